This design comes from an exercise in tuning for small area and a short achievable clock period on the open sky130 flow, not from production work.
RTL that was checked went through simulation tests only; none was proved equivalent to the original.
The runs stand in the order in which they began. Some may have run side by side, so a run need not build on the results above it, and the first need not be the original design.
Not every run is shown, and edits may drop behaviour that the tests do not exercise.
The RTL of runs 9 to 11 and 20 was laid out without a check of its function.

==> design/flow/design.v <==
module hdr_merge (
    input  wire        clk,
    input  wire        rst,         
    input  wire        in_valid,
    input  wire        depth,       
    input  wire [1:0]  nexp,        
    input  wire [11:0] code_l,
    input  wire        cg_l,
    input  wire [11:0] code_m,
    input  wire        cg_m,
    input  wire [11:0] code_s,
    input  wire        cg_s,
    input  wire [15:0] dark_l,      
    input  wire [15:0] dark_m,
    input  wire [15:0] dark_s,
    input  wire [31:0] ratio_m,     
    input  wire [31:0] ratio_s,     
    output reg         out_valid,
    output reg  [23:0] lin,
    output reg  [1:0]  lin_src      
);
    localparam [14:0] MERGE_LIMIT = 15'd28672;
    localparam [23:0] LIN_MAX     = 24'hFFFFFF;
    reg        v1;
    reg        depth1;
    reg [1:0]  nexp1;
    reg [11:0] code_l1, code_m1, code_s1;
    reg        cg_l1, cg_m1, cg_s1;
    reg [15:0] dark_l1, dark_m1, dark_s1;
    reg [31:0] ratio_m1, ratio_s1;
    always @(posedge clk) begin
        if (rst) v1 <= 1'b0;
        else     v1 <= in_valid;
        depth1   <= depth;
        nexp1    <= nexp;
        code_l1  <= code_l;   cg_l1 <= cg_l;
        code_m1  <= code_m;   cg_m1 <= cg_m;
        code_s1  <= code_s;   cg_s1 <= cg_s;
        dark_l1  <= dark_l;
        dark_m1  <= dark_m;
        dark_s1  <= dark_s;
        ratio_m1 <= ratio_m;
        ratio_s1 <= ratio_s;
    end
    wire [14:0] v_l, v_m, v_s;
    hdr_conv u_conv_l (.depth(depth1), .code(code_l1), .cg(cg_l1), .dark(dark_l1), .v(v_l));
    hdr_conv u_conv_m (.depth(depth1), .code(code_m1), .cg(cg_m1), .dark(dark_m1), .v(v_m));
    hdr_conv u_conv_s (.depth(depth1), .code(code_s1), .cg(cg_s1), .dark(dark_s1), .v(v_s));
    wire [23:0] lin_m, lin_s;
    hdr_scale u_scale_m (.v(v_m), .ratio(ratio_m1), .lin(lin_m));
    hdr_scale u_scale_s (.v(v_s), .ratio(ratio_s1), .lin(lin_s));
    reg [23:0] lin_d;
    reg [1:0]  src_d;
    always @(*) begin
        if (nexp1 <= 2'd1 || v_l < MERGE_LIMIT) begin
            lin_d = {9'd0, v_l};
            src_d = 2'd0;
        end else if (nexp1 == 2'd3 && v_m < MERGE_LIMIT) begin
            lin_d = lin_m;
            src_d = 2'd1;
        end else begin
            lin_d = lin_s;
            src_d = 2'd2;
        end
    end
    always @(posedge clk) begin
        if (rst) out_valid <= 1'b0;
        else     out_valid <= v1;
        lin     <= lin_d;
        lin_src <= src_d;
    end
endmodule
module hdr_conv (
    input  wire        depth,
    input  wire [11:0] code,
    input  wire        cg,
    input  wire [15:0] dark,
    output reg  [14:0] v
);
    wire [17:0] code16 = depth ? {code, 6'd0} : {2'd0, code, 4'd0};   
    wire signed [19:0] diff  = $signed({2'b00, code16}) - $signed({4'b0000, dark});
    wire signed [22:0] prod  = cg ? (diff <<< 3) : diff;               
    wire signed [22:0] rnd   = prod + 23'sd8;
    wire signed [18:0] q     = rnd >>> 4;                              
    always @(*) begin
        if (q < 0)
            v = 15'd0;
        else if (q > 19'sd32767)
            v = 15'd32767;
        else
            v = q[14:0];
    end
endmodule
module hdr_scale (
    input  wire [14:0] v,
    input  wire [31:0] ratio,
    output wire [23:0] lin
);
    wire [46:0] prod = v * ratio;
    wire [47:0] rnd  = {1'b0, prod} + 48'd32768;
    wire [31:0] q    = rnd[47:16];
    assign lin = (q > 32'h00FFFFFF) ? 24'hFFFFFF : q[23:0];
endmodule
==> design/flow/run.sh <==
#!/bin/bash
# synth_recipe.tcl (not shown) runs the flow's synth.tcl, then flattens the netlist and writes it again
# the make line also repeats each setting of config.mk as NAME=value (left out here)
make -C /OpenROAD-flow-scripts/flow DESIGN_CONFIG=/design/flow/config.mk WORK_HOME=/design/flow/orfs CLKGATE_MAP_FILE= SYNTH_SCRIPT=/design/flow/synth_recipe.tcl finish
==> design/flow/config.mk <==
export PLATFORM = sky130hd
export DESIGN_NAME = hdr_merge
export DESIGN_NICKNAME = hdr_merge
export VERILOG_FILES = /design/flow/design.v
export SDC_FILE = /design/flow/constraint.sdc
export NUM_CORES = 4
export LEC_CHECK = 0
export CAP_MARGIN = 20
export CORE_MARGIN = 2
export CORE_UTILIZATION = 50
export SLEW_MARGIN = 20
==> design/flow/constraint.sdc <==
create_clock -name core_clock -period 13.0 [get_ports {clk}]
set_input_delay 2.6000 -clock core_clock [delete_from_list [all_inputs] [get_ports {clk}]]
set_output_delay 2.6000 -clock core_clock [all_outputs]
set_load 0.01 [all_outputs]
==> out/qor.yml, run 1 <==
yosysUniqueCellTypes: 102
cts_resized: 0
cp-start-kind: "register"
syn_inst: 4949
die_w_um: 294.1
tns_ns: 0
relSlewSlack: 0.3053
cts_tree: "built"
synthTopCellsByArea: "fa_1, ha_1, inv_1"
avgSynthCellArea_sq_um: 8.504
synth_seq_cells: 182
drive_gt1_frac: 0.04015
min_path_type: "register to register"
critPathMaxStageDelay_ns: 0.73
fmax_ghz: 0.08250
cp.arrival_ns: 12.51
dp_hpwl_mm: 93.01
insertion_delay_ns: 0.53
cp.required_ns: 13.39
ys_top_cells_by_count: "inv_1, fa_1, nand2_1, and2_1, ha_1"
postCtsSetupBuffers: 0
dr.pass1.iters: 7
hold_viol: 0
nNetsFinal: 6229
clock-root-buffer: "clkbuf_16"
cp-end-kind: "register"
critPathMaxFanout: 18
tightest_slew_ns: 1.042
grt_pass1_vias: 35280
cts_num_sinks: 182
synth_edf_count: 0
slew_violations: 0
multiInputGateArea_sq_um: 34050
maxCapViolCount: 0
numPortBuffers: 183
synth_top_cell_by_area: "fa_1"
routedWlPerCell_um: 18.72
cts_max_path_buffers: 2
antenna_found_initial: 1
die_h_um: 294.1
ys_async_sr_fraction: 0
clk_pin_slew_worst_paths_ns: 0.09
routed_wl_mm: 113.5
grt_pass1_wl_mm: 188.3
fill_cells: 7885
seq_area_sq_um: 3645
status: "no timing/DRC/antenna violations"
ioPinCount: 184
core_area_sq_um: 83560
synth_top_area_frac: 0.3701
dpl_worst_slack_ns: 0.5658
path_class: "register to register"
fin_crit_sh: 0.9323
drt_iter0_drc: 1756
fin_skew_ns: 0.02401
gp_congestion: 0.9250
grt_util_all_layers: 0.2745
synth-main-ff-cell: "dfxtp_1"
grt_max_degree: 41
finalSetupViolations: 0
vias_per_cell: 5.472
path_common_cell: "fa_1"
area_delta_synth_final_pct: 8.345
cp_slowest_cell: "o2bb2ai_2"
post-synth-top-count-cell: "inv_1"
num_vias: 33174
cts_buffers: 17
min_period_ns: 12.12
initial_core_util: 0.5037
synth_nets: 6210
drc: 0
cts_hold_buf: 0
dieArea_sq_um: 86510
gr-total-overflow: 0
ant_nets: 0
rows: 106
ys.warnings.count: 2
rsz0062_at_grt: "false"
syn-cell-area_sq_um: 42090
yosysSeqAreaShare: 0.08657
setup_slack_ns: 0.8795
ctsHtreeMaxLevel: 4
[flip-flops by register name (all words and copies together) (netlist names), 2 cells and up]
signal	count
lin_src	2
dark_l1	16
dark_s1	16
ratio_s1	32
dark_m1	16
code_l1	12
code_m1	12
lin	24
code_s1	12
ratio_m1	32
nexp1	2
[kinds of logic after synthesis]
logic type / synth area share
flops: 0.08657
fa+ha+maj: 0.4670
mux: 0.01475
buf+inv: 0.1087
xor+xnor: 0.02331
simple gates: 0.1867
compound gates: 0.1130
[cell usage in the layout (no fill, tap or decap), drive strengths merged, types with 39 or more instances in the layout]
cell,Yosys,final
and2,431,431
nor2,128,128
nand3,57,57
nand2,682,682
nand4,43,43
a21oi,215,215
a21o,78,78
xor2,39,39
inv,976,987
xnor2,73,73
dfxtp,182,182
ha,326,326
buf,12,53
nor3,59,59
fa,778,778
o21ai,117,117
clkdlybuf4s50,0,183
[cell type report]
class / count / area share
Antenna cell: 1 / 0.00005488
Clock buffer: 17 / 0.009330
Clock inverter: 15 / 0.004445
Inverter: 976 / 0.08034
Multi-Input combinational cell: 3555 / 0.7467
Sequential cell: 182 / 0.07993
Tap cell: 1080 / 0.02964
Timing Repair Buffer: 236 / 0.04958
[worst max-delay path: cells and delay by family (launching register included)]
family / cells / cell delay, ns
adders and majority gates: 8 / 3.87
AOI/OAI and AO/OA: 15 / 3.85
and+or+nand+nor: 12 / 2.75
DFF: 1 / 0.57
buffers and inverters: 4 / 0.53
muxes: 1 / 0.38
[per-stage QoR]
stage | cells | cell area (sq um) | utilization | hold slack (ns)
6_report | 6062 | 45600 | 0.5457 | 0.4535
5_1_grt | 6061 | 45600 | 0.5457 | 0.4655
3_3_place_gp | 6029 | 44900 | 0.5373 | 0.4187
4_1_cts | 6061 | 45530 | 0.5449 | 0.4535
2_1_floorplan | 4949 | 42090 | - | 0.4138
3_5_place_dp | 6029 | 44900 | 0.5373 | 0.4348
[layer usage]
metal,wire (um),GRT usage
met3,4624,0.03172
met1,49130,0.3559
met4,2016,0.06122
met2,57680,0.4905
met5,0,0
[final timing paths]
check | from | cells after the start | slack (ns) | end
worst max-delay path | depth1$_DFF_P_ | 40 | 0.88 | lin[2]$_DFF_P_
worst min-delay path | v1$_SDFF_PP0_ | 1 | 0.45 | out_valid$_SDFF_PP0_
worst max register to register | depth1$_DFF_P_ | 40 | 0.88 | lin[2]$_DFF_P_
worst min register to register | v1$_SDFF_PP0_ | 1 | 0.45 | out_valid$_SDFF_PP0_
Power of run 1 is not shown: default switching activity piles up to over one toggle a cycle in this logic, so the estimate is an artifact.
==> run 2, diff against run 1 <==
==> design/flow/design.v (replaced) <==
module hdr_merge (
    input  wire        clk,
    input  wire        rst,         
    input  wire        in_valid,
    input  wire        depth,       
    input  wire [1:0]  nexp,        
    input  wire [11:0] code_l,
    input  wire        cg_l,
    input  wire [11:0] code_m,
    input  wire        cg_m,
    input  wire [11:0] code_s,
    input  wire        cg_s,
    input  wire [15:0] dark_l,      
    input  wire [15:0] dark_m,
    input  wire [15:0] dark_s,
    input  wire [31:0] ratio_m,     
    input  wire [31:0] ratio_s,     
    output reg         out_valid,
    output reg  [23:0] lin,
    output reg  [1:0]  lin_src      
);
    wire [14:0] v_l, v_m, v_s;
    wire        hi_l, hi_m;         
    hdr_conv u_conv_l (.depth(depth), .code(code_l), .cg(cg_l), .dark(dark_l), .v(v_l));
    hdr_conv u_conv_m (.depth(depth), .code(code_m), .cg(cg_m), .dark(dark_m), .v(v_m));
    hdr_conv u_conv_s (.depth(depth), .code(code_s), .cg(cg_s), .dark(dark_s), .v(v_s));
    assign hi_l = &v_l[14:12];
    assign hi_m = &v_m[14:12];
    wire use_l = (nexp[1] == 1'b0) | ~hi_l;
    wire use_m = ~use_l & (nexp == 2'd3) & ~hi_m;
    reg        r_valid;
    reg [14:0] r_v;
    reg [31:0] r_ratio;
    reg [1:0]  r_src;
    always @(posedge clk) begin
        if (rst) r_valid <= 1'b0;
        else     r_valid <= in_valid;
        r_v     <= use_l ? v_l : use_m ? v_m : v_s;
        r_ratio <= use_l ? 32'h0001_0000 : use_m ? ratio_m : ratio_s;
        r_src   <= use_l ? 2'd0 : use_m ? 2'd1 : 2'd2;
    end
    wire [23:0] q;
    wire        sat;
    hdr_scale u_scale (.v(r_v), .ratio(r_ratio), .q(q), .sat(sat));
    reg [23:0] r_q;
    reg        r_sat;
    always @(posedge clk) begin
        if (rst) out_valid <= 1'b0;
        else     out_valid <= r_valid;
        r_q     <= q;
        r_sat   <= sat;
        lin_src <= r_src;
    end
    always @(*) lin = r_sat ? 24'hFFFFFF : r_q;
endmodule
module hdr_conv (
    input  wire        depth,
    input  wire [11:0] code,
    input  wire        cg,
    input  wire [15:0] dark,
    output wire [14:0] v
);
    wire [17:0] code16 = depth ? {code, 6'd0} : {2'd0, code, 4'd0};
    wire [17:0] a      = {code16[17:4], cg ? 4'd1 : 4'd8};
    wire [18:0] x      = {1'b0, a} - {3'b000, dark};    
    wire [17:0] q      = cg ? x[17:1] : {4'd0, x[17:4]};
    wire        neg    = x[18];
    wire        ovf    = cg & (|x[17:16]);
    assign v = neg ? 15'd0 : ovf ? 15'h7FFF : q[14:0];
endmodule
module hdr_scale (
    input  wire [14:0] v,
    input  wire [31:0] ratio,
    output wire [23:0] q,       
    output wire        sat      
);
    wire one1 = v[0];
    wire two2 = v[1] & ~v[0];
    wire x3 = ratio[0] ^ v[1];
    wire x4 = ratio[1] ^ v[1];
    wire x5 = ratio[2] ^ v[1];
    wire x6 = ratio[3] ^ v[1];
    wire x7 = ratio[4] ^ v[1];
    wire x8 = ratio[5] ^ v[1];
    wire x9 = ratio[6] ^ v[1];
    wire x10 = ratio[7] ^ v[1];
    wire x11 = ratio[8] ^ v[1];
    wire x12 = ratio[9] ^ v[1];
    wire x13 = ratio[10] ^ v[1];
    wire x14 = ratio[11] ^ v[1];
    wire x15 = ratio[12] ^ v[1];
    wire x16 = ratio[13] ^ v[1];
    wire x17 = ratio[14] ^ v[1];
    wire x18 = ratio[15] ^ v[1];
    wire x19 = ratio[16] ^ v[1];
    wire x20 = ratio[17] ^ v[1];
    wire x21 = ratio[18] ^ v[1];
    wire x22 = ratio[19] ^ v[1];
    wire x23 = ratio[20] ^ v[1];
    wire x24 = ratio[21] ^ v[1];
    wire x25 = ratio[22] ^ v[1];
    wire x26 = ratio[23] ^ v[1];
    wire x27 = ratio[24] ^ v[1];
    wire x28 = ratio[25] ^ v[1];
    wire x29 = ratio[26] ^ v[1];
    wire x30 = ratio[27] ^ v[1];
    wire x31 = ratio[28] ^ v[1];
    wire x32 = ratio[29] ^ v[1];
    wire x33 = ratio[30] ^ v[1];
    wire x34 = ratio[31] ^ v[1];
    wire p35 = (one1 & x3) | (two2 & v[1]);
    wire p36 = (one1 & x4) | (two2 & x3);
    wire p37 = (one1 & x5) | (two2 & x4);
    wire p38 = (one1 & x6) | (two2 & x5);
    wire p39 = (one1 & x7) | (two2 & x6);
    wire p40 = (one1 & x8) | (two2 & x7);
    wire p41 = (one1 & x9) | (two2 & x8);
    wire p42 = (one1 & x10) | (two2 & x9);
    wire p43 = (one1 & x11) | (two2 & x10);
    wire p44 = (one1 & x12) | (two2 & x11);
    wire p45 = (one1 & x13) | (two2 & x12);
    wire p46 = (one1 & x14) | (two2 & x13);
    wire p47 = (one1 & x15) | (two2 & x14);
    wire p48 = (one1 & x16) | (two2 & x15);
    wire p49 = (one1 & x17) | (two2 & x16);
    wire p50 = (one1 & x18) | (two2 & x17);
    wire p51 = (one1 & x19) | (two2 & x18);
    wire p52 = (one1 & x20) | (two2 & x19);
    wire p53 = (one1 & x21) | (two2 & x20);
    wire p54 = (one1 & x22) | (two2 & x21);
    wire p55 = (one1 & x23) | (two2 & x22);
    wire p56 = (one1 & x24) | (two2 & x23);
    wire p57 = (one1 & x25) | (two2 & x24);
    wire p58 = (one1 & x26) | (two2 & x25);
    wire p59 = (one1 & x27) | (two2 & x26);
    wire p60 = (one1 & x28) | (two2 & x27);
    wire p61 = (one1 & x29) | (two2 & x28);
    wire p62 = (one1 & x30) | (two2 & x29);
    wire p63 = (one1 & x31) | (two2 & x30);
    wire p64 = (one1 & x32) | (two2 & x31);
    wire p65 = (one1 & x33) | (two2 & x32);
    wire p66 = (one1 & x34) | (two2 & x33);
    wire p67 = (two2 & x34) | (one1 & v[1]);
    wire p68 = ~v[1];
    wire one69 = v[2] ^ v[1];
    wire two70 = (v[3] & ~v[2] & ~v[1]) | (~v[3] & v[2] & v[1]);
    wire neg71 = v[3] & ~(v[2] & v[1]);
    wire x72 = ratio[0] ^ neg71;
    wire x73 = ratio[1] ^ neg71;
    wire x74 = ratio[2] ^ neg71;
    wire x75 = ratio[3] ^ neg71;
    wire x76 = ratio[4] ^ neg71;
    wire x77 = ratio[5] ^ neg71;
    wire x78 = ratio[6] ^ neg71;
    wire x79 = ratio[7] ^ neg71;
    wire x80 = ratio[8] ^ neg71;
    wire x81 = ratio[9] ^ neg71;
    wire x82 = ratio[10] ^ neg71;
    wire x83 = ratio[11] ^ neg71;
    wire x84 = ratio[12] ^ neg71;
    wire x85 = ratio[13] ^ neg71;
    wire x86 = ratio[14] ^ neg71;
    wire x87 = ratio[15] ^ neg71;
    wire x88 = ratio[16] ^ neg71;
    wire x89 = ratio[17] ^ neg71;
    wire x90 = ratio[18] ^ neg71;
    wire x91 = ratio[19] ^ neg71;
    wire x92 = ratio[20] ^ neg71;
    wire x93 = ratio[21] ^ neg71;
    wire x94 = ratio[22] ^ neg71;
    wire x95 = ratio[23] ^ neg71;
    wire x96 = ratio[24] ^ neg71;
    wire x97 = ratio[25] ^ neg71;
    wire x98 = ratio[26] ^ neg71;
    wire x99 = ratio[27] ^ neg71;
    wire x100 = ratio[28] ^ neg71;
    wire x101 = ratio[29] ^ neg71;
    wire x102 = ratio[30] ^ neg71;
    wire x103 = ratio[31] ^ neg71;
    wire p104 = (one69 & x72) | (two70 & neg71);
    wire p105 = (one69 & x73) | (two70 & x72);
    wire p106 = (one69 & x74) | (two70 & x73);
    wire p107 = (one69 & x75) | (two70 & x74);
    wire p108 = (one69 & x76) | (two70 & x75);
    wire p109 = (one69 & x77) | (two70 & x76);
    wire p110 = (one69 & x78) | (two70 & x77);
    wire p111 = (one69 & x79) | (two70 & x78);
    wire p112 = (one69 & x80) | (two70 & x79);
    wire p113 = (one69 & x81) | (two70 & x80);
    wire p114 = (one69 & x82) | (two70 & x81);
    wire p115 = (one69 & x83) | (two70 & x82);
    wire p116 = (one69 & x84) | (two70 & x83);
    wire p117 = (one69 & x85) | (two70 & x84);
    wire p118 = (one69 & x86) | (two70 & x85);
    wire p119 = (one69 & x87) | (two70 & x86);
    wire p120 = (one69 & x88) | (two70 & x87);
    wire p121 = (one69 & x89) | (two70 & x88);
    wire p122 = (one69 & x90) | (two70 & x89);
    wire p123 = (one69 & x91) | (two70 & x90);
    wire p124 = (one69 & x92) | (two70 & x91);
    wire p125 = (one69 & x93) | (two70 & x92);
    wire p126 = (one69 & x94) | (two70 & x93);
    wire p127 = (one69 & x95) | (two70 & x94);
    wire p128 = (one69 & x96) | (two70 & x95);
    wire p129 = (one69 & x97) | (two70 & x96);
    wire p130 = (one69 & x98) | (two70 & x97);
    wire p131 = (one69 & x99) | (two70 & x98);
    wire p132 = (one69 & x100) | (two70 & x99);
    wire p133 = (one69 & x101) | (two70 & x100);
    wire p134 = (one69 & x102) | (two70 & x101);
    wire p135 = (one69 & x103) | (two70 & x102);
    wire p136 = (two70 & x103) | (one69 & neg71);
    wire p137 = ~neg71;
    wire one138 = v[4] ^ v[3];
    wire two139 = (v[5] & ~v[4] & ~v[3]) | (~v[5] & v[4] & v[3]);
    wire neg140 = v[5] & ~(v[4] & v[3]);
    wire x141 = ratio[0] ^ neg140;
    wire x142 = ratio[1] ^ neg140;
    wire x143 = ratio[2] ^ neg140;
    wire x144 = ratio[3] ^ neg140;
    wire x145 = ratio[4] ^ neg140;
    wire x146 = ratio[5] ^ neg140;
    wire x147 = ratio[6] ^ neg140;
    wire x148 = ratio[7] ^ neg140;
    wire x149 = ratio[8] ^ neg140;
    wire x150 = ratio[9] ^ neg140;
    wire x151 = ratio[10] ^ neg140;
    wire x152 = ratio[11] ^ neg140;
    wire x153 = ratio[12] ^ neg140;
    wire x154 = ratio[13] ^ neg140;
    wire x155 = ratio[14] ^ neg140;
    wire x156 = ratio[15] ^ neg140;
    wire x157 = ratio[16] ^ neg140;
    wire x158 = ratio[17] ^ neg140;
    wire x159 = ratio[18] ^ neg140;
    wire x160 = ratio[19] ^ neg140;
    wire x161 = ratio[20] ^ neg140;
    wire x162 = ratio[21] ^ neg140;
    wire x163 = ratio[22] ^ neg140;
    wire x164 = ratio[23] ^ neg140;
    wire x165 = ratio[24] ^ neg140;
    wire x166 = ratio[25] ^ neg140;
    wire x167 = ratio[26] ^ neg140;
    wire x168 = ratio[27] ^ neg140;
    wire x169 = ratio[28] ^ neg140;
    wire x170 = ratio[29] ^ neg140;
    wire x171 = ratio[30] ^ neg140;
    wire x172 = ratio[31] ^ neg140;
    wire p173 = (one138 & x141) | (two139 & neg140);
    wire p174 = (one138 & x142) | (two139 & x141);
    wire p175 = (one138 & x143) | (two139 & x142);
    wire p176 = (one138 & x144) | (two139 & x143);
    wire p177 = (one138 & x145) | (two139 & x144);
    wire p178 = (one138 & x146) | (two139 & x145);
    wire p179 = (one138 & x147) | (two139 & x146);
    wire p180 = (one138 & x148) | (two139 & x147);
    wire p181 = (one138 & x149) | (two139 & x148);
    wire p182 = (one138 & x150) | (two139 & x149);
    wire p183 = (one138 & x151) | (two139 & x150);
    wire p184 = (one138 & x152) | (two139 & x151);
    wire p185 = (one138 & x153) | (two139 & x152);
    wire p186 = (one138 & x154) | (two139 & x153);
    wire p187 = (one138 & x155) | (two139 & x154);
    wire p188 = (one138 & x156) | (two139 & x155);
    wire p189 = (one138 & x157) | (two139 & x156);
    wire p190 = (one138 & x158) | (two139 & x157);
    wire p191 = (one138 & x159) | (two139 & x158);
    wire p192 = (one138 & x160) | (two139 & x159);
    wire p193 = (one138 & x161) | (two139 & x160);
    wire p194 = (one138 & x162) | (two139 & x161);
    wire p195 = (one138 & x163) | (two139 & x162);
    wire p196 = (one138 & x164) | (two139 & x163);
    wire p197 = (one138 & x165) | (two139 & x164);
    wire p198 = (one138 & x166) | (two139 & x165);
    wire p199 = (one138 & x167) | (two139 & x166);
    wire p200 = (one138 & x168) | (two139 & x167);
    wire p201 = (one138 & x169) | (two139 & x168);
    wire p202 = (one138 & x170) | (two139 & x169);
    wire p203 = (one138 & x171) | (two139 & x170);
    wire p204 = (one138 & x172) | (two139 & x171);
    wire p205 = (two139 & x172) | (one138 & neg140);
    wire p206 = ~neg140;
    wire one207 = v[6] ^ v[5];
    wire two208 = (v[7] & ~v[6] & ~v[5]) | (~v[7] & v[6] & v[5]);
    wire neg209 = v[7] & ~(v[6] & v[5]);
    wire x210 = ratio[0] ^ neg209;
    wire x211 = ratio[1] ^ neg209;
    wire x212 = ratio[2] ^ neg209;
    wire x213 = ratio[3] ^ neg209;
    wire x214 = ratio[4] ^ neg209;
    wire x215 = ratio[5] ^ neg209;
    wire x216 = ratio[6] ^ neg209;
    wire x217 = ratio[7] ^ neg209;
    wire x218 = ratio[8] ^ neg209;
    wire x219 = ratio[9] ^ neg209;
    wire x220 = ratio[10] ^ neg209;
    wire x221 = ratio[11] ^ neg209;
    wire x222 = ratio[12] ^ neg209;
    wire x223 = ratio[13] ^ neg209;
    wire x224 = ratio[14] ^ neg209;
    wire x225 = ratio[15] ^ neg209;
    wire x226 = ratio[16] ^ neg209;
    wire x227 = ratio[17] ^ neg209;
    wire x228 = ratio[18] ^ neg209;
    wire x229 = ratio[19] ^ neg209;
    wire x230 = ratio[20] ^ neg209;
    wire x231 = ratio[21] ^ neg209;
    wire x232 = ratio[22] ^ neg209;
    wire x233 = ratio[23] ^ neg209;
    wire x234 = ratio[24] ^ neg209;
    wire x235 = ratio[25] ^ neg209;
    wire x236 = ratio[26] ^ neg209;
    wire x237 = ratio[27] ^ neg209;
    wire x238 = ratio[28] ^ neg209;
    wire x239 = ratio[29] ^ neg209;
    wire x240 = ratio[30] ^ neg209;
    wire x241 = ratio[31] ^ neg209;
    wire p242 = (one207 & x210) | (two208 & neg209);
    wire p243 = (one207 & x211) | (two208 & x210);
    wire p244 = (one207 & x212) | (two208 & x211);
    wire p245 = (one207 & x213) | (two208 & x212);
    wire p246 = (one207 & x214) | (two208 & x213);
    wire p247 = (one207 & x215) | (two208 & x214);
    wire p248 = (one207 & x216) | (two208 & x215);
    wire p249 = (one207 & x217) | (two208 & x216);
    wire p250 = (one207 & x218) | (two208 & x217);
    wire p251 = (one207 & x219) | (two208 & x218);
    wire p252 = (one207 & x220) | (two208 & x219);
    wire p253 = (one207 & x221) | (two208 & x220);
    wire p254 = (one207 & x222) | (two208 & x221);
    wire p255 = (one207 & x223) | (two208 & x222);
    wire p256 = (one207 & x224) | (two208 & x223);
    wire p257 = (one207 & x225) | (two208 & x224);
    wire p258 = (one207 & x226) | (two208 & x225);
    wire p259 = (one207 & x227) | (two208 & x226);
    wire p260 = (one207 & x228) | (two208 & x227);
    wire p261 = (one207 & x229) | (two208 & x228);
    wire p262 = (one207 & x230) | (two208 & x229);
    wire p263 = (one207 & x231) | (two208 & x230);
    wire p264 = (one207 & x232) | (two208 & x231);
    wire p265 = (one207 & x233) | (two208 & x232);
    wire p266 = (one207 & x234) | (two208 & x233);
    wire p267 = (one207 & x235) | (two208 & x234);
    wire p268 = (one207 & x236) | (two208 & x235);
    wire p269 = (one207 & x237) | (two208 & x236);
    wire p270 = (one207 & x238) | (two208 & x237);
    wire p271 = (one207 & x239) | (two208 & x238);
    wire p272 = (one207 & x240) | (two208 & x239);
    wire p273 = (one207 & x241) | (two208 & x240);
    wire p274 = (two208 & x241) | (one207 & neg209);
    wire p275 = ~neg209;
    wire one276 = v[8] ^ v[7];
    wire two277 = (v[9] & ~v[8] & ~v[7]) | (~v[9] & v[8] & v[7]);
    wire neg278 = v[9] & ~(v[8] & v[7]);
    wire x279 = ratio[0] ^ neg278;
    wire x280 = ratio[1] ^ neg278;
    wire x281 = ratio[2] ^ neg278;
    wire x282 = ratio[3] ^ neg278;
    wire x283 = ratio[4] ^ neg278;
    wire x284 = ratio[5] ^ neg278;
    wire x285 = ratio[6] ^ neg278;
    wire x286 = ratio[7] ^ neg278;
    wire x287 = ratio[8] ^ neg278;
    wire x288 = ratio[9] ^ neg278;
    wire x289 = ratio[10] ^ neg278;
    wire x290 = ratio[11] ^ neg278;
    wire x291 = ratio[12] ^ neg278;
    wire x292 = ratio[13] ^ neg278;
    wire x293 = ratio[14] ^ neg278;
    wire x294 = ratio[15] ^ neg278;
    wire x295 = ratio[16] ^ neg278;
    wire x296 = ratio[17] ^ neg278;
    wire x297 = ratio[18] ^ neg278;
    wire x298 = ratio[19] ^ neg278;
    wire x299 = ratio[20] ^ neg278;
    wire x300 = ratio[21] ^ neg278;
    wire x301 = ratio[22] ^ neg278;
    wire x302 = ratio[23] ^ neg278;
    wire x303 = ratio[24] ^ neg278;
    wire x304 = ratio[25] ^ neg278;
    wire x305 = ratio[26] ^ neg278;
    wire x306 = ratio[27] ^ neg278;
    wire x307 = ratio[28] ^ neg278;
    wire x308 = ratio[29] ^ neg278;
    wire x309 = ratio[30] ^ neg278;
    wire x310 = ratio[31] ^ neg278;
    wire p311 = (one276 & x279) | (two277 & neg278);
    wire p312 = (one276 & x280) | (two277 & x279);
    wire p313 = (one276 & x281) | (two277 & x280);
    wire p314 = (one276 & x282) | (two277 & x281);
    wire p315 = (one276 & x283) | (two277 & x282);
    wire p316 = (one276 & x284) | (two277 & x283);
    wire p317 = (one276 & x285) | (two277 & x284);
    wire p318 = (one276 & x286) | (two277 & x285);
    wire p319 = (one276 & x287) | (two277 & x286);
    wire p320 = (one276 & x288) | (two277 & x287);
    wire p321 = (one276 & x289) | (two277 & x288);
    wire p322 = (one276 & x290) | (two277 & x289);
    wire p323 = (one276 & x291) | (two277 & x290);
    wire p324 = (one276 & x292) | (two277 & x291);
    wire p325 = (one276 & x293) | (two277 & x292);
    wire p326 = (one276 & x294) | (two277 & x293);
    wire p327 = (one276 & x295) | (two277 & x294);
    wire p328 = (one276 & x296) | (two277 & x295);
    wire p329 = (one276 & x297) | (two277 & x296);
    wire p330 = (one276 & x298) | (two277 & x297);
    wire p331 = (one276 & x299) | (two277 & x298);
    wire p332 = (one276 & x300) | (two277 & x299);
    wire p333 = (one276 & x301) | (two277 & x300);
    wire p334 = (one276 & x302) | (two277 & x301);
    wire p335 = (one276 & x303) | (two277 & x302);
    wire p336 = (one276 & x304) | (two277 & x303);
    wire p337 = (one276 & x305) | (two277 & x304);
    wire p338 = (one276 & x306) | (two277 & x305);
    wire p339 = (one276 & x307) | (two277 & x306);
    wire p340 = (one276 & x308) | (two277 & x307);
    wire p341 = (one276 & x309) | (two277 & x308);
    wire p342 = (one276 & x310) | (two277 & x309);
    wire p343 = (two277 & x310) | (one276 & neg278);
    wire p344 = ~neg278;
    wire one345 = v[10] ^ v[9];
    wire two346 = (v[11] & ~v[10] & ~v[9]) | (~v[11] & v[10] & v[9]);
    wire neg347 = v[11] & ~(v[10] & v[9]);
    wire x348 = ratio[0] ^ neg347;
    wire x349 = ratio[1] ^ neg347;
    wire x350 = ratio[2] ^ neg347;
    wire x351 = ratio[3] ^ neg347;
    wire x352 = ratio[4] ^ neg347;
    wire x353 = ratio[5] ^ neg347;
    wire x354 = ratio[6] ^ neg347;
    wire x355 = ratio[7] ^ neg347;
    wire x356 = ratio[8] ^ neg347;
    wire x357 = ratio[9] ^ neg347;
    wire x358 = ratio[10] ^ neg347;
    wire x359 = ratio[11] ^ neg347;
    wire x360 = ratio[12] ^ neg347;
    wire x361 = ratio[13] ^ neg347;
    wire x362 = ratio[14] ^ neg347;
    wire x363 = ratio[15] ^ neg347;
    wire x364 = ratio[16] ^ neg347;
    wire x365 = ratio[17] ^ neg347;
    wire x366 = ratio[18] ^ neg347;
    wire x367 = ratio[19] ^ neg347;
    wire x368 = ratio[20] ^ neg347;
    wire x369 = ratio[21] ^ neg347;
    wire x370 = ratio[22] ^ neg347;
    wire x371 = ratio[23] ^ neg347;
    wire x372 = ratio[24] ^ neg347;
    wire x373 = ratio[25] ^ neg347;
    wire x374 = ratio[26] ^ neg347;
    wire x375 = ratio[27] ^ neg347;
    wire x376 = ratio[28] ^ neg347;
    wire x377 = ratio[29] ^ neg347;
    wire x378 = ratio[30] ^ neg347;
    wire x379 = ratio[31] ^ neg347;
    wire p380 = (one345 & x348) | (two346 & neg347);
    wire p381 = (one345 & x349) | (two346 & x348);
    wire p382 = (one345 & x350) | (two346 & x349);
    wire p383 = (one345 & x351) | (two346 & x350);
    wire p384 = (one345 & x352) | (two346 & x351);
    wire p385 = (one345 & x353) | (two346 & x352);
    wire p386 = (one345 & x354) | (two346 & x353);
    wire p387 = (one345 & x355) | (two346 & x354);
    wire p388 = (one345 & x356) | (two346 & x355);
    wire p389 = (one345 & x357) | (two346 & x356);
    wire p390 = (one345 & x358) | (two346 & x357);
    wire p391 = (one345 & x359) | (two346 & x358);
    wire p392 = (one345 & x360) | (two346 & x359);
    wire p393 = (one345 & x361) | (two346 & x360);
    wire p394 = (one345 & x362) | (two346 & x361);
    wire p395 = (one345 & x363) | (two346 & x362);
    wire p396 = (one345 & x364) | (two346 & x363);
    wire p397 = (one345 & x365) | (two346 & x364);
    wire p398 = (one345 & x366) | (two346 & x365);
    wire p399 = (one345 & x367) | (two346 & x366);
    wire p400 = (one345 & x368) | (two346 & x367);
    wire p401 = (one345 & x369) | (two346 & x368);
    wire p402 = (one345 & x370) | (two346 & x369);
    wire p403 = (one345 & x371) | (two346 & x370);
    wire p404 = (one345 & x372) | (two346 & x371);
    wire p405 = (one345 & x373) | (two346 & x372);
    wire p406 = (one345 & x374) | (two346 & x373);
    wire p407 = (one345 & x375) | (two346 & x374);
    wire p408 = (one345 & x376) | (two346 & x375);
    wire p409 = (one345 & x377) | (two346 & x376);
    wire p410 = (one345 & x378) | (two346 & x377);
    wire p411 = (one345 & x379) | (two346 & x378);
    wire p412 = (two346 & x379) | (one345 & neg347);
    wire p413 = ~neg347;
    wire one414 = v[12] ^ v[11];
    wire two415 = (v[13] & ~v[12] & ~v[11]) | (~v[13] & v[12] & v[11]);
    wire neg416 = v[13] & ~(v[12] & v[11]);
    wire x417 = ratio[0] ^ neg416;
    wire x418 = ratio[1] ^ neg416;
    wire x419 = ratio[2] ^ neg416;
    wire x420 = ratio[3] ^ neg416;
    wire x421 = ratio[4] ^ neg416;
    wire x422 = ratio[5] ^ neg416;
    wire x423 = ratio[6] ^ neg416;
    wire x424 = ratio[7] ^ neg416;
    wire x425 = ratio[8] ^ neg416;
    wire x426 = ratio[9] ^ neg416;
    wire x427 = ratio[10] ^ neg416;
    wire x428 = ratio[11] ^ neg416;
    wire x429 = ratio[12] ^ neg416;
    wire x430 = ratio[13] ^ neg416;
    wire x431 = ratio[14] ^ neg416;
    wire x432 = ratio[15] ^ neg416;
    wire x433 = ratio[16] ^ neg416;
    wire x434 = ratio[17] ^ neg416;
    wire x435 = ratio[18] ^ neg416;
    wire x436 = ratio[19] ^ neg416;
    wire x437 = ratio[20] ^ neg416;
    wire x438 = ratio[21] ^ neg416;
    wire x439 = ratio[22] ^ neg416;
    wire x440 = ratio[23] ^ neg416;
    wire x441 = ratio[24] ^ neg416;
    wire x442 = ratio[25] ^ neg416;
    wire x443 = ratio[26] ^ neg416;
    wire x444 = ratio[27] ^ neg416;
    wire x445 = ratio[28] ^ neg416;
    wire x446 = ratio[29] ^ neg416;
    wire x447 = ratio[30] ^ neg416;
    wire x448 = ratio[31] ^ neg416;
    wire p449 = (one414 & x417) | (two415 & neg416);
    wire p450 = (one414 & x418) | (two415 & x417);
    wire p451 = (one414 & x419) | (two415 & x418);
    wire p452 = (one414 & x420) | (two415 & x419);
    wire p453 = (one414 & x421) | (two415 & x420);
    wire p454 = (one414 & x422) | (two415 & x421);
    wire p455 = (one414 & x423) | (two415 & x422);
    wire p456 = (one414 & x424) | (two415 & x423);
    wire p457 = (one414 & x425) | (two415 & x424);
    wire p458 = (one414 & x426) | (two415 & x425);
    wire p459 = (one414 & x427) | (two415 & x426);
    wire p460 = (one414 & x428) | (two415 & x427);
    wire p461 = (one414 & x429) | (two415 & x428);
    wire p462 = (one414 & x430) | (two415 & x429);
    wire p463 = (one414 & x431) | (two415 & x430);
    wire p464 = (one414 & x432) | (two415 & x431);
    wire p465 = (one414 & x433) | (two415 & x432);
    wire p466 = (one414 & x434) | (two415 & x433);
    wire p467 = (one414 & x435) | (two415 & x434);
    wire p468 = (one414 & x436) | (two415 & x435);
    wire p469 = (one414 & x437) | (two415 & x436);
    wire p470 = (one414 & x438) | (two415 & x437);
    wire p471 = (one414 & x439) | (two415 & x438);
    wire p472 = (one414 & x440) | (two415 & x439);
    wire p473 = (one414 & x441) | (two415 & x440);
    wire p474 = (one414 & x442) | (two415 & x441);
    wire p475 = (one414 & x443) | (two415 & x442);
    wire p476 = (one414 & x444) | (two415 & x443);
    wire p477 = (one414 & x445) | (two415 & x444);
    wire p478 = (one414 & x446) | (two415 & x445);
    wire p479 = (one414 & x447) | (two415 & x446);
    wire p480 = (one414 & x448) | (two415 & x447);
    wire p481 = (two415 & x448) | (one414 & neg416);
    wire p482 = ~neg416;
    wire one483 = v[14] ^ v[13];
    wire two484 = v[14] & v[13];
    wire p485 = (one483 & ratio[0]);
    wire p486 = (one483 & ratio[1]) | (two484 & ratio[0]);
    wire p487 = (one483 & ratio[2]) | (two484 & ratio[1]);
    wire p488 = (one483 & ratio[3]) | (two484 & ratio[2]);
    wire p489 = (one483 & ratio[4]) | (two484 & ratio[3]);
    wire p490 = (one483 & ratio[5]) | (two484 & ratio[4]);
    wire p491 = (one483 & ratio[6]) | (two484 & ratio[5]);
    wire p492 = (one483 & ratio[7]) | (two484 & ratio[6]);
    wire p493 = (one483 & ratio[8]) | (two484 & ratio[7]);
    wire p494 = (one483 & ratio[9]) | (two484 & ratio[8]);
    wire p495 = (one483 & ratio[10]) | (two484 & ratio[9]);
    wire p496 = (one483 & ratio[11]) | (two484 & ratio[10]);
    wire p497 = (one483 & ratio[12]) | (two484 & ratio[11]);
    wire p498 = (one483 & ratio[13]) | (two484 & ratio[12]);
    wire p499 = (one483 & ratio[14]) | (two484 & ratio[13]);
    wire p500 = (one483 & ratio[15]) | (two484 & ratio[14]);
    wire p501 = (one483 & ratio[16]) | (two484 & ratio[15]);
    wire p502 = (one483 & ratio[17]) | (two484 & ratio[16]);
    wire p503 = (one483 & ratio[18]) | (two484 & ratio[17]);
    wire p504 = (one483 & ratio[19]) | (two484 & ratio[18]);
    wire p505 = (one483 & ratio[20]) | (two484 & ratio[19]);
    wire p506 = (one483 & ratio[21]) | (two484 & ratio[20]);
    wire p507 = (one483 & ratio[22]) | (two484 & ratio[21]);
    wire p508 = (one483 & ratio[23]) | (two484 & ratio[22]);
    wire p509 = (one483 & ratio[24]) | (two484 & ratio[23]);
    wire p510 = (one483 & ratio[25]) | (two484 & ratio[24]);
    wire p511 = (one483 & ratio[26]) | (two484 & ratio[25]);
    wire p512 = (one483 & ratio[27]) | (two484 & ratio[26]);
    wire p513 = (one483 & ratio[28]) | (two484 & ratio[27]);
    wire p514 = (one483 & ratio[29]) | (two484 & ratio[28]);
    wire p515 = (one483 & ratio[30]) | (two484 & ratio[29]);
    wire p516 = (one483 & ratio[31]) | (two484 & ratio[30]);
    wire p517 = (two484 & ratio[31]);
    wire s518 = p45 ^ p112;
    wire c519 = p45 & p112;
    wire s520 = p46 ^ p113;
    wire c521 = p46 & p113;
    wire s522 = p47 ^ p114 ^ p181;
    wire c523 = (p47 & p114) | (p181 & (p47 ^ p114));
    wire s524 = p248 ^ p315;
    wire c525 = p248 & p315;
    wire s526 = p48 ^ p115 ^ p182;
    wire c527 = (p48 & p115) | (p182 & (p48 ^ p115));
    wire s528 = p249 ^ p316;
    wire c529 = p249 & p316;
    wire s530 = p49 ^ p116 ^ p183;
    wire c531 = (p49 & p116) | (p183 & (p49 ^ p116));
    wire s532 = p250 ^ p317 ^ p384;
    wire c533 = (p250 & p317) | (p384 & (p250 ^ p317));
    wire s534 = p50 ^ p117 ^ p184;
    wire c535 = (p50 & p117) | (p184 & (p50 ^ p117));
    wire s536 = p251 ^ p318 ^ p385;
    wire c537 = (p251 & p318) | (p385 & (p251 ^ p318));
    wire s538 = p452 ^ p486;
    wire c539 = p452 & p486;
    wire s540 = p51 ^ p118 ^ p185;
    wire c541 = (p51 & p118) | (p185 & (p51 ^ p118));
    wire s542 = p252 ^ p319 ^ p386;
    wire c543 = (p252 & p319) | (p386 & (p252 ^ p319));
    wire s544 = p453 ^ p487;
    wire c545 = p453 & p487;
    wire s546 = p52 ^ p119 ^ p186;
    wire c547 = (p52 & p119) | (p186 & (p52 ^ p119));
    wire s548 = p253 ^ p320 ^ p387;
    wire c549 = (p253 & p320) | (p387 & (p253 ^ p320));
    wire s550 = p454 ^ p488;
    wire c551 = p454 & p488;
    wire s552 = p53 ^ p120 ^ p187;
    wire c553 = (p53 & p120) | (p187 & (p53 ^ p120));
    wire s554 = p254 ^ p321 ^ p388;
    wire c555 = (p254 & p321) | (p388 & (p254 ^ p321));
    wire s556 = p455 ^ p489;
    wire c557 = p455 & p489;
    wire s558 = p54 ^ p121 ^ p188;
    wire c559 = (p54 & p121) | (p188 & (p54 ^ p121));
    wire s560 = p255 ^ p322 ^ p389;
    wire c561 = (p255 & p322) | (p389 & (p255 ^ p322));
    wire s562 = p456 ^ p490;
    wire c563 = p456 & p490;
    wire s564 = p55 ^ p122 ^ p189;
    wire c565 = (p55 & p122) | (p189 & (p55 ^ p122));
    wire s566 = p256 ^ p323 ^ p390;
    wire c567 = (p256 & p323) | (p390 & (p256 ^ p323));
    wire s568 = p457 ^ p491;
    wire c569 = p457 & p491;
    wire s570 = p56 ^ p123 ^ p190;
    wire c571 = (p56 & p123) | (p190 & (p56 ^ p123));
    wire s572 = p257 ^ p324 ^ p391;
    wire c573 = (p257 & p324) | (p391 & (p257 ^ p324));
    wire s574 = p458 ^ p492;
    wire c575 = p458 & p492;
    wire s576 = p57 ^ p124 ^ p191;
    wire c577 = (p57 & p124) | (p191 & (p57 ^ p124));
    wire s578 = p258 ^ p325 ^ p392;
    wire c579 = (p258 & p325) | (p392 & (p258 ^ p325));
    wire s580 = p459 ^ p493;
    wire c581 = p459 & p493;
    wire s582 = p58 ^ p125 ^ p192;
    wire c583 = (p58 & p125) | (p192 & (p58 ^ p125));
    wire s584 = p259 ^ p326 ^ p393;
    wire c585 = (p259 & p326) | (p393 & (p259 ^ p326));
    wire s586 = p460 ^ p494;
    wire c587 = p460 & p494;
    wire s588 = p59 ^ p126 ^ p193;
    wire c589 = (p59 & p126) | (p193 & (p59 ^ p126));
    wire s590 = p260 ^ p327 ^ p394;
    wire c591 = (p260 & p327) | (p394 & (p260 ^ p327));
    wire s592 = p461 ^ p495;
    wire c593 = p461 & p495;
    wire s594 = p60 ^ p127 ^ p194;
    wire c595 = (p60 & p127) | (p194 & (p60 ^ p127));
    wire s596 = p261 ^ p328 ^ p395;
    wire c597 = (p261 & p328) | (p395 & (p261 ^ p328));
    wire s598 = p462 ^ p496;
    wire c599 = p462 & p496;
    wire s600 = p61 ^ p128 ^ p195;
    wire c601 = (p61 & p128) | (p195 & (p61 ^ p128));
    wire s602 = p262 ^ p329 ^ p396;
    wire c603 = (p262 & p329) | (p396 & (p262 ^ p329));
    wire s604 = p463 ^ p497;
    wire c605 = p463 & p497;
    wire s606 = p62 ^ p129 ^ p196;
    wire c607 = (p62 & p129) | (p196 & (p62 ^ p129));
    wire s608 = p263 ^ p330 ^ p397;
    wire c609 = (p263 & p330) | (p397 & (p263 ^ p330));
    wire s610 = p464 ^ p498;
    wire c611 = p464 & p498;
    wire s612 = p63 ^ p130 ^ p197;
    wire c613 = (p63 & p130) | (p197 & (p63 ^ p130));
    wire s614 = p264 ^ p331 ^ p398;
    wire c615 = (p264 & p331) | (p398 & (p264 ^ p331));
    wire s616 = p465 ^ p499;
    wire c617 = p465 & p499;
    wire s618 = p64 ^ p131 ^ p198;
    wire c619 = (p64 & p131) | (p198 & (p64 ^ p131));
    wire s620 = p265 ^ p332 ^ p399;
    wire c621 = (p265 & p332) | (p399 & (p265 ^ p332));
    wire s622 = p466 ^ p500;
    wire c623 = p466 & p500;
    wire s624 = p65 ^ p132 ^ p199;
    wire c625 = (p65 & p132) | (p199 & (p65 ^ p132));
    wire s626 = p266 ^ p333 ^ p400;
    wire c627 = (p266 & p333) | (p400 & (p266 ^ p333));
    wire s628 = p467 ^ p501;
    wire c629 = p467 & p501;
    wire s630 = p66 ^ p133 ^ p200;
    wire c631 = (p66 & p133) | (p200 & (p66 ^ p133));
    wire s632 = p267 ^ p334 ^ p401;
    wire c633 = (p267 & p334) | (p401 & (p267 ^ p334));
    wire s634 = p468 ^ p502;
    wire c635 = p468 & p502;
    wire s636 = p67 ^ p134 ^ p201;
    wire c637 = (p67 & p134) | (p201 & (p67 ^ p134));
    wire s638 = p268 ^ p335 ^ p402;
    wire c639 = (p268 & p335) | (p402 & (p268 ^ p335));
    wire s640 = p469 ^ p503;
    wire c641 = p469 & p503;
    wire s642 = p68 ^ p135 ^ p202;
    wire c643 = (p68 & p135) | (p202 & (p68 ^ p135));
    wire s644 = p269 ^ p336 ^ p403;
    wire c645 = (p269 & p336) | (p403 & (p269 ^ p336));
    wire s646 = ~(p470 ^ p504);
    wire c647 = p470 | p504;
    wire s648 = p136 ^ p203 ^ p270;
    wire c649 = (p136 & p203) | (p270 & (p136 ^ p203));
    wire s650 = p337 ^ p404 ^ p471;
    wire c651 = (p337 & p404) | (p471 & (p337 ^ p404));
    wire s652 = ~p505;
    wire s653 = p137 ^ p204 ^ p271;
    wire c654 = (p137 & p204) | (p271 & (p137 ^ p204));
    wire s655 = p338 ^ p405 ^ p472;
    wire c656 = (p338 & p405) | (p472 & (p338 ^ p405));
    wire s657 = p205 ^ p272 ^ p339;
    wire c658 = (p205 & p272) | (p339 & (p205 ^ p272));
    wire s659 = p406 ^ p473;
    wire c660 = p406 & p473;
    wire s661 = p206 ^ p273 ^ p340;
    wire c662 = (p206 & p273) | (p340 & (p206 ^ p273));
    wire s663 = p274 ^ p341;
    wire c664 = p274 & p341;
    wire s665 = p41 ^ p108;
    wire c666 = p41 & p108;
    wire s667 = p42 ^ p109;
    wire c668 = p42 & p109;
    wire s669 = p43 ^ p110 ^ p177;
    wire c670 = (p43 & p110) | (p177 & (p43 ^ p110));
    wire s671 = p244 ^ p311;
    wire c672 = p244 & p311;
    wire s673 = p44 ^ p111 ^ p178;
    wire c674 = (p44 & p111) | (p178 & (p44 ^ p111));
    wire s675 = p245 ^ p312;
    wire c676 = p245 & p312;
    wire s677 = s518 ^ p179 ^ p246;
    wire c678 = (s518 & p179) | (p246 & (s518 ^ p179));
    wire s679 = p313 ^ p380 ^ neg347;
    wire c680 = (p313 & p380) | (neg347 & (p313 ^ p380));
    wire s681 = c519 ^ s520 ^ p180;
    wire c682 = (c519 & s520) | (p180 & (c519 ^ s520));
    wire s683 = p247 ^ p314 ^ p381;
    wire c684 = (p247 & p314) | (p381 & (p247 ^ p314));
    wire s685 = c521 ^ s522 ^ s524;
    wire c686 = (c521 & s522) | (s524 & (c521 ^ s522));
    wire s687 = p382 ^ p449 ^ neg416;
    wire c688 = (p382 & p449) | (neg416 & (p382 ^ p449));
    wire s689 = c523 ^ c525 ^ s526;
    wire c690 = (c523 & c525) | (s526 & (c523 ^ c525));
    wire s691 = s528 ^ p383 ^ p450;
    wire c692 = (s528 & p383) | (p450 & (s528 ^ p383));
    wire s693 = c527 ^ c529 ^ s530;
    wire c694 = (c527 & c529) | (s530 & (c527 ^ c529));
    wire s695 = s532 ^ p451 ^ p485;
    wire c696 = (s532 & p451) | (p485 & (s532 ^ p451));
    wire s697 = c531 ^ c533 ^ s534;
    wire c698 = (c531 & c533) | (s534 & (c531 ^ c533));
    wire s699 = ~(s536 ^ s538);
    wire c700 = s536 | s538;
    wire s701 = c535 ^ c537 ^ c539;
    wire c702 = (c535 & c537) | (c539 & (c535 ^ c537));
    wire s703 = s540 ^ s542 ^ s544;
    wire c704 = (s540 & s542) | (s544 & (s540 ^ s542));
    wire s705 = c541 ^ c543 ^ c545;
    wire c706 = (c541 & c543) | (c545 & (c541 ^ c543));
    wire s707 = s546 ^ s548 ^ s550;
    wire c708 = (s546 & s548) | (s550 & (s546 ^ s548));
    wire s709 = c547 ^ c549 ^ c551;
    wire c710 = (c547 & c549) | (c551 & (c547 ^ c549));
    wire s711 = s552 ^ s554 ^ s556;
    wire c712 = (s552 & s554) | (s556 & (s552 ^ s554));
    wire s713 = c553 ^ c555 ^ c557;
    wire c714 = (c553 & c555) | (c557 & (c553 ^ c555));
    wire s715 = s558 ^ s560 ^ s562;
    wire c716 = (s558 & s560) | (s562 & (s558 ^ s560));
    wire s717 = c559 ^ c561 ^ c563;
    wire c718 = (c559 & c561) | (c563 & (c559 ^ c561));
    wire s719 = s564 ^ s566 ^ s568;
    wire c720 = (s564 & s566) | (s568 & (s564 ^ s566));
    wire s721 = c565 ^ c567 ^ c569;
    wire c722 = (c565 & c567) | (c569 & (c565 ^ c567));
    wire s723 = s570 ^ s572 ^ s574;
    wire c724 = (s570 & s572) | (s574 & (s570 ^ s572));
    wire s725 = c571 ^ c573 ^ c575;
    wire c726 = (c571 & c573) | (c575 & (c571 ^ c573));
    wire s727 = s576 ^ s578 ^ s580;
    wire c728 = (s576 & s578) | (s580 & (s576 ^ s578));
    wire s729 = c577 ^ c579 ^ c581;
    wire c730 = (c577 & c579) | (c581 & (c577 ^ c579));
    wire s731 = s582 ^ s584 ^ s586;
    wire c732 = (s582 & s584) | (s586 & (s582 ^ s584));
    wire s733 = c583 ^ c585 ^ c587;
    wire c734 = (c583 & c585) | (c587 & (c583 ^ c585));
    wire s735 = s588 ^ s590 ^ s592;
    wire c736 = (s588 & s590) | (s592 & (s588 ^ s590));
    wire s737 = c589 ^ c591 ^ c593;
    wire c738 = (c589 & c591) | (c593 & (c589 ^ c591));
    wire s739 = s594 ^ s596 ^ s598;
    wire c740 = (s594 & s596) | (s598 & (s594 ^ s596));
    wire s741 = c595 ^ c597 ^ c599;
    wire c742 = (c595 & c597) | (c599 & (c595 ^ c597));
    wire s743 = s600 ^ s602 ^ s604;
    wire c744 = (s600 & s602) | (s604 & (s600 ^ s602));
    wire s745 = c601 ^ c603 ^ c605;
    wire c746 = (c601 & c603) | (c605 & (c601 ^ c603));
    wire s747 = s606 ^ s608 ^ s610;
    wire c748 = (s606 & s608) | (s610 & (s606 ^ s608));
    wire s749 = c607 ^ c609 ^ c611;
    wire c750 = (c607 & c609) | (c611 & (c607 ^ c609));
    wire s751 = s612 ^ s614 ^ s616;
    wire c752 = (s612 & s614) | (s616 & (s612 ^ s614));
    wire s753 = c613 ^ c615 ^ c617;
    wire c754 = (c613 & c615) | (c617 & (c613 ^ c615));
    wire s755 = s618 ^ s620 ^ s622;
    wire c756 = (s618 & s620) | (s622 & (s618 ^ s620));
    wire s757 = c619 ^ c621 ^ c623;
    wire c758 = (c619 & c621) | (c623 & (c619 ^ c621));
    wire s759 = s624 ^ s626 ^ s628;
    wire c760 = (s624 & s626) | (s628 & (s624 ^ s626));
    wire s761 = c625 ^ c627 ^ c629;
    wire c762 = (c625 & c627) | (c629 & (c625 ^ c627));
    wire s763 = s630 ^ s632 ^ s634;
    wire c764 = (s630 & s632) | (s634 & (s630 ^ s632));
    wire s765 = c631 ^ c633 ^ c635;
    wire c766 = (c631 & c633) | (c635 & (c631 ^ c633));
    wire s767 = s636 ^ s638 ^ s640;
    wire c768 = (s636 & s638) | (s640 & (s636 ^ s638));
    wire s769 = c637 ^ c639 ^ c641;
    wire c770 = (c637 & c639) | (c641 & (c637 ^ c639));
    wire s771 = s642 ^ s644 ^ s646;
    wire c772 = (s642 & s644) | (s646 & (s642 ^ s644));
    wire s773 = c643 ^ c645 ^ c647;
    wire c774 = (c643 & c645) | (c647 & (c643 ^ c645));
    wire s775 = s648 ^ s650 ^ s652;
    wire c776 = (s648 & s650) | (s652 & (s648 ^ s650));
    wire s777 = c649 ^ c651 ^ p505;
    wire c778 = (c649 & c651) | (p505 & (c649 ^ c651));
    wire s779 = s653 ^ s655 ^ p506;
    wire c780 = (s653 & s655) | (p506 & (s653 ^ s655));
    wire s781 = c654 ^ c656 ^ s657;
    wire c782 = (c654 & c656) | (s657 & (c654 ^ c656));
    wire s783 = ~(s659 ^ p507);
    wire c784 = s659 | p507;
    wire s785 = c658 ^ c660 ^ s661;
    wire c786 = (c658 & c660) | (s661 & (c658 ^ c660));
    wire s787 = p407 ^ p474 ^ p508;
    wire c788 = (p407 & p474) | (p508 & (p407 ^ p474));
    wire s789 = c662 ^ s663 ^ p408;
    wire c790 = (c662 & s663) | (p408 & (c662 ^ s663));
    wire s791 = ~(p475 ^ p509);
    wire c792 = p475 | p509;
    wire s793 = c664 ^ p275 ^ p342;
    wire c794 = (c664 & p275) | (p342 & (c664 ^ p275));
    wire s795 = p409 ^ p476 ^ p510;
    wire c796 = (p409 & p476) | (p510 & (p409 ^ p476));
    wire s797 = p343 ^ p410 ^ p477;
    wire c798 = (p343 & p410) | (p477 & (p343 ^ p410));
    wire s799 = ~p511;
    wire s800 = p344 ^ p411 ^ p478;
    wire c801 = (p344 & p411) | (p478 & (p344 ^ p411));
    wire s802 = p412 ^ p479;
    wire c803 = p412 & p479;
    wire s804 = p39 ^ p106;
    wire c805 = p39 & p106;
    wire s806 = p40 ^ p107;
    wire c807 = p40 & p107;
    wire s808 = s665 ^ p175 ^ p242;
    wire c809 = (s665 & p175) | (p242 & (s665 ^ p175));
    wire s810 = c666 ^ s667 ^ p176;
    wire c811 = (c666 & s667) | (p176 & (c666 ^ s667));
    wire s812 = c668 ^ s669 ^ s671;
    wire c813 = (c668 & s669) | (s671 & (c668 ^ s669));
    wire s814 = c670 ^ c672 ^ s673;
    wire c815 = (c670 & c672) | (s673 & (c670 ^ c672));
    wire s816 = c674 ^ c676 ^ s677;
    wire c817 = (c674 & c676) | (s677 & (c674 ^ c676));
    wire s818 = c678 ^ c680 ^ s681;
    wire c819 = (c678 & c680) | (s681 & (c678 ^ c680));
    wire s820 = c682 ^ c684 ^ s685;
    wire c821 = (c682 & c684) | (s685 & (c682 ^ c684));
    wire s822 = c686 ^ c688 ^ s689;
    wire c823 = (c686 & c688) | (s689 & (c686 ^ c688));
    wire s824 = c690 ^ c692 ^ s693;
    wire c825 = (c690 & c692) | (s693 & (c690 ^ c692));
    wire s826 = c694 ^ c696 ^ s697;
    wire c827 = (c694 & c696) | (s697 & (c694 ^ c696));
    wire s828 = c698 ^ c700 ^ s701;
    wire c829 = (c698 & c700) | (s701 & (c698 ^ c700));
    wire s830 = c702 ^ c704 ^ s705;
    wire c831 = (c702 & c704) | (s705 & (c702 ^ c704));
    wire s832 = c706 ^ c708 ^ s709;
    wire c833 = (c706 & c708) | (s709 & (c706 ^ c708));
    wire s834 = c710 ^ c712 ^ s713;
    wire c835 = (c710 & c712) | (s713 & (c710 ^ c712));
    wire s836 = c714 ^ c716 ^ s717;
    wire c837 = (c714 & c716) | (s717 & (c714 ^ c716));
    wire s838 = c718 ^ c720 ^ s721;
    wire c839 = (c718 & c720) | (s721 & (c718 ^ c720));
    wire s840 = c722 ^ c724 ^ s725;
    wire c841 = (c722 & c724) | (s725 & (c722 ^ c724));
    wire s842 = c726 ^ c728 ^ s729;
    wire c843 = (c726 & c728) | (s729 & (c726 ^ c728));
    wire s844 = c730 ^ c732 ^ s733;
    wire c845 = (c730 & c732) | (s733 & (c730 ^ c732));
    wire s846 = c734 ^ c736 ^ s737;
    wire c847 = (c734 & c736) | (s737 & (c734 ^ c736));
    wire s848 = c738 ^ c740 ^ s741;
    wire c849 = (c738 & c740) | (s741 & (c738 ^ c740));
    wire s850 = c742 ^ c744 ^ s745;
    wire c851 = (c742 & c744) | (s745 & (c742 ^ c744));
    wire s852 = c746 ^ c748 ^ s749;
    wire c853 = (c746 & c748) | (s749 & (c746 ^ c748));
    wire s854 = c750 ^ c752 ^ s753;
    wire c855 = (c750 & c752) | (s753 & (c750 ^ c752));
    wire s856 = c754 ^ c756 ^ s757;
    wire c857 = (c754 & c756) | (s757 & (c754 ^ c756));
    wire s858 = c758 ^ c760 ^ s761;
    wire c859 = (c758 & c760) | (s761 & (c758 ^ c760));
    wire s860 = c762 ^ c764 ^ s765;
    wire c861 = (c762 & c764) | (s765 & (c762 ^ c764));
    wire s862 = c766 ^ c768 ^ s769;
    wire c863 = (c766 & c768) | (s769 & (c766 ^ c768));
    wire s864 = c770 ^ c772 ^ s773;
    wire c865 = (c770 & c772) | (s773 & (c770 ^ c772));
    wire s866 = c774 ^ c776 ^ s777;
    wire c867 = (c774 & c776) | (s777 & (c774 ^ c776));
    wire s868 = c778 ^ c780 ^ s781;
    wire c869 = (c778 & c780) | (s781 & (c778 ^ c780));
    wire s870 = c782 ^ c784 ^ s785;
    wire c871 = (c782 & c784) | (s785 & (c782 ^ c784));
    wire s872 = c786 ^ c788 ^ s789;
    wire c873 = (c786 & c788) | (s789 & (c786 ^ c788));
    wire s874 = c790 ^ c792 ^ s793;
    wire c875 = (c790 & c792) | (s793 & (c790 ^ c792));
    wire s876 = c794 ^ c796 ^ s797;
    wire c877 = (c794 & c796) | (s797 & (c794 ^ c796));
    wire s878 = c798 ^ p511 ^ s800;
    wire c879 = (c798 & p511) | (s800 & (c798 ^ p511));
    wire s880 = c801 ^ s802 ^ p513;
    wire c881 = (c801 & s802) | (p513 & (c801 ^ s802));
    wire s882 = c803 ^ p413 ^ p480;
    wire c883 = (c803 & p413) | (p480 & (c803 ^ p413));
    wire s884 = p481 ^ p515;
    wire c885 = p481 & p515;
    wire s886 = p37 ^ p104;
    wire c887 = p37 & p104;
    wire s888 = p38 ^ p105;
    wire c889 = p38 & p105;
    wire s890 = s804 ^ p173 ^ neg140;
    wire c891 = (s804 & p173) | (neg140 & (s804 ^ p173));
    wire s892 = c805 ^ s806 ^ p174;
    wire c893 = (c805 & s806) | (p174 & (c805 ^ s806));
    wire s894 = c807 ^ s808 ^ neg209;
    wire c895 = (c807 & s808) | (neg209 & (c807 ^ s808));
    wire s896 = c809 ^ s810 ^ p243;
    wire c897 = (c809 & s810) | (p243 & (c809 ^ s810));
    wire s898 = c811 ^ s812 ^ neg278;
    wire c899 = (c811 & s812) | (neg278 & (c811 ^ s812));
    wire s900 = c813 ^ s814 ^ s675;
    wire c901 = (c813 & s814) | (s675 & (c813 ^ s814));
    wire s902 = c815 ^ s816 ^ s679;
    wire c903 = (c815 & s816) | (s679 & (c815 ^ s816));
    wire s904 = c817 ^ s818 ^ s683;
    wire c905 = (c817 & s818) | (s683 & (c817 ^ s818));
    wire s906 = c819 ^ s820 ^ s687;
    wire c907 = (c819 & s820) | (s687 & (c819 ^ s820));
    wire s908 = c821 ^ s822 ^ s691;
    wire c909 = (c821 & s822) | (s691 & (c821 ^ s822));
    wire s910 = c823 ^ s824 ^ s695;
    wire c911 = (c823 & s824) | (s695 & (c823 ^ s824));
    wire s912 = c825 ^ s826 ^ s699;
    wire c913 = (c825 & s826) | (s699 & (c825 ^ s826));
    wire s914 = c827 ^ s828 ^ s703;
    wire c915 = (c827 & s828) | (s703 & (c827 ^ s828));
    wire s916 = c829 ^ s830 ^ s707;
    wire c917 = (c829 & s830) | (s707 & (c829 ^ s830));
    wire s918 = c831 ^ s832 ^ s711;
    wire c919 = (c831 & s832) | (s711 & (c831 ^ s832));
    wire s920 = c833 ^ s834 ^ s715;
    wire c921 = (c833 & s834) | (s715 & (c833 ^ s834));
    wire s922 = c835 ^ s836 ^ s719;
    wire c923 = (c835 & s836) | (s719 & (c835 ^ s836));
    wire s924 = c837 ^ s838 ^ s723;
    wire c925 = (c837 & s838) | (s723 & (c837 ^ s838));
    wire s926 = c839 ^ s840 ^ s727;
    wire c927 = (c839 & s840) | (s727 & (c839 ^ s840));
    wire s928 = c841 ^ s842 ^ s731;
    wire c929 = (c841 & s842) | (s731 & (c841 ^ s842));
    wire s930 = c843 ^ s844 ^ s735;
    wire c931 = (c843 & s844) | (s735 & (c843 ^ s844));
    wire s932 = c845 ^ s846 ^ s739;
    wire c933 = (c845 & s846) | (s739 & (c845 ^ s846));
    wire s934 = c847 ^ s848 ^ s743;
    wire c935 = (c847 & s848) | (s743 & (c847 ^ s848));
    wire s936 = c849 ^ s850 ^ s747;
    wire c937 = (c849 & s850) | (s747 & (c849 ^ s850));
    wire s938 = c851 ^ s852 ^ s751;
    wire c939 = (c851 & s852) | (s751 & (c851 ^ s852));
    wire s940 = c853 ^ s854 ^ s755;
    wire c941 = (c853 & s854) | (s755 & (c853 ^ s854));
    wire s942 = c855 ^ s856 ^ s759;
    wire c943 = (c855 & s856) | (s759 & (c855 ^ s856));
    wire s944 = c857 ^ s858 ^ s763;
    wire c945 = (c857 & s858) | (s763 & (c857 ^ s858));
    wire s946 = c859 ^ s860 ^ s767;
    wire c947 = (c859 & s860) | (s767 & (c859 ^ s860));
    wire s948 = c861 ^ s862 ^ s771;
    wire c949 = (c861 & s862) | (s771 & (c861 ^ s862));
    wire s950 = c863 ^ s864 ^ s775;
    wire c951 = (c863 & s864) | (s775 & (c863 ^ s864));
    wire s952 = c865 ^ s866 ^ s779;
    wire c953 = (c865 & s866) | (s779 & (c865 ^ s866));
    wire s954 = c867 ^ s868 ^ s783;
    wire c955 = (c867 & s868) | (s783 & (c867 ^ s868));
    wire s956 = c869 ^ s870 ^ s787;
    wire c957 = (c869 & s870) | (s787 & (c869 ^ s870));
    wire s958 = c871 ^ s872 ^ s791;
    wire c959 = (c871 & s872) | (s791 & (c871 ^ s872));
    wire s960 = c873 ^ s874 ^ s795;
    wire c961 = (c873 & s874) | (s795 & (c873 ^ s874));
    wire s962 = c875 ^ s876 ^ s799;
    wire c963 = (c875 & s876) | (s799 & (c875 ^ s876));
    wire s964 = c877 ^ s878 ^ p512;
    wire c965 = (c877 & s878) | (p512 & (c877 ^ s878));
    wire s966 = ~(c879 ^ s880);
    wire c967 = c879 | s880;
    wire s968 = c881 ^ s882 ^ p514;
    wire c969 = (c881 & s882) | (p514 & (c881 ^ s882));
    wire s970 = ~(c883 ^ s884);
    wire c971 = c883 | s884;
    wire s972 = c885 ^ p482 ^ p516;
    wire c973 = (c885 & p482) | (p516 & (c885 ^ p482));
    wire s974 = ~p517;
    wire [47:0] opa = {p517, c973, c971, c969, c967, c965, c963, c961, c959, c957, c955, c953, c951, c949, c947, c945, c943, c941, c939, c937, c935, c933, c931, c929, c927, c925, c923, c921, c919, c917, c915, c913, c911, c909, c907, c905, c903, c901, c899, c897, c895, c893, c891, c889, c887, s886, p36, p35};
    wire [47:0] opb = {1'b1, s974, s972, s970, s968, s966, s964, s962, s960, s958, s956, s954, s952, s950, s948, s946, s944, s942, s940, s938, s936, s934, s932, s930, s928, s926, s924, s922, s920, s918, s916, s914, s912, s910, s908, s906, s904, s902, s900, s898, s896, s894, s892, s890, s888, neg71, 1'b0, v[1]};
    wire [47:0] g0 = opa & opb;
    wire [47:0] p0 = opa ^ opb;
    wire g975 = g0[1] | (p0[1] & g0[0]);
    wire pp976 = p0[1] & p0[0];
    wire g977 = g0[3] | (p0[3] & g0[2]);
    wire pp978 = p0[3] & p0[2];
    wire g979 = g0[5] | (p0[5] & g0[4]);
    wire pp980 = p0[5] & p0[4];
    wire g981 = g0[7] | (p0[7] & g0[6]);
    wire pp982 = p0[7] & p0[6];
    wire g983 = g0[9] | (p0[9] & g0[8]);
    wire pp984 = p0[9] & p0[8];
    wire g985 = g0[11] | (p0[11] & g0[10]);
    wire pp986 = p0[11] & p0[10];
    wire g987 = g0[13] | (p0[13] & g0[12]);
    wire pp988 = p0[13] & p0[12];
    wire g989 = g0[15] | (p0[15] & g0[14]);
    wire pp990 = p0[15] & p0[14];
    wire g991 = g0[17] | (p0[17] & g0[16]);
    wire pp992 = p0[17] & p0[16];
    wire g993 = g0[19] | (p0[19] & g0[18]);
    wire pp994 = p0[19] & p0[18];
    wire g995 = g0[21] | (p0[21] & g0[20]);
    wire pp996 = p0[21] & p0[20];
    wire g997 = g0[23] | (p0[23] & g0[22]);
    wire pp998 = p0[23] & p0[22];
    wire g999 = g0[25] | (p0[25] & g0[24]);
    wire pp1000 = p0[25] & p0[24];
    wire g1001 = g0[27] | (p0[27] & g0[26]);
    wire pp1002 = p0[27] & p0[26];
    wire g1003 = g0[29] | (p0[29] & g0[28]);
    wire pp1004 = p0[29] & p0[28];
    wire g1005 = g0[31] | (p0[31] & g0[30]);
    wire pp1006 = p0[31] & p0[30];
    wire g1007 = g0[33] | (p0[33] & g0[32]);
    wire pp1008 = p0[33] & p0[32];
    wire g1009 = g0[35] | (p0[35] & g0[34]);
    wire pp1010 = p0[35] & p0[34];
    wire g1011 = g0[37] | (p0[37] & g0[36]);
    wire pp1012 = p0[37] & p0[36];
    wire g1013 = g0[39] | (p0[39] & g0[38]);
    wire pp1014 = p0[39] & p0[38];
    wire g1015 = g0[41] | (p0[41] & g0[40]);
    wire pp1016 = p0[41] & p0[40];
    wire g1017 = g0[43] | (p0[43] & g0[42]);
    wire pp1018 = p0[43] & p0[42];
    wire g1019 = g0[45] | (p0[45] & g0[44]);
    wire pp1020 = p0[45] & p0[44];
    wire g1021 = g0[47] | (p0[47] & g0[46]);
    wire pp1022 = p0[47] & p0[46];
    wire g1023 = g977 | (pp978 & g975);
    wire pp1024 = pp978 & pp976;
    wire g1025 = g981 | (pp982 & g979);
    wire pp1026 = pp982 & pp980;
    wire g1027 = g985 | (pp986 & g983);
    wire pp1028 = pp986 & pp984;
    wire g1029 = g989 | (pp990 & g987);
    wire pp1030 = pp990 & pp988;
    wire g1031 = g993 | (pp994 & g991);
    wire pp1032 = pp994 & pp992;
    wire g1033 = g997 | (pp998 & g995);
    wire pp1034 = pp998 & pp996;
    wire g1035 = g1001 | (pp1002 & g999);
    wire pp1036 = pp1002 & pp1000;
    wire g1037 = g1005 | (pp1006 & g1003);
    wire pp1038 = pp1006 & pp1004;
    wire g1039 = g1009 | (pp1010 & g1007);
    wire pp1040 = pp1010 & pp1008;
    wire g1041 = g1013 | (pp1014 & g1011);
    wire pp1042 = pp1014 & pp1012;
    wire g1043 = g1017 | (pp1018 & g1015);
    wire pp1044 = pp1018 & pp1016;
    wire g1045 = g1021 | (pp1022 & g1019);
    wire pp1046 = pp1022 & pp1020;
    wire g1047 = g1025 | (pp1026 & g1023);
    wire pp1048 = pp1026 & pp1024;
    wire g1049 = g1029 | (pp1030 & g1027);
    wire pp1050 = pp1030 & pp1028;
    wire g1051 = g1033 | (pp1034 & g1031);
    wire pp1052 = pp1034 & pp1032;
    wire g1053 = g1037 | (pp1038 & g1035);
    wire pp1054 = pp1038 & pp1036;
    wire g1055 = g1041 | (pp1042 & g1039);
    wire pp1056 = pp1042 & pp1040;
    wire g1057 = g1045 | (pp1046 & g1043);
    wire pp1058 = pp1046 & pp1044;
    wire g1059 = g1049 | (pp1050 & g1047);
    wire pp1060 = pp1050 & pp1048;
    wire g1061 = g1053 | (pp1054 & g1051);
    wire pp1062 = pp1054 & pp1052;
    wire g1063 = g1057 | (pp1058 & g1055);
    wire pp1064 = pp1058 & pp1056;
    wire g1065 = g1061 | (pp1062 & g1059);
    wire pp1066 = pp1062 & pp1060;
    wire g1067 = g1063 | (pp1064 & g1065);
    wire pp1068 = pp1064 & pp1066;
    wire g1069 = g1051 | (pp1052 & g1059);
    wire pp1070 = pp1052 & pp1060;
    wire g1071 = g1055 | (pp1056 & g1065);
    wire pp1072 = pp1056 & pp1066;
    wire g1073 = g1027 | (pp1028 & g1047);
    wire pp1074 = pp1028 & pp1048;
    wire g1075 = g1031 | (pp1032 & g1059);
    wire pp1076 = pp1032 & pp1060;
    wire g1077 = g1035 | (pp1036 & g1069);
    wire pp1078 = pp1036 & pp1070;
    wire g1079 = g1039 | (pp1040 & g1065);
    wire pp1080 = pp1040 & pp1066;
    wire g1081 = g1043 | (pp1044 & g1071);
    wire pp1082 = pp1044 & pp1072;
    wire g1083 = g979 | (pp980 & g1023);
    wire pp1084 = pp980 & pp1024;
    wire g1085 = g983 | (pp984 & g1047);
    wire pp1086 = pp984 & pp1048;
    wire g1087 = g987 | (pp988 & g1073);
    wire pp1088 = pp988 & pp1074;
    wire g1089 = g991 | (pp992 & g1059);
    wire pp1090 = pp992 & pp1060;
    wire g1091 = g995 | (pp996 & g1075);
    wire pp1092 = pp996 & pp1076;
    wire g1093 = g999 | (pp1000 & g1069);
    wire pp1094 = pp1000 & pp1070;
    wire g1095 = g1003 | (pp1004 & g1077);
    wire pp1096 = pp1004 & pp1078;
    wire g1097 = g1007 | (pp1008 & g1065);
    wire pp1098 = pp1008 & pp1066;
    wire g1099 = g1011 | (pp1012 & g1079);
    wire pp1100 = pp1012 & pp1080;
    wire g1101 = g1015 | (pp1016 & g1071);
    wire pp1102 = pp1016 & pp1072;
    wire g1103 = g1019 | (pp1020 & g1081);
    wire pp1104 = pp1020 & pp1082;
    wire g1105 = g0[2] | (p0[2] & g975);
    wire pp1106 = p0[2] & pp976;
    wire g1107 = g0[4] | (p0[4] & g1023);
    wire pp1108 = p0[4] & pp1024;
    wire g1109 = g0[6] | (p0[6] & g1083);
    wire pp1110 = p0[6] & pp1084;
    wire g1111 = g0[8] | (p0[8] & g1047);
    wire pp1112 = p0[8] & pp1048;
    wire g1113 = g0[10] | (p0[10] & g1085);
    wire pp1114 = p0[10] & pp1086;
    wire g1115 = g0[12] | (p0[12] & g1073);
    wire pp1116 = p0[12] & pp1074;
    wire g1117 = g0[14] | (p0[14] & g1087);
    wire pp1118 = p0[14] & pp1088;
    wire g1119 = g0[16] | (p0[16] & g1059);
    wire pp1120 = p0[16] & pp1060;
    wire g1121 = g0[18] | (p0[18] & g1089);
    wire pp1122 = p0[18] & pp1090;
    wire g1123 = g0[20] | (p0[20] & g1075);
    wire pp1124 = p0[20] & pp1076;
    wire g1125 = g0[22] | (p0[22] & g1091);
    wire pp1126 = p0[22] & pp1092;
    wire g1127 = g0[24] | (p0[24] & g1069);
    wire pp1128 = p0[24] & pp1070;
    wire g1129 = g0[26] | (p0[26] & g1093);
    wire pp1130 = p0[26] & pp1094;
    wire g1131 = g0[28] | (p0[28] & g1077);
    wire pp1132 = p0[28] & pp1078;
    wire g1133 = g0[30] | (p0[30] & g1095);
    wire pp1134 = p0[30] & pp1096;
    wire g1135 = g0[32] | (p0[32] & g1065);
    wire pp1136 = p0[32] & pp1066;
    wire g1137 = g0[34] | (p0[34] & g1097);
    wire pp1138 = p0[34] & pp1098;
    wire g1139 = g0[36] | (p0[36] & g1079);
    wire pp1140 = p0[36] & pp1080;
    wire g1141 = g0[38] | (p0[38] & g1099);
    wire pp1142 = p0[38] & pp1100;
    wire g1143 = g0[40] | (p0[40] & g1071);
    wire pp1144 = p0[40] & pp1072;
    wire g1145 = g0[42] | (p0[42] & g1101);
    wire pp1146 = p0[42] & pp1102;
    wire g1147 = g0[44] | (p0[44] & g1081);
    wire pp1148 = p0[44] & pp1082;
    wire g1149 = g0[46] | (p0[46] & g1103);
    wire pp1150 = p0[46] & pp1104;
    wire sm1151 = p0[1] ^ g0[0];
    wire sm1152 = p0[2] ^ g975;
    wire sm1153 = p0[3] ^ g1105;
    wire sm1154 = p0[4] ^ g1023;
    wire sm1155 = p0[5] ^ g1107;
    wire sm1156 = p0[6] ^ g1083;
    wire sm1157 = p0[7] ^ g1109;
    wire sm1158 = p0[8] ^ g1047;
    wire sm1159 = p0[9] ^ g1111;
    wire sm1160 = p0[10] ^ g1085;
    wire sm1161 = p0[11] ^ g1113;
    wire sm1162 = p0[12] ^ g1073;
    wire sm1163 = p0[13] ^ g1115;
    wire sm1164 = p0[14] ^ g1087;
    wire sm1165 = p0[15] ^ g1117;
    wire sm1166 = p0[16] ^ g1059;
    wire sm1167 = p0[17] ^ g1119;
    wire sm1168 = p0[18] ^ g1089;
    wire sm1169 = p0[19] ^ g1121;
    wire sm1170 = p0[20] ^ g1075;
    wire sm1171 = p0[21] ^ g1123;
    wire sm1172 = p0[22] ^ g1091;
    wire sm1173 = p0[23] ^ g1125;
    wire sm1174 = p0[24] ^ g1069;
    wire sm1175 = p0[25] ^ g1127;
    wire sm1176 = p0[26] ^ g1093;
    wire sm1177 = p0[27] ^ g1129;
    wire sm1178 = p0[28] ^ g1077;
    wire sm1179 = p0[29] ^ g1131;
    wire sm1180 = p0[30] ^ g1095;
    wire sm1181 = p0[31] ^ g1133;
    wire sm1182 = p0[32] ^ g1065;
    wire sm1183 = p0[33] ^ g1135;
    wire sm1184 = p0[34] ^ g1097;
    wire sm1185 = p0[35] ^ g1137;
    wire sm1186 = p0[36] ^ g1079;
    wire sm1187 = p0[37] ^ g1139;
    wire sm1188 = p0[38] ^ g1099;
    wire sm1189 = p0[39] ^ g1141;
    wire sm1190 = p0[40] ^ g1071;
    wire sm1191 = p0[41] ^ g1143;
    wire sm1192 = p0[42] ^ g1101;
    wire sm1193 = p0[43] ^ g1145;
    wire sm1194 = p0[44] ^ g1081;
    wire sm1195 = p0[45] ^ g1147;
    wire sm1196 = p0[46] ^ g1103;
    wire sm1197 = p0[47] ^ g1149;
    wire [47:0] sum = {sm1197, sm1196, sm1195, sm1194, sm1193, sm1192, sm1191, sm1190, sm1189, sm1188, sm1187, sm1186, sm1185, sm1184, sm1183, sm1182, sm1181, sm1180, sm1179, sm1178, sm1177, sm1176, sm1175, sm1174, sm1173, sm1172, sm1171, sm1170, sm1169, sm1168, sm1167, sm1166, sm1165, sm1164, sm1163, sm1162, sm1161, sm1160, sm1159, sm1158, sm1157, sm1156, sm1155, sm1154, sm1153, sm1152, sm1151, p0[0]};
    assign q = sum[39:16];
    assign sat = |sum[47:40];
endmodule
==> out/qor.yml, run 2 <==
status: "no timing/DRC/antenna violations"
final_cell_mix: "inv_1, fa_1, xnor2_1, clkdlybuf4s50_1, ha_1"
multiInputGateArea_sq_um: 14040
numPortBuffers: 183
yosysSeqAreaShare: 0.08991
fin_crit_sh: 0.6243
drt_iter0_drc: 958
seq_area_sq_um: 1562
reg2reg_depth: 23
cp-start-kind: "register"
gp_congestion: 0.9126
min_path_type: "register to register"
drc: 0
worstReg2RegStart: "r_v[7]$_DFF_P_"
routedWlPerCell_um: 18.59
die_w_um: 190.4
clock-root-buffer: "clkbuf_16"
critPathMaxFanout: 18
diodes: 0
synth_top_cell_by_area: "fa_1"
cts_resized: 0
ioPinCount: 184
fmax_ghz: 0.1232
dr.pass1.iters: 5
rsz0062_at_grt: "false"
tns_ns: 0
ys.warnings.count: 1
synthSimpleGateAreaFrac: 0.09791
drive_gt1_frac: 0.05278
num_vias: 15067
top_regs: "r_ratio (32), r_q (24), r_v (15)"
hold_viol: 0
synth_edf_count: 0
ant_nets: 0
postCtsSetupBuffers: 0
dp_hpwl_mm: 40.02
reg2reg_setup_slack_ns: 4.88
rows: 68
syn_inst: 2110
ys_top_cells_by_count: "inv_1, fa_1, xnor2_1, ha_1, nor2_1"
gr-total-overflow: 0
whs_endpoint: "lin_src[0]$_DFF_P_"
largest_register_ffs: 32
path_class: "register to register"
synth_fa_ha_area_frac: 0.3298
synth_xor_area_frac: 0.1256
post-synth-top-count-cell: "inv_1"
cts_num_sinks: 78
grt_pass1_vias: 15389
core_area_sq_um: 34370
grt_pass1_wl_mm: 79.47
fill_cells: 3257
finalSetupViolations: 0
cts_buffers: 9
avgSynthCellArea_sq_um: 8.231
ctsHtreeMaxLevel: 3
routed_wl_mm: 49.33
clk_pin_slew_worst_paths_ns: 0.06
cp.arrival_ns: 8.35
synth_comb_area_leader: "adder cells"
area_delta_synth_final_pct: 13.57
antenna_found_initial: 0
cts_hold_buf: 0
initial_core_util: 0.5052
synth_top_area_frac: 0.2340
ys_async_sr_fraction: 0
nNetsFinal: 2686
die_h_um: 190.4
synthTopCellsByArea: "fa_1, xnor2_1, ha_1"
cts_max_path_buffers: 2
maxCapViolCount: 0
fin_skew_ns: 0.01081
min-delay-start: "r_src[0]$_SDFF_PN0_"
synth_nets: 2603
largest-register: "r_ratio"
cp.required_ns: 13.23
cp-end-kind: "register"
min_period_ns: 8.116
synth-compound-area-share: 0.2086
synth_seq_cells: 78
dieArea_sq_um: 36240
relSlewSlack: 0.3220
hold_depth: 0
grt_util_all_layers: 0.2782
yosysUniqueCellTypes: 73
r2r-end: "r_sat$_DFF_P_"
insertion_delay_ns: 0.37
slew_violations: 0
syn-cell-area_sq_um: 17370
grt_max_degree: 57
cts_tree: "built"
layout_commonest_cell: "inv_1"
vias_per_cell: 5.679
tightest_slew_ns: 1.015
synth_mux_area_frac: 0.04546
synth-main-ff-cell: "dfxtp_1"
[run 2: changes by cell type in the layout (fill, tap and decap cells not counted), sizes merged, moves of 122 or more]
cell | previous run | this run
fa | 778 | 203
xnor2 | 73 | 195
nand2 | 682 | 111
inv | 987 | 337
and2 | 431 | 9
ha | 326 | 133
[run 2: final cells by class]
cell class,instances,share of cell area
Tap cell,455,0.02887
Sequential cell,78,0.07917
Clock buffer,11,0.01180
Timing Repair Buffer,205,0.1010
Inverter,337,0.06414
Clock inverter,5,0.002982
Multi-Input combinational cell,1562,0.7120
[run 2: layer usage]
metal / part of all wire / vias to the layer above / GRT usage
li1: - / 7248 / -
met1: 0.43 / 7270 / 0.3448
met2: 0.50 / 459 / 0.5035
met3: 0.042 / 90 / 0.02300
met4: 0.031 / 0 / 0.1008
met5: 0 / - / 0
[run 2: how the worst max path moves through the flow]
stage              startpoint       endpoint  slack [ns]  depth (start not counted)
2_1_floorplan  r_v[3]$_DFF_P_  r_sat$_DFF_P_        6.16                         27
3_3_place_gp   r_v[1]$_DFF_P_  r_sat$_DFF_P_        5.13                         25
3_5_place_dp   r_v[1]$_DFF_P_  r_sat$_DFF_P_        4.92                         24
4_1_cts        r_v[1]$_DFF_P_  r_sat$_DFF_P_        4.90                         25
5_1_grt        r_v[1]$_DFF_P_  r_sat$_DFF_P_        4.27                         24
6_report       r_v[7]$_DFF_P_  r_sat$_DFF_P_        4.88                         23
[run 2: worst max-delay path, stage by stage (launching register included)]
cell and delay [ns]:
dfxtp_1 0.36, ha_1 0.79, inv_1 0.53, o22ai_1 0.35
fa_1 0.50, fa_1 0.46, fa_1 0.52, inv_1 0.06
fa_1 0.51, inv_1 0.05, ha_1 0.29, nand2_1 0.08
nor4_1 0.35, nand3_1 0.13, o211ai_1 0.43, a41oi_1 0.39
nor2_1 0.36, a31o_2 0.31, a41oi_1 0.19, o21a_1 0.25
o21ai_0 0.22, fa_1 0.45, nor4_1 0.26, nand4_1 0.10
[run 2: cell families after synthesis]
group	after synthesis
AOI/OAI and AO/OA	539
buffers and inverters	470
and+or+nand+nor	363
adders and majority gates	336
xor gates and xnor gates	249
DFF	78
muxes	75
[run 2: per-stage QoR]
stage	cells	hold slack, ns	worst slack (ns)	cell area [sq um]	utilization
detailed placement	2637	0.3121	4.924	19430	0.5653
CTS	2653	0.3268	4.900	19720	0.5738
finish	2653	0.3268	4.884	19720	0.5738
floorplan	2110	0.3096	6.156	17370	-
global placement	2637	0.3119	5.134	19430	0.5653
global route	2653	0.3495	4.267	19720	0.5738
Power of run 2 is left out for the same reason.
==> run 3, diff against run 2 <==
--- a/design/flow/design.v
+++ b/design/flow/design.v
@@ -20,13 +20,16 @@
     output reg  [1:0]  lin_src      
 );
-    wire [14:0] v_l, v_m, v_s;
-    wire        hi_l, hi_m;         
-    hdr_conv u_conv_l (.depth(depth), .code(code_l), .cg(cg_l), .dark(dark_l), .v(v_l));
-    hdr_conv u_conv_m (.depth(depth), .code(code_m), .cg(cg_m), .dark(dark_m), .v(v_m));
-    hdr_conv u_conv_s (.depth(depth), .code(code_s), .cg(cg_s), .dark(dark_s), .v(v_s));
-    assign hi_l = &v_l[14:12];
-    assign hi_m = &v_m[14:12];
+    wire [18:0] x_l, x_m, x_s;
+    hdr_diff u_diff_l (.depth(depth), .code(code_l), .cg(cg_l), .dark(dark_l), .x(x_l));
+    hdr_diff u_diff_m (.depth(depth), .code(code_m), .cg(cg_m), .dark(dark_m), .x(x_m));
+    hdr_diff u_diff_s (.depth(depth), .code(code_s), .cg(cg_s), .dark(dark_s), .x(x_s));
+    wire hi_l = cg_l & ~x_l[18] & (x_l[17] | x_l[16] | (&x_l[15:13]));
+    wire hi_m = cg_m & ~x_m[18] & (x_m[17] | x_m[16] | (&x_m[15:13]));
     wire use_l = (nexp[1] == 1'b0) | ~hi_l;
     wire use_m = ~use_l & (nexp == 2'd3) & ~hi_m;
+    wire [18:0] x  = use_l ? x_l  : use_m ? x_m  : x_s;
+    wire        cg = use_l ? cg_l : use_m ? cg_m : cg_s;
+    wire [14:0] xq = cg ? x[15:1] : x[18:4];
+    wire [14:0] v = x[18] ? 15'd0 : (cg & (|x[17:16])) ? 15'h7FFF : xq;
     reg        r_valid;
     reg [14:0] r_v;
@@ -36,5 +39,5 @@
         if (rst) r_valid <= 1'b0;
         else     r_valid <= in_valid;
-        r_v     <= use_l ? v_l : use_m ? v_m : v_s;
+        r_v     <= v;
         r_ratio <= use_l ? 32'h0001_0000 : use_m ? ratio_m : ratio_s;
         r_src   <= use_l ? 2'd0 : use_m ? 2'd1 : 2'd2;
@@ -54,18 +57,14 @@
     always @(*) lin = r_sat ? 24'hFFFFFF : r_q;
 endmodule
-module hdr_conv (
+module hdr_diff (
     input  wire        depth,
     input  wire [11:0] code,
     input  wire        cg,
     input  wire [15:0] dark,
-    output wire [14:0] v
+    output wire [18:0] x
 );
     wire [17:0] code16 = depth ? {code, 6'd0} : {2'd0, code, 4'd0};
     wire [17:0] a      = {code16[17:4], cg ? 4'd1 : 4'd8};
-    wire [18:0] x      = {1'b0, a} - {3'b000, dark};    
-    wire [17:0] q      = cg ? x[17:1] : {4'd0, x[17:4]};
-    wire        neg    = x[18];
-    wire        ovf    = cg & (|x[17:16]);
-    assign v = neg ? 15'd0 : ovf ? 15'h7FFF : q[14:0];
+    assign x = {1'b0, a} - {3'b000, dark};
 endmodule
 module hdr_scale (
@@ -1093,189 +1092,152 @@
     wire g1013 = g0[39] | (p0[39] & g0[38]);
     wire pp1014 = p0[39] & p0[38];
-    wire g1015 = g0[41] | (p0[41] & g0[40]);
-    wire pp1016 = p0[41] & p0[40];
-    wire g1017 = g0[43] | (p0[43] & g0[42]);
-    wire pp1018 = p0[43] & p0[42];
-    wire g1019 = g0[45] | (p0[45] & g0[44]);
-    wire pp1020 = p0[45] & p0[44];
-    wire g1021 = g0[47] | (p0[47] & g0[46]);
-    wire pp1022 = p0[47] & p0[46];
-    wire g1023 = g977 | (pp978 & g975);
-    wire pp1024 = pp978 & pp976;
-    wire g1025 = g981 | (pp982 & g979);
-    wire pp1026 = pp982 & pp980;
-    wire g1027 = g985 | (pp986 & g983);
-    wire pp1028 = pp986 & pp984;
-    wire g1029 = g989 | (pp990 & g987);
-    wire pp1030 = pp990 & pp988;
-    wire g1031 = g993 | (pp994 & g991);
-    wire pp1032 = pp994 & pp992;
-    wire g1033 = g997 | (pp998 & g995);
-    wire pp1034 = pp998 & pp996;
-    wire g1035 = g1001 | (pp1002 & g999);
-    wire pp1036 = pp1002 & pp1000;
-    wire g1037 = g1005 | (pp1006 & g1003);
-    wire pp1038 = pp1006 & pp1004;
-    wire g1039 = g1009 | (pp1010 & g1007);
-    wire pp1040 = pp1010 & pp1008;
-    wire g1041 = g1013 | (pp1014 & g1011);
-    wire pp1042 = pp1014 & pp1012;
-    wire g1043 = g1017 | (pp1018 & g1015);
-    wire pp1044 = pp1018 & pp1016;
-    wire g1045 = g1021 | (pp1022 & g1019);
-    wire pp1046 = pp1022 & pp1020;
-    wire g1047 = g1025 | (pp1026 & g1023);
-    wire pp1048 = pp1026 & pp1024;
-    wire g1049 = g1029 | (pp1030 & g1027);
-    wire pp1050 = pp1030 & pp1028;
-    wire g1051 = g1033 | (pp1034 & g1031);
-    wire pp1052 = pp1034 & pp1032;
-    wire g1053 = g1037 | (pp1038 & g1035);
-    wire pp1054 = pp1038 & pp1036;
-    wire g1055 = g1041 | (pp1042 & g1039);
-    wire pp1056 = pp1042 & pp1040;
-    wire g1057 = g1045 | (pp1046 & g1043);
-    wire pp1058 = pp1046 & pp1044;
-    wire g1059 = g1049 | (pp1050 & g1047);
-    wire pp1060 = pp1050 & pp1048;
-    wire g1061 = g1053 | (pp1054 & g1051);
-    wire pp1062 = pp1054 & pp1052;
-    wire g1063 = g1057 | (pp1058 & g1055);
-    wire pp1064 = pp1058 & pp1056;
-    wire g1065 = g1061 | (pp1062 & g1059);
-    wire pp1066 = pp1062 & pp1060;
-    wire g1067 = g1063 | (pp1064 & g1065);
-    wire pp1068 = pp1064 & pp1066;
-    wire g1069 = g1051 | (pp1052 & g1059);
-    wire pp1070 = pp1052 & pp1060;
-    wire g1071 = g1055 | (pp1056 & g1065);
-    wire pp1072 = pp1056 & pp1066;
-    wire g1073 = g1027 | (pp1028 & g1047);
-    wire pp1074 = pp1028 & pp1048;
-    wire g1075 = g1031 | (pp1032 & g1059);
-    wire pp1076 = pp1032 & pp1060;
-    wire g1077 = g1035 | (pp1036 & g1069);
-    wire pp1078 = pp1036 & pp1070;
-    wire g1079 = g1039 | (pp1040 & g1065);
-    wire pp1080 = pp1040 & pp1066;
-    wire g1081 = g1043 | (pp1044 & g1071);
-    wire pp1082 = pp1044 & pp1072;
-    wire g1083 = g979 | (pp980 & g1023);
-    wire pp1084 = pp980 & pp1024;
-    wire g1085 = g983 | (pp984 & g1047);
-    wire pp1086 = pp984 & pp1048;
-    wire g1087 = g987 | (pp988 & g1073);
-    wire pp1088 = pp988 & pp1074;
-    wire g1089 = g991 | (pp992 & g1059);
-    wire pp1090 = pp992 & pp1060;
-    wire g1091 = g995 | (pp996 & g1075);
-    wire pp1092 = pp996 & pp1076;
-    wire g1093 = g999 | (pp1000 & g1069);
-    wire pp1094 = pp1000 & pp1070;
-    wire g1095 = g1003 | (pp1004 & g1077);
-    wire pp1096 = pp1004 & pp1078;
-    wire g1097 = g1007 | (pp1008 & g1065);
-    wire pp1098 = pp1008 & pp1066;
-    wire g1099 = g1011 | (pp1012 & g1079);
-    wire pp1100 = pp1012 & pp1080;
-    wire g1101 = g1015 | (pp1016 & g1071);
-    wire pp1102 = pp1016 & pp1072;
-    wire g1103 = g1019 | (pp1020 & g1081);
-    wire pp1104 = pp1020 & pp1082;
-    wire g1105 = g0[2] | (p0[2] & g975);
-    wire pp1106 = p0[2] & pp976;
-    wire g1107 = g0[4] | (p0[4] & g1023);
-    wire pp1108 = p0[4] & pp1024;
-    wire g1109 = g0[6] | (p0[6] & g1083);
-    wire pp1110 = p0[6] & pp1084;
-    wire g1111 = g0[8] | (p0[8] & g1047);
-    wire pp1112 = p0[8] & pp1048;
-    wire g1113 = g0[10] | (p0[10] & g1085);
-    wire pp1114 = p0[10] & pp1086;
-    wire g1115 = g0[12] | (p0[12] & g1073);
-    wire pp1116 = p0[12] & pp1074;
-    wire g1117 = g0[14] | (p0[14] & g1087);
-    wire pp1118 = p0[14] & pp1088;
-    wire g1119 = g0[16] | (p0[16] & g1059);
-    wire pp1120 = p0[16] & pp1060;
-    wire g1121 = g0[18] | (p0[18] & g1089);
-    wire pp1122 = p0[18] & pp1090;
-    wire g1123 = g0[20] | (p0[20] & g1075);
-    wire pp1124 = p0[20] & pp1076;
-    wire g1125 = g0[22] | (p0[22] & g1091);
-    wire pp1126 = p0[22] & pp1092;
-    wire g1127 = g0[24] | (p0[24] & g1069);
-    wire pp1128 = p0[24] & pp1070;
-    wire g1129 = g0[26] | (p0[26] & g1093);
-    wire pp1130 = p0[26] & pp1094;
-    wire g1131 = g0[28] | (p0[28] & g1077);
-    wire pp1132 = p0[28] & pp1078;
-    wire g1133 = g0[30] | (p0[30] & g1095);
-    wire pp1134 = p0[30] & pp1096;
-    wire g1135 = g0[32] | (p0[32] & g1065);
-    wire pp1136 = p0[32] & pp1066;
-    wire g1137 = g0[34] | (p0[34] & g1097);
-    wire pp1138 = p0[34] & pp1098;
-    wire g1139 = g0[36] | (p0[36] & g1079);
-    wire pp1140 = p0[36] & pp1080;
-    wire g1141 = g0[38] | (p0[38] & g1099);
-    wire pp1142 = p0[38] & pp1100;
-    wire g1143 = g0[40] | (p0[40] & g1071);
-    wire pp1144 = p0[40] & pp1072;
-    wire g1145 = g0[42] | (p0[42] & g1101);
-    wire pp1146 = p0[42] & pp1102;
-    wire g1147 = g0[44] | (p0[44] & g1081);
-    wire pp1148 = p0[44] & pp1082;
-    wire g1149 = g0[46] | (p0[46] & g1103);
-    wire pp1150 = p0[46] & pp1104;
-    wire sm1151 = p0[1] ^ g0[0];
-    wire sm1152 = p0[2] ^ g975;
-    wire sm1153 = p0[3] ^ g1105;
-    wire sm1154 = p0[4] ^ g1023;
-    wire sm1155 = p0[5] ^ g1107;
-    wire sm1156 = p0[6] ^ g1083;
-    wire sm1157 = p0[7] ^ g1109;
-    wire sm1158 = p0[8] ^ g1047;
-    wire sm1159 = p0[9] ^ g1111;
-    wire sm1160 = p0[10] ^ g1085;
-    wire sm1161 = p0[11] ^ g1113;
-    wire sm1162 = p0[12] ^ g1073;
-    wire sm1163 = p0[13] ^ g1115;
-    wire sm1164 = p0[14] ^ g1087;
-    wire sm1165 = p0[15] ^ g1117;
-    wire sm1166 = p0[16] ^ g1059;
-    wire sm1167 = p0[17] ^ g1119;
-    wire sm1168 = p0[18] ^ g1089;
-    wire sm1169 = p0[19] ^ g1121;
-    wire sm1170 = p0[20] ^ g1075;
-    wire sm1171 = p0[21] ^ g1123;
-    wire sm1172 = p0[22] ^ g1091;
-    wire sm1173 = p0[23] ^ g1125;
-    wire sm1174 = p0[24] ^ g1069;
-    wire sm1175 = p0[25] ^ g1127;
-    wire sm1176 = p0[26] ^ g1093;
-    wire sm1177 = p0[27] ^ g1129;
-    wire sm1178 = p0[28] ^ g1077;
-    wire sm1179 = p0[29] ^ g1131;
-    wire sm1180 = p0[30] ^ g1095;
-    wire sm1181 = p0[31] ^ g1133;
-    wire sm1182 = p0[32] ^ g1065;
-    wire sm1183 = p0[33] ^ g1135;
-    wire sm1184 = p0[34] ^ g1097;
-    wire sm1185 = p0[35] ^ g1137;
-    wire sm1186 = p0[36] ^ g1079;
-    wire sm1187 = p0[37] ^ g1139;
-    wire sm1188 = p0[38] ^ g1099;
-    wire sm1189 = p0[39] ^ g1141;
-    wire sm1190 = p0[40] ^ g1071;
-    wire sm1191 = p0[41] ^ g1143;
-    wire sm1192 = p0[42] ^ g1101;
-    wire sm1193 = p0[43] ^ g1145;
-    wire sm1194 = p0[44] ^ g1081;
-    wire sm1195 = p0[45] ^ g1147;
-    wire sm1196 = p0[46] ^ g1103;
-    wire sm1197 = p0[47] ^ g1149;
-    wire [47:0] sum = {sm1197, sm1196, sm1195, sm1194, sm1193, sm1192, sm1191, sm1190, sm1189, sm1188, sm1187, sm1186, sm1185, sm1184, sm1183, sm1182, sm1181, sm1180, sm1179, sm1178, sm1177, sm1176, sm1175, sm1174, sm1173, sm1172, sm1171, sm1170, sm1169, sm1168, sm1167, sm1166, sm1165, sm1164, sm1163, sm1162, sm1161, sm1160, sm1159, sm1158, sm1157, sm1156, sm1155, sm1154, sm1153, sm1152, sm1151, p0[0]};
+    wire g1015 = g977 | (pp978 & g975);
+    wire pp1016 = pp978 & pp976;
+    wire g1017 = g981 | (pp982 & g979);
+    wire pp1018 = pp982 & pp980;
+    wire g1019 = g985 | (pp986 & g983);
+    wire pp1020 = pp986 & pp984;
+    wire g1021 = g989 | (pp990 & g987);
+    wire pp1022 = pp990 & pp988;
+    wire g1023 = g993 | (pp994 & g991);
+    wire pp1024 = pp994 & pp992;
+    wire g1025 = g997 | (pp998 & g995);
+    wire pp1026 = pp998 & pp996;
+    wire g1027 = g1001 | (pp1002 & g999);
+    wire pp1028 = pp1002 & pp1000;
+    wire g1029 = g1005 | (pp1006 & g1003);
+    wire pp1030 = pp1006 & pp1004;
+    wire g1031 = g1009 | (pp1010 & g1007);
+    wire pp1032 = pp1010 & pp1008;
+    wire g1033 = g1013 | (pp1014 & g1011);
+    wire pp1034 = pp1014 & pp1012;
+    wire g1035 = g1017 | (pp1018 & g1015);
+    wire pp1036 = pp1018 & pp1016;
+    wire g1037 = g1021 | (pp1022 & g1019);
+    wire pp1038 = pp1022 & pp1020;
+    wire g1039 = g1025 | (pp1026 & g1023);
+    wire pp1040 = pp1026 & pp1024;
+    wire g1041 = g1029 | (pp1030 & g1027);
+    wire pp1042 = pp1030 & pp1028;
+    wire g1043 = g1033 | (pp1034 & g1031);
+    wire pp1044 = pp1034 & pp1032;
+    wire g1045 = g1037 | (pp1038 & g1035);
+    wire pp1046 = pp1038 & pp1036;
+    wire g1047 = g1041 | (pp1042 & g1039);
+    wire pp1048 = pp1042 & pp1040;
+    wire g1049 = g1047 | (pp1048 & g1045);
+    wire pp1050 = pp1048 & pp1046;
+    wire g1051 = g1039 | (pp1040 & g1045);
+    wire pp1052 = pp1040 & pp1046;
+    wire g1053 = g1043 | (pp1044 & g1049);
+    wire pp1054 = pp1044 & pp1050;
+    wire g1055 = g1019 | (pp1020 & g1035);
+    wire pp1056 = pp1020 & pp1036;
+    wire g1057 = g1023 | (pp1024 & g1045);
+    wire pp1058 = pp1024 & pp1046;
+    wire g1059 = g1027 | (pp1028 & g1051);
+    wire pp1060 = pp1028 & pp1052;
+    wire g1061 = g1031 | (pp1032 & g1049);
+    wire pp1062 = pp1032 & pp1050;
+    wire g1063 = g979 | (pp980 & g1015);
+    wire pp1064 = pp980 & pp1016;
+    wire g1065 = g983 | (pp984 & g1035);
+    wire pp1066 = pp984 & pp1036;
+    wire g1067 = g987 | (pp988 & g1055);
+    wire pp1068 = pp988 & pp1056;
+    wire g1069 = g991 | (pp992 & g1045);
+    wire pp1070 = pp992 & pp1046;
+    wire g1071 = g995 | (pp996 & g1057);
+    wire pp1072 = pp996 & pp1058;
+    wire g1073 = g999 | (pp1000 & g1051);
+    wire pp1074 = pp1000 & pp1052;
+    wire g1075 = g1003 | (pp1004 & g1059);
+    wire pp1076 = pp1004 & pp1060;
+    wire g1077 = g1007 | (pp1008 & g1049);
+    wire pp1078 = pp1008 & pp1050;
+    wire g1079 = g1011 | (pp1012 & g1061);
+    wire pp1080 = pp1012 & pp1062;
+    wire g1081 = g0[2] | (p0[2] & g975);
+    wire pp1082 = p0[2] & pp976;
+    wire g1083 = g0[4] | (p0[4] & g1015);
+    wire pp1084 = p0[4] & pp1016;
+    wire g1085 = g0[6] | (p0[6] & g1063);
+    wire pp1086 = p0[6] & pp1064;
+    wire g1087 = g0[8] | (p0[8] & g1035);
+    wire pp1088 = p0[8] & pp1036;
+    wire g1089 = g0[10] | (p0[10] & g1065);
+    wire pp1090 = p0[10] & pp1066;
+    wire g1091 = g0[12] | (p0[12] & g1055);
+    wire pp1092 = p0[12] & pp1056;
+    wire g1093 = g0[14] | (p0[14] & g1067);
+    wire pp1094 = p0[14] & pp1068;
+    wire g1095 = g0[16] | (p0[16] & g1045);
+    wire pp1096 = p0[16] & pp1046;
+    wire g1097 = g0[18] | (p0[18] & g1069);
+    wire pp1098 = p0[18] & pp1070;
+    wire g1099 = g0[20] | (p0[20] & g1057);
+    wire pp1100 = p0[20] & pp1058;
+    wire g1101 = g0[22] | (p0[22] & g1071);
+    wire pp1102 = p0[22] & pp1072;
+    wire g1103 = g0[24] | (p0[24] & g1051);
+    wire pp1104 = p0[24] & pp1052;
+    wire g1105 = g0[26] | (p0[26] & g1073);
+    wire pp1106 = p0[26] & pp1074;
+    wire g1107 = g0[28] | (p0[28] & g1059);
+    wire pp1108 = p0[28] & pp1060;
+    wire g1109 = g0[30] | (p0[30] & g1075);
+    wire pp1110 = p0[30] & pp1076;
+    wire g1111 = g0[32] | (p0[32] & g1049);
+    wire pp1112 = p0[32] & pp1050;
+    wire g1113 = g0[34] | (p0[34] & g1077);
+    wire pp1114 = p0[34] & pp1078;
+    wire g1115 = g0[36] | (p0[36] & g1061);
+    wire pp1116 = p0[36] & pp1062;
+    wire g1117 = g0[38] | (p0[38] & g1079);
+    wire pp1118 = p0[38] & pp1080;
+    wire sm1119 = p0[1] ^ g0[0];
+    wire sm1120 = p0[2] ^ g975;
+    wire sm1121 = p0[3] ^ g1081;
+    wire sm1122 = p0[4] ^ g1015;
+    wire sm1123 = p0[5] ^ g1083;
+    wire sm1124 = p0[6] ^ g1063;
+    wire sm1125 = p0[7] ^ g1085;
+    wire sm1126 = p0[8] ^ g1035;
+    wire sm1127 = p0[9] ^ g1087;
+    wire sm1128 = p0[10] ^ g1065;
+    wire sm1129 = p0[11] ^ g1089;
+    wire sm1130 = p0[12] ^ g1055;
+    wire sm1131 = p0[13] ^ g1091;
+    wire sm1132 = p0[14] ^ g1067;
+    wire sm1133 = p0[15] ^ g1093;
+    wire sm1134 = p0[16] ^ g1045;
+    wire sm1135 = p0[17] ^ g1095;
+    wire sm1136 = p0[18] ^ g1069;
+    wire sm1137 = p0[19] ^ g1097;
+    wire sm1138 = p0[20] ^ g1057;
+    wire sm1139 = p0[21] ^ g1099;
+    wire sm1140 = p0[22] ^ g1071;
+    wire sm1141 = p0[23] ^ g1101;
+    wire sm1142 = p0[24] ^ g1051;
+    wire sm1143 = p0[25] ^ g1103;
+    wire sm1144 = p0[26] ^ g1073;
+    wire sm1145 = p0[27] ^ g1105;
+    wire sm1146 = p0[28] ^ g1059;
+    wire sm1147 = p0[29] ^ g1107;
+    wire sm1148 = p0[30] ^ g1075;
+    wire sm1149 = p0[31] ^ g1109;
+    wire sm1150 = p0[32] ^ g1049;
+    wire sm1151 = p0[33] ^ g1111;
+    wire sm1152 = p0[34] ^ g1077;
+    wire sm1153 = p0[35] ^ g1113;
+    wire sm1154 = p0[36] ^ g1061;
+    wire sm1155 = p0[37] ^ g1115;
+    wire sm1156 = p0[38] ^ g1079;
+    wire sm1157 = p0[39] ^ g1117;
+    wire [39:0] sum = {sm1157, sm1156, sm1155, sm1154, sm1153, sm1152, sm1151, sm1150, sm1149, sm1148, sm1147, sm1146, sm1145, sm1144, sm1143, sm1142, sm1141, sm1140, sm1139, sm1138, sm1137, sm1136, sm1135, sm1134, sm1133, sm1132, sm1131, sm1130, sm1129, sm1128, sm1127, sm1126, sm1125, sm1124, sm1123, sm1122, sm1121, sm1120, sm1119, p0[0]};
     assign q = sum[39:16];
-    assign sat = |sum[47:40];
+    wire [7:0] ha = opa[47:40], hb = opb[47:40];
+    wire z0 = ((ha ^ hb) == {(ha[6:0] | hb[6:0]), 1'b0});
+    wire z1 = &(ha ^ hb);
+    assign sat = ~(g1053 ? z1 : z0);
 endmodule
--- a/design/flow/config.mk
+++ b/design/flow/config.mk
@@ -9,3 +9,4 @@
 export CORE_MARGIN = 2
 export CORE_UTILIZATION = 50
+export SETUP_SLACK_MARGIN = 5
 export SLEW_MARGIN = 20
==> out/qor.yml, run 3 <==
status: "no timing/DRC/antenna violations"
synth_fa_ha_area_frac: 0.3299
ys_top_cells_by_count: "inv_1, xnor2_1, fa_1, nand2_1, ha_1"
nNetsFinal: 2669
fin_crit_sh: 0.5869
drt_iter0_drc: 1046
num_vias: 15277
die_w_um: 189.3
clk_pin_slew_worst_paths_ns: 0.08
tns_ns: 0
path_class: "register to register"
relSlewSlack: 0.2824
cp-start-kind: "register"
min_period_ns: 7.629
cts_tree: "built"
finalSetupViolations: 0
ant_nets: 0
yosysUniqueCellTypes: 72
synth_nets: 2594
routedWlPerCell_um: 19.99
final_cell_mix: "inv_1, xnor2_1, fa_1, clkdlybuf4s50_1, nand2_1"
min-delay-start: "r_src[1]$_SDFF_PN0_"
maxCapViolCount: 0
synth_mux_area_frac: 0.02793
drive_gt1_frac: 0.05632
gp_congestion: 0.9473
syn_inst: 2104
largest-register: "r_ratio"
ys.warnings.count: 1
area_delta_synth_final_pct: 13.87
min_path_type: "register to register"
synthSimpleGateAreaFrac: 0.1049
worstSetupEndpoint: "r_q[23]$_DFF_P_"
synth_top_area_frac: 0.2322
layout_commonest_cell: "inv_1"
slew_violations: 0
cts_num_sinks: 78
avgSynthCellArea_sq_um: 8.155
synth_xor_area_frac: 0.1291
routed_wl_mm: 52.60
reg2reg_depth: 25
hold_viol: 0
ctsHtreeMaxLevel: 3
reg2reg_setup_slack_ns: 5.37
gr-total-overflow: 0
top_regs: "r_ratio (32), r_q (24), r_v (15)"
largest_register_ffs: 32
drc: 0
syn-cell-area_sq_um: 17160
grt_pass1_wl_mm: 84.31
diodes: 0
cp.required_ns: 13.27
setup.worst_path.start: "r_v[1]$_SDFF_PP0_"
synth_edf_count: 0
core_area_sq_um: 33700
cp.arrival_ns: 7.90
post-synth-top-count-cell: "inv_1"
cts_max_path_buffers: 2
cp_slowest_cell: "fa_1"
grt_util_all_layers: 0.3003
synth-main-ff-cell: "dfxtp_1"
fin_skew_ns: 0.02191
cp-end-kind: "register"
antenna_found_initial: 0
dr.pass1.iters: 5
critPathMaxStageDelay_ns: 0.56
ys_async_sr_fraction: 0
rsz0062_at_grt: "true"
r2r-end: "r_q[23]$_DFF_P_"
yosysSeqAreaShare: 0.09100
critPathMaxFanout: 56
clock-root-buffer: "clkbuf_16"
cts_hold_buf: 0
dp_hpwl_mm: 41.64
insertion_delay_ns: 0.38
vias_per_cell: 5.804
rows: 67
grt_max_degree: 57
ioPinCount: 184
dieArea_sq_um: 35820
grt_pass1_vias: 15813
synthTopCellsByArea: "fa_1, xnor2_1, ha_1"
path_common_cell: "fa_1"
fmax_ghz: 0.1311
initial_core_util: 0.5092
die_h_um: 189.3
synth_comb_area_leader: "adder cells"
tightest_slew_ns: 1.076
cts_buffers: 9
numPortBuffers: 183
worstReg2RegStart: "r_v[1]$_SDFF_PP0_"
synth_top_cell_by_area: "fa_1"
synth_seq_cells: 78
synth-compound-area-share: 0.2132
[run 3: worst min-delay path by stage]
stage	endpoint	slack [ns]	cells past startpoint
floorplan	lin_src[0]$_DFF_P_	0.31	0
CTS	lin_src[0]$_DFF_P_	0.33	0
global placement	lin_src[1]$_DFF_P_	0.31	0
detailed placement	lin_src[1]$_DFF_P_	0.32	0
finish	lin_src[1]$_DFF_P_	0.33	0
global route	lin_src[0]$_DFF_P_	0.34	0
[run 3: critical path: cells and delay by family, from the launching register on]
family                     cells  cell delay (ns)
AOI/OAI and AO/OA              8             2.27
xor gates and xnor gates       2             0.47
adders and majority gates      7             2.89
buffers and inverters          4             0.95
DFF                            1             0.31
and+or+nand+nor                4             0.61
[run 3: metrics by stage]
stage               utilization  setup slack [ns]  instance area, sq um  cells  hold slack [ns]
floorplan                     -             6.220                 17160   2104           0.3096
global placement         0.5689             5.022                 19170   2614           0.3109
detailed placement       0.5689             4.930                 19170   2614           0.3178
CTS                      0.5785             5.188                 19490   2630           0.3298
global route             0.5798             4.971                 19540   2632           0.3359
finish                   0.5798             5.371                 19540   2632           0.3296
[run 3: metal layers]
| metal | share of wire | GRT usage | vias to the layer above | wire (um) |
|---|---|---|---|---|
| met1 | 0.41 | 0.3688 | 7419 | 21300 |
| met3 | 0.062 | 0.04801 | 119 | 3276 |
| met2 | 0.49 | 0.5169 | 535 | 25550 |
| met4 | 0.047 | 0.1386 | 0 | 2476 |
| met5 | 0 | 0 | - | 0 |
| li1 | - | - | 7204 | - |
[run 3: cell type report]
cell class	count	area, sq um
inverter	329	1242
timing repair buffer	203	1999
tap	448	560.5
fill	3155	14160
clock inverter	6	93.84
timing repair inverter	1	5.005
sequential	78	1562
clock buffer	10	229.0
multi-input combinational	1557	13850
[run 3: logic make-up after synthesis]
logic type,after synthesis
DFF,78
adders and majority gates,333
AOI/OAI and AO/OA,540
buffers and inverters,469
and+or+nand+nor,387
muxes,44
xor gates and xnor gates,253
[run 3: timing repair]
action,4_1_cts,5_1_grt
resized for setup,0,4
setup buffers,0,0
setup endpoints to repair,0,10
Power of run 3 is left out for the same reason.
==> run 4, diff against run 3 <==
--- a/design/flow/config.mk
+++ b/design/flow/config.mk
@@ -9,4 +9,3 @@
 export CORE_MARGIN = 2
 export CORE_UTILIZATION = 50
-export SETUP_SLACK_MARGIN = 5
 export SLEW_MARGIN = 20
==> out/qor.yml, run 4 <==
initial_core_util: 0.5092
ant_nets: 0
dr.pass1.iters: 5
syn_inst: 2104
slew_violations: 0
synthTopCellsByArea: "fa_1, xnor2_1, ha_1"
cp-end-kind: "register"
largest-register: "r_ratio"
rsz0062_at_grt: "false"
fin_skew_ns: 0.02231
insertion_delay_ns: 0.38
setup_slack_ns: 5.080
cts_buffers: 9
layout_commonest_cell: "inv_1"
cp.arrival_ns: 8.19
synth_seq_cells: 78
drt_iter0_drc: 1034
worstSetupEndpoint: "r_q[23]$_DFF_P_"
numPortBuffers: 183
tns_ns: 0
top_regs: "r_ratio (32), r_q (24), r_v (15)"
finalSetupViolations: 0
grt_util_all_layers: 0.3003
final_cell_mix: "inv_1, xnor2_1, fa_1, clkdlybuf4s50_1, nand2_1"
routed_wl_mm: 52.50
num_vias: 15256
hold_viol: 0
clock-root-buffer: "clkbuf_16"
dieArea_sq_um: 35820
critPathMaxFanout: 56
dp_hpwl_mm: 41.64
ioPinCount: 184
drc: 0
cts_max_path_buffers: 2
gr-total-overflow: 0
clk_pin_slew_worst_paths_ns: 0.08
fmax_ghz: 0.1263
relSlewSlack: 0.2591
grt_max_degree: 57
grt_pass1_wl_mm: 84.31
gp_congestion: 0.9473
ys_async_sr_fraction: 0
ys.warnings.count: 1
maxCapViolCount: 0
core_area_sq_um: 33700
rows: 67
reg2reg_depth: 23
worstReg2RegStart: "r_v[1]$_SDFF_PP0_"
die_w_um: 189.3
r2r-end: "r_q[23]$_DFF_P_"
synth_edf_count: 0
reg2reg_setup_slack_ns: 5.08
postCtsSetupBuffers: 0
routedWlPerCell_um: 19.95
antenna_found_initial: 0
cts_tree: "built"
cts_hold_buf: 0
area_delta_synth_final_pct: 13.77
diodes: 0
yosysUniqueCellTypes: 72
dpl_worst_slack_ns: 4.930
dpl.cell_count: 2614
min_period_ns: 7.920
min_path_type: "register to register"
largest_register_ffs: 32
cp-start-kind: "register"
post-synth-top-count-cell: "inv_1"
grt_pass1_vias: 15813
tightest_slew_ns: 1.110
final_area_sq_um: 19520
avgSynthCellArea_sq_um: 8.155
synth_top_area_frac: 0.2322
synth-main-ff-cell: "dfxtp_1"
placed_area_sq_um: 19170
status: "no timing/DRC/antenna violations"
synth_nets: 2594
vias_per_cell: 5.799
cts_resized: 0
path_class: "register to register"
fin_cells: 2631
cp.required_ns: 13.27
ctsHtreeMaxLevel: 3
setup.worst_path.start: "r_v[1]$_SDFF_PP0_"
yosysSeqAreaShare: 0.09100
fin_crit_sh: 0.6092
syn-cell-area_sq_um: 17160
drive_gt1_frac: 0.05451
synth_top_cell_by_area: "fa_1"
ys_top_cells_by_count: "inv_1, xnor2_1, fa_1, nand2_1, ha_1"
nNetsFinal: 2668
cts_num_sinks: 78
die_h_um: 189.3
[run 4: layout make-up]
type,count,area (sq um)
Fill cell,3156,14180
Multi-Input combinational cell,1557,13840
Timing Repair Buffer,203,1997
Sequential cell,78,1562
Inverter,329,1235
Tap cell,448,560.5
Clock buffer,10,229.0
Clock inverter,6,93.84
[run 4: critical path, stage by stage (launching register included)]
cell	delay, ns
dfxtp_1	0.31
buf_4	0.47
ha_1	0.62
clkinv_1	0.69
o22ai_1	0.41
fa_1	0.47
fa_1	0.45
fa_1	0.49
inv_1	0.05
fa_1	0.50
inv_1	0.04
ha_1	0.28
a21o_1	0.18
a21o_1	0.21
nor3_1	0.21
o21ai_0	0.11
a21oi_1	0.47
o41a_1	0.44
o31ai_1	0.24
a311o_1	0.47
nand3_1	0.11
nand2_1	0.07
fa_1	0.38
xor2_1	0.14
[run 4: per-stage QoR]
stage	hold WS, ns	util
6_report	0.3296	0.5793
5_1_grt	0.3359	0.5793
4_1_cts	0.3298	0.5785
3_5_place_dp	0.3178	0.5689
3_3_place_gp	0.3109	0.5689
2_1_floorplan	0.3096	-
[run 4: kinds of logic (layout without fill, tap and decap cells)]
kind of cell / after synthesis / after routing / synth area share
buffers and inverters: 469 / 548 / 0.1040
flip-flops: 78 / 78 / 0.09100
XOR/XNOR: 253 / 253 / 0.1291
multiplexers: 44 / 44 / 0.02793
adder cells (fa/ha/maj): 333 / 333 / 0.3299
AO/OA/AOI/OAI: 540 / 540 / 0.2132
AND/OR/NAND/NOR: 387 / 387 / 0.1049
[run 4: worst min path at each step]
| stage | start | slack [ns] | cells after the start | endpoint |
|---|---|---|---|---|
| after floorplan | r_src[0]$_SDFF_PN0_ | 0.31 | 0 | lin_src[0]$_DFF_P_ |
| after global placement | r_src[1]$_SDFF_PN0_ | 0.31 | 0 | lin_src[1]$_DFF_P_ |
| after detailed placement | r_src[1]$_SDFF_PN0_ | 0.32 | 0 | lin_src[1]$_DFF_P_ |
| after CTS | r_src[0]$_SDFF_PN0_ | 0.33 | 0 | lin_src[0]$_DFF_P_ |
| after global routing | r_src[0]$_SDFF_PN0_ | 0.34 | 0 | lin_src[0]$_DFF_P_ |
| final | r_src[1]$_SDFF_PN0_ | 0.33 | 0 | lin_src[1]$_DFF_P_ |
[run 4: routing by layer]
| metal | share of wire | vias to the layer above | track usage | routed length (um) |
|---|---|---|---|---|
| met5 | 0 | - | 0 | 0 |
| met2 | 0.48 | 536 | 0.5169 | 25380 |
| met1 | 0.41 | 7382 | 0.3688 | 21370 |
| met3 | 0.062 | 135 | 0.04801 | 3229 |
| met4 | 0.048 | 0 | 0.1386 | 2516 |
| li1 | - | 7203 | - | - |
Power of run 4 is left out for the same reason.
==> run 5, diff against run 4 <==
--- a/design/flow/design.v
+++ b/design/flow/design.v
@@ -28,32 +28,41 @@
     wire use_l = (nexp[1] == 1'b0) | ~hi_l;
     wire use_m = ~use_l & (nexp == 2'd3) & ~hi_m;
-    wire [18:0] x  = use_l ? x_l  : use_m ? x_m  : x_s;
-    wire        cg = use_l ? cg_l : use_m ? cg_m : cg_s;
-    wire [14:0] xq = cg ? x[15:1] : x[18:4];
-    wire [14:0] v = x[18] ? 15'd0 : (cg & (|x[17:16])) ? 15'h7FFF : xq;
-    reg        r_valid;
-    reg [14:0] r_v;
-    reg [31:0] r_ratio;
-    reg [1:0]  r_src;
+    reg        r1_valid;
+    reg [18:0] r1_x;
+    reg        r1_cg;
+    reg [31:0] r1_ratio;
+    reg [1:0]  r1_src;
     always @(posedge clk) begin
-        if (rst) r_valid <= 1'b0;
-        else     r_valid <= in_valid;
-        r_v     <= v;
-        r_ratio <= use_l ? 32'h0001_0000 : use_m ? ratio_m : ratio_s;
-        r_src   <= use_l ? 2'd0 : use_m ? 2'd1 : 2'd2;
+        if (rst) r1_valid <= 1'b0;
+        else     r1_valid <= in_valid;
+        r1_x     <= use_l ? x_l  : use_m ? x_m  : x_s;
+        r1_cg    <= use_l ? cg_l : use_m ? cg_m : cg_s;
+        r1_ratio <= use_l ? 32'h0001_0000 : use_m ? ratio_m : ratio_s;
+        r1_src   <= use_l ? 2'd0 : use_m ? 2'd1 : 2'd2;
     end
-    wire [23:0] q;
-    wire        sat;
-    hdr_scale u_scale (.v(r_v), .ratio(r_ratio), .q(q), .sat(sat));
-    reg [23:0] r_q;
-    reg        r_sat;
+    wire [14:0] xq = r1_cg ? r1_x[15:1] : r1_x[18:4];
+    wire [14:0] v  = r1_x[18] ? 15'd0 : (r1_cg & (|r1_x[17:16])) ? 15'h7FFF : xq;
+    wire [23:0] ca, cb;
+    wire        c16, z0, z1;
+    hdr_csa u_csa (.v(v), .ratio(r1_ratio), .ca(ca), .cb(cb), .c16(c16), .z0(z0), .z1(z1));
+    reg        r2_valid;
+    reg [23:0] r2_a, r2_b;
+    reg        r2_c, r2_z0, r2_z1;
     always @(posedge clk) begin
-        if (rst) out_valid <= 1'b0;
-        else     out_valid <= r_valid;
-        r_q     <= q;
-        r_sat   <= sat;
-        lin_src <= r_src;
+        if (rst) r2_valid <= 1'b0;
+        else     r2_valid <= r1_valid;
+        r2_a    <= ca;
+        r2_b    <= cb;
+        r2_c    <= c16;
+        r2_z0   <= z0;
+        r2_z1   <= z1;
     end
-    always @(*) lin = r_sat ? 24'hFFFFFF : r_q;
+    wire [24:0] sum = {1'b0, r2_a} + {1'b0, r2_b} + {24'd0, r2_c};
+    wire        sat = ~(sum[24] ? r2_z1 : r2_z0);
+    always @(*) begin
+        out_valid = r2_valid;
+        lin       = sat ? 24'hFFFFFF : sum[23:0];
+    end
+    always @(posedge clk) lin_src <= r1_src;
 endmodule
 module hdr_diff (
@@ -68,9 +77,12 @@
     assign x = {1'b0, a} - {3'b000, dark};
 endmodule
-module hdr_scale (
+module hdr_csa (
     input  wire [14:0] v,
     input  wire [31:0] ratio,
-    output wire [23:0] q,       
-    output wire        sat      
+    output wire [23:0] ca,
+    output wire [23:0] cb,
+    output wire        c16,
+    output wire        z0,
+    output wire        z1
 );
     wire one1 = v[0];
@@ -1050,194 +1062,39 @@
     wire [47:0] opa = {p517, c973, c971, c969, c967, c965, c963, c961, c959, c957, c955, c953, c951, c949, c947, c945, c943, c941, c939, c937, c935, c933, c931, c929, c927, c925, c923, c921, c919, c917, c915, c913, c911, c909, c907, c905, c903, c901, c899, c897, c895, c893, c891, c889, c887, s886, p36, p35};
     wire [47:0] opb = {1'b1, s974, s972, s970, s968, s966, s964, s962, s960, s958, s956, s954, s952, s950, s948, s946, s944, s942, s940, s938, s936, s934, s932, s930, s928, s926, s924, s922, s920, s918, s916, s914, s912, s910, s908, s906, s904, s902, s900, s898, s896, s894, s892, s890, s888, neg71, 1'b0, v[1]};
-    wire [47:0] g0 = opa & opb;
-    wire [47:0] p0 = opa ^ opb;
-    wire g975 = g0[1] | (p0[1] & g0[0]);
-    wire pp976 = p0[1] & p0[0];
-    wire g977 = g0[3] | (p0[3] & g0[2]);
-    wire pp978 = p0[3] & p0[2];
-    wire g979 = g0[5] | (p0[5] & g0[4]);
-    wire pp980 = p0[5] & p0[4];
-    wire g981 = g0[7] | (p0[7] & g0[6]);
-    wire pp982 = p0[7] & p0[6];
-    wire g983 = g0[9] | (p0[9] & g0[8]);
-    wire pp984 = p0[9] & p0[8];
-    wire g985 = g0[11] | (p0[11] & g0[10]);
-    wire pp986 = p0[11] & p0[10];
-    wire g987 = g0[13] | (p0[13] & g0[12]);
-    wire pp988 = p0[13] & p0[12];
-    wire g989 = g0[15] | (p0[15] & g0[14]);
-    wire pp990 = p0[15] & p0[14];
-    wire g991 = g0[17] | (p0[17] & g0[16]);
-    wire pp992 = p0[17] & p0[16];
-    wire g993 = g0[19] | (p0[19] & g0[18]);
-    wire pp994 = p0[19] & p0[18];
-    wire g995 = g0[21] | (p0[21] & g0[20]);
-    wire pp996 = p0[21] & p0[20];
-    wire g997 = g0[23] | (p0[23] & g0[22]);
-    wire pp998 = p0[23] & p0[22];
-    wire g999 = g0[25] | (p0[25] & g0[24]);
-    wire pp1000 = p0[25] & p0[24];
-    wire g1001 = g0[27] | (p0[27] & g0[26]);
-    wire pp1002 = p0[27] & p0[26];
-    wire g1003 = g0[29] | (p0[29] & g0[28]);
-    wire pp1004 = p0[29] & p0[28];
-    wire g1005 = g0[31] | (p0[31] & g0[30]);
-    wire pp1006 = p0[31] & p0[30];
-    wire g1007 = g0[33] | (p0[33] & g0[32]);
-    wire pp1008 = p0[33] & p0[32];
-    wire g1009 = g0[35] | (p0[35] & g0[34]);
-    wire pp1010 = p0[35] & p0[34];
-    wire g1011 = g0[37] | (p0[37] & g0[36]);
-    wire pp1012 = p0[37] & p0[36];
-    wire g1013 = g0[39] | (p0[39] & g0[38]);
-    wire pp1014 = p0[39] & p0[38];
-    wire g1015 = g977 | (pp978 & g975);
-    wire pp1016 = pp978 & pp976;
-    wire g1017 = g981 | (pp982 & g979);
-    wire pp1018 = pp982 & pp980;
-    wire g1019 = g985 | (pp986 & g983);
-    wire pp1020 = pp986 & pp984;
-    wire g1021 = g989 | (pp990 & g987);
-    wire pp1022 = pp990 & pp988;
-    wire g1023 = g993 | (pp994 & g991);
-    wire pp1024 = pp994 & pp992;
-    wire g1025 = g997 | (pp998 & g995);
-    wire pp1026 = pp998 & pp996;
-    wire g1027 = g1001 | (pp1002 & g999);
-    wire pp1028 = pp1002 & pp1000;
-    wire g1029 = g1005 | (pp1006 & g1003);
-    wire pp1030 = pp1006 & pp1004;
-    wire g1031 = g1009 | (pp1010 & g1007);
-    wire pp1032 = pp1010 & pp1008;
-    wire g1033 = g1013 | (pp1014 & g1011);
-    wire pp1034 = pp1014 & pp1012;
-    wire g1035 = g1017 | (pp1018 & g1015);
-    wire pp1036 = pp1018 & pp1016;
-    wire g1037 = g1021 | (pp1022 & g1019);
-    wire pp1038 = pp1022 & pp1020;
-    wire g1039 = g1025 | (pp1026 & g1023);
-    wire pp1040 = pp1026 & pp1024;
-    wire g1041 = g1029 | (pp1030 & g1027);
-    wire pp1042 = pp1030 & pp1028;
-    wire g1043 = g1033 | (pp1034 & g1031);
-    wire pp1044 = pp1034 & pp1032;
-    wire g1045 = g1037 | (pp1038 & g1035);
-    wire pp1046 = pp1038 & pp1036;
-    wire g1047 = g1041 | (pp1042 & g1039);
-    wire pp1048 = pp1042 & pp1040;
-    wire g1049 = g1047 | (pp1048 & g1045);
-    wire pp1050 = pp1048 & pp1046;
-    wire g1051 = g1039 | (pp1040 & g1045);
-    wire pp1052 = pp1040 & pp1046;
-    wire g1053 = g1043 | (pp1044 & g1049);
-    wire pp1054 = pp1044 & pp1050;
-    wire g1055 = g1019 | (pp1020 & g1035);
-    wire pp1056 = pp1020 & pp1036;
-    wire g1057 = g1023 | (pp1024 & g1045);
-    wire pp1058 = pp1024 & pp1046;
-    wire g1059 = g1027 | (pp1028 & g1051);
-    wire pp1060 = pp1028 & pp1052;
-    wire g1061 = g1031 | (pp1032 & g1049);
-    wire pp1062 = pp1032 & pp1050;
-    wire g1063 = g979 | (pp980 & g1015);
-    wire pp1064 = pp980 & pp1016;
-    wire g1065 = g983 | (pp984 & g1035);
-    wire pp1066 = pp984 & pp1036;
-    wire g1067 = g987 | (pp988 & g1055);
-    wire pp1068 = pp988 & pp1056;
-    wire g1069 = g991 | (pp992 & g1045);
-    wire pp1070 = pp992 & pp1046;
-    wire g1071 = g995 | (pp996 & g1057);
-    wire pp1072 = pp996 & pp1058;
-    wire g1073 = g999 | (pp1000 & g1051);
-    wire pp1074 = pp1000 & pp1052;
-    wire g1075 = g1003 | (pp1004 & g1059);
-    wire pp1076 = pp1004 & pp1060;
-    wire g1077 = g1007 | (pp1008 & g1049);
-    wire pp1078 = pp1008 & pp1050;
-    wire g1079 = g1011 | (pp1012 & g1061);
-    wire pp1080 = pp1012 & pp1062;
-    wire g1081 = g0[2] | (p0[2] & g975);
-    wire pp1082 = p0[2] & pp976;
-    wire g1083 = g0[4] | (p0[4] & g1015);
-    wire pp1084 = p0[4] & pp1016;
-    wire g1085 = g0[6] | (p0[6] & g1063);
-    wire pp1086 = p0[6] & pp1064;
-    wire g1087 = g0[8] | (p0[8] & g1035);
-    wire pp1088 = p0[8] & pp1036;
-    wire g1089 = g0[10] | (p0[10] & g1065);
-    wire pp1090 = p0[10] & pp1066;
-    wire g1091 = g0[12] | (p0[12] & g1055);
-    wire pp1092 = p0[12] & pp1056;
-    wire g1093 = g0[14] | (p0[14] & g1067);
-    wire pp1094 = p0[14] & pp1068;
-    wire g1095 = g0[16] | (p0[16] & g1045);
-    wire pp1096 = p0[16] & pp1046;
-    wire g1097 = g0[18] | (p0[18] & g1069);
-    wire pp1098 = p0[18] & pp1070;
-    wire g1099 = g0[20] | (p0[20] & g1057);
-    wire pp1100 = p0[20] & pp1058;
-    wire g1101 = g0[22] | (p0[22] & g1071);
-    wire pp1102 = p0[22] & pp1072;
-    wire g1103 = g0[24] | (p0[24] & g1051);
-    wire pp1104 = p0[24] & pp1052;
-    wire g1105 = g0[26] | (p0[26] & g1073);
-    wire pp1106 = p0[26] & pp1074;
-    wire g1107 = g0[28] | (p0[28] & g1059);
-    wire pp1108 = p0[28] & pp1060;
-    wire g1109 = g0[30] | (p0[30] & g1075);
-    wire pp1110 = p0[30] & pp1076;
-    wire g1111 = g0[32] | (p0[32] & g1049);
-    wire pp1112 = p0[32] & pp1050;
-    wire g1113 = g0[34] | (p0[34] & g1077);
-    wire pp1114 = p0[34] & pp1078;
-    wire g1115 = g0[36] | (p0[36] & g1061);
-    wire pp1116 = p0[36] & pp1062;
-    wire g1117 = g0[38] | (p0[38] & g1079);
-    wire pp1118 = p0[38] & pp1080;
-    wire sm1119 = p0[1] ^ g0[0];
-    wire sm1120 = p0[2] ^ g975;
-    wire sm1121 = p0[3] ^ g1081;
-    wire sm1122 = p0[4] ^ g1015;
-    wire sm1123 = p0[5] ^ g1083;
-    wire sm1124 = p0[6] ^ g1063;
-    wire sm1125 = p0[7] ^ g1085;
-    wire sm1126 = p0[8] ^ g1035;
-    wire sm1127 = p0[9] ^ g1087;
-    wire sm1128 = p0[10] ^ g1065;
-    wire sm1129 = p0[11] ^ g1089;
-    wire sm1130 = p0[12] ^ g1055;
-    wire sm1131 = p0[13] ^ g1091;
-    wire sm1132 = p0[14] ^ g1067;
-    wire sm1133 = p0[15] ^ g1093;
-    wire sm1134 = p0[16] ^ g1045;
-    wire sm1135 = p0[17] ^ g1095;
-    wire sm1136 = p0[18] ^ g1069;
-    wire sm1137 = p0[19] ^ g1097;
-    wire sm1138 = p0[20] ^ g1057;
-    wire sm1139 = p0[21] ^ g1099;
-    wire sm1140 = p0[22] ^ g1071;
-    wire sm1141 = p0[23] ^ g1101;
-    wire sm1142 = p0[24] ^ g1051;
-    wire sm1143 = p0[25] ^ g1103;
-    wire sm1144 = p0[26] ^ g1073;
-    wire sm1145 = p0[27] ^ g1105;
-    wire sm1146 = p0[28] ^ g1059;
-    wire sm1147 = p0[29] ^ g1107;
-    wire sm1148 = p0[30] ^ g1075;
-    wire sm1149 = p0[31] ^ g1109;
-    wire sm1150 = p0[32] ^ g1049;
-    wire sm1151 = p0[33] ^ g1111;
-    wire sm1152 = p0[34] ^ g1077;
-    wire sm1153 = p0[35] ^ g1113;
-    wire sm1154 = p0[36] ^ g1061;
-    wire sm1155 = p0[37] ^ g1115;
-    wire sm1156 = p0[38] ^ g1079;
-    wire sm1157 = p0[39] ^ g1117;
-    wire [39:0] sum = {sm1157, sm1156, sm1155, sm1154, sm1153, sm1152, sm1151, sm1150, sm1149, sm1148, sm1147, sm1146, sm1145, sm1144, sm1143, sm1142, sm1141, sm1140, sm1139, sm1138, sm1137, sm1136, sm1135, sm1134, sm1133, sm1132, sm1131, sm1130, sm1129, sm1128, sm1127, sm1126, sm1125, sm1124, sm1123, sm1122, sm1121, sm1120, sm1119, p0[0]};
-    assign q = sum[39:16];
+    wire g975 = (opa[1] & opb[1]) | ((opa[1] ^ opb[1]) & (opa[0] & opb[0]));
+    wire pp976 = (opa[1] ^ opb[1]) & (opa[0] ^ opb[0]);
+    wire g977 = (opa[3] & opb[3]) | ((opa[3] ^ opb[3]) & (opa[2] & opb[2]));
+    wire pp978 = (opa[3] ^ opb[3]) & (opa[2] ^ opb[2]);
+    wire g979 = (opa[5] & opb[5]) | ((opa[5] ^ opb[5]) & (opa[4] & opb[4]));
+    wire pp980 = (opa[5] ^ opb[5]) & (opa[4] ^ opb[4]);
+    wire g981 = (opa[7] & opb[7]) | ((opa[7] ^ opb[7]) & (opa[6] & opb[6]));
+    wire pp982 = (opa[7] ^ opb[7]) & (opa[6] ^ opb[6]);
+    wire g983 = (opa[9] & opb[9]) | ((opa[9] ^ opb[9]) & (opa[8] & opb[8]));
+    wire pp984 = (opa[9] ^ opb[9]) & (opa[8] ^ opb[8]);
+    wire g985 = (opa[11] & opb[11]) | ((opa[11] ^ opb[11]) & (opa[10] & opb[10]));
+    wire pp986 = (opa[11] ^ opb[11]) & (opa[10] ^ opb[10]);
+    wire g987 = (opa[13] & opb[13]) | ((opa[13] ^ opb[13]) & (opa[12] & opb[12]));
+    wire pp988 = (opa[13] ^ opb[13]) & (opa[12] ^ opb[12]);
+    wire g989 = (opa[15] & opb[15]) | ((opa[15] ^ opb[15]) & (opa[14] & opb[14]));
+    wire pp990 = (opa[15] ^ opb[15]) & (opa[14] ^ opb[14]);
+    wire g991 = g977 | (pp978 & g975);
+    wire pp992 = pp978 & pp976;
+    wire g993 = g981 | (pp982 & g979);
+    wire pp994 = pp982 & pp980;
+    wire g995 = g985 | (pp986 & g983);
+    wire pp996 = pp986 & pp984;
+    wire g997 = g989 | (pp990 & g987);
+    wire pp998 = pp990 & pp988;
+    wire g999 = g993 | (pp994 & g991);
+    wire pp1000 = pp994 & pp992;
+    wire g1001 = g997 | (pp998 & g995);
+    wire pp1002 = pp998 & pp996;
+    wire g1003 = g1001 | (pp1002 & g999);
+    wire pp1004 = pp1002 & pp1000;
+    assign ca = opa[39:16];
+    assign cb = opb[39:16];
+    assign c16 = g1003;
     wire [7:0] ha = opa[47:40], hb = opb[47:40];
-    wire z0 = ((ha ^ hb) == {(ha[6:0] | hb[6:0]), 1'b0});
-    wire z1 = &(ha ^ hb);
-    assign sat = ~(g1053 ? z1 : z0);
+    assign z0 = ((ha ^ hb) == {(ha[6:0] | hb[6:0]), 1'b0});
+    assign z1 = &(ha ^ hb);
 endmodule
--- a/design/flow/config.mk
+++ b/design/flow/config.mk
@@ -9,3 +9,4 @@
 export CORE_MARGIN = 2
 export CORE_UTILIZATION = 50
+export SETUP_SLACK_MARGIN = 5
 export SLEW_MARGIN = 20
==> out/qor.yml, run 5 <==
status: "no timing/DRC/antenna violations"
drt_iter0_drc: 1080
avgSynthCellArea_sq_um: 8.206
placed_area_sq_um: 19940
ys.warnings.count: 1
core_area_sq_um: 35400
synth_top_cell_by_area: "fa_1"
antenna_found_initial: 0
synth_top_area_frac: 0.2111
gr-total-overflow: 0
cts_hold_buf: 0
finalSetupViolations: 0
slew_violations: 0
routedWlPerCell_um: 19.14
ioPinCount: 184
fill_cells: 3389
multiInputGateArea_sq_um: 14260
fin_skew_ns: 0.009542
synthTopCellsByArea: "fa_1, dfxtp_1, xnor2_1"
synth_nets: 2663
post-synth-top-count-cell: "inv_1"
cp.required_ns: 10.40
critPathMaxFanout: 24
tns_ns: 0
final_cell_mix: "inv_1, nand2_1, xnor2_1, fa_1, clkdlybuf4s50_1"
cts_resized: 0
fin_crit_sh: 0.5644
final_area_sq_um: 20260
ant_nets: 0
synth_edf_count: 0
largest-register: "r1_ratio"
area_delta_synth_final_pct: 13.04
dp_hpwl_mm: 41.57
rows: 69
maxCapViolCount: 0
setup.worst_path.start: "r2_a[0]$_DFF_P_"
cp-end-kind: "output port"
gp_congestion: 0.9306
nNetsFinal: 2728
numPortBuffers: 183
min-delay-start: "r1_src[0]$_SDFF_PN0_"
grt_pass1_vias: 15936
path_class: "register to output port"
top_regs: "r1_ratio (32), r2_a (24), r2_b (24)"
worstReg2RegStart: "r1_cg$_DFF_P_"
cts_buffers: 9
cp.arrival_ns: 4.74
rsz0062_at_grt: "false"
num_vias: 15855
dr.pass1.iters: 5
seq_area_sq_um: 2163
syn-cell-area_sq_um: 17920
grt_util_all_layers: 0.2787
yosysUniqueCellTypes: 77
fmax_ghz: 0.1363
reg2reg_depth: 18
min_path_type: "register to register"
ys_async_sr_fraction: 0
hold_viol: 0
relSlewSlack: 0.2489
synth_seq_cells: 108
tightest_slew_ns: 1.123
synth-main-ff-cell: "dfxtp_1"
hold_depth: 0
drive_gt1_frac: 0.04170
utilization: 0.5724
grt_pass1_wl_mm: 84.30
min_period_ns: 7.337
largest_register_ffs: 32
cp_slowest_cell: "a311o_1"
ys_top_cells_by_count: "inv_1, nand2_1, xnor2_1, fa_1, a21oi_1"
clk_pin_slew_worst_paths_ns: 0.08
syn_inst: 2184
clock-root-buffer: "clkbuf_16"
dpl_worst_slack_ns: 5.915
critPathMaxStageDelay_ns: 0.82
insertion_delay_ns: 0.39
cp-start-kind: "register"
die_h_um: 193.3
die_w_um: 193.3
ctsHtreeMaxLevel: 3
vias_per_cell: 5.840
worstPathCellList: "inv_1 -> fa_1 -> inv_1 -> fa_1 -> a211oi_1 -> o21a_1 -> o21ai_0 -> a21oi_1 -> o21a_1 -> o22ai_1 -> nor3_1 -> a311o_1 -> o21ai_0 -> clkdlybuf4s50_1"
dieArea_sq_um: 37370
cts_max_path_buffers: 2
initial_core_util: 0.5063
grt_max_degree: 64
routed_wl_mm: 51.97
cts_num_sinks: 108
postCtsSetupBuffers: 0
yosysSeqAreaShare: 0.1206
layout_commonest_cell: "inv_1"
diodes: 0
cts_tree: "built"
setup_slack_ns: 5.663
drc: 0
run 5: critical path: cells and delay by family, from the launching register on:
family | cells | cell delay, ns
DFF | 1 | 0.30
AOI/OAI and AO/OA | 8 | 2.58
buffers and inverters | 3 | 0.66
adders and majority gates | 2 | 0.61
and+or+nand+nor | 1 | 0.18
run 5: layout make-up:
class                           instances  area share
Clock inverter                          7    0.004694
Multi-Input combinational cell       1674      0.7041
Timing Repair Buffer                  205     0.09832
Clock buffer                            9     0.01112
Tap cell                              461     0.02847
Inverter                              251     0.04650
Sequential cell                       108      0.1068
run 5: cells by family after synthesis:
group	count (synthesis)	share of synthesized area
muxes	47	0.02855
AOI/OAI and AO/OA	562	0.2101
DFF	108	0.1206
buffers and inverters	402	0.08727
adders and majority gates	322	0.3040
xor gates and xnor gates	258	0.1261
and+or+nand+nor	485	0.1234
run 5: routing by layer:
layer | routed length (um) | global-route usage | vias to the layer above
met3 | 2901 | 0.03748 | 94
met4 | 1628 | 0.09811 | 0
met2 | 25000 | 0.4815 | 512
met1 | 22440 | 0.3573 | 7677
li1 | - | - | 7572
met5 | 0 | 0 | -
run 5: final timing paths:
kind	to	slack (ns)
setup / recovery	lin[4]	5.66
hold / removal	lin_src[0]$_DFF_P_	0.33
setup reg to reg	r2_c$_DFF_P_	6.27
hold reg to reg	lin_src[0]$_DFF_P_	0.33
run 5: metrics by stage:
stage               cells  hold slack (ns)
CTS                  2715           0.3309
global placement     2699           0.3118
finish               2715           0.3298
global route         2715           0.3462
detailed placement   2699           0.3188
floorplan            2184           0.3096
Power of run 5 is not shown: the default activity estimate is doubtful for this run.
==> run 6, diff against run 5 <==
==> design/flow/flow/run.sh (new file) <==
#!/bin/bash
set -euo pipefail
MARGIN=$(cat flow/margin.txt)
bash standard.sh finish SETUP_SLACK_MARGIN=$MARGIN > standard_flow.log 2>&1
==> design/flow/flow/margin.txt (new file) <==
9
==> design/flow/standard.sh (new file) <==
#!/bin/bash
# synth_recipe.tcl (not shown) runs the flow's synth.tcl, then flattens the netlist and writes it again
# the make line also repeats each setting of config.mk as NAME=value (left out here)
make -C /OpenROAD-flow-scripts/flow DESIGN_CONFIG=/design/flow/config.mk WORK_HOME=/design/flow/orfs CLKGATE_MAP_FILE= SYNTH_SCRIPT=/design/flow/synth_recipe.tcl "${@:-finish}"
--- a/design/flow/config.mk
+++ b/design/flow/config.mk
@@ -9,4 +9,3 @@
 export CORE_MARGIN = 2
 export CORE_UTILIZATION = 50
-export SETUP_SLACK_MARGIN = 5
 export SLEW_MARGIN = 20
removed: design/flow/run.sh
==> out/qor.yml, run 6 <==
yosysSeqAreaShare: 0.1206
ctsHtreeMaxLevel: 3
tightest_slew_ns: 1.155
seq_area_sq_um: 2175
area_delta_synth_final_pct: 42.03
fill_cells: 2708
drt_iter0_drc: 1120
gr-total-overflow: 0
cts_tree: "built"
routedWlPerCell_um: 22.62
initial_core_util: 0.5063
maxCapViolCount: 0
min_path_type: "register to register"
cts_hold_buf: 0
whs_ns: 0.3418
layout_commonest_cell: "inv_1"
synth_edf_count: 0
crit_family: "compound AO/OA/AOI/OAI gates"
dr.pass1.iters: 7
largest_register_ffs: 32
cts_max_path_buffers: 2
setup_slack_ns: 7.031
numPortBuffers: 183
setup.worst_path.start: "r2_c$_DFF_P_"
synth-main-ff-cell: "dfxtp_1"
gp_congestion: 0.9144
num_vias: 17421
grt_pass1_vias: 17940
syn_inst: 2184
critPathMaxStageDelay_ns: 0.42
fmax_ghz: 0.1675
synthTopCellsByArea: "fa_1, dfxtp_1, xnor2_1"
dieArea_sq_um: 37370
grt_max_degree: 62
diodes: 0
cp.arrival_ns: 3.37
multiInputGateArea_sq_um: 17100
path_class: "register to output port"
yosysUniqueCellTypes: 77
slew_violations: 0
r2r-end: "r2_c$_DFF_P_"
reg2reg_depth: 21
cp_slowest_cell: "a311o_2"
final_cell_mix: "inv_1, nand2_1, clkdlybuf4s50_1, xnor2_1, fa_2"
whs_endpoint: "lin_src[1]$_DFF_P_"
finalSetupViolations: 0
ant_nets: 0
fin_skew_ns: 0.009714
min-delay-start: "r1_src[1]$_SDFF_PN0_"
cp-start-kind: "register"
critPathMaxFanout: 6
rows: 69
fin_crit_sh: 0.4592
die_w_um: 193.3
clk_pin_slew_worst_paths_ns: 0.08
nNetsFinal: 2887
dp_hpwl_mm: 44.22
avgSynthCellArea_sq_um: 8.206
rsz0062_at_grt: "true"
grt_util_all_layers: 0.3420
tns_ns: 0
drive_gt1_frac: 0.3162
ioPinCount: 184
die_h_um: 193.3
cp-end-kind: "output port"
ys.warnings.count: 1
clock-root-buffer: "clkbuf_16"
dpl_worst_slack_ns: 6.234
cp_num_buf_inv: 5
worstPathCellList: "inv_2 -> fa_2 -> inv_2 -> fa_2 -> a211oi_4 -> o21a_1 -> o21ai_2 -> a21oi_2 -> o21a_4 -> o22ai_4 -> a311o_2 -> buf_6 -> buf_12 -> o21ai_2 -> buf_2"
synth_seq_cells: 108
relSlewSlack: 0.2292
antenna_found_initial: 0
post-synth-top-count-cell: "inv_1"
cp.required_ns: 10.40
synth_top_area_frac: 0.2111
hold_viol: 0
min_period_ns: 5.969
synth_nets: 2663
synth_top_cell_by_area: "fa_1"
reg2reg_setup_slack_ns: 7.83
worstReg2RegStart: "r1_x[17]$_DFF_P_"
ys_async_sr_fraction: 0
vias_per_cell: 6.062
hold_depth: 0
drc: 0
routed_wl_mm: 65.00
cts_buffers: 9
core_area_sq_um: 35400
largest-register: "r1_ratio"
syn-cell-area_sq_um: 17920
grt_pass1_wl_mm: 100.1
ys_top_cells_by_count: "inv_1, nand2_1, xnor2_1, fa_1, a21oi_1"
status: "no timing/DRC/antenna violations"
cts_num_sinks: 108
top_regs: "r1_ratio (32), r2_a (24), r2_b (24)"
insertion_delay_ns: 0.37
==> run 6: cells by family after synthesis <==
group / Yosys count / share of synthesized area
DFF: 108 / 0.1206
buffers and inverters: 402 / 0.08727
adders and majority gates: 322 / 0.3040
muxes: 47 / 0.02855
xor gates and xnor gates: 258 / 0.1261
AOI/OAI and AO/OA: 562 / 0.2101
and+or+nand+nor: 485 / 0.1234
==> run 6: layer usage <==
metal  global-route usage  up-vias  wire length, um
met5                    0        -                0
met2               0.5996      808            31990
met1               0.4049     8468            24390
met4               0.1894        0             4386
li1                     -     7909                -
met3              0.04480      236             4228
==> run 6: metrics by stage <==
stage	area (sq um)	std cells	util
2_1_floorplan	19450	2184	-
3_3_place_gp	21140	2707	0.5972
3_5_place_dp	21140	2707	0.5972
4_1_cts	24720	2845	0.6982
5_1_grt	25450	2874	0.7191
6_report	25450	2874	0.7191
==> run 6: worst reg2reg max path: stages, from the launching register on <==
cell and delay (ns):
dfxtp_2 0.33, or2_4 0.29, nor2_1 0.09, nand2_1 0.07, o21ai_2 0.10, nor2_2 0.08
ha_4 0.16, or3_4 0.40, buf_12 0.16, xnor2_4 0.13, a21oi_2 0.18, fa_2 0.45
inv_2 0.07, fa_2 0.45, fa_2 0.54, inv_1 0.05, fa_1 0.47, inv_1 0.04
ha_1 0.29, a2111o_1 0.40, a211oi_2 0.18, a21oi_2 0.10
==> run 6: worst max path at each step <==
| stage | to | slack [ns] | depth (start not counted) |
|---|---|---|---|
| final | lin[4] | 7.03 | 15 |
| after detailed placement | r1_x[17]$_DFF_P_ | 6.23 | 14 |
| after global routing | lin[4] | 6.91 | 15 |
| after CTS | lin[4] | 6.87 | 16 |
| after floorplan | r1_x[14]$_DFF_P_ | 7.03 | 15 |
| after global placement | r1_x[17]$_DFF_P_ | 6.32 | 14 |
==> run 6: repair_timing <==
action / CTS / global route
resized for setup: 470 / 138
pin swaps: 152 / 102
gates cloned: 26 / 3
setup buffers: 96 / 26
endpoints found under the setup margin: 128 / 128
==> run 6: area by class of cell <==
| cell class | count | area share |
|---|---|---|
| Clock buffer | 11 | 0.009929 |
| Clock inverter | 5 | 0.002605 |
| Inverter | 251 | 0.03986 |
| Multi-Input combinational cell | 1675 | 0.6716 |
| Sequential cell | 108 | 0.08543 |
| Tap cell | 461 | 0.02266 |
| Timing Repair Buffer | 363 | 0.1679 |
Power of run 6 is not shown: the default activity estimate is doubtful for this run.
==> run 7, diff against run 6 <==
==> design/flow/flow/margin.txt (replaced) <==
7
==> out/qor.yml, run 7 <==
grt_max_degree: 62
path_class: "register to output port"
top_regs: "r1_ratio (32), r2_a (24), r2_b (24)"
cp.required_ns: 10.40
gr-total-overflow: 0
final_cell_mix: "inv_1, nand2_1, xnor2_1, fa_1, clkdlybuf4s50_1"
cp-end-kind: "output port"
worstPathCellList: "inv_2 -> fa_2 -> inv_2 -> fa_2 -> a211oi_2 -> o21a_1 -> o21ai_4 -> a21oi_4 -> o21a_1 -> o22ai_4 -> nor3_4 -> a311o_2 -> clkbuf_16 -> o21ai_2 -> buf_2"
cts_max_path_buffers: 2
drive_gt1_frac: 0.09055
cts_num_sinks: 108
critPathMaxFanout: 5
fin_skew_ns: 0.006305
largest-register: "r1_ratio"
synth-main-ff-cell: "dfxtp_1"
grt_pass1_wl_mm: 86.07
yosysSeqAreaShare: 0.1206
routed_wl_mm: 55.47
nNetsFinal: 2771
min_period_ns: 6.006
synth_edf_count: 0
tightest_slew_ns: 1.033
antenna_found_initial: 0
cts_tree: "built"
synthTopCellsByArea: "fa_1, dfxtp_1, xnor2_1"
clock-root-buffer: "clkbuf_16"
numPortBuffers: 183
finalSetupViolations: 0
num_vias: 16155
drt_iter0_drc: 1044
largest_register_ffs: 32
synth_seq_cells: 108
post-synth-top-count-cell: "inv_1"
syn-cell-area_sq_um: 17920
ys_async_sr_fraction: 0
die_h_um: 193.3
min_path_type: "register to register"
syn_inst: 2184
fmax_ghz: 0.1665
synth_nets: 2663
clk_pin_slew_worst_paths_ns: 0.07
cp.arrival_ns: 3.41
cp_num_buf_inv: 4
hold_viol: 0
insertion_delay_ns: 0.39
vias_per_cell: 5.855
ys.warnings.count: 1
reg2reg_setup_slack_ns: 7.20
tns_ns: 0
cts_hold_buf: 0
dp_hpwl_mm: 41.81
cts_buffers: 9
avgSynthCellArea_sq_um: 8.206
routedWlPerCell_um: 20.10
cp_slowest_cell: "a311o_2"
grt_util_all_layers: 0.2856
fin_crit_sh: 0.4620
initial_core_util: 0.5063
maxCapViolCount: 0
rsz0062_at_grt: "true"
ioPinCount: 184
critPathMaxStageDelay_ns: 0.46
gp_congestion: 0.9203
cp-start-kind: "register"
dr.pass1.iters: 5
yosysUniqueCellTypes: 77
ys_top_cells_by_count: "inv_1, nand2_1, xnor2_1, fa_1, a21oi_1"
relSlewSlack: 0.3088
die_w_um: 193.3
synth_top_cell_by_area: "fa_1"
rows: 69
area_delta_synth_final_pct: 17.76
drc: 0
dpl_worst_slack_ns: 5.968
status: "no timing/DRC/antenna violations"
slew_violations: 0
synth_top_area_frac: 0.2111
crit_family: "compound AO/OA/AOI/OAI gates"
ctsHtreeMaxLevel: 3
core_area_sq_um: 35400
layout_commonest_cell: "inv_1"
ant_nets: 0
dieArea_sq_um: 37370
grt_pass1_vias: 16191
setup_slack_ns: 6.994
[run 7: cell counts after synthesis]
No cell type changed its count.
[run 7: cell families after synthesis]
group | share of synthesized area
multiplexers | 0.02855
AO/OA/AOI/OAI | 0.2101
buffers and inverters | 0.08727
flip-flops | 0.1206
AND/OR/NAND/NOR | 0.1234
XOR/XNOR | 0.1261
adder cells (fa/ha/maj) | 0.3040
[run 7: per-layer routing]
layer	up-vias	wire length, um	GRT usage
met5	-	0	0
met4	0	1374	0.08878
met3	86	2922	0.03225
met2	571	27680	0.4992
met1	7852	23490	0.3698
li1	7646	-	-
[run 7: timing repair]
item | CTS | global route
gates resized for setup | 106 | 84
pin swaps | 13 | 26
setup endpoints to repair | 75 | 44
setup buffers | 10 | 24
gates cloned | 2 | 6
[run 7: area by class of cell]
cell class / count / area [sq um]
clock buffer: 11 / 242.7
antenna: 1 / 2.502
timing repair buffer: 246 / 2522
tap: 461 / 576.8
inverter: 251 / 950.9
clock inverter: 5 / 42.54
fill: 3280 / 14290
multi-input combinational: 1676 / 14600
sequential: 108 / 2165
[run 7: through the flow]
stage,util,std cells,instance area [sq um],hold WS (ns)
after floorplan,-,2184,17980,0.3096
after global placement,0.5641,2700,19970,0.3117
after detailed placement,0.5641,2700,19970,0.3121
after CTS,0.5808,2728,20560,0.3302
after global routing,0.5962,2758,21100,0.3369
final,0.5963,2759,21110,0.3304
[run 7: final timing paths]
| check | start | end | cells past startpoint |
|---|---|---|---|
| min | r1_src[1]$_SDFF_PN0_ | lin_src[1]$_DFF_P_ | 0 |
| min reg2reg | r1_src[1]$_SDFF_PN0_ | lin_src[1]$_DFF_P_ | 0 |
| max | r2_a[0]$_DFF_P_ | lin[4] | 15 |
| max reg2reg | r1_cg$_DFF_P_ | r2_c$_DFF_P_ | 18 |
Power of run 7 is not shown: the default activity estimate is doubtful for this run.
==> run 8, diff against run 7 <==
==> design/flow/flow/margin.txt (replaced) <==
8
==> out/qor.yml, run 8 <==
tightest_slew_ns: 1.096
path_class: "register to output port"
cts_buffers: 9
cts_num_sinks: 108
cts_max_path_buffers: 2
antenna_found_initial: 0
initial_core_util: 0.5063
rsz0062_at_grt: "true"
status: "no timing/DRC/antenna violations"
numPortBuffers: 183
dpl.cell_count: 2703
cp-end-kind: "output port"
core_area_sq_um: 35400
final_cell_mix: "inv_1, xnor2_1, fa_1, nand2_1, clkdlybuf4s50_1"
synth-main-ff-cell: "dfxtp_1"
cts_tree: "built"
critPathMaxFanout: 7
fmax_ghz: 0.1706
clk_pin_slew_worst_paths_ns: 0.08
synth_nets: 2663
yosysUniqueCellTypes: 77
grt_pass1_vias: 17529
hold_viol: 0
synth_top_cell_by_area: "fa_1"
num_vias: 17158
diodes: 0
seq_area_sq_um: 2173
multiInputGateArea_sq_um: 15740
nNetsFinal: 2844
synth_edf_count: 0
ys.warnings.count: 1
grt_max_degree: 62
cts_hold_buf: 0
rows: 69
area_delta_synth_final_pct: 31.63
gp_congestion: 0.9234
yosysSeqAreaShare: 0.1206
ctsHtreeMaxLevel: 3
top_regs: "r1_ratio (32), r2_a (24), r2_b (24)"
ant_nets: 0
finalSetupViolations: 0
maxCapViolCount: 0
fin_crit_sh: 0.4508
layout_commonest_cell: "inv_1"
syn-cell-area_sq_um: 17920
vias_per_cell: 6.061
min_path_type: "register to register"
grt_util_all_layers: 0.3231
ys_async_sr_fraction: 0
routed_wl_mm: 62.31
insertion_delay_ns: 0.38
min_period_ns: 5.860
slew_violations: 0
die_w_um: 193.3
cp.arrival_ns: 3.26
largest-register: "r1_ratio"
dp_hpwl_mm: 42.91
fill_cells: 2936
avgSynthCellArea_sq_um: 8.206
grt_pass1_wl_mm: 95.66
drc: 0
synth_seq_cells: 108
die_h_um: 193.3
fin_cells: 2831
post-synth-top-count-cell: "inv_1"
ioPinCount: 184
drive_gt1_frac: 0.1954
fin_skew_ns: 0.01451
tns_ns: 0
syn_inst: 2184
synthTopCellsByArea: "fa_1, dfxtp_1, xnor2_1"
gr-total-overflow: 0
relSlewSlack: 0.2672
dieArea_sq_um: 37370
largest_register_ffs: 32
cp.required_ns: 10.40
drt_iter0_drc: 1224
routedWlPerCell_um: 22.01
synth_top_area_frac: 0.2111
clock-root-buffer: "clkbuf_16"
ys_top_cells_by_count: "inv_1, nand2_1, xnor2_1, fa_1, a21oi_1"
dr.pass1.iters: 5
cp-start-kind: "register"
==> run 8: cell counts after synthesis <==
No cell type changed its count.
==> run 8: critical path, stage by stage (launching register included) <==
cell	delay, ns
dfxtp_2	0.33
inv_2	0.04
fa_2	0.41
inv_2	0.07
fa_2	0.21
a211oi_2	0.08
o21a_1	0.21
o21ai_4	0.17
a21oi_4	0.10
o21a_4	0.23
o22ai_4	0.15
nor3_4	0.07
a311o_2	0.35
buf_12	0.17
buf_12	0.14
nand2_4	0.05
buf_6	0.09
==> run 8: what timing repair did <==
item / in CTS / in global routing
cloned: 24 / 4
setup buffers: 63 / 21
gates resized for setup: 337 / 146
hold endpoints to repair: 0 / 0
setup endpoints to repair: 125 / 81
pin swaps: 81 / 101
==> run 8: cell type report <==
type,count,share of cell area
Multi-Input combinational cell,1676,0.6673
Timing Repair Buffer,319,0.1602
Sequential cell,108,0.09212
Inverter,251,0.04253
Tap cell,461,0.02445
Clock buffer,10,0.01013
Clock inverter,6,0.003235
==> run 8: per-layer routing <==
| metal | global-route usage | vias up | routed length [um] |
|---|---|---|---|
| met5 | 0 | - | 0 |
| met4 | 0.1566 | 0 | 3521 |
| li1 | - | 7795 | - |
| met3 | 0.03870 | 194 | 3850 |
| met2 | 0.5827 | 801 | 31340 |
| met1 | 0.3798 | 8368 | 23590 |
==> run 8: final timing paths <==
kind,startpoint,endpoint,slack (ns),depth (start not counted)
max,r2_a[0]$_DFF_P_,lin[2],7.14,16
min,r1_src[0]$_SDFF_PN0_,lin_src[0]$_DFF_P_,0.34,0
max reg2reg,r1_x[17]$_DFF_P_,r2_c$_DFF_P_,7.77,22
min reg2reg,r1_src[0]$_SDFF_PN0_,lin_src[0]$_DFF_P_,0.34,0
==> run 8: cells by family (layout without fill, tap and decap cells) <==
logic type | count (synthesis) | in the layout | synth area share
and+or+nand+nor | 485 | 486 | 0.1234
muxes | 47 | 47 | 0.02855
buffers and inverters | 402 | 586 | 0.08727
AOI/OAI and AO/OA | 562 | 563 | 0.2101
DFF | 108 | 108 | 0.1206
xor gates and xnor gates | 258 | 258 | 0.1261
adders and majority gates | 322 | 322 | 0.3040
==> run 8: through the flow <==
step	instance area [sq um]	hold WS [ns]	util	setup WS [ns]
finish	23590	0.3372	0.6665	7.140
global route	23590	0.3438	0.6665	7.062
CTS	22740	0.3373	0.6425	7.036
detailed placement	20230	0.3164	0.5716	6.169
global placement	20230	0.3108	0.5716	6.247
floorplan	18360	0.3096	-	7.026
Power of run 8 is not shown: the default activity estimate is doubtful for this run.
==> run 9, diff against run 8 <==
--- a/design/flow/design.v
+++ b/design/flow/design.v
@@ -46,24 +46,79 @@
     wire        c16, z0, z1;
     hdr_csa u_csa (.v(v), .ratio(r1_ratio), .ca(ca), .cb(cb), .c16(c16), .z0(z0), .z1(z1));
+    wire [23:0] p = ca ^ cb;
+    wire [23:0] g = {ca[23:1] & cb[23:1], (ca[0] & cb[0]) | (p[0] & c16)};
+    wire        c40;
+    hdr_carry u_carry (.p(p), .g(g), .co(c40));
+    wire        sat_d = ~(c40 ? z1 : z0);
     reg        r2_valid;
-    reg [23:0] r2_a, r2_b;
-    reg        r2_c, r2_z0, r2_z1;
+    reg [23:0] r2_p, r2_g;
+    reg        r2_c, r2_sat;
     always @(posedge clk) begin
         if (rst) r2_valid <= 1'b0;
         else     r2_valid <= r1_valid;
-        r2_a    <= ca;
-        r2_b    <= cb;
+        r2_p    <= p;
+        r2_g    <= g;
         r2_c    <= c16;
-        r2_z0   <= z0;
-        r2_z1   <= z1;
+        r2_sat  <= sat_d;
     end
-    wire [24:0] sum = {1'b0, r2_a} + {1'b0, r2_b} + {24'd0, r2_c};
-    wire        sat = ~(sum[24] ? r2_z1 : r2_z0);
+    wire [23:0] cy;
+    hdr_prefix u_prefix (.p(r2_p), .g(r2_g), .c(cy));
+    wire [23:0] sum = r2_p ^ {cy[22:0], r2_c};
     always @(*) begin
         out_valid = r2_valid;
-        lin       = sat ? 24'hFFFFFF : sum[23:0];
+        lin       = r2_sat ? 24'hFFFFFF : sum;
     end
     always @(posedge clk) lin_src <= r1_src;
 endmodule
+module hdr_carry (
+    input  wire [23:0] p,
+    input  wire [23:0] g,
+    output wire        co
+);
+    wire [11:0] g1, p1;
+    wire [5:0]  g2, p2;
+    wire [2:0]  g3, p3;
+    genvar i;
+    generate
+        for (i = 0; i < 12; i = i + 1) begin : l1
+            assign g1[i] = g[2*i+1] | (p[2*i+1] & g[2*i]);
+            assign p1[i] = p[2*i+1] & p[2*i];
+        end
+        for (i = 0; i < 6; i = i + 1) begin : l2
+            assign g2[i] = g1[2*i+1] | (p1[2*i+1] & g1[2*i]);
+            assign p2[i] = p1[2*i+1] & p1[2*i];
+        end
+        for (i = 0; i < 3; i = i + 1) begin : l3
+            assign g3[i] = g2[2*i+1] | (p2[2*i+1] & g2[2*i]);
+            assign p3[i] = p2[2*i+1] & p2[2*i];
+        end
+    endgenerate
+    assign co = g3[2] | (p3[2] & (g3[1] | (p3[1] & g3[0])));
+endmodule
+module hdr_prefix (
+    input  wire [23:0] p,
+    input  wire [23:0] g,
+    output wire [23:0] c
+);
+    wire [23:0] gs [0:5];
+    wire [23:0] ps [0:5];
+    assign gs[0] = g;
+    assign ps[0] = p;
+    genvar l, i;
+    generate
+        for (l = 0; l < 5; l = l + 1) begin : lv
+            for (i = 0; i < 24; i = i + 1) begin : b
+                if (i >= (1 << l)) begin : m
+                    assign gs[l+1][i] = gs[l][i] | (ps[l][i] & gs[l][i - (1 << l)]);
+                    assign ps[l+1][i] = ps[l][i] & ps[l][i - (1 << l)];
+                end else begin : k
+                    assign gs[l+1][i] = gs[l][i];
+                    assign ps[l+1][i] = ps[l][i];
+                end
+            end
+        end
+    endgenerate
+    assign c = gs[5];
+endmodule
 module hdr_diff (
     input  wire        depth,
==> design/flow/flow/run.sh (replaced) <==
#!/bin/bash
set -euo pipefail
MARGIN=7
PORTBUF=sky130_fd_sc_hd__buf_1
POLFIX=1
R=orfs/results/$FLOW_PLATFORM/hdr_merge/base
LIB=$FLOW_HOME/platforms/$FLOW_PLATFORM/lib/sky130_fd_sc_hd__tt_025C_1v80.lib
KNOBS=("SETUP_SLACK_MARGIN=$MARGIN" "BUFFER_PORTS_ARGS=-buffer_cell $PORTBUF")

bash standard.sh synth "${KNOBS[@]}" > synth.log 2>&1
if [[ $POLFIX == 1 ]]; then
  cp $R/1_2_yosys.v 1_2_yosys_standard.v
  python3 flow/polfix.py 1_2_yosys_standard.v polfix.v "$LIB" > polfix.log 2>&1
  cp polfix.v $R/1_2_yosys.v
  rm -f $R/1_synth.odb
  bash standard.sh synth "${KNOBS[@]}" > synth_odb.log 2>&1
fi
bash standard.sh finish "${KNOBS[@]}" > finish.log 2>&1
==> design/flow/flow/polfix.py (new file) <==
#!/usr/bin/env python3
"""Remove inverters around full adders in a Yosys gate netlist.

A full adder is self-dual: FA(~a, ~b, ~c) = (~cout, ~sum). So each fa cell may
be "flipped": it is fed the complements of its inputs and its outputs then
carry the complements of its original outputs. This pass picks flips that
lower the number of inverters needed, then rewrites the netlist with one
inverter per signal whose complement some load still needs.

usage: polfix.py IN.v OUT.v LIBERTY
"""
import re, sys, random

src, dst, lib = sys.argv[1], sys.argv[2], sys.argv[3]

# output pins of each cell, from the liberty file
outs = {}
cur = None
pin = None
for line in open(lib):
    m = re.match(r'\s*cell\s*\(\s*"?([\w]+)"?\s*\)', line)
    if m:
        cur = m.group(1); outs[cur] = set(); continue
    m = re.match(r'\s*pin\s*\(\s*"?([\w]+)"?\s*\)', line)
    if m:
        pin = m.group(1); continue
    m = re.match(r'\s*direction\s*:\s*"?(\w+)"?', line)
    if m and cur and pin:
        if m.group(1) == 'output':
            outs[cur].add(pin)

text = open(src).read()
mstart = text.index('module ')
hdr_end = text.index(';', mstart) + 1
body = text[hdr_end:text.rindex('endmodule')]

cell_re = re.compile(r'^\s*(sky130_fd_sc_hd__\w+)\s+(\S+)\s*\((.*?)\);\s*$', re.S | re.M)
decl_lines = []
cells = []   # [type, name, [(pin, net)]]
pos = 0
for m in cell_re.finditer(body):
    decl_lines.append(body[pos:m.start()])
    pos = m.end()
    pins = [(p, n.strip()) for p, n in re.findall(r'\.(\w+)\(([^()]*)\)', m.group(3))]
    cells.append([m.group(1), m.group(2), pins])
decl_lines.append(body[pos:])
decls = ''.join(decl_lines)
assert 'assign' not in decls, 'netlist has assign statements'

ports = set()
for m in re.finditer(r'^\s*(input|output|inout)\s+(\[[^\]]*\]\s*)?(.*?);', decls, re.M):
    for n in m.group(3).split(','):
        ports.add(n.strip())
def is_port(net):
    return net.split('[')[0].strip() in ports or net in ports

def is_inv(t):
    return re.match(r'sky130_fd_sc_hd__(clk)?inv(lp)?_\d+$', t) is not None
def is_fa(t):
    return re.match(r'sky130_fd_sc_hd__fa_\d+$', t) is not None
FA_IN = ('A', 'B', 'CIN')
FA_OUT = ('COUT', 'SUM')

driver = {}
for ci, (t, n, pins) in enumerate(cells):
    for p, net in pins:
        if p in outs[t]:
            driver[net] = (ci, p)

# an inverter is removable unless its output is a port
removable = set()
for ci, (t, n, pins) in enumerate(cells):
    if is_inv(t):
        d = dict(pins)
        if not is_port(d['Y']) and not d['A'].startswith("1'"):
            removable.add(ci)

# base(net) -> (base net, parity)
memo = {}
def base(net):
    if net in memo: return memo[net]
    d = driver.get(net)
    if d is not None and d[0] in removable:
        a = dict(cells[d[0]][2])['A']
        b, q = base(a)
        r = (b, q ^ 1)
    else:
        r = (net, 0)
    memo[net] = r
    return r

fas = [ci for ci, c in enumerate(cells) if is_fa(c[0])]
flippable = set()
for ci in fas:
    d = dict(cells[ci][2])
    if not any(is_port(d[p]) for p in FA_OUT) and not any(d[p].startswith("1'") for p in FA_IN):
        flippable.add(ci)

# loads per base: list of (cell, pin, parity of the net it is on)
loads = {}
for ci, (t, n, pins) in enumerate(cells):
    if ci in removable: continue
    for p, net in pins:
        if p in outs[t] or net.startswith("1'") or net == '':
            continue
        b, q = base(net)
        loads.setdefault(b, []).append((ci, p, q))
# port outputs that are driven through a removable inverter chain stay as they are,
# since only non-port inverter outputs are removable.

flip = {ci: 0 for ci in fas}
def avail(b):
    d = driver.get(b)
    if d is not None and d[0] in flip:
        return flip[d[0]]
    return 0
def cost_b(b):
    a = avail(b)
    need = set()
    for ci, p, q in loads.get(b, []):
        need.add(q ^ (flip[ci] if ci in flip else 0))
    return 1 if (a ^ 1) in need else 0

# bases an FA touches
touch = {}
for ci in fas:
    d = dict(cells[ci][2])
    bs = set(base(d[p])[0] for p in FA_IN)
    bs |= set(d[p] for p in FA_OUT)
    touch[ci] = bs

allb = set(loads) | set(driver)
total = sum(cost_b(b) for b in allb)
start = total
# simulated annealing over the flips, then a greedy clean-up
import math
rng = random.Random(1)
order = sorted(flippable)
best = total; best_flip = dict(flip)
T0, T1, steps = 2.0, 0.05, 200 * max(1, len(order))
for k in range(steps if order else 0):
    T = T0 * (T1 / T0) ** (k / steps)
    ci = order[rng.randrange(len(order))]
    bs = touch[ci]
    before = sum(cost_b(b) for b in bs)
    flip[ci] ^= 1
    after = sum(cost_b(b) for b in bs)
    dlt = after - before
    if dlt <= 0 or rng.random() < math.exp(-dlt / T):
        total += dlt
        if total < best:
            best = total; best_flip = dict(flip)
    else:
        flip[ci] ^= 1
flip = best_flip
total = sum(cost_b(b) for b in allb)
improved = True
while improved:
    improved = False
    for ci in order:
        bs = touch[ci]
        before = sum(cost_b(b) for b in bs)
        flip[ci] ^= 1
        after = sum(cost_b(b) for b in bs)
        if after < before:
            total += after - before; improved = True
        else:
            flip[ci] ^= 1

n_inv_before = len(removable)
# rewrite
newnets = []
invcells = []
compl = {}
def phys(b, pol):
    """net carrying base b in polarity pol (0 true)."""
    a = avail(b)
    if pol == a:
        return b
    if b not in compl:
        nn = f'_pf{len(compl)}_'
        compl[b] = nn
        newnets.append(nn)
        invcells.append(['sky130_fd_sc_hd__inv_1', f'_pfi{len(invcells)}_', [('A', b), ('Y', nn)]])
    return compl[b]

out_cells = []
for ci, (t, n, pins) in enumerate(cells):
    if ci in removable: continue
    f = flip.get(ci, 0)
    np_ = []
    for p, net in pins:
        if p in outs[t] or net.startswith("1'") or net == '':
            np_.append((p, net)); continue
        b, q = base(net)
        np_.append((p, phys(b, q ^ f)))
    out_cells.append([t, n, np_])
out_cells += invcells

def esc(net):
    # an escaped identifier ends at white space
    return net + ' ' if net.startswith('\\') else net

res = [text[:hdr_end], decls.rstrip('\n'), '\n']
for nn in newnets:
    res.append(f'  wire {nn};\n')
for t, n, pins in out_cells:
    res.append(f'  {t} {n} (\n' + ',\n'.join(f'    .{p}({esc(net)})' for p, net in pins) + '\n  );\n')
res.append('endmodule\n')
open(dst, 'w').write(''.join(res))
print(f'polfix: {len(fas)} fa cells, {sum(flip.values())} flipped; inverters {n_inv_before} -> {len(invcells)} '
      f'(cost {start} -> {total})', file=sys.stderr)
removed: design/flow/flow/margin.txt
==> out/qor.yml, run 9 <==
status: "no timing/DRC/antenna violations"
fmax_ghz: 0.1590
nNetsFinal: 2512
fin_crit_sh: 0.4837
final_area_sq_um: 19760
dieArea_sq_um: 35600
ctsHtreeMaxLevel: 3
grt_max_degree: 51
cp.required_ns: 13.21
drive_gt1_frac: 0.1447
vias_per_cell: 6.087
dr.pass1.iters: 5
whs_ns: 0.3293
fill_cells: 3009
cts_hold_buf: 0
cts_num_sinks: 106
cp-end-kind: "register"
dp_hpwl_mm: 38.80
routedWlPerCell_um: 21.12
min_period_ns: 6.288
worstSetupEndpoint: "r2_sat$_DFF_P_"
maxCapViolCount: 0
cp.arrival_ns: 6.50
hold_viol: 0
die_h_um: 188.7
fin_skew_ns: 0.01630
layout_commonest_cell: "xnor2_1"
numPortBuffers: 183
antenna_found_initial: 0
largest_register_ffs: 32
tightest_slew_ns: 1.028
gr-total-overflow: 0
ant_nets: 0
routed_wl_mm: 52.51
grt_pass1_vias: 15304
clk_pin_slew_worst_paths_ns: 0.07
cts_max_path_buffers: 2
largest-register: "r1_ratio"
num_vias: 15133
path_common_cell: "fa_2"
cp_num_buf_inv: 4
grt_util_all_layers: 0.2974
cts_buffers: 9
ioPinCount: 184
cp_slowest_cell: "or4_4"
setup.worst_path.start: "r1_x[17]$_DFF_P_"
syn-cell-area_sq_um: 17050
initial_core_util: 0.5085
top_regs: "r1_ratio (32), r2_p (24), r2_g (23)"
clock-root-buffer: "clkbuf_16"
synth_nets: 2362
area_delta_synth_final_pct: 15.89
die_w_um: 188.7
drt_iter0_drc: 1131
path_class: "register to register"
syn_inst: 1883
r2r-end: "r2_sat$_DFF_P_"
core_area_sq_um: 33530
placed_area_sq_um: 17950
relSlewSlack: 0.3094
avgSynthCellArea_sq_um: 9.056
cts_tree: "built"
tns_ns: 0
critPathMaxStageDelay_ns: 0.61
cp.depth: 25
reg2reg_setup_slack_ns: 6.71
worstReg2RegStart: "r1_x[17]$_DFF_P_"
ys.warnings.count: 2
finalSetupViolations: 0
insertion_delay_ns: 0.39
gp_congestion: 0.8898
min_path_type: "register to register"
rows: 67
grt_pass1_wl_mm: 82.95
critPathMaxFanout: 7
cp-start-kind: "register"
final_cell_mix: "xnor2_1, buf_1, fa_1, o22ai_1, ha_1"
reg2reg_depth: 25
rsz0062_at_grt: "true"
diodes: 0
slew_violations: 0
crit_family: "adder cells"
drc: 0
==> run 9: how the worst min path moves through the flow <==
stage / startpoint / endpoint / slack (ns) / cells after the start
finish: r1_src[1]$_SDFF_PN0_ / lin_src[1]$_DFF_P_ / 0.33 / 0
global route: r1_src[0]$_SDFF_PN0_ / lin_src[0]$_DFF_P_ / 0.34 / 0
CTS: r1_src[1]$_SDFF_PN0_ / lin_src[1]$_DFF_P_ / 0.33 / 0
detailed placement: r1_src[1]$_SDFF_PN0_ / lin_src[1]$_DFF_P_ / 0.32 / 0
global placement: r1_src[0]$_SDFF_PN0_ / lin_src[0]$_DFF_P_ / 0.31 / 0
floorplan: r1_src[0]$_SDFF_PN0_ / lin_src[0]$_DFF_P_ / 0.31 / 0
==> run 9: area by class of cell <==
cell class | instances | area, sq um | share of cell area
Timing Repair inverter | 3 | 31.28 | 0.001583
Sequential cell | 106 | 2135 | 0.1080
Clock inverter | 4 | 75.07 | 0.003799
Tap cell | 448 | 560.5 | 0.02836
Clock buffer | 12 | 246.5 | 0.01247
Multi-Input combinational cell | 1532 | 14740 | 0.7458
Timing Repair Buffer | 263 | 1498 | 0.07578
Inverter | 118 | 478.0 | 0.02418
==> run 9: worst reg2reg max path, cell delays in order, from the launching register on <==
cell and delay, ns:
dfxtp_4 0.36, or3b_4 0.50, nor2_4 0.17, nor3_1 0.08, ha_2 0.21, nor4_4 0.26, buf_4 0.18, buf_12 0.11
buf_4 0.11, xnor2_2 0.07, nor2_1 0.18, nor2_2 0.07, fa_2 0.57, fa_2 0.45, fa_2 0.55, inv_2 0.04
fa_2 0.43, ha_4 0.29, nand4_1 0.22, or4_4 0.62, nor4_4 0.17, a21oi_1 0.10, o21a_1 0.12, nand3_2 0.08
a21oi_2 0.04, mux2i_1 0.12
==> run 9: metal layers <==
layer | global-route usage | part of all wire | wire (um)
met3 | 0.03911 | 0.059 | 3108
met2 | 0.5132 | 0.49 | 25530
met5 | 0 | 0 | 0
met4 | 0.1229 | 0.036 | 1891
met1 | 0.3754 | 0.42 | 21970
==> run 9: metrics by stage <==
stage	setup WS (ns)	std cells	utilization
4_1_cts	6.809	2472	0.5750
2_1_floorplan	6.895	1883	-
3_3_place_gp	4.864	2400	0.5351
6_report	6.712	2486	0.5894
5_1_grt	6.482	2486	0.5894
3_5_place_dp	4.799	2400	0.5353
==> run 9: timing repair <==
| item | CTS | global route |
|---|---|---|
| gates resized for setup | 110 | 70 |
| pin swaps | 39 | 36 |
| gates cloned | 14 | 4 |
| setup buffers | 42 | 10 |
| endpoints found under the hold margin | 0 | 0 |
| endpoints found under the setup margin | 80 | 58 |
Power of run 9 is not shown: the default activity estimate is doubtful for this run.
==> run 10, diff against run 9 <==
--- a/design/flow/design.v
+++ b/design/flow/design.v
@@ -48,6 +48,7 @@
     wire [23:0] p = ca ^ cb;
     wire [23:0] g = {ca[23:1] & cb[23:1], (ca[0] & cb[0]) | (p[0] & c16)};
-    wire        c40;
-    hdr_carry u_carry (.p(p), .g(g), .co(c40));
+    wire        g24, p24;
+    hdr_carry u_carry (.p(p), .g({g[23:1], ca[0] & cb[0]}), .go(g24), .po(p24));
+    wire        c40 = g24 | (p24 & c16);
     wire        sat_d = ~(c40 ? z1 : z0);
     reg        r2_valid;
@@ -74,5 +75,6 @@
     input  wire [23:0] p,
     input  wire [23:0] g,
-    output wire        co
+    output wire        go,
+    output wire        po
 );
     wire [11:0] g1, p1;
@@ -94,5 +96,6 @@
         end
     endgenerate
-    assign co = g3[2] | (p3[2] & (g3[1] | (p3[1] & g3[0])));
+    assign go = g3[2] | (p3[2] & (g3[1] | (p3[1] & g3[0])));
+    assign po = p3[2] & p3[1] & p3[0];
 endmodule
 module hdr_prefix (
==> out/qor.yml, run 10 <==
diodes: 0
largest_register_ffs: 32
cp.arrival_ns: 6.30
cp-end-kind: "register"
clk_pin_slew_worst_paths_ns: 0.08
drt_iter0_drc: 1275
path_common_cell: "fa_1"
vias_per_cell: 6.031
path_class: "register to register"
critPathMaxFanout: 6
finalSetupViolations: 0
nNetsFinal: 2696
antenna_found_initial: 0
layout_commonest_cell: "inv_1"
hold_viol: 0
drive_gt1_frac: 0.1135
core_area_sq_um: 34540
fin_skew_ns: 0.02410
largest-register: "r1_ratio"
placed_area_sq_um: 18530
die_w_um: 191.4
tightest_slew_ns: 1.071
grt_util_all_layers: 0.3036
dieArea_sq_um: 36630
numPortBuffers: 183
num_vias: 16138
cp_slowest_cell: "fa_1"
syn_inst: 2063
worstPathCellList: "or2_4 -> nor2_4 -> a21o_1 -> buf_12 -> nor2_4 -> ha_4 -> nor3_4 -> buf_6 -> buf_12 -> buf_12 -> xnor2_2 -> o22ai_1 -> fa_1 -> fa_1 -> fa_1 -> fa_1 -> ha_1 -> a211oi_2 -> and4b_1 -> a21oi_4 -> a41o_1 -> a41oi_2 -> a31oi_1 -> mux2i_1"
cp-start-kind: "register"
die_h_um: 191.4
routed_wl_mm: 55.61
grt_pass1_vias: 16006
slew_violations: 0
cp_num_buf_inv: 4
maxCapViolCount: 0
cts_num_sinks: 106
crit_family: "adder cells"
initial_core_util: 0.5082
area_delta_synth_final_pct: 15.89
clock-root-buffer: "clkbuf_16"
top_regs: "r1_ratio (32), r2_p (24), r2_g (23)"
dp_hpwl_mm: 41.08
syn-cell-area_sq_um: 17560
min_period_ns: 6.084
fin_crit_sh: 0.4680
min_path_type: "register to register"
fmax_ghz: 0.1644
tns_ns: 0
cts_buffers: 9
status: "no timing/DRC/antenna violations"
gp_congestion: 0.9356
ant_nets: 0
final_cell_mix: "inv_1, fa_1, buf_1, xnor2_1, nor2_1"
ioPinCount: 184
grt_pass1_wl_mm: 86.31
cts_tree: "built"
final_area_sq_um: 20340
relSlewSlack: 0.2830
dr.pass1.iters: 6
rsz0062_at_grt: "true"
rows: 68
ctsHtreeMaxLevel: 3
insertion_delay_ns: 0.39
cp.required_ns: 13.22
avgSynthCellArea_sq_um: 8.510
grt_max_degree: 52
routedWlPerCell_um: 20.78
critPathMaxStageDelay_ns: 0.59
ys.warnings.count: 2
synth_nets: 2542
cts_max_path_buffers: 2
drc: 0
gr-total-overflow: 0
## run 10: worst paths after layout
kind                        start            endpoint  slack, ns  cells past startpoint
max              r1_x[17]$_DFF_P_      r2_sat$_DFF_P_       6.92                     24
max reg2reg      r1_x[17]$_DFF_P_      r2_sat$_DFF_P_       6.92                     24
min          r1_src[1]$_SDFF_PN0_  lin_src[1]$_DFF_P_       0.33                      0
min reg2reg  r1_src[1]$_SDFF_PN0_  lin_src[1]$_DFF_P_       0.33                      0
## run 10: repair_timing
item,4_1_cts,5_1_grt
gates resized for setup,86,72
hold buffers,0,0
cloned,11,2
pin swaps,15,29
endpoints found under the setup margin,57,54
setup buffers,20,36
## run 10: per-layer routing
metal	GRT usage	routed length (um)	vias to the layer above
met2	0.5344	27400	665
met1	0.3715	22210	7880
met4	0.1192	2220	0
li1	-	-	7459
met3	0.04553	3778	134
met5	0	0	-
## run 10: worst reg2reg max path, cell delays in order (launching register included)
cell and delay (ns):
dfxtp_4 0.37, or2_4 0.26, nor2_4 0.11, a21o_1 0.18, buf_12 0.13, nor2_4 0.04
ha_4 0.16, nor3_4 0.24, buf_6 0.23, buf_12 0.13, buf_12 0.10, xnor2_2 0.07
o22ai_1 0.21, fa_1 0.47, fa_1 0.59, fa_1 0.46, fa_1 0.43, ha_1 0.34
a211oi_2 0.29, and4b_1 0.30, a21oi_4 0.10, a41o_1 0.30, a41oi_2 0.16, a31oi_1 0.12
mux2i_1 0.14
## run 10: per-stage QoR
stage	worst slack (ns)	hold WS, ns	utilization	instances
2_1_floorplan	6.934	0.3096	-	2063
3_3_place_gp	5.464	0.3109	0.5363	2592
3_5_place_dp	5.221	0.3196	0.5363	2592
4_1_cts	6.958	0.3306	0.5683	2638
5_1_grt	6.712	0.3377	0.5890	2676
6_report	6.916	0.3320	0.5890	2676
## run 10: final cells by class
| class | count | area [sq um] |
|---|---|---|
| clock buffer | 9 | 225.2 |
| clock inverter | 6 | 73.82 |
| fill | 3109 | 14200 |
| inverter | 190 | 735.7 |
| multi-input combinational | 1632 | 14790 |
| sequential | 106 | 2137 |
| tap | 455 | 569.3 |
| timing repair buffer | 276 | 1795 |
| timing repair inverter | 2 | 15.01 |
Power of run 10 is not shown: the default activity estimate is doubtful for this run.
==> run 11, diff against run 10 <==
--- a/design/flow/flow/run.sh
+++ b/design/flow/flow/run.sh
@@ -1,5 +1,5 @@
 #!/bin/bash
 set -euo pipefail
-MARGIN=7
+MARGIN=7.5
 PORTBUF=sky130_fd_sc_hd__buf_1
 POLFIX=1
==> out/qor.yml, run 11 <==
status: "no timing/DRC/antenna violations"
cts_num_sinks: 106
die_w_um: 191.4
rows: 68
vias_per_cell: 6.073
wl_met1_mm: 23.59
min_path_type: "register to register"
reg2reg_depth: 26
syn_inst: 2063
clock-root-buffer: "clkbuf_16"
syn-cell-area_sq_um: 17560
gr-total-overflow: 0
synth_nets: 2542
slew_violations: 0
critPathMaxFanout: 8
relSlewSlack: 0.4266
antenna_found_initial: 0
cp-end-kind: "register"
area_delta_synth_final_pct: 25.25
placed_area_sq_um: 18710
largest-register: "r1_ratio"
insertion_delay_ns: 0.38
top_regs: "r1_ratio (32), r2_p (24), r2_g (23)"
drc: 0
cp.required_ns: 13.24
final_area_sq_um: 21990
numPortBuffers: 183
tightest_slew_ns: 0.8590
min_period_ns: 6.026
cts_hold_buf: 0
dp_hpwl_mm: 42.88
wl_met3_mm: 4.372
core_area_sq_um: 34540
ioPinCount: 184
cp-start-kind: "register"
num_vias: 16622
finalSetupViolations: 0
routed_wl_mm: 60.86
routedWlPerCell_um: 22.24
grt_util_all_layers: 0.3262
drt_iter0_drc: 1217
cts_max_path_buffers: 2
nNetsFinal: 2757
gp_congestion: 0.9222
fin_skew_ns: 0.01272
fill_cells: 2958
ys.warnings.count: 2
ant_nets: 0
dieArea_sq_um: 36630
diodes: 0
fmax_ghz: 0.1659
grt_max_degree: 33
whs_ns: 0.3321
ctsHtreeMaxLevel: 3
clk_pin_slew_worst_paths_ns: 0.08
tns_ns: 0
path_class: "register to register"
maxCapViolCount: 0
grt_pass1_wl_mm: 91.63
dr.max_layer_used: "met4"
layout_commonest_cell: "inv_1"
avgSynthCellArea_sq_um: 8.510
initial_core_util: 0.5082
fin_crit_sh: 0.4636
cts_tree: "built"
drive_gt1_frac: 0.1766
grt_pass1_vias: 16661
dr.pass1.iters: 5
cp.arrival_ns: 6.26
hold_depth: 0
hold_viol: 0
cts_buffers: 9
rsz0062_at_grt: "true"
die_h_um: 191.4
final_cell_mix: "inv_1, buf_1, fa_1, xnor2_1, nor2_1"
routed-wl-met2_mm: 29.69
largest_register_ffs: 32
-- run 11: layout make-up --
class	count	area (sq um)	area share
clock inverters	6	73.82	0.003357
inverters	190	729.5	0.03317
repair buffers	339	2803	0.1275
well taps	455	569.3	0.02589
flip-flops and latches	106	2138	0.09725
multi-input cells	1632	15450	0.7026
clock buffers	9	225.2	0.01024
-- run 11: routing by layer --
metal / up-vias / GRT usage
met5: - / 0
met4: 0 / 0.1607
met3: 166 / 0.04938
met2: 790 / 0.5665
met1: 8076 / 0.3928
li1: 7590 / -
-- run 11: through the flow --
step | instances | util | worst slack [ns]
2_1_floorplan | 2063 | - | 7.406
3_3_place_gp | 2592 | 0.5415 | 5.630
3_5_place_dp | 2592 | 0.5415 | 5.335
4_1_cts | 2688 | 0.6021 | 7.009
5_1_grt | 2737 | 0.6366 | 6.690
6_report | 2737 | 0.6366 | 6.974
-- run 11: repair_timing --
item                       CTS  global route
resized for setup          152           143
setup endpoints to repair  109            59
pin swaps                   45            51
gates cloned                19             6
setup buffers               62            43
-- run 11: path summary, 6_finish.rpt --
kind,endpoint,startpoint,slack [ns]
worst max-delay path,r2_sat$_DFF_P_,r1_cg$_DFF_P_,6.97
worst min register to register,lin_src[0]$_DFF_P_,r1_src[0]$_SDFF_PN0_,0.33
worst max register to register,r2_sat$_DFF_P_,r1_cg$_DFF_P_,6.97
worst min-delay path,lin_src[0]$_DFF_P_,r1_src[0]$_SDFF_PN0_,0.33
-- run 11: worst max-delay path: stages (launching register included) --
cell and delay [ns]:
dfxtp_4 0.40, nand2_4 0.16, buf_4 0.14, nor2_4 0.04, nor3_2 0.26, ha_4 0.16, nand2b_2 0.17, clkinvlp_4 0.17
buf_12 0.17, xor2_1 0.17, a22oi_1 0.15, fa_2 0.58, inv_1 0.06, fa_2 0.37, fa_1 0.52, fa_1 0.44
ha_1 0.33, a21o_1 0.16, a21o_1 0.18, a21oi_1 0.16, o21ai_2 0.09, nand2_1 0.08, o2111ai_1 0.13, a41o_1 0.31
a41oi_2 0.21, a31oi_1 0.12, mux2i_1 0.13
Power of run 11 is not shown: the default activity estimate is doubtful for this run.
==> run 12, diff against run 11 <==
--- a/design/flow/design.v
+++ b/design/flow/design.v
@@ -50,9 +50,7 @@
     wire        g24, p24;
     hdr_carry u_carry (.p(p), .g({g[23:1], ca[0] & cb[0]}), .go(g24), .po(p24));
-    wire        c40 = g24 | (p24 & c16);
-    wire        sat_d = ~(c40 ? z1 : z0);
     reg        r2_valid;
     reg [23:0] r2_p, r2_g;
-    reg        r2_c, r2_sat;
+    reg        r2_c, r2_g24, r2_p24, r2_z0, r2_z1;
     always @(posedge clk) begin
         if (rst) r2_valid <= 1'b0;
@@ -61,12 +59,17 @@
         r2_g    <= g;
         r2_c    <= c16;
-        r2_sat  <= sat_d;
+        r2_g24  <= g24;
+        r2_p24  <= p24;
+        r2_z0   <= z0;
+        r2_z1   <= z1;
     end
     wire [23:0] cy;
     hdr_prefix u_prefix (.p(r2_p), .g(r2_g), .c(cy));
     wire [23:0] sum = r2_p ^ {cy[22:0], r2_c};
+    wire        c40 = r2_g24 | (r2_p24 & r2_c);
+    wire        sat = ~(c40 ? r2_z1 : r2_z0);
     always @(*) begin
         out_valid = r2_valid;
-        lin       = r2_sat ? 24'hFFFFFF : sum;
+        lin       = sat ? 24'hFFFFFF : sum;
     end
     always @(posedge clk) lin_src <= r1_src;
==> design/flow/flow/run.sh (replaced) <==
#!/bin/bash
# The standard layout with these changes, none to the clock or the constraints:
#  - synthesis: the standard synthesis runs first; then the same script runs
#    again with one change, Yosys's synth -noabc for its "fine" step, so that
#    the full adders Yosys extracts keep the polarity the RTL writes them in.
#    That netlist's flip-flops are given the standard synthesis's instance
#    names (flow/ffnames.py checks the two hold the same flip-flops, by Q net
#    and cell type); if they differ, the standard netlist is used instead;
#  - flow/polfix.py removes inverters left between full adders by feeding
#    some full adders the complements of their inputs (a full adder is
#    self-dual); flip-flops are untouched;
#  - ports are buffered with buf_1 cells instead of the default delay buffers;
set -euo pipefail
MARGIN=7
PORTBUF=sky130_fd_sc_hd__buf_1
R=orfs/results/$FLOW_PLATFORM/hdr_merge/base
LIB=$FLOW_HOME/platforms/$FLOW_PLATFORM/lib/sky130_fd_sc_hd__tt_025C_1v80.lib
KNOBS=("SETUP_SLACK_MARGIN=$MARGIN" "BUFFER_PORTS_ARGS=-buffer_cell $PORTBUF")

bash standard.sh synth "${KNOBS[@]}" > synth_standard.log 2>&1
cp $R/1_2_yosys.v 1_2_yosys_standard.v

# the same synthesis script, with synth -noabc in its fine step
sed 's/^\(  synth -top \$::env(DESIGN_NAME) -run fine:\) /\1 -noabc /' \
  "$FLOW_HOME/scripts/synth.tcl" > synth_noabc.tcl
sed "s#source \$::env(SCRIPTS_DIR)/synth.tcl#source $PWD/synth_noabc.tcl#" \
  synth_recipe.tcl > synth_recipe_noabc.tcl
NET=1_2_yosys_standard.v
if grep -q -- '-run fine: -noabc' synth_noabc.tcl && grep -q "synth_noabc.tcl" synth_recipe_noabc.tcl; then
  rm -f $R/1_2_yosys.v $R/1_synth.odb
  if bash standard.sh synth "${KNOBS[@]}" "SYNTH_SCRIPT=$PWD/synth_recipe_noabc.tcl" > synth_noabc.log 2>&1 \
     && cp $R/1_2_yosys.v 1_2_yosys_noabc.v \
     && python3 flow/ffnames.py 1_2_yosys_standard.v 1_2_yosys_noabc.v 1_2_yosys_named.v > ffnames.log 2>&1; then
    NET=1_2_yosys_named.v
  fi
fi
echo "netlist: $NET" > netlist_choice.log
python3 flow/polfix.py $NET polfix.v "$LIB" > polfix.log 2>&1
cp polfix.v $R/1_2_yosys.v
rm -f $R/1_synth.odb
bash standard.sh synth "${KNOBS[@]}" > synth_odb.log 2>&1
bash standard.sh finish "${KNOBS[@]}" > finish.log 2>&1
==> design/flow/flow/ffnames.py (new file) <==
#!/usr/bin/env python3
"""Give the flip-flops of a netlist the instance names the standard synthesis
gave them, matching each flip-flop by the net on its Q pin.

usage: ffnames.py STANDARD.v NEW.v OUT.v
Exits 1 (and writes nothing) unless both netlists hold the same flip-flops:
the same Q nets, each in the same cell type."""
import re, sys

std, new, out = sys.argv[1:4]
cell_re = re.compile(r'^(\s*)(sky130_fd_sc_hd__\w+)\s+(\S+)(\s*\((.*?)\);)', re.S | re.M)

def ffs(text):
    r = {}
    for m in cell_re.finditer(text):
        t, n, body = m.group(2), m.group(3), m.group(5)
        if not re.match(r'sky130_fd_sc_hd__(df|sdf|edf)', t):
            continue
        q = re.search(r'\.Q\(([^()]*)\)', body).group(1).strip()
        assert q not in r, q
        r[q] = (t, n)
    return r

ts, tn = open(std).read(), open(new).read()
fs, fn = ffs(ts), ffs(tn)
if set(fs) != set(fn) or any(fs[q][0] != fn[q][0] for q in fs):
    print('ffnames: flip-flops differ from the standard synthesis', file=sys.stderr)
    sys.exit(1)
rename = {fn[q][1]: fs[q][1] for q in fs}
others = set(m.group(3) for m in cell_re.finditer(tn)) - set(rename)
assert not (others & set(rename.values())), 'name clash'

def sub(m):
    n = m.group(3)
    if n in rename:
        nn = rename[n]
        sep = ' ' if nn.startswith('\\') else ''
        return f'{m.group(1)}{m.group(2)} {nn}{sep}{m.group(4)}'
    return m.group(0)
open(out, 'w').write(cell_re.sub(sub, tn))
print(f'ffnames: {len(rename)} flip-flops renamed to the standard names', file=sys.stderr)
==> out/qor.yml, run 12 <==
status: "no timing/DRC/antenna violations"
hold_depth: 0
core_area_sq_um: 33530
critPathMaxStageDelay_ns: 0.52
drc: 0
synth_nets: 2362
grt_pass1_wl_mm: 80.44
cp-end-kind: "register"
avgSynthCellArea_sq_um: 9.073
tightest_slew_ns: 1.045
syn_inst: 1879
slew_violations: 0
fmax_ghz: 0.1652
die_h_um: 188.7
rows: 67
maxCapViolCount: 0
hold_viol: 0
layout_commonest_cell: "xnor2_1"
whs_ns: 0.3365
syn-cell-area_sq_um: 17050
drt_iter0_drc: 1000
gp_congestion: 0.8744
rsz0062_at_grt: "true"
critPathMaxFanout: 17
relSlewSlack: 0.3034
path_class: "register to register"
antenna_found_initial: 0
ant_nets: 0
path_common_cell: "fa_1"
largest-register: "r1_ratio"
finalSetupViolations: 0
whs_endpoint: "lin_src[0]$_DFF_P_"
clock-root-buffer: "clkbuf_16"
worstPathCellList: "or3b_4 -> buf_6 -> buf_12 -> o221a_2 -> ha_1 -> nor3_4 -> buf_4 -> bufbuf_16 -> xnor2_1 -> o22ai_1 -> fa_2 -> fa_1 -> fa_1 -> fa_1 -> ha_1 -> a21o_1 -> a21oi_2 -> nor2b_1 -> o21ai_1 -> nand2b_1 -> a21oi_2 -> o31ai_2 -> a221o_1"
largest_register_ffs: 32
ioPinCount: 184
cp.arrival_ns: 6.31
cp_slowest_cell: "fa_2"
grt_util_all_layers: 0.2858
fin_crit_sh: 0.4655
vias_per_cell: 6.075
cts_tree: "built"
tns_ns: 0
cts_hold_buf: 0
nNetsFinal: 2500
clk_pin_slew_worst_paths_ns: 0.08
min-delay-start: "r1_src[0]$_SDFF_PN0_"
diodes: 0
fin_skew_ns: 0.01977
min_path_type: "register to register"
insertion_delay_ns: 0.38
numPortBuffers: 183
area_delta_synth_final_pct: 15.06
worstReg2RegStart: "r1_x[17]$_DFF_P_"
r2r-end: "r2_g24$_DFF_P_"
gr-total-overflow: 0
ys.warnings.count: 2
cts_buffers: 9
cts_max_path_buffers: 2
die_w_um: 188.7
top_regs: "r1_ratio (32), r2_p (24), r2_g (23)"
dp_hpwl_mm: 37.92
initial_core_util: 0.5084
cp.required_ns: 13.25
cts_num_sinks: 109
grt_pass1_vias: 15424
routedWlPerCell_um: 21.03
final_cell_mix: "xnor2_1, buf_1, o22ai_1, fa_1, ha_1"
dieArea_sq_um: 35590
min_period_ns: 6.052
num_vias: 15000
cp-start-kind: "register"
grt_max_degree: 55
dr.pass1.iters: 5
reg2reg_setup_slack_ns: 6.95
ctsHtreeMaxLevel: 3
drive_gt1_frac: 0.1326
reg2reg_depth: 23
routed_wl_mm: 51.92
## run 12: cell count changes in the layout (fill, tap and decap cells not counted), sizes merged, moves of 15 or more
cell   before  now
inv       189  114
o22ai      67  190
nor2      149   93
xnor2     156  228
mux2i      51   68
buf       325  256
o21ai      98   77
a21oi     109   65
nor3       46   19
a22o       22   58
nand2     101   71
a22oi      94    6
xor2      114   21
nand3      25   10
## run 12: worst max path at each step
stage                                start              to  depth (start not counted)
after floorplan              r1_cg$_DFF_P_  r2_g24$_DFF_P_                         25
after global placement       r1_cg$_DFF_P_  r2_g24$_DFF_P_                         22
after detailed placement     r1_cg$_DFF_P_  r2_g24$_DFF_P_                         22
after CTS                 r1_x[16]$_DFF_P_  r2_g24$_DFF_P_                         24
after global routing      r1_x[17]$_DFF_P_  r2_g24$_DFF_P_                         25
final                     r1_x[17]$_DFF_P_  r2_g24$_DFF_P_                         23
## run 12: worst max-delay path: cells and delay by family (launching register included)
family | cells | cell delay (ns)
adders and majority gates | 6 | 2.53
buffers and inverters | 4 | 0.73
xor gates and xnor gates | 1 | 0.10
AOI/OAI and AO/OA | 8 | 1.45
and+or+nand+nor | 4 | 0.77
DFF | 1 | 0.35
## run 12: repair_timing
item	in CTS	in global routing
cloned	7	4
setup buffers	40	9
resized for setup	79	72
setup endpoints to repair	63	26
pin swaps	40	42
## run 12: area by class of cell
type	instances	area (sq um)
multi-input cells	1519	14510
fillers	3061	13920
repair inverters	1	16.27
inverters	112	440.4
clock inverters	6	82.58
clock buffers	9	225.2
flip-flops and latches	109	2192
repair buffers	265	1589
well taps	448	560.5
## run 12: per-stage QoR
| step | util | cells | worst slack (ns) | area (sq um) |
|---|---|---|---|---|
| after floorplan | - | 1879 | 7.003 | 17200 |
| after global placement | 0.5369 | 2394 | 5.706 | 18000 |
| after detailed placement | 0.5369 | 2394 | 5.661 | 18000 |
| after CTS | 0.5694 | 2456 | 6.961 | 19090 |
| after global routing | 0.5850 | 2469 | 6.711 | 19620 |
| final | 0.5850 | 2469 | 6.948 | 19620 |
## run 12: per-layer routing
metal,global-route usage,up-vias,wire length [um]
met3,0.04377,124,3210
li1,-,6998,-
met1,0.3646,7281,21700
met5,0,-,0
met4,0.1325,0,2119
met2,0.4771,597,24890
Power of run 12 is not shown: the default activity estimate is doubtful for this run.
==> run 13, diff against run 12 <==
==> design/flow/flow/run.sh (replaced) <==
#!/bin/bash
set -euo pipefail
MARGIN=7
PORTBUF=sky130_fd_sc_hd__buf_1
POLFIX=1
R=orfs/results/$FLOW_PLATFORM/hdr_merge/base
LIB=$FLOW_HOME/platforms/$FLOW_PLATFORM/lib/sky130_fd_sc_hd__tt_025C_1v80.lib
KNOBS=("SETUP_SLACK_MARGIN=$MARGIN" "BUFFER_PORTS_ARGS=-buffer_cell $PORTBUF")

bash standard.sh synth "${KNOBS[@]}" > synth.log 2>&1
if [[ $POLFIX == 1 ]]; then
  cp $R/1_2_yosys.v 1_2_yosys_standard.v
  python3 flow/polfix.py 1_2_yosys_standard.v polfix.v "$LIB" > polfix.log 2>&1
  cp polfix.v $R/1_2_yosys.v
  rm -f $R/1_synth.odb
  bash standard.sh synth "${KNOBS[@]}" > synth_odb.log 2>&1
fi
bash standard.sh finish "${KNOBS[@]}" > finish.log 2>&1
removed: design/flow/flow/ffnames.py
==> out/qor.yml, run 13 <==
fmax_ghz: 0.1708
hold_depth: 0
dieArea_sq_um: 37040
tns_ns: 0
reg2reg_setup_slack_ns: 7.25
slew_violations: 0
tightest_slew_ns: 1.055
die_h_um: 192.5
reg2reg_depth: 19
core_area_sq_um: 35310
grt_util_all_layers: 0.2850
drive_gt1_frac: 0.07322
grt_max_degree: 54
grt_pass1_vias: 15104
initial_core_util: 0.5029
hold_viol: 0
layout_commonest_cell: "xnor2_1"
diodes: 0
ys.warnings.count: 2
cp-start-kind: "input pin"
clock-root-buffer: "clkbuf_16"
whs_ns: 0.3364
antenna_found_initial: 0
fill_cells: 3314
critPathMaxFanout: 47
gp_congestion: 0.9162
ioPinCount: 184
fin_skew_ns: 0.008011
num_vias: 15718
cp.arrival_ns: 6.13
maxCapViolCount: 0
drc: 0
crit_family: "compound AO/OA/AOI/OAI gates"
ctsHtreeMaxLevel: 3
cts_tree: "built"
syn_inst: 2048
clk_pin_slew_worst_paths_ns: 0.09
relSlewSlack: 0.2960
insertion_delay_ns: 0.38
cts_num_sinks: 109
seq_area_sq_um: 2186
finalSetupViolations: 0
avgSynthCellArea_sq_um: 8.670
min_period_ns: 5.856
top_regs: "r1_ratio (32), r2_p (24), r2_g (23)"
syn-cell-area_sq_um: 17760
cp_slowest_cell: "mux2_2"
rows: 69
cp.required_ns: 13.27
area_delta_synth_final_pct: 9.893
rsz0062_at_grt: "true"
vias_per_cell: 6.002
fin_crit_sh: 0.4504
dp_hpwl_mm: 40.32
routed_wl_mm: 52.37
drt_iter0_drc: 1255
r2r-end: "r2_g24$_DFF_P_"
placed_area_sq_um: 18670
min-delay-start: "r1_src[1]$_SDFF_PN0_"
synth_nets: 2527
final_area_sq_um: 19510
setup.worst_path.start: "depth"
multiInputGateArea_sq_um: 14570
worstReg2RegStart: "r1_x[18]$_DFF_P_"
ant_nets: 0
routedWlPerCell_um: 20.00
path_common_cell: "mux2_2"
grt_pass1_wl_mm: 82.63
largest_register_ffs: 32
cts_max_path_buffers: 2
cp_num_buf_inv: 2
numPortBuffers: 183
cp.depth: 13
min_path_type: "register to register"
nNetsFinal: 2632
cp-end-kind: "register"
cts_buffers: 9
largest-register: "r1_ratio"
status: "no timing/DRC/antenna violations"
die_w_um: 192.5
dr.pass1.iters: 6
gr-total-overflow: 0
critPathMaxStageDelay_ns: 0.37
worstPathCellList: "buf_12 -> mux2_2 -> ha_1 -> a21o_1 -> a22o_4 -> o211ai_1 -> nand3_1 -> xor2_1 -> a31oi_1 -> o221ai_4 -> clkbuf_16 -> mux2_4 -> mux2_2"
path_class: "input pin to register"
final_cell_mix: "xnor2_1, fa_1, buf_1, inv_1, ha_1"
cts_hold_buf: 0
worstSetupEndpoint: "r1_x[1]$_DFF_P_"
==> run 13: cell count changes in the layout (fill, tap and decap cells not counted), sizes merged, moves of 35 or more <==
cell | previous run | this run
a21oi | 65 | 104
a22o | 58 | 23
a22oi | 6 | 68
inv | 114 | 181
o22ai | 190 | 74
xnor2 | 228 | 191
xor2 | 21 | 83
==> run 13: stage by stage <==
| step | setup WS (ns) | util | instances |
|---|---|---|---|
| after floorplan | 7.103 | - | 2048 |
| after global placement | 5.698 | 0.5287 | 2576 |
| after detailed placement | 5.542 | 0.5287 | 2576 |
| after CTS | 6.874 | 0.5425 | 2603 |
| after global routing | 6.955 | 0.5526 | 2619 |
| final | 7.144 | 0.5526 | 2619 |
==> run 13: layout make-up <==
type,count,share of cell area
flip-flops and latches,109,0.1120
inverters,181,0.03591
well taps,461,0.02956
clock buffers,9,0.01154
repair buffers,228,0.05886
clock inverters,7,0.004232
repair inverters,3,0.001026
multi-input cells,1621,0.7469
==> run 13: metal layers <==
metal | vias up | global-route usage | part of all wire
li1 | 7329 | - | -
met1 | 7730 | 0.4093 | 0.46
met2 | 591 | 0.4496 | 0.44
met3 | 68 | 0.04946 | 0.075
met4 | 0 | 0.05872 | 0.019
met5 | - | 0 | 0
==> run 13: worst min path at each step <==
stage | to | slack [ns]
finish | lin_src[1]$_DFF_P_ | 0.34
global route | lin_src[1]$_DFF_P_ | 0.34
CTS | lin_src[1]$_DFF_P_ | 0.33
detailed placement | lin_src[1]$_DFF_P_ | 0.31
global placement | lin_src[0]$_DFF_P_ | 0.32
floorplan | lin_src[0]$_DFF_P_ | 0.31
==> run 13: timing repair <==
item                       in CTS  in global routing
gates cloned                    4                  6
pin swaps                       1                  2
setup buffers                   7                 10
resized for setup              27                 51
setup endpoints to repair     105                 43
hold endpoints to repair        0                  0
==> run 13: worst register-to-register path: stages (launching register included) <==
cell,delay (ns)
dfxtp_1,0.36
buf_12,0.25
clkinvlp_4,0.23
o221a_2,0.16
ha_2,0.18
nor4_4,0.39
clkbuf_8,0.30
xor2_1,0.24
a31oi_1,0.15
fa_1,0.53
inv_1,0.07
fa_1,0.46
fa_1,0.54
fa_1,0.42
ha_1,0.34
a41oi_1,0.25
a21oi_1,0.13
o31a_1,0.31
o21ai_0,0.17
o211ai_1,0.13
Power of run 13 is not shown: the default activity estimate is doubtful for this run.
==> run 14, diff against run 13 <==
--- a/design/flow/flow/run.sh
+++ b/design/flow/flow/run.sh
@@ -1,5 +1,5 @@
 #!/bin/bash
 set -euo pipefail
-MARGIN=7
+MARGIN=6.5
 PORTBUF=sky130_fd_sc_hd__buf_1
 POLFIX=1
==> out/qor.yml, run 14 <==
cp-end-kind: "register"
syn-cell-area_sq_um: 17760
initial_core_util: 0.5029
crit_family: "adder cells"
clk_pin_slew_worst_paths_ns: 0.08
largest_register_ffs: 32
antenna_found_initial: 1
avgSynthCellArea_sq_um: 8.670
cts_num_sinks: 109
min-delay-start: "r1_src[1]$_SDFF_PN0_"
r2r-end: "r2_g[0]$_DFF_P_"
critPathMaxFanout: 44
clock-root-buffer: "clkbuf_16"
fin_crit_sh: 0.4828
cp_num_buf_inv: 5
cts_buffers: 9
dr.pass1.iters: 5
grt_util_all_layers: 0.2825
cts_max_path_buffers: 2
ctsHtreeMaxLevel: 3
grt_pass1_wl_mm: 81.65
die_w_um: 192.5
grt_max_degree: 54
fin_skew_ns: 0.01017
synth_nets: 2527
dpl.cell_count: 2577
relSlewSlack: 0.3012
cp_slowest_cell: "fa_1"
dp_hpwl_mm: 40.60
slew_violations: 0
fin_cells: 2609
worstPathCellList: "buf_4 -> clkinvlp_4 -> buf_4 -> o221a_2 -> ha_2 -> inv_1 -> o22a_1 -> fa_1 -> inv_1 -> fa_1 -> fa_1 -> fa_1 -> ha_1 -> nand4_1 -> nor2_1 -> a21oi_1 -> o211ai_1 -> nor3_1 -> a211oi_1 -> a21o_1"
final_area_sq_um: 19170
grt_pass1_vias: 14952
area_delta_synth_final_pct: 7.962
tightest_slew_ns: 1.047
insertion_delay_ns: 0.39
rsz0062_at_grt: "true"
vias_per_cell: 5.896
reg2reg_depth: 20
rows: 69
tns_ns: 0
cp-start-kind: "register"
hold_depth: 0
maxCapViolCount: 0
die_h_um: 192.5
cp.arrival_ns: 6.62
reg2reg_setup_slack_ns: 6.72
fmax_ghz: 0.1593
final_cell_mix: "xnor2_1, fa_1, buf_1, inv_1, ha_1"
drt_iter0_drc: 1282
gp_congestion: 0.9205
largest-register: "r1_ratio"
path_class: "register to register"
ioPinCount: 184
diodes: 0
drc: 0
dieArea_sq_um: 37040
numPortBuffers: 183
hold_viol: 0
core_area_sq_um: 35310
placed_area_sq_um: 18680
syn_inst: 2048
worstReg2RegStart: "r1_x[18]$_DFF_P_"
cts_tree: "built"
nNetsFinal: 2622
min_path_type: "register to register"
min_period_ns: 6.276
status: "no timing/DRC/antenna violations"
drive_gt1_frac: 0.05866
gr-total-overflow: 0
num_vias: 15382
path_common_cell: "fa_1"
fill_cells: 3355
top_regs: "r1_ratio (32), r2_p (24), r2_g (23)"
critPathMaxStageDelay_ns: 0.61
routedWlPerCell_um: 19.47
cp.required_ns: 13.34
routed_wl_mm: 50.80
ant_nets: 0
layout_commonest_cell: "xnor2_1"
whs_endpoint: "lin_src[1]$_DFF_P_"
finalSetupViolations: 0
ys.warnings.count: 2
-- run 14: layout make-up --
class	count	area, sq um	area share
tap	461	576.8	0.03009
clock inverter	7	77.57	0.004046
clock buffer	9	225.2	0.01175
timing repair inverter	3	20.02	0.001044
inverter	181	698.2	0.03642
multi-input combinational	1620	14400	0.7513
timing repair buffer	219	983.4	0.05130
sequential	109	2186	0.1140
-- run 14: worst register-to-register path, cell delays in order (launching register included) --
cell        delay, ns
dfxtp_1          0.31
buf_4            0.42
clkinvlp_4       0.36
buf_4            0.21
o221a_2          0.15
ha_2             0.57
inv_1            0.37
o22a_1           0.33
fa_1             0.52
inv_1            0.06
fa_1             0.42
fa_1             0.61
fa_1             0.44
ha_1             0.30
nand4_1          0.11
nor2_1           0.15
a21oi_1          0.08
o211ai_1         0.15
nor3_1           0.08
a211oi_1         0.41
a21o_1           0.18
-- run 14: how the worst max path moves through the flow --
stage,startpoint,endpoint,depth (start not counted)
floorplan,depth,r1_x[1]$_DFF_P_,12
global placement,depth,r1_x[1]$_DFF_P_,12
detailed placement,depth,r1_x[1]$_DFF_P_,12
CTS,r1_cg$_DFF_P_,r2_g24$_DFF_P_,20
global route,r1_cg$_DFF_P_,r2_g24$_DFF_P_,20
finish,r1_x[18]$_DFF_P_,r2_g[0]$_DFF_P_,20
-- run 14: metal layers --
layer / vias up / GRT usage / part of all wire / routed length, um
li1: 7321 / - / - / -
met1: 7480 / 0.4090 / 0.47 / 23910
met2: 537 / 0.4467 / 0.45 / 22640
met3: 44 / 0.04364 / 0.071 / 3582
met4: 0 / 0.05637 / 0.013 / 665
met5: - / 0 / 0 / 0
-- run 14: through the flow --
step	worst slack [ns]	utilization	hold slack (ns)
after detailed placement	5.552	0.5289	0.3132
after floorplan	6.968	-	0.3096
after global placement	5.706	0.5289	0.3186
after CTS	6.459	0.5387	0.3252
final	6.724	0.5429	0.3240
after global routing	6.473	0.5429	0.3290
-- run 14: timing repair --
item                       in CTS  in global routing
gates resized for setup         8                 15
setup buffers                   0                 12
setup endpoints to repair      58                 33
pin swaps                       1                  1
cloned                          2                  2
hold buffers                    0                  0
Power of run 14 is not shown: the default activity estimate is doubtful for this run.
==> run 15, diff against run 14 <==
--- a/design/flow/flow/run.sh
+++ b/design/flow/flow/run.sh
@@ -1,5 +1,5 @@
 #!/bin/bash
 set -euo pipefail
-MARGIN=6.5
+MARGIN=7
 PORTBUF=sky130_fd_sc_hd__buf_1
 POLFIX=1
--- a/design/flow/config.mk
+++ b/design/flow/config.mk
@@ -8,4 +8,4 @@
 export CAP_MARGIN = 20
 export CORE_MARGIN = 2
-export CORE_UTILIZATION = 50
+export CORE_UTILIZATION = 65
 export SLEW_MARGIN = 20
==> out/qor.yml, run 15 <==
worstPathCellList: "buf_6 -> clkinvlp_4 -> buf_4 -> o221a_2 -> or3_1 -> a21oi_1 -> buf_4 -> a22oi_1 -> fa_1 -> inv_1 -> fa_1 -> fa_1 -> fa_1 -> ha_1 -> a21o_1 -> nand2_1 -> a21oi_1 -> o31a_1 -> o21ai_1 -> o211ai_1"
status: "no timing/DRC/antenna violations"
diodes: 0
initial_core_util: 0.6607
min_period_ns: 5.995
ioPinCount: 184
fin_skew_ns: 0.01240
routed_wl_mm: 50.81
grt_pass1_vias: 15739
clk_pin_slew_worst_paths_ns: 0.09
drive_gt1_frac: 0.06874
die_w_um: 169.3
fill_cells: 2165
drt_iter0_drc: 1346
routedWlPerCell_um: 20.37
busiest_layer: "met2"
dpl.cell_count: 2456
ant_nets: 0
finalSetupViolations: 0
cp-start-kind: "register"
layout_commonest_cell: "xnor2_1"
area_delta_synth_final_pct: 8.885
path_class: "register to register"
insertion_delay_ns: 0.38
setup.worst_path.start: "r1_x[18]$_DFF_P_"
dieArea_sq_um: 28660
slew_violations: 0
min_path_type: "register to register"
use_met2: 0.5886
relSlewSlack: 0.2063
dr.pass1.iters: 6
reg2reg_setup_slack_ns: 7.00
crit_family: "adder cells"
synth_nets: 2527
cts_max_path_buffers: 2
antenna_found_initial: 0
grt_max_degree: 49
whs_ns: 0.3382
worstReg2RegStart: "r1_x[18]$_DFF_P_"
drc: 0
ctsHtreeMaxLevel: 3
maxCapViolCount: 0
cp-end-kind: "register"
fin_crit_sh: 0.4612
gr-total-overflow: 0
nNetsFinal: 2627
cts_num_sinks: 109
avgSynthCellArea_sq_um: 8.670
largest-register: "r1_ratio"
syn_inst: 2048
min-delay-start: "r1_src[1]$_SDFF_PN0_"
critPathMaxFanout: 44
cp_slowest_cell: "fa_1"
fin_cells: 2494
tns_ns: 0
final_cell_mix: "xnor2_1, fa_1, buf_1, inv_1, ha_1"
numPortBuffers: 183
path_common_cell: "fa_1"
hold_viol: 0
gp_congestion: 0.9773
grt_util_all_layers: 0.3602
vias_per_cell: 6.362
rows: 60
critPathMaxStageDelay_ns: 0.55
ys.warnings.count: 2
largest_register_ffs: 32
die_h_um: 169.3
cp_num_buf_inv: 5
num_vias: 15867
tightest_slew_ns: 1.189
utilization: 0.7194
cts_tree: "built"
cts_buffers: 9
top_regs: "r1_ratio (32), r2_p (24), r2_g (23)"
dp_hpwl_mm: 38.87
core_area_sq_um: 26880
cp.required_ns: 13.25
syn-cell-area_sq_um: 17760
grt_pass1_wl_mm: 81.99
grt_use_met1: 0.4921
fmax_ghz: 0.1668
clock-root-buffer: "clkbuf_16"
rsz0062_at_grt: "true"
cp.arrival_ns: 6.25
grt_use_met3: 0.06623
[run 15: worst paths after layout]
check,endpoint,cells past startpoint
worst min register to register,lin_src[1]$_DFF_P_,0
worst max-delay path,r2_g24$_DFF_P_,20
worst min-delay path,lin_src[1]$_DFF_P_,0
worst max register to register,r2_g24$_DFF_P_,20
[run 15: cell type report]
class                      count  area (sq um)  share of cell area
clock inverter                 7         98.84            0.005112
timing repair inverter         3         20.02            0.001035
timing repair buffer         223          1119             0.05785
sequential                   109          2182              0.1129
multi-input combinational   1621         14570              0.7533
inverter                     181         698.2             0.03611
clock buffer                   9         225.2             0.01165
tap                          341         426.7             0.02207
[run 15: layer usage]
metal | share of wire | vias up
li1 | - | 7318
met1 | 0.43 | 7675
met2 | 0.46 | 765
met3 | 0.092 | 109
met4 | 0.025 | 0
met5 | 0 | -
[run 15: repair_timing]
| item | CTS | global route |
|---|---|---|
| setup endpoints to repair | 64 | 39 |
| pin swaps | 3 | 0 |
| resized for setup | 32 | 36 |
| cloned | 4 | 3 |
| setup buffers | 13 | 2 |
| hold buffers | 0 | 0 |
[run 15: per-stage QoR]
| step | worst slack, ns | instance area [sq um] |
|---|---|---|
| finish | 7.005 | 19330 |
| global route | 6.752 | 19330 |
| CTS | 7.006 | 19100 |
| detailed placement | 5.693 | 18520 |
| global placement | 5.839 | 18520 |
| floorplan | 7.103 | 17760 |
Power of run 15 is not shown: the default activity estimate is doubtful for this run.
==> run 16, diff against run 15 <==
--- a/design/flow/flow/run.sh
+++ b/design/flow/flow/run.sh
@@ -1,5 +1,5 @@
 #!/bin/bash
 set -euo pipefail
-MARGIN=7
+MARGIN=7.4
 PORTBUF=sky130_fd_sc_hd__buf_1
 POLFIX=1
--- a/design/flow/config.mk
+++ b/design/flow/config.mk
@@ -8,4 +8,4 @@
 export CAP_MARGIN = 20
 export CORE_MARGIN = 2
-export CORE_UTILIZATION = 65
+export CORE_UTILIZATION = 50
 export SLEW_MARGIN = 20
==> out/qor.yml, run 16 <==
status: "no timing/DRC/antenna violations"
placed_area_sq_um: 18710
worstPathCellList: "clkbuf_8 -> bufbuf_16 -> mux2_2 -> ha_4 -> a21oi_2 -> o21ai_2 -> a22oi_2 -> a21oi_1 -> a211oi_4 -> a31oi_4 -> o221ai_4 -> buf_12 -> buf_12 -> mux2_4 -> mux2_4"
setup.worst_path.start: "depth"
maxCapViolCount: 0
final_area_sq_um: 21240
gp_congestion: 0.9206
largest_register_ffs: 32
cp_slowest_cell: "mux2_2"
cp-end-kind: "register"
drive_gt1_frac: 0.1497
cp_num_buf_inv: 4
drt_iter0_drc: 1399
top_regs: "r1_ratio (32), r2_p (24), r2_g (23)"
min_period_ns: 5.526
drc: 0
critPathMaxFanout: 6
diodes: 0
grt_util_all_layers: 0.3080
routed_wl_mm: 56.78
cts_num_sinks: 109
cts_buffers: 9
worstReg2RegStart: "r1_x[17]$_DFF_P_"
largest-register: "r1_ratio"
cp.depth: 15
cp.arrival_ns: 5.80
ioPinCount: 184
dp_hpwl_mm: 40.77
die_h_um: 192.5
cp.required_ns: 13.28
cts_tree: "built"
gr-total-overflow: 0
fmax_ghz: 0.1810
fin_crit_sh: 0.4251
slew_violations: 0
reg2reg_depth: 22
ys.warnings.count: 2
ctsHtreeMaxLevel: 3
ant_nets: 0
setup_slack_ns: 7.474
fill_cells: 3199
crit_family: "compound AO/OA/AOI/OAI gates"
synth_nets: 2527
dieArea_sq_um: 37040
wl_met3_mm: 4.806
initial_core_util: 0.5029
r2r-end: "r2_g[0]$_DFF_P_"
layout_commonest_cell: "buf_1"
dpl_worst_slack_ns: 5.538
path_class: "input pin to register"
finalSetupViolations: 0
vias_per_cell: 6.012
syn_inst: 2048
fin_cells: 2699
syn-cell-area_sq_um: 17760
dr.max_layer_used: "met4"
min-delay-start: "r1_src[1]$_SDFF_PN0_"
grt_pass1_wl_mm: 87.49
nNetsFinal: 2712
final_cell_mix: "buf_1, xnor2_1, fa_1, inv_1, nor2_1"
routed-wl-met2_mm: 24.96
reg2reg_setup_slack_ns: 7.53
num_vias: 16226
numPortBuffers: 183
hold_viol: 0
insertion_delay_ns: 0.39
cts_hold_buf: 0
critPathMaxStageDelay_ns: 0.35
clock-root-buffer: "clkbuf_16"
avgSynthCellArea_sq_um: 8.670
dr.pass1.iters: 6
area_delta_synth_final_pct: 19.60
core_area_sq_um: 35310
dpl.cell_count: 2578
wl_met1_mm: 25.17
cts_max_path_buffers: 2
tightest_slew_ns: 0.9089
cp-start-kind: "input pin"
grt_pass1_vias: 15888
tns_ns: 0
rows: 69
relSlewSlack: 0.3941
die_w_um: 192.5
clk_pin_slew_worst_paths_ns: 0.08
grt_max_degree: 48
min_path_type: "register to register"
worstSetupEndpoint: "r1_x[1]$_DFF_P_"
routedWlPerCell_um: 21.04
fin_skew_ns: 0.01265
rsz0062_at_grt: "true"
antenna_found_initial: 0
[run 16: what timing repair did]
item / in CTS / in global routing
resized for setup: 101 / 124
setup buffers: 47 / 38
cloned: 12 / 8
endpoints found under the setup margin: 107 / 62
pin swaps: 15 / 57
[run 16: final cells by class]
class                      count  area [sq um]  area share
clock buffer                   9         225.2     0.01061
clock inverter                 7         96.34    0.004537
inverter                     181         701.9     0.03305
multi-input combinational   1621         15310      0.7210
sequential                   109          2192      0.1032
tap                          461         576.8     0.02716
timing repair buffer         308          2113     0.09951
timing repair inverter         3         20.02   0.0009427
[run 16: how the worst min path moves through the flow]
| stage | slack [ns] | end | cells after the start |
|---|---|---|---|
| global route | 0.34 | lin_src[1]$_DFF_P_ | 0 |
| floorplan | 0.31 | lin_src[0]$_DFF_P_ | 0 |
| CTS | 0.33 | lin_src[1]$_DFF_P_ | 0 |
| global placement | 0.32 | lin_src[0]$_DFF_P_ | 0 |
| finish | 0.33 | lin_src[1]$_DFF_P_ | 0 |
| detailed placement | 0.32 | lin_src[1]$_DFF_P_ | 0 |
[run 16: metrics by stage]
step | util | hold slack, ns
CTS | 0.5704 | 0.3311
detailed placement | 0.5298 | 0.3187
floorplan | - | 0.3096
global route | 0.6014 | 0.3370
finish | 0.6014 | 0.3340
global placement | 0.5298 | 0.3174
[run 16: layer usage]
layer	vias up	GRT usage
li1	7498	-
met2	698	0.4759
met3	112	0.06965
met1	7918	0.4255
met5	-	0
met4	0	0.1013
[run 16: worst reg2reg max path, stage by stage (launching register included)]
cell and delay [ns]:
dfxtp_4 0.36, nor2_4 0.21, nand2_8 0.14, o22ai_4 0.14, nor2_1 0.09, ha_4 0.16
or3_4 0.40, buf_12 0.19, clkinvlp_4 0.14, xnor2_1 0.17, o22ai_2 0.14, fa_1 0.50
fa_1 0.45, fa_1 0.54, fa_1 0.42, ha_1 0.31, nand4_1 0.13, nor2_2 0.06
a21oi_1 0.14, o211ai_1 0.18, nor3_1 0.22, a211oi_2 0.09, a21o_1 0.21
Power of run 16 is not shown: the default activity estimate is doubtful for this run.
==> run 17, diff against run 16 <==
--- a/design/flow/flow/run.sh
+++ b/design/flow/flow/run.sh
@@ -1,5 +1,5 @@
 #!/bin/bash
 set -euo pipefail
-MARGIN=7.4
+MARGIN=7.25
 PORTBUF=sky130_fd_sc_hd__buf_1
 POLFIX=1
==> out/qor.yml, run 17 <==
hold_viol: 0
min_period_ns: 5.639
slew_violations: 0
reg2reg_setup_slack_ns: 7.40
largest_register_ffs: 32
cts_buffers: 9
tightest_slew_ns: 1.033
cts_tree: "built"
reg2reg_depth: 25
grt_util_all_layers: 0.2919
grt_max_degree: 48
fin_skew_ns: 0.01237
finalSetupViolations: 0
cp.arrival_ns: 5.92
relSlewSlack: 0.3106
antenna_found_initial: 0
dr.pass1.iters: 7
syn-cell-area_sq_um: 17760
initial_core_util: 0.5029
worstSetupEndpoint: "r1_x[17]$_DFF_P_"
critPathMaxFanout: 26
fill_cells: 3298
num_vias: 15556
fmax_ghz: 0.1773
utilization: 0.5653
dieArea_sq_um: 37040
core_area_sq_um: 35310
grt_pass1_vias: 15265
r2r-end: "r2_g[0]$_DFF_P_"
dp_hpwl_mm: 40.26
drc: 0
ctsHtreeMaxLevel: 3
die_w_um: 192.5
worstReg2RegStart: "r1_x[17]$_DFF_P_"
die_h_um: 192.5
synth_nets: 2527
rsz0062_at_grt: "true"
ant_nets: 0
gp_congestion: 0.9249
ioPinCount: 184
avgSynthCellArea_sq_um: 8.670
fin_crit_sh: 0.4338
dpl_worst_slack_ns: 5.609
min_path_type: "register to register"
largest-register: "r1_ratio"
layout_commonest_cell: "xnor2_1"
final_cell_mix: "xnor2_1, fa_1, buf_1, inv_1, ha_1"
drt_iter0_drc: 1260
syn_inst: 2048
routed_wl_mm: 53.13
status: "no timing/DRC/antenna violations"
cp-start-kind: "input pin"
nNetsFinal: 2655
cp.required_ns: 13.28
setup_slack_ns: 7.361
diodes: 0
vias_per_cell: 5.888
cts_max_path_buffers: 2
clock-root-buffer: "clkbuf_16"
clk_pin_slew_worst_paths_ns: 0.07
cp-end-kind: "register"
area_delta_synth_final_pct: 12.40
drive_gt1_frac: 0.09078
cts_num_sinks: 109
gr-total-overflow: 0
top_regs: "r1_ratio (32), r2_p (24), r2_g (23)"
insertion_delay_ns: 0.40
tns_ns: 0
routedWlPerCell_um: 20.11
ys.warnings.count: 2
path_class: "input pin to register"
numPortBuffers: 183
setup.worst_path.start: "depth"
maxCapViolCount: 0
whs_ns: 0.3348
rows: 69
grt_pass1_wl_mm: 83.17
run 17: worst min path at each step:
stage	end	cells past startpoint	start	slack, ns
finish	lin_src[1]$_DFF_P_	0	r1_src[1]$_SDFF_PN0_	0.33
global route	lin_src[1]$_DFF_P_	0	r1_src[1]$_SDFF_PN0_	0.34
CTS	lin_src[1]$_DFF_P_	0	r1_src[1]$_SDFF_PN0_	0.34
detailed placement	lin_src[0]$_DFF_P_	0	r1_src[0]$_SDFF_PN0_	0.32
global placement	lin_src[1]$_DFF_P_	0	r1_src[1]$_SDFF_PN0_	0.32
floorplan	lin_src[0]$_DFF_P_	0	r1_src[0]$_SDFF_PN0_	0.31
run 17: per-stage QoR:
step                      cells  cell area, sq um
after global placement     2577             18680
after CTS                  2618             19530
final                      2642             19960
after detailed placement   2577             18680
after floorplan            2048             17770
after global routing       2642             19960
run 17: cell type report:
cell class,instances,area (sq um),share of cell area
inverters,181,700.7,0.03511
well taps,461,576.8,0.02890
multi-input cells,1621,14710,0.7368
flip-flops and latches,109,2190,0.1097
clock inverters,7,100.1,0.005015
repair buffers,251,1441,0.07222
clock buffers,9,225.2,0.01128
repair inverters,3,20.02,0.001003
run 17: timing repair:
| item | in CTS | in global routing |
|---|---|---|
| cloned | 9 | 4 |
| endpoints found under the setup margin | 106 | 52 |
| setup buffers | 16 | 20 |
| gates resized for setup | 60 | 50 |
| pin swaps | 3 | 13 |
| hold buffers | 0 | 0 |
run 17: critical path, cell delays in order:
cell and delay, ns:
clkbuf_16 0.19, mux2_2 0.35, ha_1 0.35, a21o_1 0.21
a22o_4 0.29, o211ai_4 0.26, a31oi_2 0.16, o31ai_4 0.30
nand2b_1 0.19, o221ai_4 0.11, buf_4 0.19, bufbuf_16 0.32
a31oi_1 0.29, o21ai_1 0.09
run 17: layer usage:
layer,global-route usage,vias up,part of all wire
met2,0.4656,540,0.45
li1,-,7371,-
met4,0.07428,0,0.018
met3,0.04855,65,0.068
met5,0,-,0
met1,0.4108,7580,0.47
Power of run 17 is not shown: the default activity estimate is doubtful for this run.
==> run 18, diff against run 17 <==
--- a/design/flow/flow/run.sh
+++ b/design/flow/flow/run.sh
@@ -6,5 +6,5 @@
 R=orfs/results/$FLOW_PLATFORM/hdr_merge/base
 LIB=$FLOW_HOME/platforms/$FLOW_PLATFORM/lib/sky130_fd_sc_hd__tt_025C_1v80.lib
-KNOBS=("SETUP_SLACK_MARGIN=$MARGIN" "BUFFER_PORTS_ARGS=-buffer_cell $PORTBUF")
+KNOBS=("SETUP_SLACK_MARGIN=$MARGIN" "BUFFER_PORTS_ARGS=-buffer_cell $PORTBUF" "RECOVER_POWER=100")
 
 bash standard.sh synth "${KNOBS[@]}" > synth.log 2>&1
==> out/qor.yml, run 18 <==
synth_nets: 2527
die_w_um: 192.5
cts_tree: "built"
cts_max_path_buffers: 2
cp-end-kind: "register"
dieArea_sq_um: 37040
fin_skew_ns: 0.01242
gr-total-overflow: 0
top_regs: "r1_ratio (32), r2_p (24), r2_g (23)"
reg2reg_setup_slack_ns: 4.71
largest_register_ffs: 32
diodes: 0
ctsHtreeMaxLevel: 3
routed_wl_mm: 53.08
grt_util_all_layers: 0.2919
maxCapViolCount: 0
relSlewSlack: 0.06336
grt_max_degree: 48
antenna_found_initial: 0
numPortBuffers: 183
hold_viol: 0
num_vias: 15558
ys.warnings.count: 2
min_path_type: "register to register"
cp.arrival_ns: 8.54
syn-cell-area_sq_um: 17760
worstReg2RegStart: "r1_x[18]$_DFF_P_"
hold_depth: 0
multiInputGateArea_sq_um: 14620
critPathMaxFanout: 22
layout_commonest_cell: "xnor2_1"
fill_cells: 3327
core_area_sq_um: 35310
drt_iter0_drc: 1270
dp_hpwl_mm: 40.26
avgSynthCellArea_sq_um: 8.670
tightest_slew_ns: 1.405
utilization: 0.5593
grt_pass1_vias: 15265
initial_core_util: 0.5029
rows: 69
grt_pass1_wl_mm: 83.17
drc: 0
r2r-end: "r2_g24$_DFF_P_"
finalSetupViolations: 0
clk_pin_slew_worst_paths_ns: 0.08
gp_congestion: 0.9249
vias_per_cell: 5.889
min_period_ns: 8.285
cp.required_ns: 13.26
rsz0062_at_grt: "true"
routedWlPerCell_um: 20.09
nNetsFinal: 2655
largest-register: "r1_ratio"
fmax_ghz: 0.1207
whs_endpoint: "lin_src[1]$_DFF_P_"
area_delta_synth_final_pct: 11.22
status: "no timing/DRC/antenna violations"
drive_gt1_frac: 0.08024
path_class: "register to register"
ioPinCount: 184
cp-start-kind: "register"
ant_nets: 0
clock-root-buffer: "clkbuf_16"
seq_area_sq_um: 2188
reg2reg_depth: 20
cts_hold_buf: 0
dr.pass1.iters: 5
die_h_um: 192.5
final_cell_mix: "xnor2_1, fa_1, buf_1, inv_1, ha_1"
slew_violations: 0
cts_buffers: 9
fin_crit_sh: 0.6373
syn_inst: 2048
min-delay-start: "r1_src[1]$_SDFF_PN0_"
insertion_delay_ns: 0.40
tns_ns: 0
cts_num_sinks: 109
[run 18: cell type report]
cell class,instances,area share
sequential,109,0.1108
timing repair buffer,251,0.06697
timing repair inverter,3,0.0008870
clock inverter,7,0.005068
multi-input combinational,1621,0.7403
inverter,181,0.03535
clock buffer,9,0.01140
tap,461,0.02921
[run 18: per-layer routing]
metal | up-vias | wire length, um | track usage
met5 | - | 0 | 0
met4 | 0 | 981 | 0.07428
met3 | 63 | 3392 | 0.04855
met2 | 527 | 23750 | 0.4656
met1 | 7589 | 24960 | 0.4108
li1 | 7379 | - | -
[run 18: critical path, cell delays in order, from the launching register on]
cell and delay (ns):
dfxtp_1 0.41, clkbuf_1 0.97, clkinvlp_2 0.68, o221a_2 0.27, ha_1 0.18, nor4_1 0.39, clkbuf_1 0.71, clkbuf_1 0.58
clkbuf_1 0.32, xor2_1 0.14, a32oi_1 0.29, fa_1 0.50, fa_1 0.42, fa_1 0.55, inv_1 0.05, fa_1 0.47
ha_1 0.32, a21o_1 0.17, a21o_1 0.17, a21oi_1 0.37, o211ai_1 0.15
[run 18: metrics by stage]
stage	setup slack [ns]	instances	hold WS, ns	cell area (sq um)
2_1_floorplan	7.244	2048	0.3096	17770
3_3_place_gp	5.680	2577	0.3172	18680
3_5_place_dp	5.609	2577	0.3223	18680
4_1_cts	7.251	2618	0.3411	19530
5_1_grt	4.315	2642	0.3448	19750
6_report	4.715	2642	0.3348	19750
[run 18: worst max-delay path by stage]
stage	start	end	slack, ns	cells after the start
floorplan	depth	r1_x[1]$_DFF_P_	7.24	12
CTS	r1_x[16]$_DFF_P_	r2_g[0]$_DFF_P_	7.25	22
finish	r1_x[18]$_DFF_P_	r2_g24$_DFF_P_	4.71	20
global route	r1_x[18]$_DFF_P_	r2_g24$_DFF_P_	4.32	20
detailed placement	depth	r1_x[1]$_DFF_P_	5.61	12
global placement	depth	r1_x[1]$_DFF_P_	5.68	12
[run 18: repair_timing]
action / CTS / global route
hold endpoints to repair: 0 / 0
gates cloned: 9 / 4
resized for setup: 60 / 50
setup buffers: 16 / 20
endpoints found under the setup margin: 106 / 52
pin swaps: 3 / 13
Power of run 18 is not shown: the default activity estimate is doubtful for this run.
==> run 19, diff against run 18 <==
--- a/design/flow/flow/run.sh
+++ b/design/flow/flow/run.sh
@@ -6,5 +6,5 @@
 R=orfs/results/$FLOW_PLATFORM/hdr_merge/base
 LIB=$FLOW_HOME/platforms/$FLOW_PLATFORM/lib/sky130_fd_sc_hd__tt_025C_1v80.lib
-KNOBS=("SETUP_SLACK_MARGIN=$MARGIN" "BUFFER_PORTS_ARGS=-buffer_cell $PORTBUF" "RECOVER_POWER=100")
+KNOBS=("SETUP_SLACK_MARGIN=$MARGIN" "BUFFER_PORTS_ARGS=-buffer_cell $PORTBUF")
 
 bash standard.sh synth "${KNOBS[@]}" > synth.log 2>&1
--- a/design/flow/flow/polfix.py
+++ b/design/flow/flow/polfix.py
@@ -4,7 +4,10 @@
 A full adder is self-dual: FA(~a, ~b, ~c) = (~cout, ~sum). So each fa cell may
 be "flipped": it is fed the complements of its inputs and its outputs then
-carry the complements of its original outputs. This pass picks flips that
-lower the number of inverters needed, then rewrites the netlist with one
-inverter per signal whose complement some load still needs.
+carry the complements of its original outputs. A single-output gate may
+also be swapped for the gate computing its complement from the same inputs
+(a22oi for a22o, xnor2 for xor2, ...), checked on the liberty functions.
+This pass picks flips and swaps that lower the area of the inverters needed
+plus the area the swaps add, then rewrites the netlist with one inverter per
+signal whose complement some load still needs.
 
 usage: polfix.py IN.v OUT.v LIBERTY
@@ -14,12 +17,19 @@
 src, dst, lib = sys.argv[1], sys.argv[2], sys.argv[3]
 
-# output pins of each cell, from the liberty file
+# pins and output functions of each cell, from the liberty file
 outs = {}
+ins = {}
+func = {}
+areas = {}
 cur = None
 pin = None
+pdir = None
 for line in open(lib):
     m = re.match(r'\s*cell\s*\(\s*"?([\w]+)"?\s*\)', line)
     if m:
-        cur = m.group(1); outs[cur] = set(); continue
+        cur = m.group(1); outs[cur] = set(); ins[cur] = set(); pin = None; continue
+    m = re.match(r'\s*area\s*:\s*([\d.]+)', line)
+    if m and cur and cur not in areas:
+        areas[cur] = float(m.group(1)); continue
     m = re.match(r'\s*pin\s*\(\s*"?([\w]+)"?\s*\)', line)
     if m:
@@ -27,6 +37,49 @@
     m = re.match(r'\s*direction\s*:\s*"?(\w+)"?', line)
     if m and cur and pin:
-        if m.group(1) == 'output':
-            outs[cur].add(pin)
+        (outs if m.group(1) == 'output' else ins)[cur].add(pin); continue
+    m = re.match(r'\s*function\s*:\s*"([^"]*)"', line)
+    if m and cur and pin:
+        func[(cur, pin)] = m.group(1)
+
+def evalf(f, env):
+    e = f.replace('!', '~')
+    e = re.sub(r'(\w)\s+(?=[\w(~])', r'\1 & ', e)
+    return eval(e, {}, dict(env)) & 1
+
+def complement_of(t):
+    """a cell computing the complement of single-output cell t, with the same inputs."""
+    m = re.match(r'sky130_fd_sc_hd__(\w+?)_(\d+)$', t)
+    if not m or len(outs.get(t, ())) != 1:
+        return None
+    fn, drv = m.groups()
+    cands = []
+    pairs = [('nand', 'and'), ('nor', 'or'), ('xnor', 'xor'), ('mux2i', 'mux2'), ('inv', 'buf')]
+    for a, b in pairs:
+        if fn.startswith(a) and (a != 'nand' and a != 'nor' or fn[len(a):][:1].isdigit()):
+            cands.append(b + fn[len(a):])
+        elif fn.startswith(b) and not fn.startswith(a) and (fn[len(b):][:1].isdigit() or fn == b):
+            cands.append(a + fn[len(b):])
+    if re.match(r'[ao]\d', fn):
+        if fn.endswith('oi') or fn.endswith('ai'):
+            cands.append(fn[:-1])
+        elif fn.endswith('o') or fn.endswith('a'):
+            cands.append(fn + ('i' if fn.endswith('o') else 'i'))
+    for c in cands:
+        for d in [drv] + ['1', '2', '0', '4']:
+            n = f'sky130_fd_sc_hd__{c}_{d}'
+            if n in outs and len(outs[n]) == 1 and ins[n] == ins[t] and areas.get(n):
+                po, pn = next(iter(outs[t])), next(iter(outs[n]))
+                f1, f2 = func.get((t, po)), func.get((n, pn))
+                if not f1 or not f2:
+                    continue
+                pins_ = sorted(ins[t])
+                ok = True
+                for k in range(1 << len(pins_)):
+                    env = {p: (k >> i) & 1 for i, p in enumerate(pins_)}
+                    if evalf(f1, env) == evalf(f2, env):
+                        ok = False; break
+                if ok:
+                    return n
+    return None
 
 text = open(src).read()
@@ -97,4 +150,17 @@
         flippable.add(ci)
 
+INV_AREA = 3.7536
+swap_to = {}
+for ci, (t, n, pins) in enumerate(cells):
+    if is_fa(t) or is_inv(t) or ci in removable or re.match(r'sky130_fd_sc_hd__(df|sdf|edf|dl|ha)', t):
+        continue
+    d = dict(pins)
+    o = [d[p] for p in outs.get(t, ()) if p in d]
+    if len(o) != 1 or is_port(o[0]):
+        continue
+    c = complement_of(t)
+    if c:
+        swap_to[ci] = c
+
 # loads per base: list of (cell, pin, parity of the net it is on)
 loads = {}
@@ -110,4 +176,5 @@
 
 flip = {ci: 0 for ci in fas}
+for ci in swap_to: flip[ci] = 0
 def avail(b):
     d = driver.get(b)
@@ -115,10 +182,18 @@
         return flip[d[0]]
     return 0
+def inflip(ci):
+    # only a flipped full adder takes its inputs complemented
+    return flip[ci] if ci in flip and ci not in swap_to else 0
 def cost_b(b):
     a = avail(b)
     need = set()
     for ci, p, q in loads.get(b, []):
-        need.add(q ^ (flip[ci] if ci in flip else 0))
-    return 1 if (a ^ 1) in need else 0
+        need.add(q ^ inflip(ci))
+    c = INV_AREA if (a ^ 1) in need else 0
+    d = driver.get(b)
+    if d is not None and d[0] in swap_to and flip[d[0]]:
+        ci = d[0]
+        c += areas[swap_to[ci]] - areas[cells[ci][0]]
+    return c
 
 # bases an FA touches
@@ -129,4 +204,7 @@
     bs |= set(d[p] for p in FA_OUT)
     touch[ci] = bs
+for ci in swap_to:
+    d = dict(cells[ci][2])
+    touch[ci] = set(d[p] for p in outs[cells[ci][0]] if p in d)
 
 allb = set(loads) | set(driver)
@@ -136,5 +214,5 @@
 import math
 rng = random.Random(1)
-order = sorted(flippable)
+order = sorted(flippable) + sorted(swap_to)
 best = total; best_flip = dict(flip)
 T0, T1, steps = 2.0, 0.05, 200 * max(1, len(order))
@@ -188,12 +266,17 @@
 for ci, (t, n, pins) in enumerate(cells):
     if ci in removable: continue
-    f = flip.get(ci, 0)
+    f = inflip(ci)
     np_ = []
+    nt = t
+    if ci in swap_to and flip[ci]:
+        nt = swap_to[ci]
     for p, net in pins:
-        if p in outs[t] or net.startswith("1'") or net == '':
+        if p in outs[t]:
+            np_.append((next(iter(outs[nt])) if nt != t else p, net)); continue
+        if net.startswith("1'") or net == '':
             np_.append((p, net)); continue
         b, q = base(net)
         np_.append((p, phys(b, q ^ f)))
-    out_cells.append([t, n, np_])
+    out_cells.append([nt, n, np_])
 out_cells += invcells
 
@@ -209,4 +292,4 @@
 res.append('endmodule\n')
 open(dst, 'w').write(''.join(res))
-print(f'polfix: {len(fas)} fa cells, {sum(flip.values())} flipped; inverters {n_inv_before} -> {len(invcells)} '
+print(f'polfix: {len(fas)} fa cells, {sum(flip[c] for c in fas)} flipped, {sum(flip[c] for c in swap_to)} of {len(swap_to)} cells swapped; inverters {n_inv_before} -> {len(invcells)} '
       f'(cost {start} -> {total})', file=sys.stderr)
==> out/qor.yml, run 19 <==
top_regs: "r1_ratio (32), r2_p (24), r2_g (23)"
fin_skew_ns: 0.008123
core_area_sq_um: 34540
cts_tree: "built"
nNetsFinal: 2603
fin_crit_sh: 0.4377
seq_area_sq_um: 2190
rsz0062_at_grt: "true"
routedWlPerCell_um: 21.14
drive_gt1_frac: 0.1043
clock-root-buffer: "clkbuf_16"
min-delay-start: "r1_src[1]$_SDFF_PN0_"
insertion_delay_ns: 0.39
path_class: "input pin to register"
final_cell_mix: "xnor2_1, fa_1, buf_1, ha_1, nor2_1"
die_h_um: 191.2
multiInputGateArea_sq_um: 14740
tightest_slew_ns: 0.9030
critPathMaxFanout: 24
cts_hold_buf: 0
layout_commonest_cell: "xnor2_1"
maxCapViolCount: 0
ioPinCount: 184
min_path_type: "register to register"
status: "no timing/DRC/antenna violations"
gr-total-overflow: 0
finalSetupViolations: 0
gp_congestion: 0.9188
die_w_um: 191.2
num_vias: 15639
grt_pass1_wl_mm: 84.46
slew_violations: 0
area_delta_synth_final_pct: 13.53
fmax_ghz: 0.1757
relSlewSlack: 0.3980
cts_max_path_buffers: 2
placed_area_sq_um: 18440
clk_pin_slew_worst_paths_ns: 0.08
tns_ns: 0
fin_cells: 2584
grt_util_all_layers: 0.2985
drc: 0
ctsHtreeMaxLevel: 3
antenna_found_initial: 0
ys.warnings.count: 2
syn-cell-area_sq_um: 17530
initial_core_util: 0.5075
cp.required_ns: 13.28
rows: 68
largest-register: "r1_ratio"
vias_per_cell: 6.052
dieArea_sq_um: 36570
synth_nets: 2454
min_period_ns: 5.690
avgSynthCellArea_sq_um: 8.876
routed_wl_mm: 54.63
grt_max_degree: 48
largest_register_ffs: 32
dpl.cell_count: 2499
cp-start-kind: "input pin"
cp-end-kind: "register"
cts_num_sinks: 109
setup.worst_path.start: "depth"
syn_inst: 1975
numPortBuffers: 183
diodes: 0
hold_viol: 0
cts_buffers: 9
drt_iter0_drc: 1460
ant_nets: 0
dr.pass1.iters: 6
dp_hpwl_mm: 40.26
final_area_sq_um: 19900
fill_cells: 3165
grt_pass1_vias: 15227
cp.arrival_ns: 5.98
worstReg2RegStart: "r1_x[17]$_DFF_P_"
## run 19: cell count changes in the layout (fill, tap and decap cells not counted), moves of 15 or more
cell	change
a22oi_1	-47
a22o_1	+48
inv_1	-77
o22ai_1	+28
buf_4	+20
o22a_1	-29
o21ai_0	-16
a21oi_1	-15
## run 19: layout make-up
class                      count  area share
timing repair inverter         4    0.001383
clock buffer                   9     0.01132
tap                          455     0.02861
clock inverter                 7    0.004464
timing repair buffer         267     0.08035
multi-input combinational   1621      0.7407
inverter                     112     0.02314
sequential                   109      0.1100
## run 19: worst paths after layout
path / endpoint / slack (ns) / cells after the start
hold reg to reg: lin_src[1]$_DFF_P_ / 0.33 / 0
setup / recovery: r1_x[1]$_DFF_P_ / 7.31 / 13
setup reg to reg: r2_g24$_DFF_P_ / 7.35 / 18
hold / removal: lin_src[1]$_DFF_P_ / 0.33 / 0
## run 19: worst max-delay path, cell delays in order
cell and delay [ns]:
clkbuf_16 0.18, mux2_2 0.35, ha_1 0.35, and3_1 0.25
a22o_4 0.26, o211ai_1 0.20, nand3_2 0.24, o211ai_1 0.32
nand2b_1 0.14, o221ai_4 0.31, buf_12 0.19, mux2_4 0.30
mux2_2 0.25
## run 19: metrics by stage
step / setup WS [ns] / hold WS (ns) / utilization
2_1_floorplan: 7.229 / 0.3096 / -
3_3_place_gp: 5.709 / 0.3132 / 0.5338
3_5_place_dp: 5.476 / 0.3136 / 0.5338
4_1_cts: 7.118 / 0.3328 / 0.5552
5_1_grt: 7.188 / 0.3456 / 0.5761
6_report: 7.310 / 0.3320 / 0.5761
## run 19: layer usage
metal | GRT usage | vias up | routed length [um]
met5 | 0 | - | 0
met2 | 0.4682 | 682 | 24250
met4 | 0.05030 | 0 | 776
met3 | 0.06260 | 73 | 4412
met1 | 0.4282 | 7616 | 25190
li1 | - | 7268 | -
## run 19: timing repair
action                     4_1_cts  5_1_grt
setup endpoints to repair      106       57
resized for setup               49       62
cloned                           7        9
setup buffers                   14       39
pin swaps                        4       13
Power of run 19 is not shown: the default activity estimate is doubtful for this run.
==> run 20, diff against run 19 <==
--- a/design/flow/design.v
+++ b/design/flow/design.v
@@ -136,5 +136,6 @@
     wire [17:0] code16 = depth ? {code, 6'd0} : {2'd0, code, 4'd0};
     wire [17:0] a      = {code16[17:4], cg ? 4'd1 : 4'd8};
-    assign x = {1'b0, a} - {3'b000, dark};
+    wire [18:0] y      = {3'b000, dark} + ~{1'b0, a};
+    assign x = ~y;
 endmodule
 module hdr_csa (
==> design/flow/flow/polfix.py: back to that of run 9 <==
==> out/qor.yml, run 20 <==
whs_endpoint: "lin_src[0]$_DFF_P_"
gr-total-overflow: 0
min_path_type: "register to register"
relSlewSlack: 0.3831
cp.required_ns: 13.28
cts_num_sinks: 109
reg2reg_setup_slack_ns: 6.96
r2r-end: "r2_g24$_DFF_P_"
grt_max_degree: 44
num_vias: 15954
dr.max_layer_used: "met4"
syn-cell-area_sq_um: 17620
gp_congestion: 0.9194
ioPinCount: 184
routed-wl-met2_mm: 25.37
grt_pass1_vias: 15777
cp-start-kind: "register"
top_regs: "r1_ratio (32), r2_p (24), r2_g (23)"
die_h_um: 191.7
maxCapViolCount: 0
tightest_slew_ns: 0.9240
hold_depth: 0
dr.pass1.iters: 5
min-delay-start: "r1_src[0]$_SDFF_PN0_"
dieArea_sq_um: 36760
die_w_um: 191.7
cts_tree: "built"
largest-register: "r1_ratio"
fin_crit_sh: 0.4646
multiInputGateArea_sq_um: 15120
layout_commonest_cell: "buf_1"
rows: 68
min_period_ns: 6.040
cts_buffers: 9
status: "no timing/DRC/antenna violations"
antenna_found_initial: 1
ant_nets: 0
area_delta_synth_final_pct: 17.89
worstReg2RegStart: "r1_x[16]$_DFF_P_"
hold_viol: 0
cp.arrival_ns: 6.31
wl_met3_mm: 4.009
clk_pin_slew_worst_paths_ns: 0.08
cp-end-kind: "register"
slew_violations: 0
routedWlPerCell_um: 21.21
synth_nets: 2506
diodes: 0
path_class: "register to register"
routed_wl_mm: 56.18
syn_inst: 2027
dp_hpwl_mm: 41.34
numPortBuffers: 183
utilization: 0.5999
fill_cells: 3126
rsz0062_at_grt: "true"
drt_iter0_drc: 1132
grt_pass1_wl_mm: 87.14
nNetsFinal: 2668
final_cell_mix: "buf_1, fa_1, xnor2_1, inv_1, nor2_1"
reg2reg_depth: 24
insertion_delay_ns: 0.39
core_area_sq_um: 34630
vias_per_cell: 6.023
cts_max_path_buffers: 2
drc: 0
grt_util_all_layers: 0.3078
seq_area_sq_um: 2195
wl_met1_mm: 25.15
fin_skew_ns: 0.007009
largest_register_ffs: 32
finalSetupViolations: 0
initial_core_util: 0.5089
critPathMaxFanout: 5
fmax_ghz: 0.1656
ctsHtreeMaxLevel: 3
ys.warnings.count: 2
setup.worst_path.start: "r1_x[16]$_DFF_P_"
avgSynthCellArea_sq_um: 8.694
clock-root-buffer: "clkbuf_16"
drive_gt1_frac: 0.1276
tns_ns: 0
[run 20: metrics by stage]
step	hold WS [ns]	area, sq um	setup slack [ns]	cells
floorplan	0.3096	17980	7.238	2027
global placement	0.3144	18630	5.662	2548
detailed placement	0.3203	18630	5.462	2548
CTS	0.3328	20060	7.094	2619
global route	0.3335	20770	6.807	2649
finish	0.3326	20770	6.960	2649
[run 20: worst max-delay path by stage]
stage          slack [ns]               end  cells past startpoint
2_1_floorplan        7.24  r1_x[14]$_DFF_P_                     14
3_3_place_gp         5.66    r2_g24$_DFF_P_                     23
3_5_place_dp         5.46    r2_g24$_DFF_P_                     23
4_1_cts              7.09    r2_g24$_DFF_P_                     24
5_1_grt              6.81    r2_g24$_DFF_P_                     24
6_report             6.96    r2_g24$_DFF_P_                     24
[run 20: layout make-up]
type,instances,share of cell area
Clock buffer,10,0.01150
Clock inverter,6,0.003012
Inverter,143,0.02879
Multi-Input combinational cell,1637,0.7281
Sequential cell,109,0.1056
Tap cell,455,0.02740
Timing Repair Buffer,287,0.09480
Timing Repair inverter,2,0.0007830
[run 20: per-layer routing]
layer | vias up | GRT usage
met3 | 119 | 0.04952
met5 | - | 0
met4 | 0 | 0.1015
met2 | 640 | 0.4881
met1 | 7770 | 0.4275
li1 | 7425 | -
[run 20: critical path: stages (launching register included)]
cell and delay (ns):
dfxtp_4 0.36, or3b_4 0.46, buf_12 0.16, o22ai_4 0.14, nor2_4 0.05, ha_4 0.16, or3_4 0.46, buf_6 0.16
xnor2_4 0.15, a22oi_2 0.12, fa_2 0.59, inv_2 0.04, fa_2 0.38, fa_1 0.49, fa_1 0.61, ha_4 0.22
a21o_1 0.16, a21o_1 0.16, a21o_1 0.16, a21o_1 0.15, a21o_1 0.15, a21o_1 0.15, a21o_1 0.20, a21oi_2 0.16
o21ai_1 0.07
[run 20: timing repair]
| item | 4_1_cts | 5_1_grt |
|---|---|---|
| setup buffers | 42 | 25 |
| hold buffers | 0 | 0 |
| pin swaps | 25 | 41 |
| setup endpoints to repair | 107 | 59 |
| gates cloned | 13 | 5 |
| resized for setup | 103 | 77 |
Power of run 20 is not shown: default switching activity piles up to over one toggle a cycle in this logic, so the estimate is an artifact.

==> port drivers added, routing unchanged <==
No port has a modelled driver above. Below, the same layouts with a new extraction and two added sets of constraints.
Step 1 (the two cells are an assumption about what drives the block):
set clk [get_ports {clk}]
set_driving_cell -lib_cell sky130_fd_sc_hd__clkbuf_16 $clk
set_driving_cell -lib_cell sky130_fd_sc_hd__buf_2 [delete_from_list [all_inputs] $clk]
Step 2 adds t to the input delays and takes it off the output delays; t is the mean of the earliest and latest rising clock arrival at the registers after step 1. Input paths then give back, and output paths get back, about the clock's delay inside the block.
a / b / c = no drivers / after step 1 / after step 2; a / b = the first two.
run | t, ns | slack for setup (ns) | latest minus earliest clock arrival (ns)
run 1 | 0.586 | 0.879 / 0.879 / 0.879 | 0.024 / 0.024
run 2 | 0.413 | 4.884 / 4.884 / 4.884 | 0.011 / 0.011
run 3 | 0.414 | 5.371 / 5.371 / 5.209 | 0.021 / 0.022
run 4 | 0.415 | 5.080 / 5.080 / 4.972 | 0.022 / 0.022
run 5 | 0.437 | 5.663 / 5.610 / 5.877 | 0.010 / 0.010
run 6 | 0.423 | 7.031 / 6.977 / 6.978 | 0.009 / 0.010
run 7 | 0.434 | 6.994 / 6.942 / 6.692 | 0.008 / 0.008
run 8 | 0.420 | 7.140 / 7.089 / 6.889 | 0.016 / 0.016
run 9 | 0.438 | 6.712 / 6.712 / 6.631 | 0.016 / 0.016
run 10 | 0.424 | 6.916 / 6.916 / 6.577 | 0.025 / 0.024
run 11 | 0.427 | 6.974 / 6.974 / 6.870 | 0.014 / 0.014
run 12 | 0.413 | 6.948 / 6.948 / 6.693 | 0.020 / 0.020
run 13 | 0.428 | 7.144 / 7.132 / 6.704 | 0.009 / 0.008
run 14 | 0.436 | 6.724 / 6.724 / 6.339 | 0.011 / 0.011
run 15 | 0.428 | 7.005 / 7.005 / 6.784 | 0.012 / 0.013
run 16 | 0.440 | 7.474 / 7.490 / 7.051 | 0.014 / 0.013
run 17 | 0.453 | 7.361 / 7.297 / 6.844 | 0.013 / 0.012
run 18 | 0.455 | 4.715 / 4.715 / 4.715 | 0.013 / 0.013
run 19 | 0.441 | 7.310 / 7.231 / 6.790 | 0.008 / 0.008
run 20 | 0.441 | 6.960 / 6.960 / 6.921 | 0.009 / 0.009
After both steps every run listed still meets setup and hold. The setup slack of run 19, which loses most, moves by -0.079 ns with the drivers and by -0.520 ns with both steps.
